What follows belongs to an exercise in optimizing a design on an open flow for small area and a short achievable clock period; a production flow would make more cautious choices. Where RTL was checked, it was by simulation tests only, not by an equivalence proof against the original. Order is by start time. A run may have started before the one above it ended, and the first run may already hold edits. Some runs may be left out. An edit can pass the tests and still lose a function that they never use. The RTL of run 5 was laid out without a check of its function. Power is estimated from default activity; no workload was simulated.

## design/flow/constraint.sdc

```tcl
create_clock -name core_clock -period 10.5 [get_ports {clk}]
set_input_delay 2.1000 -clock core_clock [delete_from_list [all_inputs] [get_ports {clk}]]
set_output_delay 2.1000 -clock core_clock [all_outputs]
set_load 0.01 [all_outputs]
```

## design/flow/run.sh

```bash
#!/bin/bash
# synth_recipe.tcl (not shown) runs the flow's synth.tcl, then flattens the netlist and writes it again
# the make line also repeats each setting of config.mk as NAME=value (left out here)
make -C /OpenROAD-flow-scripts/flow DESIGN_CONFIG=/design/flow/config.mk WORK_HOME=/design/flow/orfs CLKGATE_MAP_FILE= SYNTH_SCRIPT=/design/flow/synth_recipe.tcl finish
```

## design/flow/config.mk

```make
export PLATFORM = sky130hd
export DESIGN_NAME = easel_xu
export DESIGN_NICKNAME = easel_xu
export VERILOG_FILES = /design/flow/design.v
export SDC_FILE = /design/flow/constraint.sdc
export NUM_CORES = 4
export LEC_CHECK = 0
export CAP_MARGIN = 20
export CORE_MARGIN = 2
export CORE_UTILIZATION = 30
export SLEW_MARGIN = 20
```

## design/flow/design.v

```verilog
module easel_alu (
    input  wire [31:0] instr,
    input  wire [31:0] opa,       
    input  wire [31:0] opb,       
    output reg         legal,     
    output reg  [31:0] result,
    output reg         sat        
);
    wire [5:0]  op   = instr[31:26];
    wire [4:0]  f_rs1 = instr[20:16];
    wire [4:0]  f_k  = instr[15:11];    
    wire [10:0] fn   = instr[10:0];
    wire [15:0] imm  = instr[15:0];
    wire signed [31:0] sa = opa;
    wire signed [31:0] sb = opb;
    wire signed [32:0] sum  = {sa[31], sa} + {sb[31], sb};
    wire signed [32:0] diff = {sa[31], sa} - {sb[31], sb};
    wire sum_ovf  = sum[32]  != sum[31];
    wire diff_ovf = diff[32] != diff[31];
    wire [31:0] max_pos = 32'h7FFF_FFFF;
    wire [31:0] max_neg = 32'h8000_0000;
    wire [4:0] shamt_r = opb[4:0];
    wire signed [32:0] sat_hi  = (33'sd1 <<< f_k) - 33'sd1;             
    wire signed [32:0] sat_lo  = -(33'sd1 <<< f_k);                     
    wire signed [33:0] usat_hi = (34'sd1 <<< (f_k + 6'd1)) - 34'sd1;    
    wire signed [32:0] sa33    = {sa[31], sa};
    reg [5:0] clz;
    integer   i;
    always @(*) begin
        clz = 6'd32;
        for (i = 0; i < 32; i = i + 1)
            if (opa[i]) clz = 6'd31 - i[5:0];
    end
    always @(*) begin
        legal  = 1'b0;
        result = 32'd0;
        sat    = 1'b0;
        case (op)
        6'h00: begin
            legal = 1'b1;
            case (fn)
            11'h000: result = sa + sb;
            11'h001: begin
                if (sum_ovf) begin
                    result = sum[32] ? max_neg : max_pos;
                    sat    = 1'b1;
                end else
                    result = sum[31:0];
            end
            11'h002: result = sa - sb;
            11'h003: begin
                if (diff_ovf) begin
                    result = diff[32] ? max_neg : max_pos;
                    sat    = 1'b1;
                end else
                    result = diff[31:0];
            end
            11'h004: result = opa & opb;
            11'h005: result = opa | opb;
            11'h006: result = opa ^ opb;
            11'h008: result = opa << shamt_r;
            11'h009: result = opa >> shamt_r;
            11'h00A: result = sa >>> shamt_r;
            11'h00C: result = opa << f_k;
            11'h00D: result = opa >> f_k;
            11'h00E: result = sa >>> f_k;
            11'h010: result = {31'd0, sa < sb};
            11'h011: result = {31'd0, opa < opb};
            11'h012: result = (sb < sa) ? opb : opa;
            11'h013: result = (opb < opa) ? opb : opa;
            11'h014: result = (sb > sa) ? opb : opa;
            11'h015: result = (opb > opa) ? opb : opa;
            11'h018: begin
                if (f_k != 5'd0) legal = 1'b0;
                if (opa == max_neg) begin
                    result = max_pos;
                    sat    = 1'b1;
                end else if (sa < 0)
                    result = -sa;
                else
                    result = opa;
            end
            11'h019: begin
                if (f_k != 5'd0) legal = 1'b0;
                result = {26'd0, clz};
            end
            11'h01C: begin
                if (sa33 > sat_hi) begin
                    result = sat_hi[31:0];
                    sat    = 1'b1;
                end else if (sa33 < sat_lo) begin
                    result = sat_lo[31:0];
                    sat    = 1'b1;
                end else
                    result = opa;
            end
            11'h01D: begin
                if (sa < 0) begin
                    result = 32'd0;
                    sat    = 1'b1;
                end else if ({sa[31], sa33} > usat_hi) begin
                    result = usat_hi[31:0];
                    sat    = 1'b1;
                end else
                    result = opa;
            end
            default: legal = 1'b0;
            endcase
        end
        6'h01: begin legal = 1'b1; result = sa + {{16{imm[15]}}, imm}; end
        6'h02: begin legal = 1'b1; result = opa & {16'd0, imm}; end
        6'h03: begin legal = 1'b1; result = opa | {16'd0, imm}; end
        6'h04: begin legal = 1'b1; result = opa ^ {16'd0, imm}; end
        6'h05: begin legal = (f_rs1 == 5'd0); result = {imm, 16'd0}; end
        default: legal = 1'b0;
        endcase
        if (!legal) begin
            result = 32'd0;
            sat    = 1'b0;
        end
    end
endmodule
module easel_xu (
    input  wire        clk,
    input  wire        rst,         
    input  wire        issue,
    input  wire [31:0] instr,
    input  wire [31:0] opa,         
    input  wire [31:0] opb,         
    input  wire        sat_clr,     
    output reg         w1_valid,
    output reg  [4:0]  w1_rd,
    output reg  [31:0] w1_data,
    output reg         w3_valid,
    output reg  [4:0]  w3_rd,
    output reg  [31:0] w3_data,
    output reg         ill,
    output reg         sat
);
    localparam K_MUL  = 2'd0;
    localparam K_MAC  = 2'd1;
    localparam K_ACCR = 2'd2;
    wire [5:0]  op  = instr[31:26];
    wire [4:0]  rd  = instr[25:21];
    wire [1:0]  ad  = instr[22:21];
    wire [1:0]  as_ = instr[17:16];
    wire [10:0] fn  = instr[10:0];
    wire        alu_legal;
    wire [31:0] alu_result;
    wire        alu_sat;
    easel_alu u_alu (
        .instr  (instr),
        .opa    (opa),
        .opb    (opb),
        .legal  (alu_legal),
        .result (alu_result),
        .sat    (alu_sat)
    );
    wire is_mul  = (op == 6'h08) &&
                   (fn == 11'h000 || fn == 11'h001 || fn == 11'h002 ||
                    fn == 11'h004 || fn == 11'h005 || fn == 11'h006 ||
                    fn == 11'h007);
    wire is_mac  = (op == 6'h09) && (instr[25:23] == 3'd0) &&
                   (fn == 11'h000 || fn == 11'h001 || fn == 11'h003 ||
                    fn == 11'h004 || fn == 11'h005 || fn == 11'h007);
    wire is_accr = (op == 6'h0A) && (fn[10:8] == 3'd0) &&
                   (instr[20:18] == 3'd0) && (instr[15:11] == 5'd0) &&
                   (fn[1] == 1'b0 || fn[7:2] == 6'd0);
    wire is_accw = (op == 6'h0A) && (fn[10:8] == 3'd1) && (fn[7:2] == 6'd0) &&
                   (instr[25:23] == 3'd0) && (fn[1:0] != 2'd3) &&
                   (fn[1:0] == 2'd0 || instr[15:11] == 5'd0);
    wire is_accz = (op == 6'h0A) && (fn == 11'h200) &&
                   (instr[25:23] == 3'd0) && (instr[20:11] == 10'd0);
    wire legal = alu_legal || is_mul || is_mac || is_accr || is_accw || is_accz;
    wire go    = issue && !rst;
    reg [32:0] mul_a, mul_b;
    always @(*) begin
        if (is_mul && fn == 11'h002) begin             
            mul_a = {1'b0, opa};
            mul_b = {1'b0, opb};
        end else if ((is_mul && fn[2] && !fn[0]) ||    
                     (is_mac && !fn[0])) begin         
            mul_a = {{17{opa[15]}}, opa[15:0]};
            mul_b = {{17{opb[15]}}, opb[15:0]};
        end else begin
            mul_a = {opa[31], opa};
            mul_b = {opb[31], opb};
        end
    end
    reg [63:0] accw_val;
    always @(*) begin
        case (fn[1:0])
        2'd0:    accw_val = {opb, opa};
        2'd1:    accw_val = {{16{opa[31]}}, opa, 16'd0};
        default: accw_val = {{16{opa[15]}}, opa[15:0], 32'd0};
        endcase
        if (is_accz) accw_val = 64'd0;
    end
    reg [63:0] acc [0:3];
    reg        s1_valid;
    reg [1:0]  s1_kind;
    reg [4:0]  s1_rd;
    reg [1:0]  s1_ad;
    reg [7:0]  s1_fn;
    reg [32:0] s1_a, s1_b;
    reg [63:0] s1_acc;
    wire signed [65:0] s1_prod = $signed(s1_a) * $signed(s1_b);
    wire signed [94:0] s1_accv = $signed({{31{s1_acc[63]}}, s1_acc}) <<< s1_fn[7:3];
    reg        s2_valid;
    reg [1:0]  s2_kind;
    reg [4:0]  s2_rd;
    reg [1:0]  s2_ad;
    reg [7:0]  s2_fn;
    reg signed [65:0] s2_prod;
    reg signed [94:0] s2_accv;
    wire        q15_inc = s2_fn[1] & s2_prod[14] & ((|s2_prod[13:0]) | s2_prod[15]);
    wire signed [51:0] q15_v = $signed(s2_prod[65:15]) + $signed({51'd0, q15_inc});
    wire        q31_inc = s2_fn[1] & s2_prod[30] & ((|s2_prod[29:0]) | s2_prod[31]);
    wire signed [35:0] q31_v = $signed(s2_prod[65:31]) + $signed({35'd0, q31_inc});
    wire        m15_inc = s2_fn[1] & s2_prod[14] & ((|s2_prod[13:0]) | s2_prod[15]);
    wire signed [65:0] mac_p = !s2_fn[0] ? (s2_prod <<< 17)
                             : ($signed(s2_prod >>> 15) + $signed({65'd0, m15_inc}));
    wire signed [65:0] mac_acc = $signed({{2{acc[s2_ad][63]}}, acc[s2_ad]});
    wire signed [65:0] mac_sum = s2_fn[2] ? (mac_acc - mac_p) : (mac_acc + mac_p);
    wire mac_hi = mac_sum > $signed({3'b000, {63{1'b1}}});
    wire mac_lo = mac_sum < $signed({3'b111, {63{1'b0}}});
    wire [63:0] mac_new = mac_hi ? {1'b0, {63{1'b1}}}
                        : mac_lo ? {1'b1, {63{1'b0}}}
                        : mac_sum[63:0];
    wire        a31_inc = s2_fn[2] & s2_accv[15] & ((|s2_accv[14:0]) | s2_accv[16]);
    wire signed [79:0] a31_v = $signed(s2_accv[94:16]) + $signed({79'd0, a31_inc});
    wire        a15_inc = s2_fn[2] & s2_accv[31] & ((|s2_accv[30:0]) | s2_accv[32]);
    wire signed [63:0] a15_v = $signed(s2_accv[94:32]) + $signed({63'd0, a15_inc});
    reg [31:0] s2_result;
    reg        s2_sat;
    always @(*) begin
        s2_result = 32'd0;
        s2_sat    = 1'b0;
        case (s2_kind)
        K_MUL: begin
            case (s2_fn[2:0])
            3'd0: s2_result = s2_prod[31:0];
            3'd1, 3'd2: s2_result = s2_prod[63:32];
            3'd4, 3'd6: begin
                if (q15_v > 52'sd32767) begin
                    s2_result = 32'h0000_7FFF; s2_sat = 1'b1;
                end else if (q15_v < -52'sd32768) begin
                    s2_result = 32'hFFFF_8000; s2_sat = 1'b1;
                end else
                    s2_result = q15_v[31:0];
            end
            default: begin
                if (q31_v > 36'sd2147483647) begin
                    s2_result = 32'h7FFF_FFFF; s2_sat = 1'b1;
                end else if (q31_v < -36'sd2147483648) begin
                    s2_result = 32'h8000_0000; s2_sat = 1'b1;
                end else
                    s2_result = q31_v[31:0];
            end
            endcase
        end
        K_MAC: begin
            s2_sat = mac_hi | mac_lo;
        end
        default: begin  
            case (s2_fn[1:0])
            2'd0: begin
                if (a31_v > 80'sd2147483647) begin
                    s2_result = 32'h7FFF_FFFF; s2_sat = 1'b1;
                end else if (a31_v < -80'sd2147483648) begin
                    s2_result = 32'h8000_0000; s2_sat = 1'b1;
                end else
                    s2_result = a31_v[31:0];
            end
            2'd1: begin
                if (a15_v > 64'sd32767) begin
                    s2_result = 32'h0000_7FFF; s2_sat = 1'b1;
                end else if (a15_v < -64'sd32768) begin
                    s2_result = 32'hFFFF_8000; s2_sat = 1'b1;
                end else
                    s2_result = a15_v[31:0];
            end
            2'd2: s2_result = s2_accv[63:32];
            default: s2_result = s2_accv[31:0];
            endcase
        end
        endcase
    end
    always @(posedge clk) begin
        w1_rd   <= rd;
        w1_data <= alu_result;
        s1_kind <= is_mac ? K_MAC : is_accr ? K_ACCR : K_MUL;
        s1_rd   <= rd;
        s1_ad   <= ad;
        s1_fn   <= fn[7:0];
        s1_a    <= mul_a;
        s1_b    <= mul_b;
        s1_acc  <= acc[as_];
        s2_kind <= s1_kind;
        s2_rd   <= s1_rd;
        s2_ad   <= s1_ad;
        s2_fn   <= s1_fn;
        s2_prod <= s1_prod;
        s2_accv <= s1_accv;
        w3_rd   <= s2_rd;
        w3_data <= s2_result;
        if (rst) begin
            w1_valid <= 1'b0;
            w3_valid <= 1'b0;
            ill      <= 1'b0;
            sat      <= 1'b0;
            s1_valid <= 1'b0;
            s2_valid <= 1'b0;
            acc[0]   <= 64'd0;
            acc[1]   <= 64'd0;
            acc[2]   <= 64'd0;
            acc[3]   <= 64'd0;
        end else begin
            w1_valid <= go && alu_legal && (rd != 5'd0);
            ill      <= go && !legal;
            s1_valid <= go && (is_mul || is_mac || is_accr);
            s2_valid <= s1_valid;
            w3_valid <= s2_valid && (s2_kind != K_MAC) && (s2_rd != 5'd0);
            sat      <= (sat && !sat_clr) || (go && alu_sat) || (s2_valid && s2_sat);
            if (s2_valid && s2_kind == K_MAC)
                acc[s2_ad] <= mac_new;
            if (go && (is_accw || is_accz))
                acc[ad] <= accw_val;
        end
    end
endmodule
```

==> notes.md, run 1 <==
CTS
In this run, post-CTS repair resized a total of 0 instances. No sink is reached through more buffers than the 3 on the longest clock path. The CTS root buffer is sky130_fd_sc_hd__clkbuf_16. The CTS tree is done. The clock latency on the worst-skew pair is 0.72 ns. The TritonCTS sink count is 647. The number of hold buffers added after CTS is 0.

The clock slew seen by the registers of the worst setup and hold paths is 0.06 ns. The number of setup buffers added after CTS is 0. Clock tree synthesis inserted a total of 79 buffers.

The number of levels in the clock H-tree is 3.

Setup path
STA puts the critical path data required time at 11.13 ns. The type of the worst setup path is reg2reg. On the worst path, the slowest cell contributes a delay of 1.00 ns.

For the worst setup path, the data arrival time is 10.03 ns. The worst register-to-register path has a depth of 25. By instance count, the cell type seen most on the critical path is sky130_fd_sc_hd__fa_1. STA classifies the critical path endpoint as a register.

The startpoint of the lowest-slack register-to-register path is s1_b[5]$_DFF_P_. The worst flop-to-flop path endpoint is s2_prod[65]$_DFF_P_. STA classifies the critical path startpoint as a register. The source of the critical timing path is s1_b[5]$_DFF_P_. The most critical setup path has its endpoint at s2_prod[65]$_DFF_P_. In this run the register-to-register setup slack is 1.10 ns. In this run the worst path has a maximum fanout of 20. The largest individual stage delay along the critical path comes from the cell sky130_fd_sc_hd__dfxtp_1.

Floorplanning
The floorplan step defined a die boundary enclosing 0.3547 mm^2. The floorplan has 217 rows. The die is 595.6 um tall. The floorplan die width is 595.6 um. Once the floorplan was initialized, standard cells occupied 30.09% of the core.

The core area is 0.3489 mm^2. For this design the top-level I/O count stands at 178.

Timing
The final worst-path cycle share is 89.54%. Measured against its own limit, the worst slew margin works out to 9.290%. Setup repair after global routing left no endpoint under its margin.

Once routing completed, OpenROAD measured the worst setup slack at 1.098 ns. The sum of negative setup slack is 0 ns. The worst hold margin is 0.3238 ns.

Derived from the worst setup path, the maximum achievable clock frequency is 106.4 MHz. Across the routed clock network, the largest skew measured is 0.02986 ns. At the pin with the least slew margin, the transition time is 1.346 ns. For the finished layout, the period the worst path requires is 9.402 ns. The final hold violation count is 0.

Setup violations remaining at the end of the flow were counted as 0. The number of pins with negative max-slew slack in the final report is 0.

Global route
The number of antenna violations at the first check in global routing was 68. Entering global routing, the biggest net connects 82 pins. The total global routing track utilization is 28.70%. The first global-routing pass estimated 741.3 mm of wire. The global route total overflow is 0. The via count of the first global-routing pass is 98460.

Cells and area
Compared with the post-synthesis result, the final layout area differs by 9.988%. In the final design database the tool counted 14070 nets. Of the cells placed in the final design, the portion with a size suffix greater than 1 is 8.494%. The total of fill cells in the finished design is 36470. The number of cells in the finished layout apart from fillers is 16920.

Placed design
Routability-driven placement finished with a final weighted congestion of 1.109. Port buffering added 177 buffers. After legalization and detailed placement, the total HPWL measured 403.2 mm. At the placement stage, the worst setup path has a slack of 1.047 ns. The cell count after placement is 16730.

Yosys
By area the synthesized netlist is led by sky130_fd_sc_hd__fa_1 22%, sky130_fd_sc_hd__dfxtp_1 7.5%, sky130_fd_sc_hd__edfxtp_1 7.3%, sky130_fd_sc_hd__ha_1 7.2%, sky130_fd_sc_hd__nand2_1 5.7%. The cell taking the most area after synthesis is sky130_fd_sc_hd__fa_1. Of all flip-flops after synthesis, the portion carrying an async set or reset was 0%. Sequential cells were found to cover 14.78% of the synthesized design area.

The total number of yosys warnings is 2. The primary flip-flop cell chosen by synthesis mapping is sky130_fd_sc_hd__dfxtp_1. The synthesized instance count is 12410. The synthesized netlist contains 100 unique library cells.

The mean instance size in the synthesized netlist is 8.461 um^2. The synthesized netlist occupies a cell area of 0.1050 mm^2. Of the post-synthesis cell area, the dominant cell type holds 21.93%. Yosys mapped a number of flops with a built-in enable equal to 256. The flip-flop and latch count after synthesis is 647.

Drt
The detailed-route vias per instance is 6.102. The detailed router placed 103300 vias in this run. The length of the first detailed-routing pass in iterations is 11.

The number of antenna-violating nets in the routed design is 0. The DRC violations left is 0. For this block, the initial DRC count from the detailed router was 14280. Dividing the detail-routed wire length by the instance count gives 30.88 um. The final wirelength is 522.5 mm.

Flow run
Across the run, the number of max-cap violations was 0.

Status
The flow ran to the end and the layout has no timing, DRC or antenna violations.

Hold path
The worst min-delay path class is reg2reg.
## area by class of cell
cell class / count / area (um^2) / share of cell area [%]
multi-input cells: 9562 / 81490 / 70.56
clock inverters: 46 / 478.0 / 0.4139
flip-flops and latches: 647 / 15540 / 13.46
inverters: 1293 / 4853 / 4.203
diodes: 43 / 107.6 / 0.09318
repair buffers: 634 / 5130 / 4.442
well taps: 4599 / 5754 / 4.983
clock buffers: 97 / 2128 / 1.843
## per-layer routing
layer	global-route usage (%)	wire, um	up-vias
li1	-	-	42970
met1	36.68	203400	51220
met2	42.47	220500	7170
met3	8.558	58900	1856
met4	17.41	39330	44
met5	0.06761	298	-
## worst min path at each step
stage / startpoint / end / cells past startpoint
final: s1_fn[0]$_DFF_P_ / s2_fn[0]$_DFF_P_ / 0
after floorplan: s1_fn[0]$_DFF_P_ / s2_fn[0]$_DFF_P_ / 0
after global placement: s1_fn[0]$_DFF_P_ / s2_fn[0]$_DFF_P_ / 0
after detailed placement: s1_fn[0]$_DFF_P_ / s2_fn[0]$_DFF_P_ / 0
after CTS: s1_fn[0]$_DFF_P_ / s2_fn[0]$_DFF_P_ / 0
after global routing: s1_fn[0]$_DFF_P_ / s2_fn[0]$_DFF_P_ / 0
## kinds of logic after synthesis
| kind of cell | synth area share, % |
|---|---|
| simple gates | 17.80 |
| compound gates | 17.48 |
| buf+inv | 8.012 |
| fa+ha+maj | 29.11 |
| flops | 14.78 |
| mux | 8.511 |
| xor+xnor | 4.304 |
| other cells | 0.007153 |
## worst max-delay path: cells and delay by family, from the launching register on
family	cells	cell delay, ns
flops	1	1.00
compound gates	8	2.89
simple gates	5	0.80
buf+inv	3	0.17
fa+ha+maj	9	4.45
## layout by cell type, fill, tap and decap left out, types with 161 or more instances in the layout
cell	count
sky130_fd_sc_hd__nand2b_1	161
sky130_fd_sc_hd__ha_1	603
sky130_fd_sc_hd__inv_1	1276
sky130_fd_sc_hd__nor3_1	201
sky130_fd_sc_hd__mux2i_1	329
sky130_fd_sc_hd__buf_4	446
sky130_fd_sc_hd__xnor2_1	343
sky130_fd_sc_hd__fa_1	1150
sky130_fd_sc_hd__edfxtp_1	256
sky130_fd_sc_hd__nand3_1	242
sky130_fd_sc_hd__nor2_1	670
sky130_fd_sc_hd__mux4_2	199
sky130_fd_sc_hd__o21ai_0	549
sky130_fd_sc_hd__nand2_1	1591
sky130_fd_sc_hd__and2_1	307
sky130_fd_sc_hd__a21o_1	176
sky130_fd_sc_hd__o221ai_1	218
sky130_fd_sc_hd__dfxtp_1	382
sky130_fd_sc_hd__xor2_1	172
sky130_fd_sc_hd__a21oi_1	626
sky130_fd_sc_hd__nand4_1	176
## registers in the layout, summed over array words and instances (netlist names), 3 cells and up
signal / count
s1_a: 33
w3_data: 32
s1_b: 33
w3_rd: 5
s1_acc: 64
s2_prod: 66
s2_accv: 95
s2_rd: 4
w1_data: 32
s2_fn: 3
s1_fn: 8
acc: 256
s1_rd: 4
## synth_stat cells, drive strengths merged, types with 88 or more instances
cell type / number
nand2: 1601
inv: 1276
fa: 1150
clkbuf: 791
nor2: 675
a21oi: 633
ha: 603
o21ai: 565
dfxtp: 391
mux2i: 346
xnor2: 344
and2: 310
edfxtp: 256
nand3: 242
o221ai: 219
nor3: 211
mux4: 199
nand4: 177
a21o: 176
xor2: 172
nand2b: 161
nor4: 130
a31oi: 117
buf: 117
o211ai: 111
a211oi: 98
and3: 92
mux2: 88
## metrics by stage
step	instance area (um^2)	util (%)
6_report	115500	33.10
5_1_grt	115400	33.07
4_1_cts	115300	33.03
3_5_place_dp	112600	32.29
3_3_place_gp	112600	32.28
2_1_floorplan	105000	-
Power of run 1 is not shown: default switching activity piles up to over one toggle a cycle in this logic, so the estimate is an artifact.
## Run 2: large edit since run 1, in outline
design/flow/design.v: 331 -> 2349 lines; modules unchanged: 0
  easel_alu: edited, 122 -> 134 lines
  easel_clz32: new, 35 lines
  easel_xu: edited, 209 -> 261 lines
  easel_mul_tree: new, 1919 lines, shown in part
==> module easel_alu as of run 2 <==
module easel_alu (
    input  wire [31:0] instr,
    input  wire [31:0] opa,       
    input  wire [31:0] opb,       
    output wire        legal,     
    output wire [31:0] result,
    output wire        sat        
);
    wire [5:0]  op   = instr[31:26];
    wire [4:0]  f_k  = instr[15:11];    
    wire [10:0] fn   = instr[10:0];
    wire [15:0] imm  = instr[15:0];
    wire g0   = (op == 6'h00);
    wire fhi0 = (fn[10:5] == 6'd0);
    wire f_add  = g0 & fhi0 & (fn[4:0] == 5'h00);
    wire f_adds = g0 & fhi0 & (fn[4:0] == 5'h01);
    wire f_sub  = g0 & fhi0 & (fn[4:0] == 5'h02);
    wire f_subs = g0 & fhi0 & (fn[4:0] == 5'h03);
    wire f_and  = g0 & fhi0 & (fn[4:0] == 5'h04);
    wire f_or   = g0 & fhi0 & (fn[4:0] == 5'h05);
    wire f_xor  = g0 & fhi0 & (fn[4:0] == 5'h06);
    wire f_sll  = g0 & fhi0 & (fn[4:0] == 5'h08);
    wire f_srl  = g0 & fhi0 & (fn[4:0] == 5'h09);
    wire f_sra  = g0 & fhi0 & (fn[4:0] == 5'h0A);
    wire f_slli = g0 & fhi0 & (fn[4:0] == 5'h0C);
    wire f_srli = g0 & fhi0 & (fn[4:0] == 5'h0D);
    wire f_srai = g0 & fhi0 & (fn[4:0] == 5'h0E);
    wire f_slt  = g0 & fhi0 & (fn[4:0] == 5'h10);
    wire f_sltu = g0 & fhi0 & (fn[4:0] == 5'h11);
    wire f_min  = g0 & fhi0 & (fn[4:0] == 5'h12);
    wire f_minu = g0 & fhi0 & (fn[4:0] == 5'h13);
    wire f_max  = g0 & fhi0 & (fn[4:0] == 5'h14);
    wire f_maxu = g0 & fhi0 & (fn[4:0] == 5'h15);
    wire f_abs  = g0 & fhi0 & (fn[4:0] == 5'h18) & (f_k == 5'd0);
    wire f_clz  = g0 & fhi0 & (fn[4:0] == 5'h19) & (f_k == 5'd0);
    wire f_sat  = g0 & fhi0 & (fn[4:0] == 5'h1C);
    wire f_satu = g0 & fhi0 & (fn[4:0] == 5'h1D);
    wire i_addi = (op == 6'h01);
    wire i_andi = (op == 6'h02);
    wire i_ori  = (op == 6'h03);
    wire i_xori = (op == 6'h04);
    wire i_lui  = (op == 6'h05) & (instr[20:16] == 5'd0);
    assign legal = f_add | f_adds | f_sub | f_subs | f_and | f_or | f_xor |
                   f_sll | f_srl | f_sra | f_slli | f_srli | f_srai |
                   f_slt | f_sltu | f_min | f_minu | f_max | f_maxu |
                   f_abs | f_clz | f_sat | f_satu |
                   i_addi | i_andi | i_ori | i_xori | i_lui;
    wire is_imm  = ~g0;
    wire cmp_grp = fn[4];
    wire do_sub  = g0 & (fn[4] | fn[1]);
    wire sgn     = ~(cmp_grp & fn[0]);           
    wire [31:0] bsrc = is_imm ? {{16{imm[15]}}, imm} : opb;
    wire [32:0] aa = {sgn & opa[31], opa};
    wire [32:0] bb = {sgn & bsrc[31], bsrc} ^ {33{do_sub}};
    wire [32:0] sum = aa + bb + {32'd0, do_sub};
    wire ovf = sum[32] ^ sum[31];
    wire lt  = sum[32];                          
    wire [31:0] sat_add = ovf ? (sum[32] ? 32'h8000_0000 : 32'h7FFF_FFFF) : sum[31:0];
    wire [31:0] lb = is_imm ? {16'd0, imm} : opb;
    wire [31:0] r_and = opa & lb;
    wire [31:0] r_or  = opa | lb;
    wire [31:0] r_xor = opa ^ lb;
    wire       sh_imm  = fn[2];
    wire [4:0] shamt   = sh_imm ? f_k : opb[4:0];
    wire       sh_left = (fn[1:0] == 2'b00);
    wire       sh_fill = (fn[1:0] == 2'b10) & opa[31];
    wire [31:0] opa_rev;
    genvar gi;
    generate
        for (gi = 0; gi < 32; gi = gi + 1) begin : g_rev
            assign opa_rev[gi] = opa[31 - gi];
        end
    endgenerate
    wire [31:0] sh_in = sh_left ? opa_rev : opa;
    wire [63:0] sh_ext = {{32{sh_fill}}, sh_in};
    wire [63:0] sh_full = sh_ext >> shamt;
    wire [31:0] sh_r = sh_full[31:0];
    wire [31:0] sh_l;
    generate
        for (gi = 0; gi < 32; gi = gi + 1) begin : g_rev2
            assign sh_l[gi] = sh_r[31 - gi];
        end
    endgenerate
    reg [31:0] below;
    integer i;
    always @(*) begin
        below[0] = 1'b0;
        for (i = 1; i < 32; i = i + 1)
            below[i] = below[i-1] | opa[i-1];
    end
    wire abs_min = opa[31] & ~(|opa[30:0]);
    wire [31:0] r_abs = abs_min ? 32'h7FFF_FFFF : (opa ^ ({32{opa[31]}} & below));
    wire [5:0] clz;
    easel_clz32 u_clz (.x(opa), .n(clz));
    wire [31:0] m_le;
    generate
        for (gi = 0; gi < 32; gi = gi + 1) begin : g_mask
            assign m_le[gi] = (gi <= f_k);
        end
    endgenerate
    wire [31:0] m_lt = {1'b0, m_le[31:1]};
    wire [30:0] eqs  = ~(opa[30:0] ^ {31{opa[31]}});
    wire s_fits  = &(eqs | m_lt[30:0]);
    wire [31:0] r_sat = s_fits ? opa : (m_lt ^ {32{opa[31]}});
    wire u_big   = |(opa & ~m_le);
    wire [31:0] r_satu = opa[31] ? 32'd0 : (u_big ? m_le : opa);
    wire sel_add  = f_add | f_sub | i_addi;
    wire sel_sadd = f_adds | f_subs;
    wire sel_and  = f_and | i_andi;
    wire sel_or   = f_or | i_ori;
    wire sel_xor  = f_xor | i_xori;
    wire sel_shr  = f_srl | f_sra | f_srli | f_srai;
    wire sel_shl  = f_sll | f_slli;
    wire sel_lt   = f_slt | f_sltu;
    wire sel_a    = ((f_min | f_minu) & lt) | ((f_max | f_maxu) & ~lt);
    wire sel_b    = ((f_min | f_minu) & ~lt) | ((f_max | f_maxu) & lt);
    assign result = ({32{sel_add}}  & sum[31:0]) |
                    ({32{sel_sadd}} & sat_add) |
                    ({32{sel_and}}  & r_and) |
                    ({32{sel_or}}   & r_or) |
                    ({32{sel_xor}}  & r_xor) |
                    ({32{sel_shr}}  & sh_r) |
                    ({32{sel_shl}}  & sh_l) |
                    ({32{sel_lt}}   & {31'd0, lt}) |
                    ({32{sel_a}}    & opa) |
                    ({32{sel_b}}    & opb) |
                    ({32{f_abs}}    & r_abs) |
                    ({32{f_clz}}    & {26'd0, clz}) |
                    ({32{f_sat}}    & r_sat) |
                    ({32{f_satu}}   & r_satu) |
                    ({32{i_lui}}    & {imm, 16'd0});
    assign sat = (sel_sadd & ovf) | (f_abs & abs_min) | (f_sat & ~s_fits) |
                 (f_satu & (opa[31] | u_big));
endmodule
==> module easel_clz32 as of run 2 <==
module easel_clz32 (
    input  wire [31:0] x,
    output wire [5:0]  n
);
    wire [7:0] z4;
    wire [15:0] c4;
    genvar g;
    generate
        for (g = 0; g < 8; g = g + 1) begin : g_n
            wire [3:0] v = x[4*g+3:4*g];
            assign z4[g] = ~|v;
            assign c4[2*g+1:2*g] = v[3] ? 2'd0 : v[2] ? 2'd1 : v[1] ? 2'd2 : 2'd3;
        end
    endgenerate
    wire [3:0] z8;
    wire [11:0] c8;
    generate
        for (g = 0; g < 4; g = g + 1) begin : g_b
            wire zh = z4[2*g+1];
            assign z8[g] = zh & z4[2*g];
            assign c8[3*g+2:3*g] = zh ? {1'b1, c4[4*g+1:4*g]} : {1'b0, c4[4*g+3:4*g+2]};
        end
    endgenerate
    wire [1:0] z16;
    wire [7:0] c16;
    generate
        for (g = 0; g < 2; g = g + 1) begin : g_h
            wire zh = z8[2*g+1];
            assign z16[g] = zh & z8[2*g];
            assign c16[4*g+3:4*g] = zh ? {1'b1, c8[6*g+2:6*g]} : {1'b0, c8[6*g+5:6*g+3]};
        end
    endgenerate
    assign n = (z16[1] & z16[0]) ? 6'd32 :
               z16[1] ? {2'b01, c16[3:0]} : {2'b00, c16[7:4]};
endmodule
==> module easel_xu as of run 2 <==
module easel_xu (
    input  wire        clk,
    input  wire        rst,         
    input  wire        issue,
    input  wire [31:0] instr,
    input  wire [31:0] opa,         
    input  wire [31:0] opb,         
    input  wire        sat_clr,     
    output reg         w1_valid,
    output reg  [4:0]  w1_rd,
    output reg  [31:0] w1_data,
    output reg         w3_valid,
    output reg  [4:0]  w3_rd,
    output reg  [31:0] w3_data,
    output reg         ill,
    output reg         sat
);
    wire [5:0]  op  = instr[31:26];
    wire [4:0]  rd  = instr[25:21];
    wire [10:0] fn  = instr[10:0];
    wire        alu_legal;
    wire [31:0] alu_result;
    wire        alu_sat;
    easel_alu u_alu (
        .instr  (instr),
        .opa    (opa),
        .opb    (opb),
        .legal  (alu_legal),
        .result (alu_result),
        .sat    (alu_sat)
    );
    wire op_mul = (op == 6'h08);
    wire op_mac = (op == 6'h09);
    wire op_acc = (op == 6'h0A);
    wire is_mul  = op_mul &&
                   (fn == 11'h000 || fn == 11'h001 || fn == 11'h002 ||
                    fn == 11'h004 || fn == 11'h005 || fn == 11'h006 ||
                    fn == 11'h007);
    wire is_mac  = op_mac && (instr[25:23] == 3'd0) &&
                   (fn == 11'h000 || fn == 11'h001 || fn == 11'h003 ||
                    fn == 11'h004 || fn == 11'h005 || fn == 11'h007);
    wire is_accr = op_acc && (fn[10:8] == 3'd0) &&
                   (instr[20:18] == 3'd0) && (instr[15:11] == 5'd0) &&
                   (fn[1] == 1'b0 || fn[7:2] == 6'd0);
    wire is_accw = op_acc && (fn[10:8] == 3'd1) && (fn[7:2] == 6'd0) &&
                   (instr[25:23] == 3'd0) && (fn[1:0] != 2'd3) &&
                   (fn[1:0] == 2'd0 || instr[15:11] == 5'd0);
    wire is_accz = op_acc && (fn == 11'h200) &&
                   (instr[25:23] == 3'd0) && (instr[20:11] == 10'd0);
    wire legal = alu_legal || is_mul || is_mac || is_accr || is_accw || is_accz;
    wire go    = issue && !rst;
    wire m_uns  = op_mul & (fn[2:0] == 3'b010);               
    wire m_q15  = op_mul & fn[2] & ~fn[0];                    
    wire a_sh16 = (op_mac & ~fn[0]) | (op_acc & fn[1]);       
    wire b_sh16 = op_mac & ~fn[0];                            
    wire b_c31  = op_acc & (fn[1] | fn[0]);                   
    wire a_zero = op_acc & fn[9];                             
    wire [32:0] a_op, b_op;
    assign a_op[15:0]  = (a_sh16 | a_zero) ? 16'd0 : opa[15:0];
    assign a_op[31:16] = a_zero ? 16'd0 : a_sh16 ? opa[15:0] :
                         m_q15 ? {16{opa[15]}} : opa[31:16];
    assign a_op[32]    = (a_zero | m_uns) ? 1'b0 : (a_sh16 | m_q15) ? opa[15] : opa[31];
    assign b_op[15:0]  = (b_sh16 | b_c31) ? 16'd0 : opb[15:0];
    assign b_op[31:16] = b_c31 ? 16'h8000 : b_sh16 ? opb[15:0] :
                         m_q15 ? {16{opb[15]}} : opb[31:16];
    assign b_op[32]    = (b_c31 | m_uns) ? 1'b0 : (b_sh16 | m_q15) ? opb[15] : opb[31];
    wire mac_w1r  = op_mac & fn[0] & fn[1];                   
    wire mac_sub_floor = op_mac & (fn[2:0] == 3'b101);        
    wire mq15r    = op_mul & (fn[2:0] == 3'b110);
    wire mq31r    = op_mul & (fn[2:0] == 3'b111);
    wire [1:0] inj = mq31r ? 2'd3 : mac_sub_floor ? 2'd2 :
                     (mac_w1r | mq15r) ? 2'd1 : 2'd0;
    wire tie15_en = mac_w1r | mq15r;
    wire neg_all  = op_mac & fn[2];
    wire is_pair  = op_acc & ~fn[9] & (fn[1:0] == 2'd0);
    localparam K_MUL  = 2'd0;
    localparam K_MAC  = 2'd1;
    localparam K_ACCR = 2'd2;
    localparam K_ACCW = 2'd3;
    wire [1:0] kind0 = op_mul ? K_MUL : op_mac ? K_MAC :
                       (fn[9] | fn[8]) ? K_ACCW : K_ACCR;
    wire [1:0] idx0  = (op_acc & ~fn[9] & ~fn[8]) ? instr[17:16] : instr[22:21];
    reg [63:0] acc0, acc1, acc2, acc3;
    reg        s1_valid;
    reg [1:0]  s1_kind;
    reg [4:0]  s1_rd;
    reg [1:0]  s1_idx;
    reg [7:0]  s1_fn;
    reg [32:0] s1_a, s1_b;
    reg [1:0]  s1_inj;
    reg        s1_tie15, s1_neg, s1_pair;
    wire [34:0] bx = {s1_b[32], s1_b, 1'b0};
    wire [16:0] bo, bt, bn;
    genvar gi;
    generate
        for (gi = 0; gi < 17; gi = gi + 1) begin : g_booth
            wire b0 = bx[2*gi];
            wire b1 = bx[2*gi+1];
            wire b2 = bx[2*gi+2];
            assign bo[gi] = b1 ^ b0;
            assign bt[gi] = (b2 & ~b1 & ~b0) | (~b2 & b1 & b0);
            assign bn[gi] = b2 ^ s1_neg;
        end
    endgenerate
    wire [64:0] kin = {31'h2AAAAAAB, 34'd0} |
                      {34'd0, (s1_inj == 2'd3), 15'd0, s1_inj[0] ^ s1_inj[1],
                       {14{s1_inj == 2'd2}}};
    wire [64:0] ps, pc;
    easel_mul_tree u_tree (.A(s1_a), .one(bo), .two(bt), .neg(bn), .K(kin),
                           .ps(ps), .pc(pc));
    wire [16:0] lo = {1'b0, ps[15:0]} + {1'b0, pc[15:0]};
    wire tie15 = s1_tie15 & ~(|lo[14:0]);
    wire [30:0] zp = ps[30:0] ^ pc[30:0];
    wire [30:0] zo = {ps[29:0] | pc[29:0], 1'b0};
    wire zero31 = ~(|(zp ^ zo));
    wire [2:0] gh = {1'b0, ps[64:63]} + {1'b0, pc[64:63]};
    wire ext1 = (gh >= 3'd2);
    wire ext2 = (gh == 3'd6);
    wire [14:0] xext = {{14{ext1}}, ext1 & ~ext2};
    wire [64:0] x_n = {xext, ps[64:16], lo[15] & ~tie15};
    wire [64:0] x_p = {s1_b[31], s1_b[31:0], s1_a[31:0]};
    reg        s2_valid;
    reg [1:0]  s2_kind;
    reg [4:0]  s2_rd;
    reg [1:0]  s2_idx;
    reg [7:0]  s2_fn;
    reg [64:0] s2_x;
    reg [48:0] s2_y;         
    reg        s2_c16;       
    reg [14:0] s2_lo;        
    reg        s2_tie31;
    wire [63:0] acc_sel = (s2_idx == 2'd0) ? acc0 : (s2_idx == 2'd1) ? acc1 :
                          (s2_idx == 2'd2) ? acc2 : acc3;
    wire        k_mac  = (s2_kind == K_MAC);
    wire [64:0] acc_in = {65{k_mac}} & {acc_sel[63], acc_sel};
    wire [64:0] yrow   = {15'd0, s2_y, 1'b0};
    wire [64:0] cs_s = acc_in ^ s2_x ^ yrow;
    wire [64:0] cs_c = (acc_in & s2_x) | (acc_in & yrow) | (s2_x & yrow);
    wire [64:0] add_u = {cs_s[64:1], acc_in[0]};
    wire [64:0] add_v = {cs_c[63:1], s2_c16, s2_x[0]};
    wire [64:0] sum   = add_u + add_v;
    wire        m_ovf   = sum[64] ^ sum[63];
    wire [63:0] acc_new = m_ovf ? {sum[64], {63{~sum[64]}}} : sum[63:0];
    wire        q15_ovf = sum[16] ^ sum[15];
    wire        q31_ovf = sum[48] ^ sum[47];
    reg  [31:0] mul_res;
    reg         mul_sat;
    always @(*) begin
        mul_sat = 1'b0;
        case (s2_fn[2:0])
        3'd0: mul_res = {sum[16:0], s2_lo};
        3'd1, 3'd2: mul_res = sum[48:17];
        3'd4, 3'd6: begin
            mul_res = q15_ovf ? (sum[16] ? 32'hFFFF_8000 : 32'h0000_7FFF)
                              : {{16{sum[15]}}, sum[15:0]};
            mul_sat = q15_ovf;
        end
        default: begin
            mul_res = q31_ovf ? (sum[48] ? 32'h8000_0000 : 32'h7FFF_FFFF)
                              : {sum[47:17], sum[16] & ~s2_tie31};
            mul_sat = q31_ovf;
        end
        endcase
    end
    wire [4:0]  a_sh  = s2_fn[7:3];
    wire        a_r   = s2_fn[2];
    wire [47:0] v48   = acc_sel[47:0] << a_sh;
    reg         fitA, fitB;
    integer     j;
    always @(*) begin
        fitA = 1'b1;
        fitB = 1'b1;
        for (j = 16; j < 63; j = j + 1) begin
            if ((j + a_sh >= 47) && (acc_sel[j] != acc_sel[63])) fitA = 1'b0;
            if ((j + a_sh >= 48) && (acc_sel[j] != acc_sel[63])) fitB = 1'b0;
        end
    end
    wire [31:0] w32   = v48[47:16];
    wire        st0   = |v48[14:0];
    wire        inc0  = a_r & v48[15] & (st0 | v48[16]);
    wire        st1   = |v48[30:0];
    wire        inc1  = a_r & v48[31] & (st1 | v48[32]);
    wire        fmt1  = s2_fn[0];
    wire [31:0] rnd32 = w32 + {15'd0, fmt1 & inc1, 15'd0, ~fmt1 & inc0};
    wire        rmax0 = inc0 & (w32 == 32'h7FFF_FFFF);
    wire        rmax1 = inc1 & (w32[31:16] == 16'h7FFF);
    wire        a_sgn = acc_sel[63];
    wire        asat0 = a_sgn ? (~fitA & ~(fitB & rmax0)) : (~fitA | rmax0);
    wire        asat1 = a_sgn ? (~fitA & ~(fitB & rmax1)) : (~fitA | rmax1);
    reg  [31:0] accr_res;
    reg         accr_sat;
    always @(*) begin
        accr_sat = 1'b0;
        case (s2_fn[1:0])
        2'd0: begin
            accr_sat = asat0;
            accr_res = asat0 ? (a_sgn ? 32'h8000_0000 : 32'h7FFF_FFFF) : rnd32;
        end
        2'd1: begin
            accr_sat = asat1;
            accr_res = asat1 ? (a_sgn ? 32'hFFFF_8000 : 32'h0000_7FFF)
                             : {{16{rnd32[31]}}, rnd32[31:16]};
        end
        2'd2: accr_res = acc_sel[63:32];
        default: accr_res = acc_sel[31:0];
        endcase
    end
    wire s2_sat = (s2_kind == K_MUL)  ? mul_sat :
                  (s2_kind == K_MAC)  ? m_ovf :
                  (s2_kind == K_ACCR) ? accr_sat : 1'b0;
    wire s2_wacc = (s2_kind == K_MAC) | (s2_kind == K_ACCW);
    wire s2_wreg = (s2_kind == K_MUL) | (s2_kind == K_ACCR);
    always @(posedge clk) begin
        w1_rd    <= rd;
        w1_data  <= alu_result;
        s1_kind  <= kind0;
        s1_rd    <= rd;
        s1_idx   <= idx0;
        s1_fn    <= fn[7:0];
        s1_a     <= a_op;
        s1_b     <= b_op;
        s1_inj   <= inj;
        s1_tie15 <= tie15_en;
        s1_neg   <= neg_all;
        s1_pair  <= is_pair;
        s2_kind  <= s1_kind;
        s2_rd    <= s1_rd;
        s2_idx   <= s1_idx;
        s2_fn    <= s1_fn;
        s2_x     <= s1_pair ? x_p : x_n;
        s2_y     <= s1_pair ? 49'd0 : pc[64:16];
        s2_c16   <= s1_pair ? 1'b0 : lo[16];
        s2_lo    <= lo[14:0];
        s2_tie31 <= (s1_inj == 2'd3) & zero31;
        w3_rd    <= s2_rd;
        w3_data  <= (s2_kind == K_ACCR) ? accr_res : mul_res;
        if (rst) begin
            w1_valid <= 1'b0;
            w3_valid <= 1'b0;
            ill      <= 1'b0;
            sat      <= 1'b0;
            s1_valid <= 1'b0;
            s2_valid <= 1'b0;
            acc0     <= 64'd0;
            acc1     <= 64'd0;
            acc2     <= 64'd0;
            acc3     <= 64'd0;
        end else begin
            w1_valid <= go && alu_legal && (rd != 5'd0);
            ill      <= go && !legal;
            s1_valid <= go && (is_mul || is_mac || is_accr || is_accw || is_accz);
            s2_valid <= s1_valid;
            w3_valid <= s2_valid && s2_wreg && (s2_rd != 5'd0);
            sat      <= (sat && !sat_clr) || (go && alu_sat) || (s2_valid && s2_sat);
            if (s2_valid && s2_wacc && s2_idx == 2'd0) acc0 <= acc_new;
            if (s2_valid && s2_wacc && s2_idx == 2'd1) acc1 <= acc_new;
            if (s2_valid && s2_wacc && s2_idx == 2'd2) acc2 <= acc_new;
            if (s2_valid && s2_wacc && s2_idx == 2'd3) acc3 <= acc_new;
        end
    end
endmodule
==> module easel_mul_tree as of run 2, first 33 of 1919 lines <==
module easel_mul_tree (
    input  wire [32:0] A,
    input  wire [16:0] one,
    input  wire [16:0] two,
    input  wire [16:0] neg,
    input  wire [64:0] K,
    output wire [64:0] ps,
    output wire [64:0] pc
);
    wire pp0_0 = (one[0] & A[0]) ^ neg[0];
    wire pp0_1 = ((one[0] & A[1]) | (two[0] & A[0])) ^ neg[0];
    wire pp0_2 = ((one[0] & A[2]) | (two[0] & A[1])) ^ neg[0];
    wire pp0_3 = ((one[0] & A[3]) | (two[0] & A[2])) ^ neg[0];
    wire pp0_4 = ((one[0] & A[4]) | (two[0] & A[3])) ^ neg[0];
    wire pp0_5 = ((one[0] & A[5]) | (two[0] & A[4])) ^ neg[0];
    wire pp0_6 = ((one[0] & A[6]) | (two[0] & A[5])) ^ neg[0];
    wire pp0_7 = ((one[0] & A[7]) | (two[0] & A[6])) ^ neg[0];
    wire pp0_8 = ((one[0] & A[8]) | (two[0] & A[7])) ^ neg[0];
    wire pp0_9 = ((one[0] & A[9]) | (two[0] & A[8])) ^ neg[0];
    wire pp0_10 = ((one[0] & A[10]) | (two[0] & A[9])) ^ neg[0];
    wire pp0_11 = ((one[0] & A[11]) | (two[0] & A[10])) ^ neg[0];
    wire pp0_12 = ((one[0] & A[12]) | (two[0] & A[11])) ^ neg[0];
    wire pp0_13 = ((one[0] & A[13]) | (two[0] & A[12])) ^ neg[0];
    wire pp0_14 = ((one[0] & A[14]) | (two[0] & A[13])) ^ neg[0];
    wire pp0_15 = ((one[0] & A[15]) | (two[0] & A[14])) ^ neg[0];
    wire pp0_16 = ((one[0] & A[16]) | (two[0] & A[15])) ^ neg[0];
    wire pp0_17 = ((one[0] & A[17]) | (two[0] & A[16])) ^ neg[0];
    wire pp0_18 = ((one[0] & A[18]) | (two[0] & A[17])) ^ neg[0];
    wire pp0_19 = ((one[0] & A[19]) | (two[0] & A[18])) ^ neg[0];
    wire pp0_20 = ((one[0] & A[20]) | (two[0] & A[19])) ^ neg[0];
    wire pp0_21 = ((one[0] & A[21]) | (two[0] & A[20])) ^ neg[0];
    wire pp0_22 = ((one[0] & A[22]) | (two[0] & A[21])) ^ neg[0];
    wire pp0_23 = ((one[0] & A[23]) | (two[0] & A[22])) ^ neg[0];
--- a/design/flow/config.mk
+++ b/design/flow/config.mk
@@ -7,5 +7,7 @@
 export LEC_CHECK = 0
+export ABC_CLOCK_PERIOD_IN_PS = 5000
 export CAP_MARGIN = 20
 export CORE_MARGIN = 2
-export CORE_UTILIZATION = 30
+export CORE_UTILIZATION = 40
+export SETUP_SLACK_MARGIN = 5
 export SLEW_MARGIN = 20
==> run 2 against run 1 <==
Via count fell by 25%. Still clean on timing, DRC and antenna. Clock skew rose by 0.036 ns. Non-clock buffer count rose by 381. First-iteration DRC count fell by 25%. Maximum frequency rose by 40%. Worst hold slack improved by 0.0025 ns. Wire length fell by 13%. Register-to-register slack improved by 3.2 ns. Final area fell by 21%. Cell count fell by 33%. Critical path type is now in2reg.
==> notes.md, run 2 <==
Cells and area
The multi-input logic area is 0.06125 mm^2 (was 0.08149 mm^2). The number of cells in the finished layout apart from fillers is 11320 (was 16920). The synthesis-to-finish area growth is 28.62% (was 9.988%).

The total of fill cells in the finished design is 16270 (was 36470). Commonest cells after routing, fill and taps aside: 649 x sky130_fd_sc_hd__nor2_1, 540 x sky130_fd_sc_hd__a22oi_1, 539 x sky130_fd_sc_hd__nand2_1 (was 1591 x sky130_fd_sc_hd__nand2_1, 1276 x sky130_fd_sc_hd__inv_1, 1150 x sky130_fd_sc_hd__fa_1). The storage element area is 0.01144 mm^2 (was 0.01554 mm^2). The fraction of layout cells with a size suffix above 1 was 23.88% (was 8.494%).

The post-layout instance area was 0.09150 mm^2 (was 0.1155 mm^2). The most frequent standard cell in the layout excluding fill and tap cells is sky130_fd_sc_hd__nor2_1 (was sky130_fd_sc_hd__nand2_1). The layout net count was 9886 (was 14070).

Timing
The sum of negative setup slack is 0 ns (unchanged). The worst hold margin is 0.3264 ns (was 0.3238 ns). The final worst-path cycle share is 63.82% (was 89.54%). The worst-margin pin slew is 1.297 ns (was 1.346 ns). The highest achievable clock rate is 149.2 MHz (was 106.4 MHz).

The worst setup skew after layout was 0.06557 ns (was 0.02986 ns). The final critical-path required period came to 6.701 ns (was 9.402 ns). The final-report setup violation count is 0 (unchanged). Setup repair after global routing missed its margin: true (was false). The number of pins with negative max-slew slack in the final report is 0 (unchanged). The final hold violation count is 0 (unchanged).

The tightest slew margin relative to the limit is 12.91% (was 9.290%).

Setup path
The largest incremental delay on the critical path came to 0.97 ns (was 1.00 ns). The critical path required time is 11.13 ns (about the same). The startpoint of the lowest-slack register-to-register path is s2_idx[0]$_DFF_P_ (was s1_b[5]$_DFF_P_). The worst-path cell with the longest stage delay is sky130_fd_sc_hd__clkdlybuf4s50_1 (was sky130_fd_sc_hd__dfxtp_1). The type of the worst setup path is in2reg (was reg2reg). The buffers plus inverters on the worst setup path is 2 (was 3). The signal on the critical path passes through clkdlybuf4s50_1 -> nor4_1 -> and3_1 -> nand3_1 -> o22ai_2 -> buf_4 -> nand2_1 -> o21ai_0 -> a221oi_1 -> o211ai_1 -> a211oi_1 -> o211ai_1 -> a221o_1. The largest fanout on the critical path came to 32 (was 20). The gate family responsible for the most delay along the worst path is compound AO/OA/AOI/OAI gates (was adder cells). The endpoint kind of the worst setup timing path is a register (unchanged). The critical path's most frequent cell is sky130_fd_sc_hd__o211ai_1 (was sky130_fd_sc_hd__fa_1).

The kind of start point of the critical path is a primary input (was register). The source of the critical timing path is instr[5] (was s1_b[5]$_DFF_P_). The arrival time at the worst endpoint is 7.33 ns (was 10.03 ns).

Global route
The pin count of the biggest net entering global routing is 94 (was 82). The number of antenna violations at the first check in global routing came to 31 (was 68). The via count of the first global-routing pass is 75080 (was 98460). The total global routing track utilization is 48.29% (was 28.70%). The global route total overflow is 0 (unchanged). The global-route wire length before repair is 614.7 mm (was 741.3 mm).

Floorplanning
The core area is 0.1765 mm^2 (was 0.3489 mm^2). The number of placement rows came to 154 (was 217). The top-level port count is 178 (unchanged). The die outline area is 0.1812 mm^2 (was 0.3547 mm^2). The starting density of the core came to 40.31% (was 30.09%). The floorplan die width was 425.7 um (was 595.6 um). The die span in y is 425.7 um (was 595.6 um).

Placed design
The number of I/O port buffers came to 177 (unchanged). The routability congestion estimate from global placement is 1.057 (was 1.109). The placed cell area is 0.07588 mm^2 (was 0.1126 mm^2).

The HPWL after detailed placement is 305.7 mm (was 403.2 mm). The cell count after placement is 10640 (was 16730).

Drt
The count of vias placed by the detailed router is 77510 (was 103300). The number of DRC violations after detailed-routing iteration 0 is 10720 (was 14280). The number of antenna-violating nets in the routed design came to 0 (unchanged). The detailed-route vias per instance was 6.844 (was 6.102). The final wirelength is 452.7 mm (was 522.5 mm). The DRC violations left is 0 (unchanged). The average routed wire per standard cell came to 39.97 um (was 30.88 um). The length of the first detailed-routing pass in iterations was 11 (unchanged).

Yosys
The flip-flop and latch count after synthesis came to 566 (was 647). The register area share after synthesis is 15.93% (was 14.78%). The fraction of registers with async set/reset is 0% (unchanged). The total number of yosys warnings was 2 (unchanged). The synthesized instance count is 8589 (was 12410). The distinct cell type count after synthesis is 115 (was 100). The mean instance size in the synthesized netlist is 8.282 um^2 (was 8.461 um^2). The number of enable flip-flop cells after synthesis came to 0 (was 256). The portion of synthesized cell area occupied by the leading cell type is 15.93% (was 21.93%). The primary flip-flop cell chosen by synthesis mapping is sky130_fd_sc_hd__dfxtp_1 (unchanged). The mapped cell area is 0.07114 mm^2 (was 0.1050 mm^2).

Dominant cells by area after synthesis: sky130_fd_sc_hd__dfxtp_1 16%, sky130_fd_sc_hd__fa_1 15%, sky130_fd_sc_hd__a22oi_1 7.1%, sky130_fd_sc_hd__xor2_1 6.4%, sky130_fd_sc_hd__ha_1 5.9% (was sky130_fd_sc_hd__fa_1 22%, sky130_fd_sc_hd__dfxtp_1 7.5%, sky130_fd_sc_hd__edfxtp_1 7.3%, sky130_fd_sc_hd__ha_1 7.2%, sky130_fd_sc_hd__nand2_1 5.7%). Commonest cells post-synth: 696 x sky130_fd_sc_hd__nor2_1, 671 x sky130_fd_sc_hd__a22oi_1, 648 x sky130_fd_sc_hd__clkbuf_1, 604 x sky130_fd_sc_hd__nand2_1, 566 x sky130_fd_sc_hd__dfxtp_1 (was 1598 x sky130_fd_sc_hd__nand2_1, 1276 x sky130_fd_sc_hd__inv_1, 1150 x sky130_fd_sc_hd__fa_1, 790 x sky130_fd_sc_hd__clkbuf_1, 674 x sky130_fd_sc_hd__nor2_1). The cell taking the most area after synthesis is sky130_fd_sc_hd__dfxtp_1 (was sky130_fd_sc_hd__fa_1). The library cell with the highest instance count after synthesis is sky130_fd_sc_hd__nor2_1 (was sky130_fd_sc_hd__nand2_1).

CTS
The CTS tree was done (unchanged). The clock slew seen by the registers of the worst setup and hold paths came to 0.06 ns (about the same). The number of levels in the clock H-tree is 3 (unchanged). The maximum buffer depth of the clock tree is 3 (unchanged). The TritonCTS sink count is 566 (was 647). The number of CTS-inserted buffers is 76 (was 79). The clock latency on the worst-skew pair was 0.78 ns (was 0.72 ns). The CTS root buffer is sky130_fd_sc_hd__clkbuf_16 (unchanged).

Hold path
The worst min-delay path class was reg2reg (unchanged). The startpoint of the most critical hold path is s1_kind[0]$_SDFF_PP0_ (was s1_fn[0]$_DFF_P_).

Flow run
The number of max-capacitance violations reported is 0 (unchanged).

Status
Result of the run: timing/DRC/antenna clean (unchanged).
-- run 2: metrics by stage --
stage               setup slack (ns)  utilization (%)
global placement               1.703            42.97
detailed placement             1.697            42.99
finish                         3.799            51.84
global route                   3.907            51.83
floorplan                      3.819                -
CTS                            4.077            50.15
-- run 2: cell type report --
type                            count  share of cell area (%)
Clock inverter                     43                  0.5442
Sequential cell                   566                   12.50
Tap cell                         2340                   3.200
Inverter                          502                   2.085
Multi-Input combinational cell   6752                   66.94
Antenna cell                        9                 0.02461
Timing Repair Buffer             1015                   12.45
Clock buffer                       97                   2.254
-- run 2: per-layer routing --
layer  up-vias  GRT usage (%)  part of all wire (%)
met5         -          1.058                 0.070
met4        26          41.76                    12
met3      2115          14.91                    12
met2      5975          72.70                    42
met1     38140          55.54                    35
li1      31250              -                     -
-- run 2: cells by family after synthesis --
logic type | synth area share (%)
AOI/OAI and AO/OA | 24.17
xor gates and xnor gates | 11.34
adders and majority gates | 21.09
buffers and inverters | 7.007
DFF | 15.93
muxes | 6.974
and+or+nand+nor | 13.49
-- run 2: worst reg2reg max path, delay by kind of cell, from the launching register on --
| kind | cells | cell delay [ns] |
|---|---|---|
| muxes | 1 | 0.37 |
| and+or+nand+nor | 5 | 0.82 |
| buffers and inverters | 11 | 1.64 |
| adders and majority gates | 2 | 0.82 |
| AOI/OAI and AO/OA | 10 | 1.98 |
| DFF | 1 | 0.45 |
-- run 2: worst paths after layout --
kind                                end  slack (ns)  cells past startpoint
setup / recovery    w1_data[21]$_DFF_P_        3.80                     13
hold / removal       s2_kind[0]$_DFF_P_        0.33                      0
setup reg to reg  acc1[20]$_SDFFE_PP0P_        4.28                     29
hold reg to reg      s2_kind[0]$_DFF_P_        0.33                      0
-- run 2: what timing repair did --
action / 4_1_cts / 5_1_grt
pin swaps: 327 / 230
setup endpoints to repair: 415 / 324
hold buffers: 0 / 0
setup buffers: 328 / 137
gates cloned: 64 / 8
gates resized for setup: 1176 / 352
Power of run 2 is not shown: the default activity estimate is doubtful for this run.
==> run 3: changes to the inputs <==
--- a/design/flow/design.v
+++ b/design/flow/design.v
@@ -49,5 +49,5 @@
     wire cmp_grp = fn[4];
-    wire do_sub  = g0 & (fn[4] | fn[1]);
+    wire do_sub  = ~op[0] & (fn[4] | fn[1]);
     wire sgn     = ~(cmp_grp & fn[0]);           
-    wire [31:0] bsrc = is_imm ? {{16{imm[15]}}, imm} : opb;
+    wire [31:0] bsrc = op[0] ? {{16{imm[15]}}, imm} : opb;
     wire [32:0] aa = {sgn & opa[31], opa};
@@ -251,13 +251,4 @@
     wire [1:0] idx0  = (op_acc & ~fn[9] & ~fn[8]) ? instr[17:16] : instr[22:21];
-    reg [63:0] acc0, acc1, acc2, acc3;
-    reg        s1_valid;
-    reg [1:0]  s1_kind;
-    reg [4:0]  s1_rd;
-    reg [1:0]  s1_idx;
-    reg [7:0]  s1_fn;
-    reg [32:0] s1_a, s1_b;
-    reg [1:0]  s1_inj;
-    reg        s1_tie15, s1_neg, s1_pair;
-    wire [34:0] bx = {s1_b[32], s1_b, 1'b0};
-    wire [16:0] bo, bt, bn;
+    wire [34:0] bx = {b_op[32], b_op, 1'b0};
+    wire [16:0] bo0, bt0, bn0;
     genvar gi;
@@ -268,7 +259,21 @@
             wire b2 = bx[2*gi+2];
-            assign bo[gi] = b1 ^ b0;
-            assign bt[gi] = (b2 & ~b1 & ~b0) | (~b2 & b1 & b0);
-            assign bn[gi] = b2 ^ s1_neg;
+            assign bo0[gi] = b1 ^ b0;
+            assign bt0[gi] = (b2 & ~b1 & ~b0) | (~b2 & b1 & b0);
+            assign bn0[gi] = b2 ^ neg_all;
         end
     endgenerate
+    wire [50:0] booth0 = is_pair ? {19'd0, opb} : {bn0, bt0, bo0};
+    reg [63:0] acc0, acc1, acc2, acc3;
+    reg        s1_valid;
+    reg [1:0]  s1_kind;
+    reg [4:0]  s1_rd;
+    reg [1:0]  s1_idx;
+    reg [7:0]  s1_fn;
+    reg [32:0] s1_a;
+    reg [50:0] s1_booth;     
+    reg [1:0]  s1_inj;
+    reg        s1_tie15, s1_pair;
+    wire [16:0] bo = s1_booth[16:0];
+    wire [16:0] bt = s1_booth[33:17];
+    wire [16:0] bn = s1_booth[50:34];
     wire [64:0] kin = {31'h2AAAAAAB, 34'd0} |
@@ -281,5 +286,2 @@
     wire tie15 = s1_tie15 & ~(|lo[14:0]);
-    wire [30:0] zp = ps[30:0] ^ pc[30:0];
-    wire [30:0] zo = {ps[29:0] | pc[29:0], 1'b0};
-    wire zero31 = ~(|(zp ^ zo));
     wire [2:0] gh = {1'b0, ps[64:63]} + {1'b0, pc[64:63]};
@@ -289,3 +291,3 @@
     wire [64:0] x_n = {xext, ps[64:16], lo[15] & ~tie15};
-    wire [64:0] x_p = {s1_b[31], s1_b[31:0], s1_a[31:0]};
+    wire [64:0] x_p = {s1_booth[31], s1_booth[31:0], s1_a[31:0]};
     reg        s2_valid;
@@ -299,7 +301,6 @@
     reg [14:0] s2_lo;        
-    reg        s2_tie31;
-    wire [63:0] acc_sel = (s2_idx == 2'd0) ? acc0 : (s2_idx == 2'd1) ? acc1 :
-                          (s2_idx == 2'd2) ? acc2 : acc3;
-    wire        k_mac  = (s2_kind == K_MAC);
-    wire [64:0] acc_in = {65{k_mac}} & {acc_sel[63], acc_sel};
+    reg        s2_tie31en;
+    reg [63:0] s2_acc;
+    wire [63:0] acc_sel = s2_acc;
+    wire [64:0] acc_in = {acc_sel[63], acc_sel};
     wire [64:0] yrow   = {15'd0, s2_y, 1'b0};
@@ -312,2 +313,7 @@
     wire [63:0] acc_new = m_ovf ? {sum[64], {63{~sum[64]}}} : sum[63:0];
+    wire [14:0] za = s2_x[15:1];
+    wire [14:0] zb = s2_y[14:0];
+    wire [14:0] zp = za ^ zb;
+    wire [14:0] zo = {za[13:0] | zb[13:0], s2_c16};
+    wire s2_tie31 = s2_tie31en & ~(|s2_lo) & ~s2_x[0] & ~(|(zp ^ zo));
     wire        q15_ovf = sum[16] ^ sum[15];
@@ -389,6 +395,5 @@
         s1_a     <= a_op;
-        s1_b     <= b_op;
+        s1_booth <= booth0;
         s1_inj   <= inj;
         s1_tie15 <= tie15_en;
-        s1_neg   <= neg_all;
         s1_pair  <= is_pair;
@@ -402,3 +407,7 @@
         s2_lo    <= lo[14:0];
-        s2_tie31 <= (s1_inj == 2'd3) & zero31;
+        s2_tie31en <= (s1_inj == 2'd3);
+        s2_acc   <= ~((s1_kind == K_MAC) | (s1_kind == K_ACCR)) ? 64'd0 :
+                    (s2_valid && s2_wacc && s2_idx == s1_idx) ? acc_new :
+                    (s1_idx == 2'd0) ? acc0 : (s1_idx == 2'd1) ? acc1 :
+                    (s1_idx == 2'd2) ? acc2 : acc3;
         w3_rd    <= s2_rd;
==> run 3 against run 2 <==
Worst setup slack better by 1.1 ns. Sequential share of layout area is 3.4 points higher. Area after synthesis is 2.4% higher. Via count is 6.3% lower. Critical path depth is 7 higher. Final area is 10% lower. Register-to-register slack better by 0.61 ns.
==> notes.md, run 3 <==
Pwr
The sequential power share is 12.4%. Cell internal power was estimated by the tool at 13.34 mW. For this design the total switching power over the nets is 14.95 mW. The switching power as a share of total power is 52.85%. The share of power burned in the clock network is 10.3%.

The power density of the placed cells is 345.0 mW/mm^2. For this design the static power due to leakage is 31.58 nW. The largest voltage drop on the vdd net is 0.0003805 V. In this run, the combinational gates consume 77.3% of the power.

Floorplanning
The floorplan die width came to 430.9 um (was 425.7 um). The core area is 0.1809 mm^2 (was 0.1765 mm^2). The starting density of the core is 40.28% (was 40.31%). The top-level port count is 178 (unchanged).

The die span in y was 430.9 um (was 425.7 um). The number of placement rows came to 156 (was 154). The die outline area is 0.1856 mm^2 (was 0.1812 mm^2).

Drt
The count of vias placed by the detailed router is 72640 (was 77510). The number of DRC violations after detailed-routing iteration 0 was 10590 (was 10720). The average routed wire per standard cell is 34.80 um (was 39.97 um).

The DRC violations left is 0 (unchanged). The final wirelength is 376.5 mm (was 452.7 mm). The length of the first detailed-routing pass in iterations was 7 (was 11). The detailed-route vias per instance is 6.714 (was 6.844). The number of antenna-violating nets in the routed design is 0 (unchanged).

Timing
The final hold violation count is 0 (unchanged). The worst setup skew after layout is 0.04400 ns (was 0.06557 ns). The tightest slew margin relative to the limit came to 10.83% (was 12.91%). The final critical-path required period is 5.610 ns (was 6.701 ns). The worst-margin pin slew is 1.328 ns (was 1.297 ns). The sum of negative setup slack came to 0 ns (unchanged). Setup repair after global routing missed its margin: true (unchanged). The final-report setup violation count is 0 (unchanged). The final worst-path cycle share is 53.43% (was 63.82%). The number of pins with negative max-slew slack in the final report came to 0 (unchanged).

The highest achievable clock rate came to 178.3 MHz (was 149.2 MHz).

Placed design
The number of I/O port buffers is 177 (unchanged). The placed cell area is 0.07656 mm^2 (was 0.07588 mm^2). The HPWL after detailed placement is 258.8 mm (was 305.7 mm). The routability congestion estimate from global placement came to 1.066 (was 1.057). The cell count after placement came to 10550 (was 10640).

Yosys
The portion of synthesized cell area occupied by the leading cell type is 17.74% (was 15.93%). The library cell with the highest instance count after synthesis is sky130_fd_sc_hd__xnor2_1 (was sky130_fd_sc_hd__nor2_1). The primary flip-flop cell chosen by synthesis mapping is sky130_fd_sc_hd__dfxtp_1 (unchanged). The synthesized instance count was 8589 (unchanged). The fraction of registers with async set/reset is 0% (unchanged). The total number of yosys warnings came to 2 (unchanged). The number of enable flip-flop cells after synthesis was 0 (unchanged). The mean instance size in the synthesized netlist is 8.485 um^2 (was 8.282 um^2). The register area share after synthesis was 17.74% (was 15.93%). The mapped cell area is 0.07288 mm^2 (was 0.07114 mm^2). The flip-flop and latch count after synthesis is 646 (was 566). The cell taking the most area after synthesis was sky130_fd_sc_hd__dfxtp_1 (unchanged). Commonest cells post-synth: 730 x sky130_fd_sc_hd__xnor2_1, 705 x sky130_fd_sc_hd__clkbuf_1, 685 x sky130_fd_sc_hd__nand2_1, 646 x sky130_fd_sc_hd__dfxtp_1, 615 x sky130_fd_sc_hd__nor2_1 (was 696 x sky130_fd_sc_hd__nor2_1, 671 x sky130_fd_sc_hd__a22oi_1, 648 x sky130_fd_sc_hd__clkbuf_1, 604 x sky130_fd_sc_hd__nand2_1, 566 x sky130_fd_sc_hd__dfxtp_1).

Dominant cells by area after synthesis: sky130_fd_sc_hd__dfxtp_1 18%, sky130_fd_sc_hd__fa_1 15%, sky130_fd_sc_hd__xnor2_1 8.8%, sky130_fd_sc_hd__a22oi_1 5.7%, sky130_fd_sc_hd__ha_1 5.5% (was sky130_fd_sc_hd__dfxtp_1 16%, sky130_fd_sc_hd__fa_1 15%, sky130_fd_sc_hd__a22oi_1 7.1%, sky130_fd_sc_hd__xor2_1 6.4%, sky130_fd_sc_hd__ha_1 5.9%). The distinct cell type count after synthesis is 113 (was 115).

CTS
The TritonCTS sink count is 646 (was 566). The CTS tree is done (unchanged). The number of CTS-inserted buffers was 76 (unchanged).

The number of levels in the clock H-tree is 3 (unchanged). The number of hold buffers added after CTS is 0 (unchanged). The clock slew seen by the registers of the worst setup and hold paths is 0.07 ns (was 0.06 ns).

The CTS root buffer was sky130_fd_sc_hd__clkbuf_16 (unchanged). The clock latency on the worst-skew pair is 0.71 ns (was 0.78 ns). The maximum buffer depth of the clock tree was 3 (unchanged).

Setup path
The arrival time at the worst endpoint came to 6.21 ns (was 7.33 ns). The critical path required time is 11.10 ns (was 11.13 ns). The largest fanout on the critical path is 13 (was 32).

The worst-path cell with the longest stage delay is sky130_fd_sc_hd__mux4_2 (was sky130_fd_sc_hd__clkdlybuf4s50_1). The endpoint kind of the worst setup timing path is a register (unchanged). The critical path's most frequent cell is sky130_fd_sc_hd__mux4_2 (was sky130_fd_sc_hd__o211ai_1). The gate family responsible for the most delay along the worst path was multiplexers (was compound AO/OA/AOI/OAI gates). The kind of start point of the critical path is a register (was primary input). The buffers plus inverters on the worst setup path is 4 (was 2).

The type of the worst setup path is reg2reg (was in2reg). The largest incremental delay on the critical path is 0.61 ns (was 0.97 ns). Ordered list of cells on the worst path: buf_12 -> buf_16 -> mux4_2 -> mux2i_1 -> mux4_2 -> nand2_1 -> nor4_2 -> a31oi_2 -> and2_1 -> ha_1 -> inv_1 -> o32ai_2 -> a41oi_2 -> nor3_2 -> xor2_1 -> buf_4 -> or3_4 -> a21oi_4 -> nor2_4 -> a211oi_4 (was clkdlybuf4s50_1 -> nor4_1 -> and3_1 -> nand3_1 -> o22ai_2 -> buf_4 -> nand2_1 -> o21ai_0 -> a221oi_1 -> o211ai_1 -> a211oi_1 -> o211ai_1 -> a221o_1).

Cells and area
The fraction of layout cells with a size suffix above 1 is 12.95% (was 23.88%). The post-layout instance area is 0.08201 mm^2 (was 0.09150 mm^2). The number of cells in the finished layout apart from fillers is 10820 (was 11320). The synthesis-to-finish area growth is 12.53% (was 28.62%). The total of fill cells in the finished design is 17610 (was 16270).

The most frequent standard cell in the layout excluding fill and tap cells is sky130_fd_sc_hd__xnor2_1 (was sky130_fd_sc_hd__nor2_1). Commonest cells after routing, fill and taps aside: 719 x sky130_fd_sc_hd__xnor2_1, 673 x sky130_fd_sc_hd__nand2_1, 600 x sky130_fd_sc_hd__dfxtp_1 (was 649 x sky130_fd_sc_hd__nor2_1, 540 x sky130_fd_sc_hd__a22oi_1, 539 x sky130_fd_sc_hd__nand2_1). The layout net count is 9339 (was 9886).

Status
Result of the run: timing/DRC/antenna clean (unchanged).

Flow run
The number of max-capacitance violations reported is 0 (unchanged).

Global route
The via count of the first global-routing pass is 71330 (was 75080). The number of antenna violations at the first check in global routing was 22 (was 31). The pin count of the biggest net entering global routing is 100 (was 94). The global-route wire length before repair was 532.4 mm (was 614.7 mm). The global route total overflow is 0 (unchanged). The total global routing track utilization is 39.46% (was 48.29%).

Hold path
The worst min-delay path class is reg2reg (unchanged).
-- run 3: per-layer routing --
layer / part of all wire (%) / track usage [%]
met1: 37 / 49.26
met2: 41 / 57.77
met3: 12 / 11.77
met4: 9.1 / 28.43
met5: 0.033 / 0.1301
-- run 3: what timing repair did --
action	CTS	global route
cloned	9	4
pin swaps	15	45
setup buffers	33	69
setup endpoints to repair	406	362
resized for setup	180	241
-- run 3: worst reg2reg max path, cell delays in order (launching register included) --
cell and delay, ns:
sky130_fd_sc_hd__dfxtp_4 0.46, sky130_fd_sc_hd__buf_12 0.18, sky130_fd_sc_hd__buf_16 0.18, sky130_fd_sc_hd__mux4_2 0.62, sky130_fd_sc_hd__mux2i_1 0.54, sky130_fd_sc_hd__mux4_2 0.41, sky130_fd_sc_hd__nand2_1 0.09, sky130_fd_sc_hd__nor4_2 0.28
sky130_fd_sc_hd__a31oi_2 0.17, sky130_fd_sc_hd__and2_1 0.19, sky130_fd_sc_hd__ha_1 0.32, sky130_fd_sc_hd__inv_1 0.08, sky130_fd_sc_hd__o32ai_2 0.30, sky130_fd_sc_hd__a41oi_2 0.21, sky130_fd_sc_hd__nor3_2 0.17, sky130_fd_sc_hd__xor2_1 0.09
sky130_fd_sc_hd__buf_4 0.17, sky130_fd_sc_hd__or3_4 0.35, sky130_fd_sc_hd__a21oi_4 0.22, sky130_fd_sc_hd__nor2_4 0.14, sky130_fd_sc_hd__a211oi_4 0.34
-- run 3: cell type report --
type                            count  area (um^2)  area share [%]
Inverter                          504         1908           2.327
Multi-Input combinational cell   6576        55820           68.06
Timing Repair Buffer              574         5509           6.717
Clock inverter                     28        493.0          0.6011
Clock buffer                      110         2263           2.760
Sequential cell                   646        13030           15.88
Antenna cell                       11        27.53         0.03356
Tap cell                         2370         2965           3.616
-- run 3: cells by family (layout without fill, tap and decap cells) --
logic type | after synthesis | in the layout | share of synthesized area (%)
compound gates | 2509 | 2509 | 23.65
simple gates | 1922 | 1923 | 11.96
buf+inv | 1369 | 1216 | 7.434
xor+xnor | 889 | 890 | 10.68
fa+ha+maj | 863 | 863 | 20.35
flops | 646 | 646 | 17.74
mux | 391 | 391 | 8.177
other cells | 0 | 11 | 0
-- run 3: power groups by stage --
stage / clock, mW / combinational (mW) / sequential [mW]
floorplan: 0 / 12.8 / 3.36
detailed placement: 0 / 20.6 / 3.55
CTS: 2.96 / 20.9 / 3.49
finish: 2.92 / 21.9 / 3.50
global placement: 0 / 20.4 / 3.55
global route: 3.05 / 23.4 / 3.52
-- run 3: path summary, 6_finish.rpt --
kind	to	from	depth (start not counted)	slack (ns)
max	w3_data[19]$_DFF_P_	s2_fn[4]$_DFF_P_	20	4.89
max reg2reg	w3_data[19]$_DFF_P_	s2_fn[4]$_DFF_P_	20	4.89
min reg2reg	s2_fn[0]$_DFF_P_	s1_fn[0]$_DFF_P_	0	0.32
min	s2_fn[0]$_DFF_P_	s1_fn[0]$_DFF_P_	0	0.32
-- run 3: per-stage QoR --
step | power [mW] | util [%] | setup slack [ns] | hold WS [ns]
2_1_floorplan | 16.20 | - | 4.859 | 0.3096
3_3_place_gp | 23.93 | 42.31 | 2.975 | 0.3122
3_5_place_dp | 24.12 | 42.32 | 2.958 | 0.3125
4_1_cts | 27.34 | 44.45 | 4.853 | 0.3243
5_1_grt | 30.01 | 45.31 | 4.892 | 0.3355
6_report | 28.30 | 45.33 | 4.890 | 0.3225
==> run 4: changes to the inputs <==
--- a/design/flow/design.v
+++ b/design/flow/design.v
@@ -5,3 +5,6 @@
     output wire        legal,     
-    output wire [31:0] result,
+    output wire [32:0] sum,       
+    output wire [31:0] other,     
+    output wire        use_sum,   
+    output wire        sadd,      
     output wire        sat        
@@ -54,6 +57,4 @@
     wire [32:0] bb = {sgn & bsrc[31], bsrc} ^ {33{do_sub}};
-    wire [32:0] sum = aa + bb + {32'd0, do_sub};
-    wire ovf = sum[32] ^ sum[31];
+    assign sum = aa + bb + {32'd0, do_sub};
     wire lt  = sum[32];                          
-    wire [31:0] sat_add = ovf ? (sum[32] ? 32'h8000_0000 : 32'h7FFF_FFFF) : sum[31:0];
     wire [31:0] lb = is_imm ? {16'd0, imm} : opb;
@@ -106,28 +107,35 @@
     wire [31:0] r_satu = opa[31] ? 32'd0 : (u_big ? m_le : opa);
-    wire sel_add  = f_add | f_sub | i_addi;
-    wire sel_sadd = f_adds | f_subs;
-    wire sel_and  = f_and | i_andi;
-    wire sel_or   = f_or | i_ori;
-    wire sel_xor  = f_xor | i_xori;
-    wire sel_shr  = f_srl | f_sra | f_srli | f_srai;
-    wire sel_shl  = f_sll | f_slli;
-    wire sel_lt   = f_slt | f_sltu;
-    wire sel_a    = ((f_min | f_minu) & lt) | ((f_max | f_maxu) & ~lt);
-    wire sel_b    = ((f_min | f_minu) & ~lt) | ((f_max | f_maxu) & lt);
-    assign result = ({32{sel_add}}  & sum[31:0]) |
-                    ({32{sel_sadd}} & sat_add) |
-                    ({32{sel_and}}  & r_and) |
-                    ({32{sel_or}}   & r_or) |
-                    ({32{sel_xor}}  & r_xor) |
-                    ({32{sel_shr}}  & sh_r) |
-                    ({32{sel_shl}}  & sh_l) |
-                    ({32{sel_lt}}   & {31'd0, lt}) |
-                    ({32{sel_a}}    & opa) |
-                    ({32{sel_b}}    & opb) |
-                    ({32{f_abs}}    & r_abs) |
-                    ({32{f_clz}}    & {26'd0, clz}) |
-                    ({32{f_sat}}    & r_sat) |
-                    ({32{f_satu}}   & r_satu) |
-                    ({32{i_lui}}    & {imm, 16'd0});
-    assign sat = (sel_sadd & ovf) | (f_abs & abs_min) | (f_sat & ~s_fits) |
+    wire q0   = (op[2:0] == 3'd0);
+    wire [4:0] f = fn[4:0];
+    wire s_and  = (q0 & (f == 5'h04)) | (op[2:0] == 3'd2);
+    wire s_or   = (q0 & (f == 5'h05)) | (op[2:0] == 3'd3);
+    wire s_xor  = (q0 & (f == 5'h06)) | (op[2:0] == 3'd4);
+    wire s_shr  = q0 & (f[4:3] == 2'b01) & (f[1:0] != 2'b00);
+    wire s_shl  = q0 & (f[4:3] == 2'b01) & (f[1:0] == 2'b00);
+    wire s_lt   = q0 & (f[4:1] == 4'b1000);
+    wire s_min  = q0 & (f[4:1] == 4'b1001);
+    wire s_max  = q0 & (f[4:1] == 4'b1010);
+    wire s_abs  = q0 & (f == 5'h18);
+    wire s_clz  = q0 & (f == 5'h19);
+    wire s_sat  = q0 & (f == 5'h1C);
+    wire s_satu = q0 & (f == 5'h1D);
+    wire s_lui  = (op[2:0] == 3'd5);
+    wire sel_a  = (s_min & lt) | (s_max & ~lt);
+    wire sel_b  = (s_min & ~lt) | (s_max & lt);
+    assign use_sum = (q0 & (f[4:2] == 3'b000)) | (op[2:0] == 3'd1);
+    assign sadd    = f_adds | f_subs;
+    assign other = ({32{s_and}}  & r_and) |
+                   ({32{s_or}}   & r_or) |
+                   ({32{s_xor}}  & r_xor) |
+                   ({32{s_shr}}  & sh_r) |
+                   ({32{s_shl}}  & sh_l) |
+                   ({32{s_lt}}   & {31'd0, lt}) |
+                   ({32{sel_a}}  & opa) |
+                   ({32{sel_b}}  & opb) |
+                   ({32{s_abs}}  & r_abs) |
+                   ({32{s_clz}}  & {26'd0, clz}) |
+                   ({32{s_sat}}  & r_sat) |
+                   ({32{s_satu}} & r_satu) |
+                   ({32{s_lui}}  & {imm, 16'd0});
+    assign sat = (f_abs & abs_min) | (f_sat & ~s_fits) |
                  (f_satu & (opa[31] | u_big));
@@ -179,8 +187,8 @@
     output reg  [4:0]  w1_rd,
-    output reg  [31:0] w1_data,
+    output wire [31:0] w1_data,
     output reg         w3_valid,
     output reg  [4:0]  w3_rd,
-    output reg  [31:0] w3_data,
+    output wire [31:0] w3_data,
     output reg         ill,
-    output reg         sat
+    output wire        sat
 );
@@ -190,11 +198,16 @@
     wire        alu_legal;
-    wire [31:0] alu_result;
+    wire [32:0] alu_sum;
+    wire [31:0] alu_other;
+    wire        alu_use_sum, alu_sadd;
     wire        alu_sat;
     easel_alu u_alu (
-        .instr  (instr),
-        .opa    (opa),
-        .opb    (opb),
-        .legal  (alu_legal),
-        .result (alu_result),
-        .sat    (alu_sat)
+        .instr   (instr),
+        .opa     (opa),
+        .opb     (opb),
+        .legal   (alu_legal),
+        .sum     (alu_sum),
+        .other   (alu_other),
+        .use_sum (alu_use_sum),
+        .sadd    (alu_sadd),
+        .sat     (alu_sat)
     );
@@ -220,8 +233,11 @@
     wire go    = issue && !rst;
-    wire m_uns  = op_mul & (fn[2:0] == 3'b010);               
-    wire m_q15  = op_mul & fn[2] & ~fn[0];                    
-    wire a_sh16 = (op_mac & ~fn[0]) | (op_acc & fn[1]);       
-    wire b_sh16 = op_mac & ~fn[0];                            
-    wire b_c31  = op_acc & (fn[1] | fn[0]);                   
-    wire a_zero = op_acc & fn[9];                             
+    wire p_mul  = (op[1:0] == 2'b00);
+    wire p_mac  = (op[1:0] == 2'b01);
+    wire p_acc  = op[1];
+    wire m_uns  = p_mul & (fn[2:0] == 3'b010);                
+    wire m_q15  = p_mul & fn[2] & ~fn[0];                     
+    wire a_sh16 = (p_mac & ~fn[0]) | (p_acc & fn[1]);         
+    wire b_sh16 = p_mac & ~fn[0];                             
+    wire b_c31  = p_acc & (fn[1] | fn[0]);                    
+    wire a_zero = p_acc & fn[9];                              
     wire [32:0] a_op, b_op;
@@ -235,6 +251,6 @@
     assign b_op[32]    = (b_c31 | m_uns) ? 1'b0 : (b_sh16 | m_q15) ? opb[15] : opb[31];
-    wire mac_w1r  = op_mac & fn[0] & fn[1];                   
-    wire mac_sub_floor = op_mac & (fn[2:0] == 3'b101);        
-    wire mq15r    = op_mul & (fn[2:0] == 3'b110);
-    wire mq31r    = op_mul & (fn[2:0] == 3'b111);
+    wire mac_w1r  = p_mac & fn[0] & fn[1];                    
+    wire mac_sub_floor = p_mac & (fn[2:0] == 3'b101);         
+    wire mq15r    = p_mul & (fn[2:0] == 3'b110);
+    wire mq31r    = p_mul & (fn[2:0] == 3'b111);
     wire [1:0] inj = mq31r ? 2'd3 : mac_sub_floor ? 2'd2 :
@@ -242,4 +258,4 @@
     wire tie15_en = mac_w1r | mq15r;
-    wire neg_all  = op_mac & fn[2];
-    wire is_pair  = op_acc & ~fn[9] & (fn[1:0] == 2'd0);
+    wire neg_all  = p_mac & fn[2];
+    wire is_pair  = p_acc & ~fn[9] & (fn[1:0] == 2'd0);
     localparam K_MUL  = 2'd0;
@@ -248,5 +264,5 @@
     localparam K_ACCW = 2'd3;
-    wire [1:0] kind0 = op_mul ? K_MUL : op_mac ? K_MAC :
+    wire [1:0] kind0 = p_mul ? K_MUL : p_mac ? K_MAC :
                        (fn[9] | fn[8]) ? K_ACCW : K_ACCR;
-    wire [1:0] idx0  = (op_acc & ~fn[9] & ~fn[8]) ? instr[17:16] : instr[22:21];
+    wire [1:0] idx0  = (p_acc & ~fn[9] & ~fn[8]) ? instr[17:16] : instr[22:21];
     wire [34:0] bx = {b_op[32], b_op, 1'b0};
@@ -266,2 +282,3 @@
     reg [63:0] acc0, acc1, acc2, acc3;
+    reg        aco0, aco1, aco2, aco3;
     reg        s1_valid;
@@ -303,3 +320,4 @@
     reg [63:0] s2_acc;
-    wire [63:0] acc_sel = s2_acc;
+    reg        s2_acco;
+    wire [63:0] acc_sel = s2_acco ? {~s2_acc[63], {63{s2_acc[63]}}} : s2_acc;
     wire [64:0] acc_in = {acc_sel[63], acc_sel};
@@ -312,3 +330,3 @@
     wire        m_ovf   = sum[64] ^ sum[63];
-    wire [63:0] acc_new = m_ovf ? {sum[64], {63{~sum[64]}}} : sum[63:0];
+    wire [63:0] acc_new = sum[63:0];
     wire [14:0] za = s2_x[15:1];
@@ -318,23 +336,13 @@
     wire s2_tie31 = s2_tie31en & ~(|s2_lo) & ~s2_x[0] & ~(|(zp ^ zo));
-    wire        q15_ovf = sum[16] ^ sum[15];
-    wire        q31_ovf = sum[48] ^ sum[47];
-    reg  [31:0] mul_res;
-    reg         mul_sat;
+    reg  [32:0] mul_pre;
     always @(*) begin
-        mul_sat = 1'b0;
         case (s2_fn[2:0])
-        3'd0: mul_res = {sum[16:0], s2_lo};
-        3'd1, 3'd2: mul_res = sum[48:17];
-        3'd4, 3'd6: begin
-            mul_res = q15_ovf ? (sum[16] ? 32'hFFFF_8000 : 32'h0000_7FFF)
-                              : {{16{sum[15]}}, sum[15:0]};
-            mul_sat = q15_ovf;
-        end
-        default: begin
-            mul_res = q31_ovf ? (sum[48] ? 32'h8000_0000 : 32'h7FFF_FFFF)
-                              : {sum[47:17], sum[16] & ~s2_tie31};
-            mul_sat = q31_ovf;
-        end
+        3'd0: mul_pre = {1'b0, sum[16:0], s2_lo};
+        3'd1, 3'd2: mul_pre = {1'b0, sum[48:17]};
+        3'd4, 3'd6: mul_pre = {sum[16:0], 16'd0};
+        default: mul_pre = {sum[48:17], sum[16] & ~s2_tie31};
         endcase
     end
+    wire s2_q15 = (s2_kind == K_MUL) & s2_fn[2] & ~s2_fn[0];
+    wire s2_q31 = (s2_kind == K_MUL) & s2_fn[2] & s2_fn[0];
     wire [4:0]  a_sh  = s2_fn[7:3];
@@ -382,4 +390,3 @@
     end
-    wire s2_sat = (s2_kind == K_MUL)  ? mul_sat :
-                  (s2_kind == K_MAC)  ? m_ovf :
+    wire s2_sat = (s2_kind == K_MAC)  ? m_ovf :
                   (s2_kind == K_ACCR) ? accr_sat : 1'b0;
@@ -387,5 +394,22 @@
     wire s2_wreg = (s2_kind == K_MUL) | (s2_kind == K_ACCR);
+    reg  [32:0] w1_sum;
+    reg  [31:0] w1_other;
+    reg         w1_use_sum, w1_sadd;     
+    reg  [32:0] w3_pre;
+    reg         w3_q15, w3_q31;          
+    reg         sat_r;
+    wire        w1_ovf = w1_sum[32] ^ w1_sum[31];
+    assign w1_data = ~w1_use_sum ? w1_other :
+                     (w1_sadd & w1_ovf) ? (w1_sum[32] ? 32'h8000_0000 : 32'h7FFF_FFFF) :
+                     w1_sum[31:0];
+    wire        w3_ovf = w3_pre[32] ^ w3_pre[31];
+    assign w3_data = (w3_q31 & w3_ovf) ? (w3_pre[32] ? 32'h8000_0000 : 32'h7FFF_FFFF) :
+                     (w3_q15 & w3_ovf) ? (w3_pre[32] ? 32'hFFFF_8000 : 32'h0000_7FFF) :
+                     w3_q15 ? {{16{w3_pre[31]}}, w3_pre[31:16]} : w3_pre[31:0];
+    assign sat = sat_r | (w1_sadd & w1_ovf) | ((w3_q15 | w3_q31) & w3_ovf);
     always @(posedge clk) begin
         w1_rd    <= rd;
-        w1_data  <= alu_result;
+        w1_sum   <= alu_sum;
+        w1_other <= alu_other;
+        w1_use_sum <= alu_use_sum;
         s1_kind  <= kind0;
@@ -412,4 +436,8 @@
                     (s1_idx == 2'd2) ? acc2 : acc3;
+        s2_acco  <= ~((s1_kind == K_MAC) | (s1_kind == K_ACCR)) ? 1'b0 :
+                    (s2_valid && s2_wacc && s2_idx == s1_idx) ? m_ovf :
+                    (s1_idx == 2'd0) ? aco0 : (s1_idx == 2'd1) ? aco1 :
+                    (s1_idx == 2'd2) ? aco2 : aco3;
         w3_rd    <= s2_rd;
-        w3_data  <= (s2_kind == K_ACCR) ? accr_res : mul_res;
+        w3_pre   <= (s2_kind == K_ACCR) ? {1'b0, accr_res} : mul_pre;
         if (rst) begin
@@ -418,3 +446,6 @@
             ill      <= 1'b0;
-            sat      <= 1'b0;
+            sat_r    <= 1'b0;
+            w1_sadd  <= 1'b0;
+            w3_q15   <= 1'b0;
+            w3_q31   <= 1'b0;
             s1_valid <= 1'b0;
@@ -422,2 +453,6 @@
             acc0     <= 64'd0;
+            aco0     <= 1'b0;
+            aco1     <= 1'b0;
+            aco2     <= 1'b0;
+            aco3     <= 1'b0;
             acc1     <= 64'd0;
@@ -431,7 +466,22 @@
             w3_valid <= s2_valid && s2_wreg && (s2_rd != 5'd0);
-            sat      <= (sat && !sat_clr) || (go && alu_sat) || (s2_valid && s2_sat);
-            if (s2_valid && s2_wacc && s2_idx == 2'd0) acc0 <= acc_new;
-            if (s2_valid && s2_wacc && s2_idx == 2'd1) acc1 <= acc_new;
-            if (s2_valid && s2_wacc && s2_idx == 2'd2) acc2 <= acc_new;
-            if (s2_valid && s2_wacc && s2_idx == 2'd3) acc3 <= acc_new;
+            sat_r    <= (sat && !sat_clr) || (go && alu_sat) || (s2_valid && s2_sat);
+            w1_sadd  <= go && alu_sadd;
+            w3_q15   <= s2_valid && s2_q15;
+            w3_q31   <= s2_valid && s2_q31;
+            if (s2_valid && s2_wacc && s2_idx == 2'd0) begin
+                acc0 <= acc_new;
+                aco0 <= m_ovf;
+            end
+            if (s2_valid && s2_wacc && s2_idx == 2'd1) begin
+                acc1 <= acc_new;
+                aco1 <= m_ovf;
+            end
+            if (s2_valid && s2_wacc && s2_idx == 2'd2) begin
+                acc2 <= acc_new;
+                aco2 <= m_ovf;
+            end
+            if (s2_valid && s2_wacc && s2_idx == 2'd3) begin
+                acc3 <= acc_new;
+                aco3 <= m_ovf;
+            end
         end
==> run 4 against run 3 <==
Still clean on timing, DRC and antenna. Via count rose by 1.3%. Flip-flop and latch count up 43. Worst setup slack improved by 0.090 ns. Wire length down 4.5%.
==> notes.md, run 4 <==
Pwr
The sequential power share was 13.5% (was 12.4%). The proportion of power drawn by combinational gates came to 76.0% (was 77.3%). The power dissipated by switching net loads was 14.82 mW (was 14.95 mW). The power density of the placed cells was 352.6 mW/mm^2 (was 345.0 mW/mm^2). The leakage power came to 32.07 nW (was 31.58 nW). The largest voltage drop on the vdd net was 0.0003610 V (was 0.0003805 V). The share of power burned in the clock network is 10.5% (was 10.3%).

The switching power as a share of total power is 50.74% (was 52.85%). The design internal power is 14.39 mW (was 13.34 mW). The overall power consumption is 29.21 mW (was 28.30 mW).

Hold path
The startpoint of the most critical hold path is s1_fn[2]$_DFF_P_ (was s1_fn[0]$_DFF_P_). The worst min-delay path class is reg2reg (unchanged).

Cells and area
The most frequent standard cell in the layout excluding fill and tap cells is sky130_fd_sc_hd__nand2_1 (was sky130_fd_sc_hd__xnor2_1). The layout net count is 9639 (was 9339). Commonest cells after routing, fill and taps aside: 958 x sky130_fd_sc_hd__nand2_1, 697 x sky130_fd_sc_hd__a21oi_1, 688 x sky130_fd_sc_hd__xnor2_1 (was 719 x sky130_fd_sc_hd__xnor2_1, 673 x sky130_fd_sc_hd__nand2_1, 600 x sky130_fd_sc_hd__dfxtp_1). The fraction of layout cells with a size suffix above 1 came to 12.53% (was 12.95%). The synthesis-to-finish area growth came to 13.75% (was 12.53%).

Global route
The pin count of the biggest net entering global routing is 114 (was 100). The via count of the first global-routing pass was 71080 (was 71330). The global-route wire length before repair is 505.3 mm (was 532.4 mm). The number of antenna violations at the first check in global routing is 25 (was 22).

The total global routing track utilization is 36.83% (was 39.46%). The global route total overflow was 0 (unchanged).

Timing
Setup repair after global routing missed its margin: true (unchanged). The highest achievable clock rate was 181.2 MHz (was 178.3 MHz). The sum of negative setup slack is 0 ns (unchanged). The final-report setup violation count is 0 (unchanged).

The worst-margin pin slew is 1.256 ns (was 1.328 ns). The final critical-path required period is 5.520 ns (was 5.610 ns). The tightest slew margin relative to the limit is 15.98% (was 10.83%). The number of pins with negative max-slew slack in the final report is 0 (unchanged). The worst setup skew after layout is 0.07690 ns (was 0.04400 ns). The final worst-path cycle share is 52.57% (was 53.43%). The final hold violation count is 0 (unchanged).

Setup path
The worst-case reg-to-reg path depth came to 15 (was 20). The worst flop-to-flop path endpoint is w3_pre[30]$_DFF_P_ (was w3_data[19]$_DFF_P_). The largest fanout on the critical path is 13 (unchanged). The critical path's most frequent cell is sky130_fd_sc_hd__a221oi_2 (was sky130_fd_sc_hd__mux4_2). The endpoint kind of the worst setup timing path is a register (unchanged). The arrival time at the worst endpoint is 6.12 ns (was 6.21 ns). The largest incremental delay on the critical path was 0.58 ns (was 0.61 ns). The capture point of the critical path was w1_other[18]$_DFF_P_ (was w3_data[19]$_DFF_P_). The worst-path cell with the longest stage delay was sky130_fd_sc_hd__clkdlybuf4s15_2 (was sky130_fd_sc_hd__mux4_2). The critical path required time is 11.10 ns (about the same). The type of the worst setup path is in2reg (was reg2reg). Ordered list of cells on the worst path: clkdlybuf4s15_2 -> nor2_1 -> a21oi_2 -> o22ai_1 -> or3_1 -> a221oi_2 -> o311ai_4 -> clkbuf_16 -> buf_4 -> o21ai_0 -> o221ai_1 -> a221oi_2 -> nand2_1 (was buf_12 -> buf_16 -> mux4_2 -> mux2i_1 -> mux4_2 -> nand2_1 -> nor4_2 -> a31oi_2 -> and2_1 -> ha_1 -> inv_1 -> o32ai_2 -> a41oi_2 -> nor3_2 -> xor2_1 -> buf_4 -> or3_4 -> a21oi_4 -> nor2_4 -> a211oi_4).

The startpoint of the lowest-slack register-to-register path is s2_fn[4]$_DFF_P_ (unchanged). The source of the critical timing path is instr[11] (was s2_fn[4]$_DFF_P_). The kind of start point of the critical path is a primary input (was register). The register-to-register path setup slack is 5.00 ns (was 4.89 ns).

Drt
The count of vias placed by the detailed router is 73600 (was 72640). The number of antenna-violating nets in the routed design is 0 (unchanged). The number of DRC violations after detailed-routing iteration 0 came to 10970 (was 10590). The final wirelength was 359.7 mm (was 376.5 mm). The average routed wire per standard cell was 32.32 um (was 34.80 um). The length of the first detailed-routing pass in iterations is 7 (unchanged). The detailed-route vias per instance is 6.614 (was 6.714). The DRC violations left is 0 (unchanged).

Floorplanning
The floorplan die width is 430.7 um (was 430.9 um). The number of placement rows came to 156 (unchanged). The die span in y came to 430.7 um (was 430.9 um). The starting density of the core is 40.29% (was 40.28%). The die outline area is 0.1855 mm^2 (was 0.1856 mm^2). The top-level port count came to 178 (unchanged).

The core area is 0.1807 mm^2 (was 0.1809 mm^2).

Status
Result of the run: timing/DRC/antenna clean (unchanged).

CTS
The maximum buffer depth of the clock tree came to 3 (unchanged). The number of levels in the clock H-tree is 3 (unchanged). The clock slew seen by the registers of the worst setup and hold paths is 0.06 ns (was 0.07 ns).

The number of hold buffers added after CTS is 0 (unchanged). The CTS root buffer is sky130_fd_sc_hd__clkbuf_16 (unchanged). The CTS tree is done (unchanged). The clock latency on the worst-skew pair is 0.75 ns (was 0.71 ns). The number of CTS-inserted buffers is 81 (was 76).

The TritonCTS sink count is 689 (was 646).

Yosys
The synthesized instance count is 8875 (was 8589). The library cell with the highest instance count after synthesis is sky130_fd_sc_hd__nand2_1 (was sky130_fd_sc_hd__xnor2_1). The mean instance size in the synthesized netlist was 8.205 um^2 (was 8.485 um^2).

The primary flip-flop cell chosen by synthesis mapping was sky130_fd_sc_hd__dfxtp_1 (unchanged). The mapped cell area is 0.07282 mm^2 (was 0.07288 mm^2). The total number of yosys warnings came to 2 (unchanged).

The number of enable flip-flop cells after synthesis is 0 (unchanged). The distinct cell type count after synthesis is 104 (was 113). Dominant cells by area after synthesis: sky130_fd_sc_hd__dfxtp_1 19%, sky130_fd_sc_hd__fa_1 15%, sky130_fd_sc_hd__xnor2_1 8.6%, sky130_fd_sc_hd__a22oi_1 5.9%, sky130_fd_sc_hd__ha_1 5.6% (was sky130_fd_sc_hd__dfxtp_1 18%, sky130_fd_sc_hd__fa_1 15%, sky130_fd_sc_hd__xnor2_1 8.8%, sky130_fd_sc_hd__a22oi_1 5.7%, sky130_fd_sc_hd__ha_1 5.5%). The portion of synthesized cell area occupied by the leading cell type is 18.94% (was 17.74%). The register area share after synthesis was 18.94% (was 17.74%). Commonest cells post-synth: 965 x sky130_fd_sc_hd__nand2_1, 751 x sky130_fd_sc_hd__clkbuf_1, 713 x sky130_fd_sc_hd__a21oi_1, 711 x sky130_fd_sc_hd__xnor2_1, 689 x sky130_fd_sc_hd__dfxtp_1 (was 730 x sky130_fd_sc_hd__xnor2_1, 705 x sky130_fd_sc_hd__clkbuf_1, 685 x sky130_fd_sc_hd__nand2_1, 646 x sky130_fd_sc_hd__dfxtp_1, 615 x sky130_fd_sc_hd__nor2_1). The flip-flop and latch count after synthesis is 689 (was 646). The cell taking the most area after synthesis was sky130_fd_sc_hd__dfxtp_1 (unchanged). The fraction of registers with async set/reset was 0% (unchanged).

Placed design
The number of I/O port buffers is 177 (unchanged). The HPWL after detailed placement is 240.4 mm (was 258.8 mm). The routability congestion estimate from global placement is 1.071 (was 1.066).

Flow run
The number of max-capacitance violations reported came to 0 (unchanged).
-- run 4: changes by cell type after synthesis, moves of 46 or more --
cell                       previous run  this run
sky130_fd_sc_hd__clkbuf_1           705       751
sky130_fd_sc_hd__mux4_2             149        95
sky130_fd_sc_hd__a21oi_1            427       713
sky130_fd_sc_hd__a211oi_1           265        77
sky130_fd_sc_hd__a221oi_1            95        42
sky130_fd_sc_hd__nand2_1            685       965
sky130_fd_sc_hd__nor2_1             615       566
sky130_fd_sc_hd__o21a_1              78        32
-- run 4: power groups by stage --
stage,registers (mW),clock network [mW],logic [mW]
after detailed placement,3.98,0,20.9
after CTS,3.92,3.09,21.1
after global routing,3.97,3.20,23.9
after floorplan,3.61,0,13.6
final,3.96,3.06,22.2
after global placement,3.97,0,20.5
-- run 4: cells by family (layout without fill, tap and decap cells) --
| logic type | count (synthesis) | count (layout) | synth area share [%] |
|---|---|---|---|
| AOI/OAI and AO/OA | 2545 | 2546 | 23.00 |
| and+or+nand+nor | 2175 | 2176 | 13.35 |
| buffers and inverters | 1384 | 1250 | 7.325 |
| xor gates and xnor gates | 895 | 895 | 10.77 |
| adders and majority gates | 863 | 863 | 20.37 |
| DFF | 689 | 689 | 18.94 |
| muxes | 324 | 325 | 6.251 |
| other | 0 | 13 | 0 |
-- run 4: final cells by class --
class                           count  area, um^2
Sequential cell                   689       13910
Inverter                          523        2003
Timing Repair Buffer              577        5803
Clock buffer                      110        2336
Tap cell                         2370        2965
Fill cell                       17580       97910
Timing Repair inverter              1       5.005
Clock inverter                     39       565.5
Multi-Input combinational cell   6805       55210
Antenna cell                       13       32.53
-- run 4: worst min path at each step --
stage                       end  depth (start not counted)  slack [ns]
3_5_place_dp   s2_fn[2]$_DFF_P_                          0        0.31
4_1_cts        s2_fn[2]$_DFF_P_                          0        0.33
5_1_grt        s2_rd[3]$_DFF_P_                          0        0.35
3_3_place_gp   s2_fn[2]$_DFF_P_                          0        0.31
2_1_floorplan  s2_fn[0]$_DFF_P_                          0        0.31
6_report       s2_fn[2]$_DFF_P_                          0        0.33
-- run 4: per-layer routing --
metal | vias up | global-route usage (%) | routed length [um]
met4 | 18 | 26.05 | 31930
met5 | - | 0.5204 | 262
met1 | 35680 | 45.80 | 130500
li1 | 30580 | - | -
met2 | 5621 | 55.45 | 153100
met3 | 1700 | 9.505 | 43920
-- run 4: repair_timing --
item,in CTS,in global routing
gates cloned,6,20
gates resized for setup,194,243
setup buffers,59,61
endpoints found under the setup margin,338,148
pin swaps,29,40
-- run 4: critical path: cells and delay by family --
family          cells  cell delay (ns)
simple gates        3             0.84
buf+inv             3             0.98
compound gates      7             2.18
-- run 4: metrics by stage --
step | utilization, % | cells | instance area, um^2 | hold WS, ns | setup WS [ns]
CTS | 44.71 | 11030 | 80820 | 0.3258 | 4.973
detailed placement | 42.31 | 10820 | 76460 | 0.3121 | 2.440
global route | 45.81 | 11120 | 82810 | 0.3521 | 4.862
floorplan | - | 8875 | 72990 | 0.3096 | 4.816
global placement | 42.29 | 10820 | 76440 | 0.3123 | 2.515
finish | 45.83 | 11130 | 82830 | 0.3260 | 4.980
==> run 5: changes to the inputs <==
--- a/design/flow/design.v
+++ b/design/flow/design.v
@@ -409,2 +409,10 @@
     assign sat = sat_r | (w1_sadd & w1_ovf) | ((w3_q15 | w3_q31) & w3_ovf);
+    wire [64:0] acc_wd = rst ? 65'd0 : {m_ovf, acc_new};
+    wire        acc_w  = s2_valid && s2_wacc;
+    always @(posedge clk) begin
+        if (rst || (acc_w && s2_idx == 2'd0)) {aco0, acc0} <= acc_wd;
+        if (rst || (acc_w && s2_idx == 2'd1)) {aco1, acc1} <= acc_wd;
+        if (rst || (acc_w && s2_idx == 2'd2)) {aco2, acc2} <= acc_wd;
+        if (rst || (acc_w && s2_idx == 2'd3)) {aco3, acc3} <= acc_wd;
+    end
     always @(posedge clk) begin
@@ -452,10 +460,2 @@
             s2_valid <= 1'b0;
-            acc0     <= 64'd0;
-            aco0     <= 1'b0;
-            aco1     <= 1'b0;
-            aco2     <= 1'b0;
-            aco3     <= 1'b0;
-            acc1     <= 64'd0;
-            acc2     <= 64'd0;
-            acc3     <= 64'd0;
         end else begin
@@ -470,18 +470,2 @@
             w3_q31   <= s2_valid && s2_q31;
-            if (s2_valid && s2_wacc && s2_idx == 2'd0) begin
-                acc0 <= acc_new;
-                aco0 <= m_ovf;
-            end
-            if (s2_valid && s2_wacc && s2_idx == 2'd1) begin
-                acc1 <= acc_new;
-                aco1 <= m_ovf;
-            end
-            if (s2_valid && s2_wacc && s2_idx == 2'd2) begin
-                acc2 <= acc_new;
-                aco2 <= m_ovf;
-            end
-            if (s2_valid && s2_wacc && s2_idx == 2'd3) begin
-                acc3 <= acc_new;
-                aco3 <= m_ovf;
-            end
         end
--- a/design/flow/config.mk
+++ b/design/flow/config.mk
@@ -10,3 +10,3 @@
 export CORE_MARGIN = 2
-export CORE_UTILIZATION = 40
+export CORE_UTILIZATION = 55
 export SETUP_SLACK_MARGIN = 5
==> run 5 against run 4 <==
Cell count is 13% lower. First-iteration DRC count increased by 5.7%. Non-clock buffer count decreased by 104. Utilization grew 16 points. Wire length down 8.5%. Critical path depth down 2. Still clean on timing, DRC and antenna. Sequential share of layout area increased by 3.9 points. Synthesized cell count is 9.1% lower. Final area is 4.0% lower.
==> notes.md, run 5 <==
Floorplanning
The starting density of the core is 55.44% (was 40.29%). The number of placement rows is 132 (was 156). The core area was 0.1295 mm^2 (was 0.1807 mm^2). The die outline area is 0.1334 mm^2 (was 0.1855 mm^2).

The floorplan die width came to 365.3 um (was 430.7 um). The die span in y is 365.3 um (was 430.7 um). The top-level port count came to 178 (unchanged).

Cells and area
The total of fill cells in the finished design is 11250 (was 17580). The share of the core filled with cells is 61.41% (was 45.83%). The layout net count is 8811 (was 9639).

The fraction of layout cells with a size suffix above 1 was 10.97% (was 12.53%). The most frequent standard cell in the layout excluding fill and tap cells is sky130_fd_sc_hd__xnor2_1 (was sky130_fd_sc_hd__nand2_1). Commonest cells after routing, fill and taps aside: 685 x sky130_fd_sc_hd__xnor2_1, 595 x sky130_fd_sc_hd__a22oi_1, 559 x sky130_fd_sc_hd__nor2_1 (was 958 x sky130_fd_sc_hd__nand2_1, 697 x sky130_fd_sc_hd__a21oi_1, 688 x sky130_fd_sc_hd__xnor2_1). The synthesis-to-finish area growth is 10.78% (was 13.75%).

Drt
The count of vias placed by the detailed router is 69340 (was 73600). The detailed-route vias per instance was 7.164 (was 6.614). The number of antenna-violating nets in the routed design is 0 (unchanged). The average routed wire per standard cell is 33.99 um (was 32.32 um).

The final wirelength is 329.0 mm (was 359.7 mm). The DRC violations left is 0 (unchanged). The number of DRC violations after detailed-routing iteration 0 came to 11590 (was 10970). The length of the first detailed-routing pass in iterations came to 10 (was 7).

Setup path
The startpoint of the lowest-slack register-to-register path is s2_acc[22]$_SDFF_PN0_ (was s2_fn[4]$_DFF_P_). The worst flop-to-flop path endpoint is w3_pre[15]$_DFF_P_ (was w3_pre[30]$_DFF_P_). The kind of start point of the critical path was a register (was primary input). The worst-case reg-to-reg path depth is 11 (was 15). The critical path required time came to 11.06 ns (was 11.10 ns). The largest fanout on the critical path is 16 (was 13).

The arrival time at the worst endpoint is 6.17 ns (was 6.12 ns). The type of the worst setup path is reg2reg (was in2reg). The endpoint kind of the worst setup timing path is a register (unchanged). The register-to-register path setup slack was 4.89 ns (was 5.00 ns).

Global route
The total global routing track utilization is 48.19% (was 36.83%). The number of antenna violations at the first check in global routing is 30 (was 25). The pin count of the biggest net entering global routing was 82 (was 114). The global route total overflow came to 0 (unchanged).

The global-route wire length before repair came to 466.9 mm (was 505.3 mm). The via count of the first global-routing pass was 66220 (was 71080).

Yosys
The mean instance size in the synthesized netlist is 8.899 um^2 (was 8.205 um^2). The total number of yosys warnings is 2 (unchanged). Dominant cells by area after synthesis: sky130_fd_sc_hd__fa_1 15%, sky130_fd_sc_hd__dfxtp_1 12%, sky130_fd_sc_hd__edfxtp_1 11%, sky130_fd_sc_hd__xnor2_1 8.6%, sky130_fd_sc_hd__a22oi_1 6.2% (was sky130_fd_sc_hd__dfxtp_1 19%, sky130_fd_sc_hd__fa_1 15%, sky130_fd_sc_hd__xnor2_1 8.6%, sky130_fd_sc_hd__a22oi_1 5.9%, sky130_fd_sc_hd__ha_1 5.6%).

The largest family of logic cells by synthesized area was compound AO/OA/AOI/OAI gates (unchanged). The synthesized instance count is 8066 (was 8875). The share of synthesized area spent on multiplexers is 6.008% (was 6.251%). Commonest cells post-synth: 702 x sky130_fd_sc_hd__xnor2_1, 667 x sky130_fd_sc_hd__clkbuf_1, 596 x sky130_fd_sc_hd__a22oi_1, 571 x sky130_fd_sc_hd__nor2_1, 538 x sky130_fd_sc_hd__fa_1 (was 965 x sky130_fd_sc_hd__nand2_1, 751 x sky130_fd_sc_hd__clkbuf_1, 713 x sky130_fd_sc_hd__a21oi_1, 711 x sky130_fd_sc_hd__xnor2_1, 689 x sky130_fd_sc_hd__dfxtp_1). The fraction of registers with async set/reset was 0% (unchanged). The distinct cell type count after synthesis is 101 (was 104). The library cell with the highest instance count after synthesis is sky130_fd_sc_hd__xnor2_1 (was sky130_fd_sc_hd__nand2_1). The basic-gate share of the synthesized area counting and, or, nand and nor cells is 11.31% (was 13.35%). The register area share after synthesis was 22.84% (was 18.94%).

The number of enable flip-flop cells after synthesis is 260 (was 0). The fraction of the mapped netlist area in compound gates is 21.53% (was 23.00%). The primary flip-flop cell chosen by synthesis mapping was sky130_fd_sc_hd__dfxtp_1 (unchanged). The cell taking the most area after synthesis is sky130_fd_sc_hd__fa_1 (was sky130_fd_sc_hd__dfxtp_1).

The mapped cell area is 0.07178 mm^2 (was 0.07282 mm^2). The share of synthesized cell area in full adder, half adder and majority cells is 20.65% (was 20.37%). The post-synthesis xor/xnor area fraction is 10.82% (was 10.77%). The portion of synthesized cell area occupied by the leading cell type is 15.00% (was 18.94%). The flip-flop and latch count after synthesis is 689 (unchanged).

CTS
The TritonCTS sink count is 689 (unchanged). The clock slew seen by the registers of the worst setup and hold paths is 0.06 ns (about the same). The number of CTS-inserted buffers is 78 (was 81).

The clock latency on the worst-skew pair is 0.73 ns (was 0.75 ns). The number of hold buffers added after CTS is 0 (unchanged). The CTS root buffer is sky130_fd_sc_hd__clkbuf_16 (unchanged). The number of levels in the clock H-tree is 3 (unchanged). The CTS tree is done (unchanged). The maximum buffer depth of the clock tree is 3 (unchanged).

Timing
The number of pins with negative max-slew slack in the final report is 0 (unchanged). The final-report setup violation count came to 0 (unchanged). The worst-margin pin slew came to 1.156 ns (was 1.256 ns). The final critical-path required period is 5.606 ns (was 5.520 ns).

Setup repair after global routing missed its margin: true (unchanged). The final hold violation count came to 0 (unchanged). The tightest slew margin relative to the limit was 22.37% (was 15.98%).

The sum of negative setup slack is 0 ns (unchanged). The highest achievable clock rate came to 178.4 MHz (was 181.2 MHz). The final worst-path cycle share came to 53.39% (was 52.57%). The worst setup skew after layout is 0.07780 ns (was 0.07690 ns).

Placed design
The number of I/O port buffers came to 177 (unchanged). The HPWL after detailed placement is 223.3 mm (was 240.4 mm). The routability congestion estimate from global placement is 1.085 (was 1.071).

Hold path
The destination of the worst hold path is s2_fn[3]$_DFF_P_ (was s2_fn[2]$_DFF_P_). The worst min-delay path class is reg2reg (unchanged). The startpoint of the most critical hold path is s1_fn[3]$_DFF_P_ (was s1_fn[2]$_DFF_P_). The number of stages on the worst hold path is 0 (unchanged).

Status
Result of the run: timing/DRC/antenna clean (unchanged).

Flow run
The number of max-capacitance violations reported is 0 (unchanged).
## run 5: what timing repair did
item / in CTS / in global routing
gates cloned: 8 / 7
hold endpoints to repair: 0 / 0
setup buffers: 23 / 27
setup endpoints to repair: 227 / 164
pin swaps: 14 / 29
gates resized for setup: 140 / 185
## run 5: area by class of cell
type	count	area, um^2	area share [%]
well taps	1742	2180	2.741
inverters	512	1939	2.439
flip-flops and latches	689	16470	20.71
clock buffers	96	2079	2.615
multi-input cells	6096	51550	64.83
repair buffers	473	4638	5.833
clock inverters	50	616.8	0.7758
diodes	20	50.05	0.06294
## run 5: metrics by stage
stage / setup slack, ns / cell area, um^2 / hold slack (ns) / std cells
final: 4.894 / 79520 / 0.3264 / 9678
after global routing: 4.851 / 79480 / 0.3322 / 9663
after global placement: 3.336 / 74720 / 0.3095 / 9444
after CTS: 4.948 / 78360 / 0.3256 / 9621
after floorplan: 4.630 / 71960 / 0.3096 / 8066
after detailed placement: 3.291 / 74730 / 0.3142 / 9444
## run 5: layer usage
layer	global-route usage [%]	share of wire, %	wire length, um	vias up
met4	34.16	9.3	30680	26
met1	60.71	36	117200	33330
met5	0.2542	0.059	194	-
li1	-	-	-	28160
met3	16.64	14	47300	1669
met2	68.85	41	133700	6150
## run 5: logic make-up (layout without fill, tap and decap cells)
| family | Yosys count | after routing |
|---|---|---|
| xor+xnor | 887 | 887 |
| flops | 689 | 689 |
| compound gates | 2296 | 2296 |
| simple gates | 1748 | 1750 |
| other cells | 0 | 20 |
| mux | 301 | 301 |
| buf+inv | 1283 | 1131 |
| fa+ha+maj | 862 | 862 |
## run 5: worst max-delay path by stage
stage	from	endpoint	slack [ns]
floorplan	s2_kind[0]$_DFF_P_	acc0[0]$_DFFE_PP_	4.63
global placement	instr[1]	w1_other[3]$_DFF_P_	3.34
detailed placement	instr[1]	w1_other[3]$_DFF_P_	3.29
CTS	instr[1]	w1_other[3]$_DFF_P_	4.95
global route	instr[0]	w1_other[11]$_DFF_P_	4.85
finish	s2_acc[22]$_SDFF_PN0_	w3_pre[15]$_DFF_P_	4.89
## run 5: worst max-delay path, stage by stage (launching register included)
cell and delay [ns]:
sky130_fd_sc_hd__dfxtp_1 0.87, sky130_fd_sc_hd__mux2i_1 0.42, sky130_fd_sc_hd__a22oi_1 0.27, sky130_fd_sc_hd__or3b_1 0.50, sky130_fd_sc_hd__o21a_1 0.23, sky130_fd_sc_hd__a2111o_1 0.36
sky130_fd_sc_hd__or4_1 0.54, sky130_fd_sc_hd__or4_1 0.65, sky130_fd_sc_hd__o31ai_4 0.47, sky130_fd_sc_hd__and2_4 0.38, sky130_fd_sc_hd__o21ai_0 0.25, sky130_fd_sc_hd__a31oi_1 0.50
Power of run 5 is not shown: the default activity estimate is doubtful for this run.
--- run 6: outline of the changes from run 5 ---
design/flow/design.v: 2392 -> 2381 lines; modules unchanged: 1
  easel_alu: edited, 142 -> 144 lines
  easel_xu: edited, 296 -> 289 lines
  easel_mul_tree: edited, 1919 -> 1913 lines, shown in part
==> module easel_alu, changes in run 6 <==
@@ -52,3 +52,3 @@
     wire cmp_grp = fn[4];
-    wire do_sub  = ~op[0] & (fn[4] | fn[1]);
+    wire do_sub  = ~op[0] & fn[1];
     wire sgn     = ~(cmp_grp & fn[0]);           
@@ -58,3 +58,5 @@
     assign sum = aa + bb + {32'd0, do_sub};
-    wire lt  = sum[32];                          
+    wire [32:0] ca = {sgn & opa[31], opa};
+    wire [32:0] cb = {sgn & opb[31], opb};
+    wire lt  = $signed(ca) < $signed(cb);
     wire [31:0] lb = is_imm ? {16'd0, imm} : opb;
==> module easel_xu, changes in run 6 <==
@@ -10,3 +10,3 @@
     output reg  [4:0]  w1_rd,
-    output wire [31:0] w1_data,
+    output reg  [31:0] w1_data,
     output reg         w3_valid,
@@ -55,2 +55,6 @@
     wire legal = alu_legal || is_mul || is_mac || is_accr || is_accw || is_accz;
+    wire        alu_ovf = alu_sum[32] ^ alu_sum[31];
+    wire [31:0] alu_result = ~alu_use_sum ? alu_other :
+                             (alu_sadd & alu_ovf) ? (alu_sum[32] ? 32'h8000_0000 : 32'h7FFF_FFFF) :
+                             alu_sum[31:0];
     wire go    = issue && !rst;
@@ -125,3 +129,5 @@
     wire [16:0] lo = {1'b0, ps[15:0]} + {1'b0, pc[15:0]};
-    wire tie15 = s1_tie15 & ~(|lo[14:0]);
+    wire [14:0] lzp = ps[14:0] ^ pc[14:0];
+    wire [14:0] lzo = {ps[13:0] | pc[13:0], 1'b0};
+    wire tie15 = s1_tie15 & ~(|(lzp ^ lzo));
     wire [2:0] gh = {1'b0, ps[64:63]} + {1'b0, pc[64:63]};
@@ -142,4 +148,7 @@
     reg        s2_tie31en;
-    reg [63:0] s2_acc;
-    reg        s2_acco;
+    reg [3:0]  s2_rsel;
+    wire [63:0] s2_acc = ({64{s2_rsel[0]}} & acc0) | ({64{s2_rsel[1]}} & acc1) |
+                         ({64{s2_rsel[2]}} & acc2) | ({64{s2_rsel[3]}} & acc3);
+    wire        s2_acco = (s2_rsel[0] & aco0) | (s2_rsel[1] & aco1) |
+                          (s2_rsel[2] & aco2) | (s2_rsel[3] & aco3);
     wire [63:0] acc_sel = s2_acco ? {~s2_acc[63], {63{s2_acc[63]}}} : s2_acc;
@@ -172,3 +181,3 @@
     wire        a_r   = s2_fn[2];
-    wire [47:0] v48   = acc_sel[47:0] << a_sh;
+    wire [47:0] v48   = s2_acc[47:0] << a_sh;
     reg         fitA, fitB;
@@ -179,4 +188,4 @@
         for (j = 16; j < 63; j = j + 1) begin
-            if ((j + a_sh >= 47) && (acc_sel[j] != acc_sel[63])) fitA = 1'b0;
-            if ((j + a_sh >= 48) && (acc_sel[j] != acc_sel[63])) fitB = 1'b0;
+            if ((j + a_sh >= 47) && (s2_acc[j] != s2_acc[63])) fitA = 1'b0;
+            if ((j + a_sh >= 48) && (s2_acc[j] != s2_acc[63])) fitB = 1'b0;
         end
@@ -192,5 +201,5 @@
     wire        rmax1 = inc1 & (w32[31:16] == 16'h7FFF);
-    wire        a_sgn = acc_sel[63];
-    wire        asat0 = a_sgn ? (~fitA & ~(fitB & rmax0)) : (~fitA | rmax0);
-    wire        asat1 = a_sgn ? (~fitA & ~(fitB & rmax1)) : (~fitA | rmax1);
+    wire        a_sgn = s2_acc[63] ^ s2_acco;        
+    wire        asat0 = s2_acco | (a_sgn ? (~fitA & ~(fitB & rmax0)) : (~fitA | rmax0));
+    wire        asat1 = s2_acco | (a_sgn ? (~fitA & ~(fitB & rmax1)) : (~fitA | rmax1));
     reg  [31:0] accr_res;
@@ -209,4 +218,4 @@
         end
-        2'd2: accr_res = acc_sel[63:32];
-        default: accr_res = acc_sel[31:0];
+        2'd2: accr_res = s2_acco ? {a_sgn, {31{~a_sgn}}} : s2_acc[63:32];
+        default: accr_res = s2_acco ? {32{~a_sgn}} : s2_acc[31:0];
         endcase
@@ -217,5 +226,2 @@
     wire s2_wreg = (s2_kind == K_MUL) | (s2_kind == K_ACCR);
-    reg  [32:0] w1_sum;
-    reg  [31:0] w1_other;
-    reg         w1_use_sum, w1_sadd;     
     reg  [32:0] w3_pre;
@@ -223,6 +229,2 @@
     reg         sat_r;
-    wire        w1_ovf = w1_sum[32] ^ w1_sum[31];
-    assign w1_data = ~w1_use_sum ? w1_other :
-                     (w1_sadd & w1_ovf) ? (w1_sum[32] ? 32'h8000_0000 : 32'h7FFF_FFFF) :
-                     w1_sum[31:0];
     wire        w3_ovf = w3_pre[32] ^ w3_pre[31];
@@ -231,3 +233,3 @@
                      w3_q15 ? {{16{w3_pre[31]}}, w3_pre[31:16]} : w3_pre[31:0];
-    assign sat = sat_r | (w1_sadd & w1_ovf) | ((w3_q15 | w3_q31) & w3_ovf);
+    assign sat = sat_r | ((w3_q15 | w3_q31) & w3_ovf);
     wire [64:0] acc_wd = rst ? 65'd0 : {m_ovf, acc_new};
@@ -242,5 +244,3 @@
         w1_rd    <= rd;
-        w1_sum   <= alu_sum;
-        w1_other <= alu_other;
-        w1_use_sum <= alu_use_sum;
+        w1_data  <= alu_result;
         s1_kind  <= kind0;
@@ -263,10 +263,4 @@
         s2_tie31en <= (s1_inj == 2'd3);
-        s2_acc   <= ~((s1_kind == K_MAC) | (s1_kind == K_ACCR)) ? 64'd0 :
-                    (s2_valid && s2_wacc && s2_idx == s1_idx) ? acc_new :
-                    (s1_idx == 2'd0) ? acc0 : (s1_idx == 2'd1) ? acc1 :
-                    (s1_idx == 2'd2) ? acc2 : acc3;
-        s2_acco  <= ~((s1_kind == K_MAC) | (s1_kind == K_ACCR)) ? 1'b0 :
-                    (s2_valid && s2_wacc && s2_idx == s1_idx) ? m_ovf :
-                    (s1_idx == 2'd0) ? aco0 : (s1_idx == 2'd1) ? aco1 :
-                    (s1_idx == 2'd2) ? aco2 : aco3;
+        s2_rsel  <= {4{(s1_kind == K_MAC) | (s1_kind == K_ACCR)}} &
+                    {s1_idx == 2'd3, s1_idx == 2'd2, s1_idx == 2'd1, s1_idx == 2'd0};
         w3_rd    <= s2_rd;
@@ -278,3 +272,2 @@
             sat_r    <= 1'b0;
-            w1_sadd  <= 1'b0;
             w3_q15   <= 1'b0;
@@ -289,4 +282,4 @@
             w3_valid <= s2_valid && s2_wreg && (s2_rd != 5'd0);
-            sat_r    <= (sat && !sat_clr) || (go && alu_sat) || (s2_valid && s2_sat);
-            w1_sadd  <= go && alu_sadd;
+            sat_r    <= (sat && !sat_clr) || (go && (alu_sat || (alu_sadd && alu_ovf))) ||
+                        (s2_valid && s2_sat);
             w3_q15   <= s2_valid && s2_q15;
==> module easel_mul_tree, changes in run 6, first 44 of 2578 lines <==
@@ -9,2 +9,35 @@
 );
+    wire pp16_0 = one[16] & A[0];
+    wire pp16_1 = one[16] & A[1];
+    wire pp16_2 = one[16] & A[2];
+    wire pp16_3 = one[16] & A[3];
+    wire pp16_4 = one[16] & A[4];
+    wire pp16_5 = one[16] & A[5];
+    wire pp16_6 = one[16] & A[6];
+    wire pp16_7 = one[16] & A[7];
+    wire pp16_8 = one[16] & A[8];
+    wire pp16_9 = one[16] & A[9];
+    wire pp16_10 = one[16] & A[10];
+    wire pp16_11 = one[16] & A[11];
+    wire pp16_12 = one[16] & A[12];
+    wire pp16_13 = one[16] & A[13];
+    wire pp16_14 = one[16] & A[14];
+    wire pp16_15 = one[16] & A[15];
+    wire pp16_16 = one[16] & A[16];
+    wire pp16_17 = one[16] & A[17];
+    wire pp16_18 = one[16] & A[18];
+    wire pp16_19 = one[16] & A[19];
+    wire pp16_20 = one[16] & A[20];
+    wire pp16_21 = one[16] & A[21];
+    wire pp16_22 = one[16] & A[22];
+    wire pp16_23 = one[16] & A[23];
+    wire pp16_24 = one[16] & A[24];
+    wire pp16_25 = one[16] & A[25];
+    wire pp16_26 = one[16] & A[26];
+    wire pp16_27 = one[16] & A[27];
+    wire pp16_28 = one[16] & A[28];
+    wire pp16_29 = one[16] & A[29];
+    wire pp16_30 = one[16] & A[30];
+    wire pp16_31 = one[16] & A[31];
+    wire pp16_32 = one[16] & A[32];
     wire pp0_0 = (one[0] & A[0]) ^ neg[0];
@@ -569,35 +602,2 @@
     wire pp15_s = ~(((one[15] | two[15]) & A[32]) ^ neg[15]);
-    wire pp16_0 = (one[16] & A[0]) ^ neg[16];
-    wire pp16_1 = ((one[16] & A[1]) | (two[16] & A[0])) ^ neg[16];
-    wire pp16_2 = ((one[16] & A[2]) | (two[16] & A[1])) ^ neg[16];
-    wire pp16_3 = ((one[16] & A[3]) | (two[16] & A[2])) ^ neg[16];
-    wire pp16_4 = ((one[16] & A[4]) | (two[16] & A[3])) ^ neg[16];
-    wire pp16_5 = ((one[16] & A[5]) | (two[16] & A[4])) ^ neg[16];
==> run 6 against run 5 <==
Final area increased by 1.8%. Critical path type unchanged. Critical endpoint is now w3_pre[27]$_DFF_P_. Sequential share of layout area decreased by 2.8 points. Clock-buffer cell count decreased by 14. Still clean on timing, DRC and antenna. Flip-flop and latch count decreased by 97.
==> notes.md, run 6 <==
Floorplanning
The starting density of the core came to 55.55% (was 55.44%). The top-level port count is 178 (unchanged). The core area is 0.1280 mm^2 (was 0.1295 mm^2). The floorplan die width came to 363.6 um (was 365.3 um). The die span in y is 363.6 um (was 365.3 um). The number of placement rows is 131 (was 132). The die outline area was 0.1322 mm^2 (was 0.1334 mm^2).

Yosys
The portion of synthesized cell area occupied by the leading cell type is 15.12% (was 15.00%). The post-synthesis xor/xnor area fraction is 10.54% (was 10.82%). The flip-flop and latch count after synthesis is 592 (was 689).

The distinct cell type count after synthesis is 97 (was 101). The largest family of logic cells by synthesized area is compound AO/OA/AOI/OAI gates (unchanged). The share of synthesized cell area in full adder, half adder and majority cells is 21.55% (was 20.65%).

The cell taking the most area after synthesis is sky130_fd_sc_hd__fa_1 (unchanged). The library cell with the highest instance count after synthesis was sky130_fd_sc_hd__xnor2_1 (unchanged). The register area share after synthesis is 20.33% (was 22.84%). Commonest cells post-synth: 740 x sky130_fd_sc_hd__xnor2_1, 705 x sky130_fd_sc_hd__inv_1, 672 x sky130_fd_sc_hd__a22oi_1, 634 x sky130_fd_sc_hd__clkbuf_1, 537 x sky130_fd_sc_hd__fa_1 (was 702 x sky130_fd_sc_hd__xnor2_1, 667 x sky130_fd_sc_hd__clkbuf_1, 596 x sky130_fd_sc_hd__a22oi_1, 571 x sky130_fd_sc_hd__nor2_1, 538 x sky130_fd_sc_hd__fa_1).

The fraction of the mapped netlist area in compound gates is 23.34% (was 21.53%). The synthesized instance count is 8272 (was 8066). The number of enable flip-flop cells after synthesis is 260 (unchanged). The mean instance size in the synthesized netlist was 8.596 um^2 (was 8.899 um^2). Dominant cells by area after synthesis: sky130_fd_sc_hd__fa_1 15%, sky130_fd_sc_hd__edfxtp_1 11%, sky130_fd_sc_hd__dfxtp_1 9.3%, sky130_fd_sc_hd__xnor2_1 9.1%, sky130_fd_sc_hd__a22oi_1 7.1% (was sky130_fd_sc_hd__fa_1 15%, sky130_fd_sc_hd__dfxtp_1 12%, sky130_fd_sc_hd__edfxtp_1 11%, sky130_fd_sc_hd__xnor2_1 8.6%, sky130_fd_sc_hd__a22oi_1 6.2%). The share of synthesized area spent on multiplexers is 4.677% (was 6.008%). The primary flip-flop cell chosen by synthesis mapping is sky130_fd_sc_hd__dfxtp_1 (unchanged). The mapped cell area is 0.07111 mm^2 (was 0.07178 mm^2). The fraction of registers with async set/reset is 0% (unchanged). The total number of yosys warnings is 2 (unchanged). The basic-gate share of the synthesized area counting and, or, nand and nor cells was 11.49% (was 11.31%).

Placed design
The cell count after placement is 9653 (was 9444). The number of I/O port buffers is 177 (unchanged). The placed cell area is 0.07418 mm^2 (was 0.07473 mm^2). The routability congestion estimate from global placement is 1.125 (was 1.085). The HPWL after detailed placement is 236.3 mm (was 223.3 mm).

Hold path
The number of stages on the worst hold path was 0 (unchanged). The destination of the worst hold path is s2_fn[0]$_DFF_P_ (was s2_fn[3]$_DFF_P_). The startpoint of the most critical hold path is s1_fn[0]$_DFF_P_ (was s1_fn[3]$_DFF_P_). The worst min-delay path class is reg2reg (unchanged).

Setup path
The worst-path cell with the longest stage delay is sky130_fd_sc_hd__dfxtp_4 (was sky130_fd_sc_hd__dfxtp_1). The worst flop-to-flop path endpoint is w3_pre[27]$_DFF_P_ (was w3_pre[15]$_DFF_P_). The register-to-register path setup slack came to 4.83 ns (was 4.89 ns).

The endpoint kind of the worst setup timing path is a register (unchanged). The worst-case reg-to-reg path depth came to 19 (was 11). Ordered list of cells on the worst path: buf_12 -> clkbuf_16 -> a221oi_4 -> buf_4 -> mux4_2 -> a22oi_1 -> nand3_1 -> o21ai_1 -> nor4_2 -> a21oi_1 -> ha_1 -> nand3_4 -> o31a_1 -> a211o_1 -> and4b_4 -> o31ai_4 -> buf_6 -> a221o_1 -> a22o_1 (was mux2i_1 -> a22oi_1 -> or3b_1 -> o21a_1 -> a2111o_1 -> or4_1 -> or4_1 -> o31ai_4 -> and2_4 -> o21ai_0 -> a31oi_1). The startpoint of the lowest-slack register-to-register path is s2_rsel[3]$_DFF_P_ (was s2_acc[22]$_SDFF_PN0_). The largest fanout on the critical path came to 23 (was 16). The kind of start point of the critical path is a register (unchanged). The arrival time at the worst endpoint is 6.23 ns (was 6.17 ns). The type of the worst setup path is reg2reg (unchanged). The largest incremental delay on the critical path is 0.52 ns (was 0.87 ns).

The critical path required time came to 11.06 ns (about the same).

Timing
The final-report setup violation count is 0 (unchanged). The number of pins with negative max-slew slack in the final report is 0 (unchanged). Setup repair after global routing missed its margin: true (unchanged). The sum of negative setup slack came to 0 ns (unchanged). The final critical-path required period is 5.670 ns (was 5.606 ns). The worst-margin pin slew is 1.306 ns (was 1.156 ns). The worst setup skew after layout was 0.05183 ns (was 0.07780 ns). The final hold violation count is 0 (unchanged). The final worst-path cycle share came to 54.00% (was 53.39%). The tightest slew margin relative to the limit came to 12.94% (was 22.37%).

The highest achievable clock rate was 176.4 MHz (was 178.4 MHz).

Drt
The detailed-route vias per instance is 7.380 (was 7.164). The final wirelength was 357.6 mm (was 329.0 mm). The DRC violations left was 0 (unchanged). The count of vias placed by the detailed router is 73520 (was 69340). The number of antenna-violating nets in the routed design is 0 (unchanged). The number of DRC violations after detailed-routing iteration 0 is 12560 (was 11590). The length of the first detailed-routing pass in iterations is 13 (was 10). The average routed wire per standard cell came to 35.90 um (was 33.99 um).

Cells and area
The number of cells in the finished layout apart from fillers is 9963 (was 9678). The synthesis-to-finish area growth is 13.83% (was 10.78%). The most frequent standard cell in the layout excluding fill and tap cells is sky130_fd_sc_hd__xnor2_1 (unchanged).

The total of fill cells in the finished design was 10910 (was 11250). The layout net count is 9153 (was 8811). The fraction of layout cells with a size suffix above 1 is 13.99% (was 10.97%). Commonest cells after routing, fill and taps aside: 734 x sky130_fd_sc_hd__xnor2_1, 695 x sky130_fd_sc_hd__inv_1, 626 x sky130_fd_sc_hd__a22oi_1 (was 685 x sky130_fd_sc_hd__xnor2_1, 595 x sky130_fd_sc_hd__a22oi_1, 559 x sky130_fd_sc_hd__nor2_1). The post-layout instance area is 0.08094 mm^2 (was 0.07952 mm^2). The share of the core filled with cells came to 63.23% (was 61.41%).

CTS
The clock slew seen by the registers of the worst setup and hold paths is 0.06 ns (about the same). The number of CTS-inserted buffers is 69 (was 78). The TritonCTS sink count is 592 (was 689). The CTS root buffer is sky130_fd_sc_hd__clkbuf_16 (unchanged). The CTS tree is done (unchanged). The clock latency on the worst-skew pair came to 0.74 ns (was 0.73 ns). The number of hold buffers added after CTS is 0 (unchanged). The maximum buffer depth of the clock tree was 3 (unchanged). The number of levels in the clock H-tree is 3 (unchanged).

Global route
The pin count of the biggest net entering global routing was 66 (was 82). The via count of the first global-routing pass is 69720 (was 66220). The number of antenna violations at the first check in global routing is 34 (was 30). The total global routing track utilization is 52.31% (was 48.19%).

The global route total overflow is 0 (unchanged). The global-route wire length before repair was 500.3 mm (was 466.9 mm).

Status
Result of the run: timing/DRC/antenna clean (unchanged).

Flow run
The number of max-capacitance violations reported is 0 (unchanged).
==> run 6: stage by stage <==
stage               hold slack [ns]  worst slack (ns)
finish                       0.3266             4.830
CTS                          0.3264             4.894
floorplan                    0.3096             4.643
detailed placement           0.3120             3.170
global placement             0.3108             3.153
global route                 0.3302             4.858
==> run 6: cell families (layout without fill, tap and decap cells) <==
logic type | Yosys count | count (layout)
other | 0 | 27
DFF | 592 | 592
AOI/OAI and AO/OA | 2463 | 2463
xor gates and xnor gates | 856 | 856
adders and majority gates | 903 | 903
buffers and inverters | 1486 | 1417
muxes | 235 | 235
and+or+nand+nor | 1737 | 1741
==> run 6: per-layer routing <==
layer	up-vias	part of all wire (%)	track usage (%)
li1	29020	-	-
met1	35040	33	61.82
met2	7124	40	73.63
met3	2314	17	24.76
met4	32	9.9	38.87
met5	-	0.078	0
==> run 6: critical path, delay by kind of cell (launching register included) <==
| kind | cells | cell delay (ns) |
|---|---|---|
| AO/OA/AOI/OAI | 9 | 2.43 |
| AND/OR/NAND/NOR | 4 | 0.88 |
| buffers and inverters | 4 | 0.86 |
| flip-flops | 1 | 0.52 |
| multiplexers | 1 | 0.51 |
| adder cells (fa/ha/maj) | 1 | 0.28 |
==> run 6: worst max path at each step <==
stage,start,end
finish,s2_rsel[3]$_DFF_P_,w3_pre[27]$_DFF_P_
global route,opa[30],w1_data[8]$_DFF_P_
CTS,s2_rsel[0]$_DFF_P_,w3_pre[27]$_DFF_P_
detailed placement,instr[15],sat_r$_SDFF_PP0_
global placement,instr[15],sat_r$_SDFF_PP0_
floorplan,s2_kind[0]$_DFF_P_,acc0[0]$_DFFE_PP_
==> run 6: timing repair <==
action                     in CTS  in global routing
setup buffers                  51                 84
cloned                          9                 12
pin swaps                      37                 83
gates resized for setup       345                338
setup endpoints to repair     251                193
==> run 6: final cells by class <==
type	count	area (um^2)	share of cell area, %
Tap cell	1729	2163	2.673
Clock buffer	82	1879	2.322
Antenna cell	27	67.56	0.08348
Sequential cell	592	14510	17.93
Inverter	713	2716	3.356
Multi-Input combinational cell	6198	53400	65.98
Timing Repair Buffer	578	5634	6.961
Clock inverter	44	566.8	0.7003
Power of run 6 is not shown: the default activity estimate is doubtful for this run.
==> run 7: changes to the inputs <==
--- a/design/flow/config.mk
+++ b/design/flow/config.mk
@@ -7,3 +7,3 @@
 export LEC_CHECK = 0
-export ABC_CLOCK_PERIOD_IN_PS = 5000
+export ABC_AREA = 1
 export CAP_MARGIN = 20
==> run 7 against run 6 <==
Still clean. Worst setup slack improved by 0.091 ns. Critical path type is now in2reg. Sequential share of layout area rose by 0.68 points. Largest cell class unchanged. Clock skew rose by 0.0057 ns. Global-route usage fell by 0.91 points. Maximum frequency rose by 1.6%.
==> notes.md, run 7 <==
Cells and area
The share of the core filled with cells is 61.18% (was 63.23%). The total of fill cells in the finished design is 11260 (was 10910). The multi-input logic area is 0.04923 mm^2 (was 0.05340 mm^2).

The most frequent standard cell in the layout excluding fill and tap cells is sky130_fd_sc_hd__nand2_1 (was sky130_fd_sc_hd__xnor2_1). The fraction of layout cells with a size suffix above 1 is 7.899% (was 13.99%). The layout net count came to 10700 (was 9153). The synthesis-to-finish area growth is 10.53% (was 13.83%). Commonest cells after routing, fill and taps aside: 1929 x sky130_fd_sc_hd__nand2_1, 1264 x sky130_fd_sc_hd__inv_1, 705 x sky130_fd_sc_hd__nor2_1 (was 734 x sky130_fd_sc_hd__xnor2_1, 695 x sky130_fd_sc_hd__inv_1, 626 x sky130_fd_sc_hd__a22oi_1). The storage element area is 0.01450 mm^2 (was 0.01451 mm^2).

Setup path
The kind of start point of the critical path is a primary input (was register). The buffers plus inverters on the worst setup path is 3 (was 4). The type of the worst setup path is in2reg (was reg2reg). The worst-path cell with the longest stage delay is sky130_fd_sc_hd__clkinv_1 (was sky130_fd_sc_hd__dfxtp_4). The critical path required time is 11.13 ns (was 11.06 ns).

Ordered list of cells on the worst path: clkdlybuf4s50_1 -> buf_4 -> clkinv_1 -> nand2_1 -> o21ai_0 -> o21ai_0 -> o21ai_0 -> nand2_1 -> o21ai_0 -> o21ai_0 -> nand2_1 -> o21ai_1 -> nand2_1 -> nand3_1 -> nor2_1 -> o211ai_1 -> a31oi_1 -> nand2_1 (was buf_12 -> clkbuf_16 -> a221oi_4 -> buf_4 -> mux4_2 -> a22oi_1 -> nand3_1 -> o21ai_1 -> nor4_2 -> a21oi_1 -> ha_1 -> nand3_4 -> o31a_1 -> a211o_1 -> and4b_4 -> o31ai_4 -> buf_6 -> a221o_1 -> a22o_1). The largest fanout on the critical path is 9 (was 23). The startpoint of the lowest-slack register-to-register path was bn[4]$_SDFF_PP0_ (was s2_rsel[3]$_DFF_P_). The endpoint kind of the worst setup timing path is a register (unchanged). The arrival time at the worst endpoint came to 6.21 ns (was 6.23 ns). The largest incremental delay on the critical path is 0.67 ns (was 0.52 ns). The gate family responsible for the most delay along the worst path is compound AO/OA/AOI/OAI gates (unchanged).

The source of the critical timing path is opa[6] (was s2_rsel[3]$_DFF_P_).

Yosys
The distinct cell type count after synthesis is 69 (was 97). Dominant cells by area after synthesis: sky130_fd_sc_hd__fa_1 15%, sky130_fd_sc_hd__edfxtp_1 11%, sky130_fd_sc_hd__nand2_1 10%, sky130_fd_sc_hd__dfxtp_1 9.4%, sky130_fd_sc_hd__xor2_1 8.2% (was sky130_fd_sc_hd__fa_1 15%, sky130_fd_sc_hd__edfxtp_1 11%, sky130_fd_sc_hd__dfxtp_1 9.3%, sky130_fd_sc_hd__xnor2_1 9.1%, sky130_fd_sc_hd__a22oi_1 7.1%). The portion of synthesized cell area occupied by the leading cell type is 15.25% (was 15.12%). The flip-flop and latch count after synthesis is 592 (unchanged).

The total number of yosys warnings is 2 (unchanged). The library cell with the highest instance count after synthesis is sky130_fd_sc_hd__nand2_1 (was sky130_fd_sc_hd__xnor2_1). The register area share after synthesis is 20.50% (was 20.33%). The number of enable flip-flop cells after synthesis is 260 (unchanged). Commonest cells post-synth: 1957 x sky130_fd_sc_hd__nand2_1, 1305 x sky130_fd_sc_hd__inv_1, 733 x sky130_fd_sc_hd__nor2_1, 703 x sky130_fd_sc_hd__o21ai_0, 662 x sky130_fd_sc_hd__xor2_1 (was 740 x sky130_fd_sc_hd__xnor2_1, 705 x sky130_fd_sc_hd__inv_1, 672 x sky130_fd_sc_hd__a22oi_1, 634 x sky130_fd_sc_hd__clkbuf_1, 537 x sky130_fd_sc_hd__fa_1). The fraction of registers with async set/reset is 0% (unchanged).

The mean instance size in the synthesized netlist is 7.236 um^2 (was 8.596 um^2). The cell taking the most area after synthesis is sky130_fd_sc_hd__fa_1 (unchanged). The mapped cell area is 0.07049 mm^2 (was 0.07111 mm^2). The synthesized instance count came to 9742 (was 8272). The primary flip-flop cell chosen by synthesis mapping is sky130_fd_sc_hd__dfxtp_1 (unchanged).

Drt
The average routed wire per standard cell came to 30.78 um (was 35.90 um). The met2 wire length is 140.1 mm (was 142.9 mm). The wire length on met3 came to 55.08 mm (was 59.43 mm). The length of the first detailed-routing pass in iterations is 14 (was 13). The count of vias placed by the detailed router is 76790 (was 73520). The detailed-routing wirelength on met1 came to 118.7 mm (was 119.6 mm). The DRC violations left was 0 (unchanged).

The uppermost signal routing layer after detailed routing is met5 (unchanged). The number of antenna-violating nets in the routed design is 0 (unchanged). The detailed-route vias per instance is 6.722 (was 7.380). The number of DRC violations after detailed-routing iteration 0 came to 13420 (was 12560).

The final wirelength is 351.6 mm (was 357.6 mm).

Global route
The global-route wire length before repair is 492.3 mm (was 500.3 mm). The via count of the first global-routing pass is 72370 (was 69720). The pin count of the biggest net entering global routing is 75 (was 66).

The global route total overflow was 0 (unchanged). The total global routing track utilization is 51.40% (was 52.31%). The number of antenna violations at the first check in global routing is 24 (was 34).

Hold path
The startpoint of the most critical hold path was s1_fn[6]$_DFF_P_ (was s1_fn[0]$_DFF_P_). The worst min-delay path class is reg2reg (unchanged).

Floorplanning
The number of placement rows was 131 (unchanged). The starting density of the core came to 55.35% (was 55.55%). The die span in y is 362.0 um (was 363.6 um).

The core area came to 0.1274 mm^2 (was 0.1280 mm^2). The floorplan die width is 362.0 um (was 363.6 um). The die outline area is 0.1311 mm^2 (was 0.1322 mm^2). The top-level port count is 178 (unchanged).

Timing
Setup repair after global routing missed its margin: true (unchanged). The tightest slew margin relative to the limit is 19.62% (was 12.94%). The sum of negative setup slack was 0 ns (unchanged). The final hold violation count is 0 (unchanged). The final-report setup violation count was 0 (unchanged). The highest achievable clock rate is 179.3 MHz (was 176.4 MHz). The final critical-path required period is 5.579 ns (was 5.670 ns). The worst setup skew after layout is 0.05756 ns (was 0.05183 ns). The final worst-path cycle share is 53.13% (was 54.00%). The worst-margin pin slew is 1.206 ns (was 1.306 ns). The number of pins with negative max-slew slack in the final report came to 0 (unchanged).

Flow run
The number of max-capacitance violations reported is 0 (unchanged).

Status
Result of the run: timing/DRC/antenna clean (unchanged).

CTS
The clock slew seen by the registers of the worst setup and hold paths is 0.06 ns (about the same). The number of CTS-inserted buffers came to 67 (was 69). The number of hold buffers added after CTS came to 0 (unchanged).

The CTS tree is done (unchanged). The clock latency on the worst-skew pair came to 0.72 ns (was 0.74 ns). The maximum buffer depth of the clock tree was 3 (unchanged). The TritonCTS sink count was 592 (unchanged). The number of levels in the clock H-tree is 3 (unchanged). The CTS root buffer is sky130_fd_sc_hd__clkbuf_16 (unchanged).

Placed design
The number of I/O port buffers is 177 (unchanged). The HPWL after detailed placement is 247.5 mm (was 236.3 mm). The routability congestion estimate from global placement was 1.135 (was 1.125).
[run 7: cell types whose count changed after synthesis, moves of 102 or more]
cell | previous run | this run
sky130_fd_sc_hd__nand3_1 | 125 | 529
sky130_fd_sc_hd__inv_1 | 705 | 1305
sky130_fd_sc_hd__mux2i_1 | 105 | 3
sky130_fd_sc_hd__clkbuf_1 | 634 | 324
sky130_fd_sc_hd__a22oi_1 | 672 | 10
sky130_fd_sc_hd__nand2_1 | 535 | 1957
sky130_fd_sc_hd__xor2_1 | 116 | 662
sky130_fd_sc_hd__xnor2_1 | 740 | 77
sky130_fd_sc_hd__nor2_1 | 466 | 733
sky130_fd_sc_hd__and2_1 | 110 | 2
sky130_fd_sc_hd__o21ai_0 | 435 | 703
sky130_fd_sc_hd__o22ai_1 | 60 | 546
[run 7: final timing paths]
check | end | slack [ns] | cells past startpoint
setup / recovery | w1_data[26]$_DFF_P_ | 4.92 | 18
hold / removal | s2_fn[6]$_DFF_P_ | 0.33 | 0
setup reg to reg | s2_x[28]$_DFF_P_ | 4.97 | 12
hold reg to reg | s2_fn[6]$_DFF_P_ | 0.33 | 0
[run 7: stage by stage]
| stage | hold WS, ns | instances | cell area (um^2) | worst slack [ns] |
|---|---|---|---|---|
| after floorplan | 0.3096 | 9742 | 70500 | 4.653 |
| after global placement | 0.3111 | 11180 | 73450 | 2.463 |
| after detailed placement | 0.3210 | 11180 | 73450 | 2.407 |
| after CTS | 0.3318 | 11330 | 76390 | 4.910 |
| after global routing | 0.3359 | 11410 | 77880 | 4.850 |
| final | 0.3289 | 11420 | 77920 | 4.921 |
[run 7: cell families (layout without fill, tap and decap cells)]
| family | count (synthesis) | in the layout | share of synthesized area (%) |
|---|---|---|---|
| buffers and inverters | 1962 | 1964 | 10.88 |
| AND/OR/NAND/NOR | 3473 | 3477 | 20.44 |
| AO/OA/AOI/OAI | 2068 | 2068 | 17.17 |
| other | 0 | 14 | 0 |
| XOR/XNOR | 739 | 739 | 9.182 |
| multiplexers | 7 | 7 | 0.1065 |
| adder cells (fa/ha/maj) | 901 | 901 | 21.71 |
| flip-flops | 592 | 592 | 20.50 |
[run 7: repair_timing]
action	4_1_cts	5_1_grt
setup buffers	18	69
pin swaps	6	26
setup endpoints to repair	307	269
resized for setup	140	249
gates cloned	10	10
[run 7: metal layers]
layer | vias up | GRT usage [%]
met5 | - | 1.110
met4 | 34 | 39.33
met3 | 2303 | 20.43
met2 | 7108 | 73.72
met1 | 35440 | 61.51
li1 | 31910 | -
[run 7: cell type report]
type | instances | share of cell area, %
inverters | 1364 | 6.780
repair inverters | 3 | 0.02569
multi-input cells | 7192 | 63.18
diodes | 14 | 0.04496
clock buffers | 81 | 2.301
flip-flops and latches | 592 | 18.61
clock inverters | 40 | 0.5267
well taps | 1662 | 2.669
repair buffers | 476 | 5.858
Power of run 7 is left out: the tool's default activity adds up to more than one toggle a clock period on the data nets, which glitch-free logic cannot reach.
==> run 8: changes to the inputs <==
--- a/design/flow/design.v
+++ b/design/flow/design.v
@@ -63,3 +63,2 @@
     wire [31:0] r_and = opa & lb;
-    wire [31:0] r_or  = opa | lb;
     wire [31:0] r_xor = opa ^ lb;
@@ -104,7 +103,8 @@
     wire [31:0] m_lt = {1'b0, m_le[31:1]};
-    wire [30:0] eqs  = ~(opa[30:0] ^ {31{opa[31]}});
-    wire s_fits  = &(eqs | m_lt[30:0]);
-    wire [31:0] r_sat = s_fits ? opa : (m_lt ^ {32{opa[31]}});
-    wire u_big   = |(opa & ~m_le);
-    wire [31:0] r_satu = opa[31] ? 32'd0 : (u_big ? m_le : opa);
+    wire        c_u   = fn[0];
+    wire [31:0] c_mb  = c_u ? {1'b0, m_le[30:0]} : m_lt;
+    wire        c_r   = ~c_u & opa[31];
+    wire        c_fit = &(~(opa ^ {32{c_r}}) | c_mb);
+    wire [31:0] c_val = c_u ? ({32{~opa[31]}} & m_le) : (m_lt ^ {32{opa[31]}});
+    wire [31:0] r_clamp = c_fit ? opa : c_val;
     wire q0   = (op[2:0] == 3'd0);
@@ -121,4 +121,3 @@
     wire s_clz  = q0 & (f == 5'h19);
-    wire s_sat  = q0 & (f == 5'h1C);
-    wire s_satu = q0 & (f == 5'h1D);
+    wire s_clamp = q0 & (f[4:1] == 4'b1110);
     wire s_lui  = (op[2:0] == 3'd5);
@@ -128,5 +127,4 @@
     assign sadd    = f_adds | f_subs;
-    assign other = ({32{s_and}}  & r_and) |
-                   ({32{s_or}}   & r_or) |
-                   ({32{s_xor}}  & r_xor) |
+    assign other = ({32{s_and | s_or}} & r_and) |
+                   ({32{s_xor | s_or}} & r_xor) |
                    ({32{s_shr}}  & sh_r) |
@@ -138,7 +136,5 @@
                    ({32{s_clz}}  & {26'd0, clz}) |
-                   ({32{s_sat}}  & r_sat) |
-                   ({32{s_satu}} & r_satu) |
+                   ({32{s_clamp}} & r_clamp) |
                    ({32{s_lui}}  & {imm, 16'd0});
-    assign sat = (f_abs & abs_min) | (f_sat & ~s_fits) |
-                 (f_satu & (opa[31] | u_big));
+    assign sat = (f_abs & abs_min) | ((f_sat | f_satu) & ~c_fit);
 endmodule
@@ -327,8 +323,7 @@
     reg        s2_tie31en;
-    reg [3:0]  s2_rsel;
-    wire [63:0] s2_acc = ({64{s2_rsel[0]}} & acc0) | ({64{s2_rsel[1]}} & acc1) |
-                         ({64{s2_rsel[2]}} & acc2) | ({64{s2_rsel[3]}} & acc3);
-    wire        s2_acco = (s2_rsel[0] & aco0) | (s2_rsel[1] & aco1) |
-                          (s2_rsel[2] & aco2) | (s2_rsel[3] & aco3);
-    wire [63:0] acc_sel = s2_acco ? {~s2_acc[63], {63{s2_acc[63]}}} : s2_acc;
+    reg [3:0]  s2_rsv;
+    reg        s2_osel, s2_osgn;
+    wire [63:0] acc_sel = ({64{s2_rsv[0]}} & acc0) | ({64{s2_rsv[1]}} & acc1) |
+                          ({64{s2_rsv[2]}} & acc2) | ({64{s2_rsv[3]}} & acc3) |
+                          ({64{s2_osel}} & {~s2_osgn, {63{s2_osgn}}});
     wire [64:0] acc_in = {acc_sel[63], acc_sel};
@@ -360,3 +355,3 @@
     wire        a_r   = s2_fn[2];
-    wire [47:0] v48   = s2_acc[47:0] << a_sh;
+    wire [47:0] v48   = acc_sel[47:0] << a_sh;
     reg         fitA, fitB;
@@ -367,4 +362,4 @@
         for (j = 16; j < 63; j = j + 1) begin
-            if ((j + a_sh >= 47) && (s2_acc[j] != s2_acc[63])) fitA = 1'b0;
-            if ((j + a_sh >= 48) && (s2_acc[j] != s2_acc[63])) fitB = 1'b0;
+            if ((j + a_sh >= 47) && (acc_sel[j] != acc_sel[63])) fitA = 1'b0;
+            if ((j + a_sh >= 48) && (acc_sel[j] != acc_sel[63])) fitB = 1'b0;
         end
@@ -377,8 +372,7 @@
     wire        fmt1  = s2_fn[0];
-    wire [31:0] rnd32 = w32 + {15'd0, fmt1 & inc1, 15'd0, ~fmt1 & inc0};
     wire        rmax0 = inc0 & (w32 == 32'h7FFF_FFFF);
     wire        rmax1 = inc1 & (w32[31:16] == 16'h7FFF);
-    wire        a_sgn = s2_acc[63] ^ s2_acco;        
-    wire        asat0 = s2_acco | (a_sgn ? (~fitA & ~(fitB & rmax0)) : (~fitA | rmax0));
-    wire        asat1 = s2_acco | (a_sgn ? (~fitA & ~(fitB & rmax1)) : (~fitA | rmax1));
+    wire        a_sgn = acc_sel[63];
+    wire        asat0 = a_sgn ? (~fitA & ~(fitB & rmax0)) : (~fitA | rmax0);
+    wire        asat1 = a_sgn ? (~fitA & ~(fitB & rmax1)) : (~fitA | rmax1);
     reg  [31:0] accr_res;
@@ -390,3 +384,3 @@
             accr_sat = asat0;
-            accr_res = asat0 ? (a_sgn ? 32'h8000_0000 : 32'h7FFF_FFFF) : rnd32;
+            accr_res = asat0 ? (a_sgn ? 32'h8000_0000 : 32'h7FFF_FFFF) : w32;
         end
@@ -394,7 +388,6 @@
             accr_sat = asat1;
-            accr_res = asat1 ? (a_sgn ? 32'hFFFF_8000 : 32'h0000_7FFF)
-                             : {{16{rnd32[31]}}, rnd32[31:16]};
+            accr_res = asat1 ? (a_sgn ? 32'h8000_0000 : 32'h7FFF_0000) : w32;
         end
-        2'd2: accr_res = s2_acco ? {a_sgn, {31{~a_sgn}}} : s2_acc[63:32];
-        default: accr_res = s2_acco ? {32{~a_sgn}} : s2_acc[31:0];
+        2'd2: accr_res = acc_sel[63:32];
+        default: accr_res = acc_sel[31:0];
         endcase
@@ -407,7 +400,10 @@
     reg         w3_q15, w3_q31;          
+    reg         w3_hi;                   
+    reg         w3_i0, w3_i16;           
     reg         sat_r;
     wire        w3_ovf = w3_pre[32] ^ w3_pre[31];
+    wire [31:0] w3_v   = w3_pre[31:0] + {15'd0, w3_i16, 15'd0, w3_i0};
     assign w3_data = (w3_q31 & w3_ovf) ? (w3_pre[32] ? 32'h8000_0000 : 32'h7FFF_FFFF) :
                      (w3_q15 & w3_ovf) ? (w3_pre[32] ? 32'hFFFF_8000 : 32'h0000_7FFF) :
-                     w3_q15 ? {{16{w3_pre[31]}}, w3_pre[31:16]} : w3_pre[31:0];
+                     w3_hi ? {{16{w3_v[31]}}, w3_v[31:16]} : w3_v;
     assign sat = sat_r | ((w3_q15 | w3_q31) & w3_ovf);
@@ -421,2 +417,9 @@
     end
+    wire [3:0] rsel_n = {4{(s1_kind == K_MAC) | (s1_kind == K_ACCR)}} &
+                        {s1_idx == 2'd3, s1_idx == 2'd2, s1_idx == 2'd1, s1_idx == 2'd0};
+    wire [3:0] acc_we = {4{acc_w}} & {s2_idx == 2'd3, s2_idx == 2'd2, s2_idx == 2'd1, s2_idx == 2'd0};
+    wire [3:0] aco_nx = {4{~rst}} & ((acc_we & {4{m_ovf}}) |
+                                     (~acc_we & {aco3, aco2, aco1, aco0}));
+    wire [3:0] a63_nx = {4{~rst}} & ((acc_we & {4{sum[63]}}) |
+                                     (~acc_we & {acc3[63], acc2[63], acc1[63], acc0[63]}));
     always @(posedge clk) begin
@@ -442,6 +445,10 @@
         s2_tie31en <= (s1_inj == 2'd3);
-        s2_rsel  <= {4{(s1_kind == K_MAC) | (s1_kind == K_ACCR)}} &
-                    {s1_idx == 2'd3, s1_idx == 2'd2, s1_idx == 2'd1, s1_idx == 2'd0};
+        s2_rsv   <= rsel_n & ~aco_nx;
+        s2_osel  <= |(rsel_n & aco_nx);
+        s2_osgn  <= |(rsel_n & a63_nx);
         w3_rd    <= s2_rd;
         w3_pre   <= (s2_kind == K_ACCR) ? {1'b0, accr_res} : mul_pre;
+        w3_hi    <= (s2_kind == K_ACCR) ? (s2_fn[1:0] == 2'd1) : s2_q15;
+        w3_i0    <= (s2_kind == K_ACCR) & (s2_fn[1:0] == 2'd0) & inc0 & ~asat0;
+        w3_i16   <= (s2_kind == K_ACCR) & (s2_fn[1:0] == 2'd1) & inc1 & ~asat1;
         if (rst) begin
==> run 8 against run 7 <==
Utilization down 0.16 points. Maximum frequency down 5.0%. Worst setup slack worse by 0.29 ns. Worst hold slack better by 0.0026 ns. Sequential share of layout area up 0.42 points. Die area down 1.0%. Critical path type is now reg2out.
==> notes.md, run 8 <==
CTS
The clock slew seen by the registers of the worst setup and hold paths is 0.06 ns (about the same). The number of levels in the clock H-tree is 3 (unchanged). The CTS root buffer is sky130_fd_sc_hd__clkbuf_16 (unchanged). The TritonCTS sink count is 597 (was 592). The number of CTS-inserted buffers is 70 (was 67). The clock latency on the worst-skew pair is 0.71 ns (was 0.72 ns). The CTS tree is done (unchanged). The maximum buffer depth of the clock tree was 3 (unchanged).

Yosys
The portion of synthesized cell area occupied by the leading cell type came to 15.41% (was 15.25%). The distinct cell type count after synthesis is 82 (was 69). The primary flip-flop cell chosen by synthesis mapping is sky130_fd_sc_hd__dfxtp_1 (unchanged). The library cell with the highest instance count after synthesis is sky130_fd_sc_hd__nand2_1 (unchanged).

The total number of yosys warnings was 2 (unchanged). The number of enable flip-flop cells after synthesis was 260 (unchanged). Commonest cells post-synth: 1818 x sky130_fd_sc_hd__nand2_1, 1350 x sky130_fd_sc_hd__inv_1, 692 x sky130_fd_sc_hd__xor2_1, 653 x sky130_fd_sc_hd__nor2_1, 640 x sky130_fd_sc_hd__o21ai_0 (was 1957 x sky130_fd_sc_hd__nand2_1, 1305 x sky130_fd_sc_hd__inv_1, 733 x sky130_fd_sc_hd__nor2_1, 703 x sky130_fd_sc_hd__o21ai_0, 662 x sky130_fd_sc_hd__xor2_1). The mean instance size in the synthesized netlist is 7.338 um^2 (was 7.236 um^2).

The synthesized instance count came to 9506 (was 9742). The fraction of registers with async set/reset is 0% (unchanged). The flip-flop and latch count after synthesis is 597 (was 592). The mapped cell area is 0.06975 mm^2 (was 0.07049 mm^2).

The register area share after synthesis is 20.86% (was 20.50%). Dominant cells by area after synthesis: sky130_fd_sc_hd__fa_1 15%, sky130_fd_sc_hd__edfxtp_1 11%, sky130_fd_sc_hd__nand2_1 9.8%, sky130_fd_sc_hd__dfxtp_1 9.7%, sky130_fd_sc_hd__xor2_1 8.7% (was sky130_fd_sc_hd__fa_1 15%, sky130_fd_sc_hd__edfxtp_1 11%, sky130_fd_sc_hd__nand2_1 10%, sky130_fd_sc_hd__dfxtp_1 9.4%, sky130_fd_sc_hd__xor2_1 8.2%). The cell taking the most area after synthesis is sky130_fd_sc_hd__fa_1 (unchanged).

Drt
The number of DRC violations after detailed-routing iteration 0 is 13430 (was 13420). The detailed-route vias per instance is 6.717 (was 6.722). The final wirelength is 341.3 mm (was 351.6 mm). The number of antenna-violating nets in the routed design came to 0 (unchanged). The count of vias placed by the detailed router is 75090 (was 76790). The length of the first detailed-routing pass in iterations is 13 (was 14).

The average routed wire per standard cell was 30.53 um (was 30.78 um). The DRC violations left is 0 (unchanged).

Cells and area
The share of the core filled with cells is 61.02% (was 61.18%). The fraction of layout cells with a size suffix above 1 came to 7.822% (was 7.899%). The layout net count is 10460 (was 10700). Commonest cells after routing, fill and taps aside: 1797 x sky130_fd_sc_hd__nand2_1, 1325 x sky130_fd_sc_hd__inv_1, 679 x sky130_fd_sc_hd__xor2_1 (was 1929 x sky130_fd_sc_hd__nand2_1, 1264 x sky130_fd_sc_hd__inv_1, 705 x sky130_fd_sc_hd__nor2_1). The synthesis-to-finish area growth came to 9.986% (was 10.53%).

The most frequent standard cell in the layout excluding fill and tap cells was sky130_fd_sc_hd__nand2_1 (unchanged).

Setup path
The kind of start point of the critical path is a register (was primary input). Among the stages of the critical path, the cell type that occurs most often is sky130_fd_sc_hd__nor2_4. The startpoint of the lowest-slack register-to-register path is bn[1]$_SDFF_PP0_ (was bn[4]$_SDFF_PP0_). The endpoint kind of the worst setup timing path is an output pin (was register). The type of the worst setup path is reg2out (was in2reg). The buffers plus inverters on the worst setup path is 3 (unchanged). The gate family responsible for the most delay along the worst path is simple AND/OR/NAND/NOR gates (was compound AO/OA/AOI/OAI gates). The arrival time at the worst endpoint is 3.77 ns (was 6.21 ns). The worst flop-to-flop path endpoint is s2_x[24]$_DFF_P_ (was s2_x[28]$_DFF_P_).

The largest fanout on the critical path is 6 (was 9). The register-to-register path setup slack is 5.01 ns (was 4.97 ns). The largest incremental delay on the critical path came to 0.34 ns (was 0.67 ns). Ordered list of cells on the worst path: ha_4 -> and3_4 -> nand3_2 -> nor2_4 -> nand2_2 -> nor2_4 -> nand3_4 -> o21ai_4 -> nand2_2 -> nor2_4 -> nand2_4 -> nor2_4 -> nand4_4 -> nor2_4 -> nand3_4 -> o21bai_4 -> buf_6 -> nand3_4 -> buf_4 -> nand3_2 -> nand2_1 -> nand2_1 -> buf_2 (was clkdlybuf4s50_1 -> buf_4 -> clkinv_1 -> nand2_1 -> o21ai_0 -> o21ai_0 -> o21ai_0 -> nand2_1 -> o21ai_0 -> o21ai_0 -> nand2_1 -> o21ai_1 -> nand2_1 -> nand3_1 -> nor2_1 -> o211ai_1 -> a31oi_1 -> nand2_1). The worst-path cell with the longest stage delay is sky130_fd_sc_hd__dfxtp_2 (was sky130_fd_sc_hd__clkinv_1). The critical path required time came to 8.40 ns (was 11.13 ns).

The worst-case reg-to-reg path depth came to 12 (unchanged).

Timing
The highest achievable clock rate was 170.3 MHz (was 179.3 MHz). The final critical-path required period is 5.873 ns (was 5.579 ns). The worst setup skew after layout is 0.05507 ns (was 0.05756 ns). The sum of negative setup slack was 0 ns (unchanged). The final worst-path cycle share is 55.93% (was 53.13%). The worst-margin pin slew is 1.214 ns (was 1.206 ns). The final-report setup violation count was 0 (unchanged). The number of pins with negative max-slew slack in the final report is 0 (unchanged). The final hold violation count is 0 (unchanged).

The worst hold margin is 0.3315 ns (was 0.3289 ns). Setup repair after global routing missed its margin: true (unchanged). The tightest slew margin relative to the limit was 18.96% (was 19.62%).

Hold path
The worst min-delay path class is reg2reg (unchanged). The destination of the worst hold path is s2_fn[6]$_DFF_P_ (unchanged). The startpoint of the most critical hold path is s1_fn[6]$_DFF_P_ (unchanged). The number of stages on the worst hold path is 0 (unchanged).

Global route
The pin count of the biggest net entering global routing was 68 (was 75). The number of antenna violations at the first check in global routing is 21 (was 24). The global route total overflow came to 0 (unchanged). The total global routing track utilization is 50.56% (was 51.40%). The global-route wire length before repair was 481.0 mm (was 492.3 mm).

The via count of the first global-routing pass was 71090 (was 72370).

Placed design
The HPWL after detailed placement came to 240.7 mm (was 247.5 mm). The number of I/O port buffers came to 177 (unchanged). The routability congestion estimate from global placement is 1.072 (was 1.135).

Floorplanning
The die span in y is 360.1 um (was 362.0 um). The die outline area is 0.1297 mm^2 (was 0.1311 mm^2). The core area is 0.1257 mm^2 (was 0.1274 mm^2). The floorplan die width is 360.1 um (was 362.0 um). The number of placement rows is 130 (was 131).

The top-level port count was 178 (unchanged). The starting density of the core is 55.48% (was 55.35%).

Flow run
The number of max-capacitance violations reported is 0 (unchanged).

Status
Result of the run: timing/DRC/antenna clean (unchanged).
## run 8: cell families after synthesis
kind of cell    Yosys count  synth area share [%]
compound gates         1958                 16.49
xor+xnor                760                 9.575
fa+ha+maj               899                 21.90
buf+inv                1998                 11.31
flops                   597                 20.86
mux                       7                0.1022
simple gates           3287                 19.75
## run 8: what timing repair did
item                       in CTS  in global routing
setup buffers                  50                 49
setup endpoints to repair     205                239
pin swaps                      35                 35
cloned                          2                  2
hold buffers                    0                  0
resized for setup             238                169
## run 8: worst max path at each step
stage | slack (ns) | depth (start not counted) | end | start
after global routing | 4.50 | 22 | w3_data[18] | w3_i0$_DFF_P_
after global placement | 3.58 | 17 | w1_data[19]$_DFF_P_ | opa[31]
final | 4.63 | 23 | w3_data[16] | w3_i0$_DFF_P_
after floorplan | 5.02 | 23 | w1_data[24]$_DFF_P_ | instr[1]
after detailed placement | 3.62 | 17 | w1_data[19]$_DFF_P_ | opa[31]
after CTS | 4.55 | 17 | w3_data[8] | w3_i0$_DFF_P_
## run 8: layer usage
layer | vias to the layer above | GRT usage, % | wire length (um) | part of all wire (%)
met2 | 7044 | 72.56 | 137200 | 40
li1 | 31060 | - | - | -
met3 | 2257 | 20.52 | 51610 | 15
met5 | - | 1.961 | 526 | 0.15
met1 | 34700 | 60.33 | 116200 | 34
met4 | 30 | 38.14 | 35790 | 10
## run 8: final cells by class
class | instances | area, um^2
repair buffers | 454 | 4076
flip-flops and latches | 597 | 14600
fillers | 11100 | 49010
well taps | 1650 | 2064
diodes | 17 | 42.54
clock inverters | 36 | 466.7
repair inverters | 1 | 7.507
clock buffers | 91 | 1933
multi-input cells | 6913 | 48070
inverters | 1420 | 5454
## run 8: worst register-to-register path: cells and delay by family, from the launching register on
kind,cells,cell delay (ns)
AO/OA/AOI/OAI,1,0.20
adder cells (fa/ha/maj),6,2.94
flip-flops,1,0.31
XOR/XNOR,1,0.48
buffers and inverters,3,1.20
AND/OR/NAND/NOR,1,0.11
## run 8: per-stage QoR
stage               cell area [um^2]  instances  setup WS [ns]
finish                         76720      11180          4.627
global route                   76680      11160          4.496
CTS                            75720      11110          4.554
detailed placement             72450      10930          3.619
global placement               72450      10930          3.584
floorplan                      69760       9506          5.016
Power of run 8 is not shown: the default activity estimate is doubtful for this run.
==> run 9: changes to the inputs <==
--- a/design/flow/config.mk
+++ b/design/flow/config.mk
@@ -11,2 +11,4 @@
 export CORE_UTILIZATION = 55
+export CTS_BUF_LIST = sky130_fd_sc_hd__clkbuf_8
+export CTS_CLUSTER_SIZE = 25
 export SETUP_SLACK_MARGIN = 5
==> run 9 against run 8 <==
Die area did not move. Flip-flop and latch count did not move. Cell count rose by 0.70%. Maximum frequency fell by 4.0%. Wire length fell by 0.27%. Register-to-register slack got worse by 0.10 ns. Clock skew rose by 0.049 ns. Still clean on timing, DRC and antenna. Synthesized cell count did not move. Clock-buffer cell count rose by 27. Non-clock buffer count rose by 10. Sequential share of layout area barely moved.
==> notes.md, run 9 <==
Global route
The total global routing track utilization was 50.46% (was 50.56%). The via count of the first global-routing pass was 71000 (was 71090). The number of antenna violations at the first check in global routing is 29 (was 21).

The global-route wire length before repair was 479.9 mm (was 481.0 mm). The global route total overflow was 0 (unchanged). The pin count of the biggest net entering global routing came to 68 (unchanged).

Yosys
The mean instance size in the synthesized netlist is 7.338 um^2 (unchanged). Commonest cells post-synth: 1818 x sky130_fd_sc_hd__nand2_1, 1350 x sky130_fd_sc_hd__inv_1, 692 x sky130_fd_sc_hd__xor2_1, 653 x sky130_fd_sc_hd__nor2_1, 640 x sky130_fd_sc_hd__o21ai_0 (unchanged). The basic-gate share of the synthesized area counting and, or, nand and nor cells is 19.75% (unchanged). The share of synthesized area spent on multiplexers was 0.1022% (unchanged). The cell taking the most area after synthesis is sky130_fd_sc_hd__fa_1 (unchanged). The number of enable flip-flop cells after synthesis came to 260 (unchanged). The largest family of logic cells by synthesized area was adder cells (unchanged). The share of synthesized cell area in full adder, half adder and majority cells came to 21.90% (unchanged). The fraction of the mapped netlist area in compound gates is 16.49% (unchanged).

The distinct cell type count after synthesis was 82 (unchanged). The post-synthesis xor/xnor area fraction came to 9.575% (unchanged). The fraction of registers with async set/reset is 0% (unchanged). The library cell with the highest instance count after synthesis is sky130_fd_sc_hd__nand2_1 (unchanged).

The primary flip-flop cell chosen by synthesis mapping was sky130_fd_sc_hd__dfxtp_1 (unchanged). The register area share after synthesis is 20.86% (unchanged). The mapped cell area is 0.06975 mm^2 (unchanged). The flip-flop and latch count after synthesis is 597 (unchanged). Dominant cells by area after synthesis: sky130_fd_sc_hd__fa_1 15%, sky130_fd_sc_hd__edfxtp_1 11%, sky130_fd_sc_hd__nand2_1 9.8%, sky130_fd_sc_hd__dfxtp_1 9.7%, sky130_fd_sc_hd__xor2_1 8.7% (unchanged). The total number of yosys warnings was 2 (unchanged). The portion of synthesized cell area occupied by the leading cell type is 15.41% (unchanged). The synthesized instance count is 9506 (unchanged).

Drt
The length of the first detailed-routing pass in iterations came to 14 (was 13). The number of antenna-violating nets in the routed design is 0 (unchanged). The final wirelength is 340.3 mm (was 341.3 mm). The average routed wire per standard cell is 30.23 um (was 30.53 um).

The DRC violations left was 0 (unchanged). The detailed-route vias per instance is 6.688 (was 6.717). The number of DRC violations after detailed-routing iteration 0 came to 13120 (was 13430). The count of vias placed by the detailed router came to 75290 (was 75090).

Timing
The worst-margin pin slew is 1.215 ns (was 1.214 ns). The highest achievable clock rate is 163.4 MHz (was 170.3 MHz). The final worst-path cycle share is 58.28% (was 55.93%). The final critical-path required period came to 6.120 ns (was 5.873 ns). The sum of negative setup slack came to 0 ns (unchanged). The final hold violation count is 0 (unchanged).

Setup repair after global routing missed its margin: true (unchanged). The final-report setup violation count is 0 (unchanged). The worst setup skew after layout is 0.1036 ns (was 0.05507 ns). The number of pins with negative max-slew slack in the final report is 0 (unchanged). The tightest slew margin relative to the limit is 18.85% (was 18.96%).

CTS
The number of levels in the clock H-tree came to 3 (unchanged). The CTS tree was done (unchanged). The clock latency on the worst-skew pair is 0.93 ns (was 0.71 ns). The clock slew seen by the registers of the worst setup and hold paths was 0.06 ns (about the same). The number of CTS-inserted buffers was 102 (was 70). The maximum buffer depth of the clock tree is 3 (unchanged). The CTS root buffer is sky130_fd_sc_hd__clkbuf_8 (was sky130_fd_sc_hd__clkbuf_16).

The TritonCTS sink count was 597 (unchanged). The number of hold buffers added after CTS was 0 (unchanged).

Placed design
The routability congestion estimate from global placement is 1.072 (unchanged). The number of I/O port buffers is 177 (unchanged). The HPWL after detailed placement is 240.7 mm (unchanged).

Setup path
The largest fanout on the critical path is 6 (unchanged). The critical path's most frequent cell is sky130_fd_sc_hd__nor2_4 (unchanged). The worst-path cell with the longest stage delay is sky130_fd_sc_hd__dfxtp_2 (unchanged).

The kind of start point of the critical path is a register (unchanged). The gate family responsible for the most delay along the worst path is simple AND/OR/NAND/NOR gates (unchanged). The largest incremental delay on the critical path came to 0.35 ns (was 0.34 ns). Ordered list of cells on the worst path: ha_4 -> and3_4 -> nand3_2 -> nor2_4 -> nand2_2 -> nor2_4 -> nand3_4 -> o21ai_4 -> nand2_2 -> nor2_4 -> nand2_2 -> nor2_4 -> nand4_4 -> nor2_4 -> nand3_4 -> o21bai_4 -> buf_6 -> nand3_4 -> buf_6 -> nand3_2 -> nand2_1 -> nand2_1 -> buf_2 (was ha_4 -> and3_4 -> nand3_2 -> nor2_4 -> nand2_2 -> nor2_4 -> nand3_4 -> o21ai_4 -> nand2_2 -> nor2_4 -> nand2_4 -> nor2_4 -> nand4_4 -> nor2_4 -> nand3_4 -> o21bai_4 -> buf_6 -> nand3_4 -> buf_4 -> nand3_2 -> nand2_1 -> nand2_1 -> buf_2). The buffers plus inverters on the worst setup path is 3 (unchanged). The type of the worst setup path was reg2out (unchanged).

The arrival time at the worst endpoint was 4.02 ns (was 3.77 ns). The critical path required time is 8.40 ns (about the same). The endpoint kind of the worst setup timing path is an output pin (unchanged).

Cells and area
The storage element area is 0.01461 mm^2 (was 0.01460 mm^2). The most frequent standard cell in the layout excluding fill and tap cells is sky130_fd_sc_hd__nand2_1 (unchanged). The synthesis-to-finish area growth is 9.901% (was 9.986%). The fraction of layout cells with a size suffix above 1 is 8.083% (was 7.822%).

The layout net count is 10500 (was 10460). The total of fill cells in the finished design came to 11110 (was 11100). Commonest cells after routing, fill and taps aside: 1801 x sky130_fd_sc_hd__nand2_1, 1362 x sky130_fd_sc_hd__inv_1, 680 x sky130_fd_sc_hd__xor2_1 (was 1797 x sky130_fd_sc_hd__nand2_1, 1325 x sky130_fd_sc_hd__inv_1, 679 x sky130_fd_sc_hd__xor2_1). The multi-input logic area is 0.04804 mm^2 (was 0.04807 mm^2).

Floorplanning
The top-level port count was 178 (unchanged). The die span in y is 360.1 um (unchanged). The starting density of the core is 55.48% (unchanged). The die outline area was 0.1297 mm^2 (unchanged).

The number of placement rows is 130 (unchanged). The floorplan die width came to 360.1 um (unchanged). The core area is 0.1257 mm^2 (unchanged).

Flow run
The number of max-capacitance violations reported was 0 (unchanged).

Hold path
The worst min-delay path class is reg2reg (unchanged).

Status
Result of the run: timing/DRC/antenna clean (unchanged).
run 9: cell counts after synthesis:
Identical to the previous run, type by type.
run 9: what timing repair did:
item                                    CTS  global route
resized for setup                       217           153
gates cloned                              1             3
pin swaps                                34            36
setup buffers                            56            53
endpoints found under the setup margin  182           205
run 9: metal layers:
layer	GRT usage, %	wire length, um
met2	72.49	136600
met1	60.55	116400
met5	1.554	509
met3	20.05	51730
met4	37.77	35050
run 9: cell type report:
cell class,instances,share of cell area (%)
clock inverters,75,0.9760
multi-input cells,6914,62.66
flip-flops and latches,597,19.06
well taps,1650,2.693
inverters,1420,7.079
diodes,19,0.06202
clock buffers,118,2.118
repair buffers,464,5.353
run 9: cell families (layout without fill, tap and decap cells):
family                     after synthesis  count (layout)
buffers and inverters                 1998            2077
DFF                                    597             597
and+or+nand+nor                       3287            3290
AOI/OAI and AO/OA                     1958            1958
other                                    0              19
xor gates and xnor gates               760             760
adders and majority gates              899             899
muxes                                    7               7
run 9: final timing paths:
| path | from | endpoint | slack, ns | depth (start not counted) |
|---|---|---|---|---|
| min reg2reg | s1_fn[6]$_DFF_P_ | s2_fn[6]$_DFF_P_ | 0.33 | 0 |
| max | w3_pre[0]$_DFF_P_ | w3_data[20] | 4.38 | 23 |
| min | s1_fn[6]$_DFF_P_ | s2_fn[6]$_DFF_P_ | 0.33 | 0 |
| max reg2reg | bo[9]$_DFF_P_ | s2_y[25]$_SDFF_PP0_ | 4.91 | 12 |
run 9: through the flow:
stage	hold WS (ns)	cells	setup WS (ns)	area (um^2)	util [%]
final	0.3273	11260	4.380	76660	60.97
after global placement	0.3130	10930	3.584	72450	57.62
after CTS	0.3391	11180	4.383	75680	60.19
after floorplan	0.3096	9506	5.016	69760	-
after detailed placement	0.3177	10930	3.619	72450	57.62
after global routing	0.3391	11240	4.186	76620	60.94
Power of run 9 is not shown: the default activity estimate is doubtful for this run.
==> run 10: changes to the inputs <==
==> design/flow/flow/run.sh (new file) <==
#!/bin/bash
set -euo pipefail
bash standard.sh "BUFFER_PORTS_ARGS=-buffer_cell sky130_fd_sc_hd__buf_2" \
  SETUP_SLACK_MARGIN=5.5 finish > standard_make.log 2>&1
==> design/flow/standard.sh (new file) <==
#!/bin/bash
# synth_recipe.tcl (not shown) runs the flow's synth.tcl, then flattens the netlist and writes it again
# the make line also repeats each setting of config.mk as NAME=value (left out here)
make -C /OpenROAD-flow-scripts/flow DESIGN_CONFIG=/design/flow/config.mk WORK_HOME=/design/flow/orfs CLKGATE_MAP_FILE= SYNTH_SCRIPT=/design/flow/synth_recipe.tcl "${@:-finish}"
--- a/design/flow/config.mk
+++ b/design/flow/config.mk
@@ -11,5 +11,2 @@
 export CORE_UTILIZATION = 55
-export CTS_BUF_LIST = sky130_fd_sc_hd__clkbuf_8
-export CTS_CLUSTER_SIZE = 25
-export SETUP_SLACK_MARGIN = 5
 export SLEW_MARGIN = 20
removed: design/flow/run.sh
==> run 10 against run 9 <==
Die area did not move. Still clean. Largest cell class unchanged. First-iteration DRC count rose by 3.1%. Non-clock buffer count rose by 29. Synthesized cell count did not move. Maximum frequency rose by 5.7%. Final area rose by 1.1%. Worst hold slack got worse by 0.0024 ns. Clock-buffer cell count fell by 30. Via count fell by 0.73%. Highest routed layer unchanged.
==> notes.md, run 10 <==
Yosys
The mean instance size in the synthesized netlist is 7.338 um^2 (unchanged). The fraction of registers with async set/reset is 0% (unchanged). The flip-flop and latch count after synthesis is 597 (unchanged). The number of enable flip-flop cells after synthesis is 260 (unchanged). The register area share after synthesis came to 20.86% (unchanged).

Dominant cells by area after synthesis: sky130_fd_sc_hd__fa_1 15%, sky130_fd_sc_hd__edfxtp_1 11%, sky130_fd_sc_hd__nand2_1 9.8%, sky130_fd_sc_hd__dfxtp_1 9.7%, sky130_fd_sc_hd__xor2_1 8.7% (unchanged). The synthesized instance count is 9506 (unchanged). The primary flip-flop cell chosen by synthesis mapping is sky130_fd_sc_hd__dfxtp_1 (unchanged). Commonest cells post-synth: 1818 x sky130_fd_sc_hd__nand2_1, 1350 x sky130_fd_sc_hd__inv_1, 692 x sky130_fd_sc_hd__xor2_1, 653 x sky130_fd_sc_hd__nor2_1, 640 x sky130_fd_sc_hd__o21ai_0 (unchanged). The cell taking the most area after synthesis is sky130_fd_sc_hd__fa_1 (unchanged). The mapped cell area is 0.06975 mm^2 (unchanged). The library cell with the highest instance count after synthesis is sky130_fd_sc_hd__nand2_1 (unchanged).

The distinct cell type count after synthesis is 82 (unchanged). The total number of yosys warnings is 2 (unchanged). The portion of synthesized cell area occupied by the leading cell type came to 15.41% (unchanged).

Drt
The length of the first detailed-routing pass in iterations is 14 (unchanged). The number of DRC violations after detailed-routing iteration 0 came to 13530 (was 13120). The count of vias placed by the detailed router is 74740 (was 75290). The DRC violations left is 0 (unchanged). The detailed-route vias per instance came to 6.660 (was 6.688). The number of antenna-violating nets in the routed design is 0 (unchanged). The final wirelength is 344.9 mm (was 340.3 mm).

The average routed wire per standard cell is 30.74 um (was 30.23 um).

Floorplanning
The die span in y came to 360.1 um (unchanged). The number of placement rows is 130 (unchanged). The core area is 0.1257 mm^2 (unchanged). The starting density of the core is 55.48% (unchanged).

The die outline area came to 0.1297 mm^2 (unchanged). The top-level port count is 178 (unchanged). The floorplan die width was 360.1 um (unchanged).

Setup path
The register-to-register path setup slack is 5.46 ns (was 4.91 ns). The buffers plus inverters on the worst setup path is 3 (unchanged). The arrival time at the worst endpoint was 3.69 ns (was 4.02 ns). The endpoint kind of the worst setup timing path is an output pin (unchanged). The gate family responsible for the most delay along the worst path was simple AND/OR/NAND/NOR gates (unchanged). The critical path required time is 8.40 ns (about the same).

The largest incremental delay on the critical path came to 0.35 ns (about the same). The kind of start point of the critical path is a register (unchanged). Ordered list of cells on the worst path: ha_4 -> ha_4 -> nand3_4 -> nor2_4 -> nand2_2 -> nor3_4 -> nand2_2 -> inv_2 -> nand3_4 -> a21boi_4 -> nand3_2 -> nor3_4 -> buf_6 -> nand2_4 -> nor2_4 -> nand3_4 -> xnor2_4 -> a21oi_2 -> nand2_1 -> nand2_1 -> nand2_1 -> buf_2 (was ha_4 -> and3_4 -> nand3_2 -> nor2_4 -> nand2_2 -> nor2_4 -> nand3_4 -> o21ai_4 -> nand2_2 -> nor2_4 -> nand2_2 -> nor2_4 -> nand4_4 -> nor2_4 -> nand3_4 -> o21bai_4 -> buf_6 -> nand3_4 -> buf_6 -> nand3_2 -> nand2_1 -> nand2_1 -> buf_2). The worst-path cell with the longest stage delay was sky130_fd_sc_hd__dfxtp_2 (unchanged).

The largest fanout on the critical path was 3 (was 6). The type of the worst setup path is reg2out (unchanged). The worst-case reg-to-reg path depth is 14 (was 12). The startpoint of the lowest-slack register-to-register path is bt[7]$_DFF_P_ (was bo[9]$_DFF_P_). The worst flop-to-flop path endpoint was s2_x[27]$_DFF_P_ (was s2_y[25]$_SDFF_PP0_).

Cells and area
The most frequent standard cell in the layout excluding fill and tap cells is sky130_fd_sc_hd__nand2_1 (unchanged). The layout net count is 10500 (about the same). Commonest cells after routing, fill and taps aside: 1777 x sky130_fd_sc_hd__nand2_1, 1304 x sky130_fd_sc_hd__inv_1, 671 x sky130_fd_sc_hd__xor2_1 (was 1801 x sky130_fd_sc_hd__nand2_1, 1362 x sky130_fd_sc_hd__inv_1, 680 x sky130_fd_sc_hd__xor2_1). The synthesis-to-finish area growth is 11.12% (was 9.901%). The fraction of layout cells with a size suffix above 1 is 11.08% (was 8.083%).

Hold path
The number of stages on the worst hold path came to 0 (unchanged). The worst min-delay path class is reg2reg (unchanged). The destination of the worst hold path is s2_fn[5]$_DFF_P_ (was s2_fn[6]$_DFF_P_). The startpoint of the most critical hold path was s1_fn[5]$_DFF_P_ (was s1_fn[6]$_DFF_P_).

Global route
The total global routing track utilization is 50.79% (was 50.46%). The pin count of the biggest net entering global routing is 68 (unchanged). The global-route wire length before repair is 481.4 mm (was 479.9 mm).

The global route total overflow came to 0 (unchanged). The number of antenna violations at the first check in global routing is 26 (was 29). The via count of the first global-routing pass was 70240 (was 71000).

Placed design
The HPWL after detailed placement was 240.3 mm (was 240.7 mm). The number of I/O port buffers is 177 (unchanged). The routability congestion estimate from global placement is 1.085 (was 1.072).

Timing
The final-report setup violation count is 0 (unchanged). The tightest slew margin relative to the limit is 24.55% (was 18.85%). The worst setup skew after layout came to 0.05651 ns (was 0.1036 ns).

The final hold violation count is 0 (unchanged). The number of pins with negative max-slew slack in the final report is 0 (unchanged). The worst-margin pin slew is 1.132 ns (was 1.215 ns). The highest achievable clock rate came to 172.8 MHz (was 163.4 MHz). The final critical-path required period is 5.788 ns (was 6.120 ns). The final worst-path cycle share is 55.13% (was 58.28%). Setup repair after global routing missed its margin: true (unchanged). The sum of negative setup slack came to 0 ns (unchanged).

CTS
The CTS tree is done (unchanged). The clock latency on the worst-skew pair is 0.73 ns (was 0.93 ns). The number of hold buffers added after CTS came to 0 (unchanged). The clock slew seen by the registers of the worst setup and hold paths is 0.06 ns (about the same).

The TritonCTS sink count is 597 (unchanged). The CTS root buffer is sky130_fd_sc_hd__clkbuf_16 (was sky130_fd_sc_hd__clkbuf_8). The number of CTS-inserted buffers was 69 (was 102). The maximum buffer depth of the clock tree is 3 (unchanged).

The number of levels in the clock H-tree was 3 (unchanged).

Status
Result of the run: timing/DRC/antenna clean (unchanged).

Flow run
The number of max-capacitance violations reported is 0 (unchanged).
run 10: cell counts after synthesis:
Identical to the previous run, type by type.
run 10: stage by stage:
step	worst slack, ns	cells	hold WS, ns	cell area [um^2]	util [%]
after detailed placement	3.586	10910	0.3120	71500	56.86
after global placement	3.531	10910	0.3107	71480	56.85
after floorplan	5.456	9506	0.3096	69900	-
final	4.712	11220	0.3249	77510	61.65
after CTS	4.688	11090	0.3248	75300	59.89
after global routing	4.518	11210	0.3238	77480	61.62
run 10: worst max-delay path by stage:
| stage | start | to | slack, ns | cells past startpoint |
|---|---|---|---|---|
| 5_1_grt | w3_pre[0]$_DFF_P_ | w3_data[28] | 4.52 | 22 |
| 4_1_cts | w3_i0$_DFF_P_ | w3_data[28] | 4.69 | 22 |
| 2_1_floorplan | instr[1] | w1_data[24]$_DFF_P_ | 5.46 | 23 |
| 3_3_place_gp | instr[0] | w1_data[28]$_DFF_P_ | 3.53 | 19 |
| 3_5_place_dp | instr[0] | w1_data[28]$_DFF_P_ | 3.59 | 19 |
| 6_report | w3_pre[0]$_DFF_P_ | w3_data[28] | 4.71 | 22 |
run 10: layout make-up:
type | count | area [um^2]
diodes | 15 | 37.54
repair buffers | 493 | 4088
multi-input cells | 6916 | 48780
inverters | 1420 | 5565
clock inverters | 39 | 447.9
well taps | 1650 | 2064
repair inverters | 3 | 23.77
fillers | 11380 | 48220
clock buffers | 88 | 1891
flip-flops and latches | 597 | 14620
run 10: per-layer routing:
metal  vias up  wire length (um)  global-route usage, %
li1      31150                 -                      -
met1     34770            118900                  61.30
met2      6721            136200                  71.59
met3      2066             53700                  21.36
met4        30             35700                  38.29
met5         -               441                  1.073
run 10: cells by family (layout without fill, tap and decap cells):
family          count (synthesis)  after routing  synth area share, %
xor+xnor                      760            760                9.575
other cells                     0             15                    0
mux                             7              7               0.1022
flops                         597            597                20.86
simple gates                 3287           3292                19.75
buf+inv                      1998           2043                11.31
compound gates               1958           1958                16.49
fa+ha+maj                     899            899                21.90
run 10: what timing repair did:
item,in CTS,in global routing
hold endpoints to repair,0,0
gates cloned,6,12
pin swaps,39,55
endpoints found under the setup margin,400,314
setup buffers,49,100
gates resized for setup,226,328
Power of run 10 is not shown: the default activity estimate is doubtful for this run.
==> run 11: changes to the inputs <==
--- a/design/flow/config.mk
+++ b/design/flow/config.mk
@@ -10,3 +10,3 @@
 export CORE_MARGIN = 2
-export CORE_UTILIZATION = 55
+export CORE_UTILIZATION = 50
 export SLEW_MARGIN = 20
==> run 11 against run 10 <==
Still clean. Wire length hardly changed. First-iteration DRC count is 18% lower. Sequential share of layout area is 0.13 points lower. Global-route usage is 4.1 points lower. Area after synthesis is the same.
==> notes.md, run 11 <==
Flow run
The number of max-capacitance violations reported is 0 (unchanged).

Yosys
The portion of synthesized cell area occupied by the leading cell type was 15.41% (unchanged). Dominant cells by area after synthesis: sky130_fd_sc_hd__fa_1 15%, sky130_fd_sc_hd__edfxtp_1 11%, sky130_fd_sc_hd__nand2_1 9.8%, sky130_fd_sc_hd__dfxtp_1 9.7%, sky130_fd_sc_hd__xor2_1 8.7% (unchanged). The library cell with the highest instance count after synthesis is sky130_fd_sc_hd__nand2_1 (unchanged). The distinct cell type count after synthesis came to 82 (unchanged).

The total number of yosys warnings was 2 (unchanged). The synthesized instance count is 9506 (unchanged). The flip-flop and latch count after synthesis was 597 (unchanged).

The fraction of registers with async set/reset came to 0% (unchanged). The mean instance size in the synthesized netlist is 7.338 um^2 (unchanged). The mapped cell area was 0.06975 mm^2 (unchanged). The number of enable flip-flop cells after synthesis is 260 (unchanged).

The primary flip-flop cell chosen by synthesis mapping was sky130_fd_sc_hd__dfxtp_1 (unchanged). Commonest cells post-synth: 1818 x sky130_fd_sc_hd__nand2_1, 1350 x sky130_fd_sc_hd__inv_1, 692 x sky130_fd_sc_hd__xor2_1, 653 x sky130_fd_sc_hd__nor2_1, 640 x sky130_fd_sc_hd__o21ai_0 (unchanged). The cell taking the most area after synthesis is sky130_fd_sc_hd__fa_1 (unchanged). The register area share after synthesis came to 20.86% (unchanged).

Cells and area
Commonest cells after routing, fill and taps aside: 1780 x sky130_fd_sc_hd__nand2_1, 1309 x sky130_fd_sc_hd__inv_1, 670 x sky130_fd_sc_hd__xor2_1 (was 1777 x sky130_fd_sc_hd__nand2_1, 1304 x sky130_fd_sc_hd__inv_1, 671 x sky130_fd_sc_hd__xor2_1). The most frequent standard cell in the layout excluding fill and tap cells is sky130_fd_sc_hd__nand2_1 (unchanged). The layout net count is 10510 (was 10500). The post-layout instance area is 0.07815 mm^2 (was 0.07751 mm^2). The synthesis-to-finish area growth is 12.04% (was 11.12%).

The number of cells in the finished layout apart from fillers is 11460 (was 11220). The fraction of layout cells with a size suffix above 1 is 11.22% (was 11.08%).

CTS
The number of levels in the clock H-tree was 3 (unchanged). The TritonCTS sink count is 597 (unchanged). The CTS tree is done (unchanged).

The clock slew seen by the registers of the worst setup and hold paths is 0.07 ns (was 0.06 ns). The maximum buffer depth of the clock tree is 3 (unchanged). The number of CTS-inserted buffers is 71 (was 69).

The number of hold buffers added after CTS is 0 (unchanged). The CTS root buffer is sky130_fd_sc_hd__clkbuf_16 (unchanged). The clock latency on the worst-skew pair is 0.68 ns (was 0.73 ns).

Timing
The worst-margin pin slew came to 1.124 ns (was 1.132 ns). The final hold violation count came to 0 (unchanged). The sum of negative setup slack is 0 ns (unchanged). Setup repair after global routing missed its margin: true (unchanged).

The worst setup skew after layout was 0.03502 ns (was 0.05651 ns). The highest achievable clock rate is 174.3 MHz (was 172.8 MHz). The tightest slew margin relative to the limit is 24.51% (was 24.55%). The worst hold margin is 0.3250 ns (was 0.3249 ns). The number of pins with negative max-slew slack in the final report is 0 (unchanged). The final-report setup violation count is 0 (unchanged). The final worst-path cycle share is 54.65% (was 55.13%). The final critical-path required period is 5.738 ns (was 5.788 ns).

Floorplanning
The starting density of the core is 50.18% (was 55.48%). The core area is 0.1390 mm^2 (was 0.1257 mm^2). The floorplan die width is 377.5 um (was 360.1 um). The top-level port count is 178 (unchanged). The die outline area was 0.1425 mm^2 (was 0.1297 mm^2). The die span in y is 377.5 um (was 360.1 um). The number of placement rows came to 137 (was 130).

Setup path
The largest incremental delay on the critical path came to 0.34 ns (was 0.35 ns). The kind of start point of the critical path is a register (unchanged). Ordered list of cells on the worst path: ha_4 -> and3_4 -> nand3_4 -> nor2_4 -> nand2_2 -> nor2_4 -> nand3_4 -> o21ai_2 -> nand2_1 -> nor2_2 -> nand2_2 -> nor2_4 -> nand4_4 -> nor2_4 -> buf_4 -> nand2_2 -> xnor2_2 -> a21oi_1 -> o21ai_1 -> buf_2 (was ha_4 -> ha_4 -> nand3_4 -> nor2_4 -> nand2_2 -> nor3_4 -> nand2_2 -> inv_2 -> nand3_4 -> a21boi_4 -> nand3_2 -> nor3_4 -> buf_6 -> nand2_4 -> nor2_4 -> nand3_4 -> xnor2_4 -> a21oi_2 -> nand2_1 -> nand2_1 -> nand2_1 -> buf_2). The critical path required time is 8.40 ns (about the same). The type of the worst setup path is reg2out (unchanged). The worst-path cell with the longest stage delay is sky130_fd_sc_hd__dfxtp_2 (unchanged). Counting stages on the worst path, the most repeated cell is sky130_fd_sc_hd__nor2_4.

The endpoint kind of the worst setup timing path was an output pin (unchanged). The arrival time at the worst endpoint is 3.64 ns (was 3.69 ns). The largest fanout on the critical path is 2 (was 3).

The gate family responsible for the most delay along the worst path is simple AND/OR/NAND/NOR gates (unchanged). The buffers plus inverters on the worst setup path is 2 (was 3).

Drt
The final wirelength is 345.0 mm (was 344.9 mm). The average routed wire per standard cell came to 30.12 um (was 30.74 um). The length of the first detailed-routing pass in iterations is 13 (was 14). The count of vias placed by the detailed router is 73080 (was 74740). The number of antenna-violating nets in the routed design is 0 (unchanged).

The number of DRC violations after detailed-routing iteration 0 is 11090 (was 13530). The DRC violations left is 0 (unchanged). The detailed-route vias per instance was 6.380 (was 6.660).

Placed design
The number of I/O port buffers is 177 (unchanged). The placed cell area is 0.07175 mm^2 (was 0.07150 mm^2). The routability congestion estimate from global placement is 1.077 (was 1.085). The cell count after placement is 11130 (was 10910).

The HPWL after detailed placement is 243.8 mm (was 240.3 mm).

Global route
The number of antenna violations at the first check in global routing came to 29 (was 26). The global route total overflow is 0 (unchanged). The via count of the first global-routing pass came to 68340 (was 70240).

The total global routing track utilization is 46.71% (was 50.79%). The global-route wire length before repair was 482.9 mm (was 481.4 mm). The pin count of the biggest net entering global routing came to 64 (was 68).

Status
Result of the run: timing/DRC/antenna clean (unchanged).

Hold path
The worst min-delay path class is reg2reg (unchanged).
## run 11: cell counts after synthesis
Identical to the previous run, type by type.
## run 11: metal layers
| metal | part of all wire (%) | wire length, um | global-route usage [%] |
|---|---|---|---|
| met4 | 9.2 | 31860 | 32.27 |
| met1 | 36 | 125700 | 59.06 |
| met2 | 40 | 138800 | 66.65 |
| met5 | 0.14 | 488 | 0.8576 |
| met3 | 14 | 48210 | 15.97 |
## run 11: worst register-to-register path, stage by stage (launching register included)
cell and delay, ns:
sky130_fd_sc_hd__dfxtp_2 0.43, sky130_fd_sc_hd__clkinv_1 0.10, sky130_fd_sc_hd__clkbuf_8 0.33, sky130_fd_sc_hd__a21oi_1 0.29, sky130_fd_sc_hd__xor2_1 0.25, sky130_fd_sc_hd__inv_1 0.10
sky130_fd_sc_hd__fa_1 0.53, sky130_fd_sc_hd__fa_1 0.59, sky130_fd_sc_hd__fa_1 0.45, sky130_fd_sc_hd__fa_1 0.43, sky130_fd_sc_hd__fa_1 0.51, sky130_fd_sc_hd__fa_1 0.45
sky130_fd_sc_hd__nand2_1 0.08, sky130_fd_sc_hd__o21ai_0 0.25
## run 11: final timing paths
check	start	endpoint	slack, ns	cells past startpoint
worst min register to register	s1_fn[0]$_DFF_P_	s2_fn[0]$_DFF_P_	0.33	0
worst min-delay path	s1_fn[0]$_DFF_P_	s2_fn[0]$_DFF_P_	0.33	0
worst max-delay path	w3_pre[0]$_DFF_P_	w3_data[13]	4.76	20
worst max register to register	bo[4]$_DFF_P_	s2_x[28]$_DFF_P_	5.46	13
## run 11: kinds of logic after synthesis
kind of cell | after synthesis | synth area share, %
AOI/OAI and AO/OA | 1958 | 16.49
xor gates and xnor gates | 760 | 9.575
adders and majority gates | 899 | 21.90
buffers and inverters | 1998 | 11.31
DFF | 597 | 20.86
muxes | 7 | 0.1022
and+or+nand+nor | 3287 | 19.75
## run 11: stage by stage
step                setup WS (ns)  util [%]
global route                4.601     56.20
detailed placement          3.558     51.62
floorplan                   5.456         -
finish                      4.762     56.22
global placement            3.270     51.61
CTS                         4.677     54.73
## run 11: layout make-up
type,instances,area [um^2]
inverter,1420,5528
clock inverter,31,405.4
fill,13340,60870
multi-input combinational,6916,48840
sequential,597,14640
timing repair buffer,498,4217
antenna,14,35.03
clock buffer,100,2125
tap,1876,2347
timing repair inverter,3,17.52
## run 11: timing repair
item                       in CTS  in global routing
resized for setup             260                298
pin swaps                      36                 69
gates cloned                   10                  8
setup buffers                  65                 93
setup endpoints to repair     325                282
Power of run 11 is not shown: the default activity estimate is doubtful for this run.
==> run 12: changes to the inputs <==
--- a/design/flow/design.v
+++ b/design/flow/design.v
@@ -372,2 +372,3 @@
     wire        fmt1  = s2_fn[0];
+    wire [31:0] rnd32 = w32 + {15'd0, fmt1 & inc1, 15'd0, ~fmt1 & inc0};
     wire        rmax0 = inc0 & (w32 == 32'h7FFF_FFFF);
@@ -384,3 +385,3 @@
             accr_sat = asat0;
-            accr_res = asat0 ? (a_sgn ? 32'h8000_0000 : 32'h7FFF_FFFF) : w32;
+            accr_res = asat0 ? (a_sgn ? 32'h8000_0000 : 32'h7FFF_FFFF) : rnd32;
         end
@@ -388,3 +389,4 @@
             accr_sat = asat1;
-            accr_res = asat1 ? (a_sgn ? 32'h8000_0000 : 32'h7FFF_0000) : w32;
+            accr_res = asat1 ? (a_sgn ? 32'hFFFF_8000 : 32'h0000_7FFF)
+                             : {{16{rnd32[31]}}, rnd32[31:16]};
         end
@@ -400,10 +402,7 @@
     reg         w3_q15, w3_q31;          
-    reg         w3_hi;                   
-    reg         w3_i0, w3_i16;           
     reg         sat_r;
     wire        w3_ovf = w3_pre[32] ^ w3_pre[31];
-    wire [31:0] w3_v   = w3_pre[31:0] + {15'd0, w3_i16, 15'd0, w3_i0};
     assign w3_data = (w3_q31 & w3_ovf) ? (w3_pre[32] ? 32'h8000_0000 : 32'h7FFF_FFFF) :
                      (w3_q15 & w3_ovf) ? (w3_pre[32] ? 32'hFFFF_8000 : 32'h0000_7FFF) :
-                     w3_hi ? {{16{w3_v[31]}}, w3_v[31:16]} : w3_v;
+                     w3_q15 ? {{16{w3_pre[31]}}, w3_pre[31:16]} : w3_pre[31:0];
     assign sat = sat_r | ((w3_q15 | w3_q31) & w3_ovf);
@@ -450,5 +449,2 @@
         w3_pre   <= (s2_kind == K_ACCR) ? {1'b0, accr_res} : mul_pre;
-        w3_hi    <= (s2_kind == K_ACCR) ? (s2_fn[1:0] == 2'd1) : s2_q15;
-        w3_i0    <= (s2_kind == K_ACCR) & (s2_fn[1:0] == 2'd0) & inc0 & ~asat0;
-        w3_i16   <= (s2_kind == K_ACCR) & (s2_fn[1:0] == 2'd1) & inc1 & ~asat1;
         if (rst) begin
==> run 12 against run 11 <==
First-iteration DRC count fell by 2.4%. Wire length increased by 2.2%. Highest routed layer unchanged. Area after synthesis decreased by 0.25%. Critical endpoint is now s2_x[25]$_DFF_P_.
==> notes.md, run 12 <==
Placed design
The number of I/O port buffers was 177 (unchanged). The routability congestion estimate from global placement is 1.129 (was 1.077). The worst setup slack after placement is 3.622 ns (was 3.558 ns). The HPWL after detailed placement is 258.0 mm (was 243.8 mm).

The placed cell area came to 0.07161 mm^2 (was 0.07175 mm^2).

Yosys
The synthesized instance count is 9498 (was 9506). The number of enable flip-flop cells after synthesis is 260 (unchanged). The primary flip-flop cell chosen by synthesis mapping is sky130_fd_sc_hd__dfxtp_1 (unchanged). The total number of yosys warnings is 2 (unchanged). Commonest cells post-synth: 1945 x sky130_fd_sc_hd__nand2_1, 1324 x sky130_fd_sc_hd__inv_1, 676 x sky130_fd_sc_hd__xor2_1, 652 x sky130_fd_sc_hd__o21ai_0, 639 x sky130_fd_sc_hd__nor2_1 (was 1818 x sky130_fd_sc_hd__nand2_1, 1350 x sky130_fd_sc_hd__inv_1, 692 x sky130_fd_sc_hd__xor2_1, 653 x sky130_fd_sc_hd__nor2_1, 640 x sky130_fd_sc_hd__o21ai_0).

The cell taking the most area after synthesis was sky130_fd_sc_hd__fa_1 (unchanged). The fraction of registers with async set/reset was 0% (unchanged). The library cell with the highest instance count after synthesis is sky130_fd_sc_hd__nand2_1 (unchanged).

The portion of synthesized cell area occupied by the leading cell type is 15.45% (was 15.41%). The mapped cell area is 0.06958 mm^2 (was 0.06975 mm^2). The distinct cell type count after synthesis came to 81 (was 82).

The mean instance size in the synthesized netlist is 7.326 um^2 (was 7.338 um^2). The flip-flop and latch count after synthesis was 594 (was 597). Dominant cells by area after synthesis: sky130_fd_sc_hd__fa_1 15%, sky130_fd_sc_hd__edfxtp_1 11%, sky130_fd_sc_hd__nand2_1 10%, sky130_fd_sc_hd__dfxtp_1 9.6%, sky130_fd_sc_hd__xor2_1 8.5% (was sky130_fd_sc_hd__fa_1 15%, sky130_fd_sc_hd__edfxtp_1 11%, sky130_fd_sc_hd__nand2_1 9.8%, sky130_fd_sc_hd__dfxtp_1 9.7%, sky130_fd_sc_hd__xor2_1 8.7%).

The register area share after synthesis was 20.83% (was 20.86%).

Cells and area
The multi-input logic area was 0.04868 mm^2 (was 0.04884 mm^2). The layout net count is 10460 (was 10510). Commonest cells after routing, fill and taps aside: 1890 x sky130_fd_sc_hd__nand2_1, 1270 x sky130_fd_sc_hd__inv_1, 663 x sky130_fd_sc_hd__xor2_1 (was 1780 x sky130_fd_sc_hd__nand2_1, 1309 x sky130_fd_sc_hd__inv_1, 670 x sky130_fd_sc_hd__xor2_1).

The total of fill cells in the finished design is 12920 (was 13340). The storage element area was 0.01455 mm^2 (was 0.01464 mm^2). The synthesis-to-finish area growth was 10.82% (was 12.04%).

The most frequent standard cell in the layout excluding fill and tap cells is sky130_fd_sc_hd__nand2_1 (unchanged). The fraction of layout cells with a size suffix above 1 is 10.68% (was 11.22%). The post-layout instance area is 0.07711 mm^2 (was 0.07815 mm^2).

Global route
The global-route wire length before repair was 492.6 mm (was 482.9 mm). The met2 track demand over resource in global routing is 72.08% (was 66.65%). The total global routing track utilization came to 48.09% (was 46.71%). The met3 global-route usage is 16.60% (was 15.97%). The via count of the first global-routing pass came to 69750 (was 68340). The global-route met1 utilization is 56.94% (was 59.06%). The pin count of the biggest net entering global routing was 99 (was 64). The number of antenna violations at the first check in global routing is 27 (was 29). The most used routing layer was met2 (unchanged). The global route total overflow is 0 (unchanged).

CTS
The CTS tree is done (unchanged). The clock latency on the worst-skew pair is 0.71 ns (was 0.68 ns). The number of levels in the clock H-tree is 3 (unchanged). The number of CTS-inserted buffers was 70 (was 71). The TritonCTS sink count is 594 (was 597). The clock slew seen by the registers of the worst setup and hold paths is 0.07 ns (about the same). The maximum buffer depth of the clock tree is 3 (unchanged). The CTS root buffer is sky130_fd_sc_hd__clkbuf_16 (unchanged).

Timing
The worst hold margin is 0.3290 ns (was 0.3250 ns). The highest achievable clock rate was 194.2 MHz (was 174.3 MHz). The final worst-path cycle share is 49.05% (was 54.65%). The smallest setup slack after layout is 5.350 ns (was 4.762 ns). The final critical-path required period came to 5.150 ns (was 5.738 ns).

The final hold violation count was 0 (unchanged). The number of pins with negative max-slew slack in the final report is 0 (unchanged). Setup repair after global routing missed its margin: true (unchanged). The sum of negative setup slack came to 0 ns (unchanged). The worst setup skew after layout is 0.04033 ns (was 0.03502 ns). The final-report setup violation count is 0 (unchanged). The worst-margin pin slew was 1.215 ns (was 1.124 ns). The tightest slew margin relative to the limit is 19.03% (was 24.51%).

Drt
The final wirelength is 352.8 mm (was 345.0 mm). The length of the first detailed-routing pass in iterations was 11 (was 13). The detailed-route vias per instance is 6.495 (was 6.380). The number of DRC violations after detailed-routing iteration 0 came to 10830 (was 11090). The DRC violations left is 0 (unchanged). The number of antenna-violating nets in the routed design is 0 (unchanged). The average routed wire per standard cell is 31.14 um (was 30.12 um). The count of vias placed by the detailed router is 73570 (was 73080).

Setup path
The arrival time at the worst endpoint is 5.56 ns (was 3.64 ns). The kind of start point of the critical path was a register (unchanged). The critical path required time was 10.91 ns (was 8.40 ns). The register-to-register path setup slack is 5.35 ns (was 5.46 ns).

The type of the worst setup path is reg2reg (was reg2out). The startpoint of the lowest-slack register-to-register path was bo[10]$_DFF_P_ (was bo[4]$_DFF_P_). The gate family responsible for the most delay along the worst path is adder cells (was simple AND/OR/NAND/NOR gates). The worst-path cell with the longest stage delay is sky130_fd_sc_hd__fa_1 (was sky130_fd_sc_hd__dfxtp_2). The worst flop-to-flop path endpoint is s2_x[25]$_DFF_P_ (was s2_x[28]$_DFF_P_). The largest fanout on the critical path is 19 (was 2). The endpoint kind of the worst setup timing path is a register (was output pin). The largest incremental delay on the critical path is 0.57 ns (was 0.34 ns). Ordered list of cells on the worst path: inv_4 -> buf_6 -> o22ai_1 -> xor2_1 -> fa_1 -> fa_1 -> fa_1 -> fa_1 -> fa_1 -> fa_1 -> nand2_1 -> o21ai_0 (was ha_4 -> and3_4 -> nand3_4 -> nor2_4 -> nand2_2 -> nor2_4 -> nand3_4 -> o21ai_2 -> nand2_1 -> nor2_2 -> nand2_2 -> nor2_4 -> nand4_4 -> nor2_4 -> buf_4 -> nand2_2 -> xnor2_2 -> a21oi_1 -> o21ai_1 -> buf_2). The worst-case reg-to-reg path depth is 12 (was 13). The critical path's most frequent cell is sky130_fd_sc_hd__fa_1 (was sky130_fd_sc_hd__nor2_4). The buffers plus inverters on the worst setup path is 2 (unchanged).

Floorplanning
The core area is 0.1378 mm^2 (was 0.1390 mm^2). The die span in y is 377.0 um (was 377.5 um). The number of placement rows is 136 (was 137).

The top-level port count is 178 (unchanged). The die outline area is 0.1422 mm^2 (was 0.1425 mm^2). The starting density of the core came to 50.48% (was 50.18%). The floorplan die width is 377.0 um (was 377.5 um).

Hold path
The number of stages on the worst hold path is 0 (unchanged). The startpoint of the most critical hold path is s1_fn[0]$_DFF_P_ (unchanged). The worst min-delay path class was reg2reg (unchanged).

The destination of the worst hold path is s2_fn[0]$_DFF_P_ (unchanged).

Status
Result of the run: timing/DRC/antenna clean (unchanged).

Flow run
The number of max-capacitance violations reported is 0 (unchanged).
## run 12: cell count changes in the layout (fill, tap and decap cells not counted), sizes merged, moves of 25 or more
cell and change:
nor2 -27, buf -44, nand2 +118, inv -27
a21oi -27, a31oi -25
## run 12: worst register-to-register path: cells and delay by family, from the launching register on
family	cells	cell delay [ns]
compound gates	2	0.50
xor+xnor	1	0.19
fa+ha+maj	6	2.98
buf+inv	2	0.62
flops	1	0.45
simple gates	1	0.12
## run 12: how the worst max path moves through the flow
stage | start | endpoint | slack (ns) | depth (start not counted)
6_report | bo[10]$_DFF_P_ | s2_x[25]$_DFF_P_ | 5.35 | 12
5_1_grt | bt[9]$_DFF_P_ | s2_x[25]$_DFF_P_ | 5.37 | 12
4_1_cts | opb[1] | w1_data[6]$_DFF_P_ | 5.45 | 16
3_5_place_dp | instr[26] | w1_data[26]$_DFF_P_ | 3.62 | 20
3_3_place_gp | instr[26] | w1_data[26]$_DFF_P_ | 3.61 | 20
2_1_floorplan | instr[1] | w1_data[17]$_DFF_P_ | 5.41 | 26
## run 12: metal layers
metal / part of all wire (%) / up-vias / wire (um)
met5: 0.11 / - / 377
met1: 35 / 34510 / 122900
li1: - / 31070 / -
met4: 10 / 30 / 35260
met2: 42 / 6069 / 147600
met3: 13 / 1883 / 46660
## run 12: cells by family after synthesis
logic type	share of synthesized area [%]
AOI/OAI and AO/OA	16.33
xor gates and xnor gates	9.622
adders and majority gates	21.92
buffers and inverters	11.13
DFF	20.83
muxes	0.05934
and+or+nand+nor	20.11
## run 12: area by class of cell
type | instances | share of cell area [%]
diodes | 18 | 0.05841
clock buffers | 89 | 2.491
clock inverters | 39 | 0.5306
inverters | 1383 | 7.013
multi-input cells | 6949 | 63.13
flip-flops and latches | 594 | 18.86
well taps | 1794 | 2.911
repair buffers | 457 | 4.964
repair inverters | 4 | 0.04219
## run 12: per-stage QoR
stage               utilization (%)  std cells
CTS                           54.52      11230
finish                        55.95      11330
floorplan                         -       9498
global route                  55.91      11310
detailed placement            51.95      11070
global placement              51.95      11070
## run 12: timing repair
item | in CTS | in global routing
hold buffers | 0 | 0
setup buffers | 26 | 72
gates resized for setup | 206 | 333
pin swaps | 8 | 32
cloned | 9 | 6
endpoints found under the setup margin | 274 | 231
Power of run 12 is not shown: default switching activity piles up to over one toggle a cycle in this logic, so the estimate is an artifact.
==> run 13: changes to the inputs <==
==> design/flow/flow/run.sh (replaced) <==
#!/bin/bash
set -euo pipefail
bash standard.sh "BUFFER_PORTS_ARGS=-buffer_cell sky130_fd_sc_hd__buf_2" \
  SETUP_SLACK_MARGIN=5.75 finish > standard_make.log 2>&1
==> run 13 against run 12 <==
Utilization up 1.8 points. Via count grew 0.51%. Still clean on timing, DRC and antenna. Flip-flop and latch count unchanged. Highest routed layer unchanged. Worst setup slack gained 0.27 ns. Clock-buffer cell count down 4. Worst hold slack worse by 0.052 ns.
==> notes.md, run 13 <==
Status
Result of the run: timing/DRC/antenna clean (unchanged).

Yosys
The distinct cell type count after synthesis is 81 (unchanged). The mean instance size in the synthesized netlist is 7.326 um^2 (unchanged). The number of enable flip-flop cells after synthesis is 260 (unchanged).

The fraction of registers with async set/reset is 0% (unchanged). The synthesized instance count came to 9498 (unchanged). The total number of yosys warnings was 2 (unchanged). Dominant cells by area after synthesis: sky130_fd_sc_hd__fa_1 15%, sky130_fd_sc_hd__edfxtp_1 11%, sky130_fd_sc_hd__nand2_1 10%, sky130_fd_sc_hd__dfxtp_1 9.6%, sky130_fd_sc_hd__xor2_1 8.5% (unchanged).

The library cell with the highest instance count after synthesis is sky130_fd_sc_hd__nand2_1 (unchanged). The primary flip-flop cell chosen by synthesis mapping is sky130_fd_sc_hd__dfxtp_1 (unchanged). The cell taking the most area after synthesis is sky130_fd_sc_hd__fa_1 (unchanged). The register area share after synthesis is 20.83% (unchanged).

The mapped cell area is 0.06958 mm^2 (unchanged). Commonest cells post-synth: 1945 x sky130_fd_sc_hd__nand2_1, 1324 x sky130_fd_sc_hd__inv_1, 676 x sky130_fd_sc_hd__xor2_1, 652 x sky130_fd_sc_hd__o21ai_0, 639 x sky130_fd_sc_hd__nor2_1 (unchanged). The flip-flop and latch count after synthesis is 594 (unchanged). The portion of synthesized cell area occupied by the leading cell type came to 15.45% (unchanged).

Placed design
The worst setup slack after placement was 3.743 ns (was 3.622 ns). The routability congestion estimate from global placement is 1.126 (was 1.129). The HPWL after detailed placement came to 248.0 mm (was 258.0 mm). The number of I/O port buffers is 177 (unchanged).

Setup path
The worst-case reg-to-reg path depth is 20 (was 12). The arrival time at the worst endpoint was 5.43 ns (was 5.56 ns). The total number of cells along the worst setup path is 20 (was 12). The kind of start point of the critical path is a register (unchanged).

Ordered list of cells on the worst path: buf_12 -> clkbuf_16 -> nand2_1 -> nand2_1 -> nor2_4 -> nand2_2 -> inv_1 -> fa_1 -> inv_1 -> ha_1 -> nand2_1 -> nor4_1 -> nand4_1 -> nand2_1 -> nand2_1 -> nand2_1 -> nand3_1 -> nand3_2 -> nand2_1 -> a21boi_0 (was inv_4 -> buf_6 -> o22ai_1 -> xor2_1 -> fa_1 -> fa_1 -> fa_1 -> fa_1 -> fa_1 -> fa_1 -> nand2_1 -> o21ai_0). The endpoint kind of the worst setup timing path was a register (unchanged). The type of the worst setup path is reg2reg (unchanged). The buffers plus inverters on the worst setup path was 4 (was 2).

The critical path required time was 11.04 ns (was 10.91 ns). The gate family responsible for the most delay along the worst path is simple AND/OR/NAND/NOR gates (was adder cells). The critical path's most frequent cell is sky130_fd_sc_hd__nand2_1 (was sky130_fd_sc_hd__fa_1). The largest incremental delay on the critical path is 0.59 ns (was 0.57 ns). The largest fanout on the critical path is 8 (was 19). The worst-path cell with the longest stage delay is sky130_fd_sc_hd__nor4_1 (was sky130_fd_sc_hd__fa_1).

Cells and area
The fraction of layout cells with a size suffix above 1 is 12.96% (was 10.68%). The synthesis-to-finish area growth is 14.32% (was 10.82%). The layout net count is 10530 (was 10460). The most frequent standard cell in the layout excluding fill and tap cells is sky130_fd_sc_hd__nand2_1 (unchanged). Commonest cells after routing, fill and taps aside: 1863 x sky130_fd_sc_hd__nand2_1, 1251 x sky130_fd_sc_hd__inv_1, 662 x sky130_fd_sc_hd__xor2_1 (was 1890 x sky130_fd_sc_hd__nand2_1, 1270 x sky130_fd_sc_hd__inv_1, 663 x sky130_fd_sc_hd__xor2_1).

Timing
The final-report setup violation count is 0 (unchanged). Setup repair after global routing missed its margin: true (unchanged). The sum of negative setup slack is 0 ns (unchanged). The worst-margin pin slew came to 1.184 ns (was 1.215 ns). The tightest slew margin relative to the limit is 21.04% (was 19.03%).

The final hold violation count was 0 (unchanged). The smallest setup slack after layout is 5.616 ns (was 5.350 ns). The final worst-path cycle share is 46.52% (was 49.05%). The worst setup skew after layout is 0.05415 ns (was 0.04033 ns).

The final critical-path required period came to 4.884 ns (was 5.150 ns). The highest achievable clock rate is 204.7 MHz (was 194.2 MHz). The number of pins with negative max-slew slack in the final report is 0 (unchanged).

Global route
The number of antenna violations at the first check in global routing came to 31 (was 27). The global-route wire length before repair came to 487.5 mm (was 492.6 mm). The via count of the first global-routing pass is 69110 (was 69750). The global route total overflow is 0 (unchanged).

The pin count of the biggest net entering global routing is 90 (was 99). The total global routing track utilization is 47.46% (was 48.09%).

CTS
The number of levels in the clock H-tree is 3 (unchanged). The maximum buffer depth of the clock tree was 3 (unchanged). The number of CTS-inserted buffers is 70 (unchanged).

The clock latency on the worst-skew pair was 0.71 ns (about the same). The CTS tree is done (unchanged). The TritonCTS sink count is 594 (unchanged). The CTS root buffer is sky130_fd_sc_hd__clkbuf_16 (unchanged). The clock slew seen by the registers of the worst setup and hold paths is 0.06 ns (was 0.07 ns).

Drt
The detailed-route vias per instance came to 6.486 (was 6.495). The average routed wire per standard cell is 30.87 um (was 31.14 um). The length of the first detailed-routing pass in iterations is 13 (was 11). The DRC violations left is 0 (unchanged). The number of antenna-violating nets in the routed design was 0 (unchanged).

The count of vias placed by the detailed router was 73940 (was 73570). The number of DRC violations after detailed-routing iteration 0 is 11540 (was 10830). The final wirelength is 351.9 mm (was 352.8 mm).

Flow run
The number of max-capacitance violations reported is 0 (unchanged).

Floorplanning
The core area is 0.1378 mm^2 (unchanged). The top-level port count is 178 (unchanged). The die outline area is 0.1422 mm^2 (unchanged). The die span in y was 377.0 um (unchanged). The number of placement rows was 136 (unchanged). The floorplan die width is 377.0 um (unchanged). The starting density of the core is 50.48% (unchanged).

Hold path
The worst min-delay path class was reg2reg (unchanged). The number of stages on the worst hold path came to 0 (unchanged).
## run 13: cell types whose count changed in the layout (fill, tap and decap cells not counted), sizes merged, moves of 6 or more
cell / before / now
bufinv: 1 / 9
clkinvlp: 35 / 42
bufbuf: 5 / 11
diode: 18 / 12
buf: 435 / 496
## run 13: kinds of logic (layout without fill, tap and decap cells)
logic type / count (synthesis) / count (layout) / synth area share [%]
other: 0 / 12 / 0
muxes: 4 / 4 / 0.05934
AOI/OAI and AO/OA: 1916 / 1916 / 16.33
and+or+nand+nor: 3370 / 3374 / 20.11
DFF: 594 / 594 / 20.83
xor gates and xnor gates: 761 / 761 / 9.622
adders and majority gates: 897 / 897 / 21.92
buffers and inverters: 1956 / 2048 / 11.13
## run 13: cell type report
| cell class | count | area (um^2) |
|---|---|---|
| inverter | 1383 | 5463 |
| timing repair buffer | 532 | 5213 |
| multi-input combinational | 6952 | 49470 |
| clock buffer | 85 | 1859 |
| fill | 12950 | 58280 |
| timing repair inverter | 4 | 35.03 |
| tap | 1794 | 2245 |
| antenna | 12 | 30.03 |
| sequential | 594 | 14580 |
| clock inverter | 44 | 653.1 |
## run 13: metrics by stage
stage / util, % / hold slack [ns] / std cells / cell area, um^2
floorplan: - / 0.3096 / 9498 / 69720
global placement: 51.93 / 0.3109 / 11060 / 71570
detailed placement: 51.93 / 0.3120 / 11060 / 71570
CTS: 55.54 / 0.2806 / 11270 / 76560
global route: 57.70 / 0.2870 / 11390 / 79520
finish: 57.71 / 0.2765 / 11400 / 79550
## run 13: worst paths after layout
path | start | end | slack (ns)
setup / recovery | s2_rsv[1]$_DFF_P_ | s2_rsv[0]$_DFF_P_ | 5.62
hold reg to reg | s1_fn[3]$_DFF_P_ | s2_fn[3]$_DFF_P_ | 0.28
hold / removal | s1_fn[3]$_DFF_P_ | s2_fn[3]$_DFF_P_ | 0.28
setup reg to reg | s2_rsv[1]$_DFF_P_ | s2_rsv[0]$_DFF_P_ | 5.62
## run 13: worst register-to-register path: stages (launching register included)
cell	delay, ns
sky130_fd_sc_hd__dfxtp_4	0.52
sky130_fd_sc_hd__buf_12	0.18
sky130_fd_sc_hd__clkbuf_16	0.19
sky130_fd_sc_hd__nand2_1	0.06
sky130_fd_sc_hd__nand2_1	0.10
sky130_fd_sc_hd__nor2_4	0.07
sky130_fd_sc_hd__nand2_2	0.15
sky130_fd_sc_hd__inv_1	0.15
sky130_fd_sc_hd__fa_1	0.52
sky130_fd_sc_hd__inv_1	0.05
sky130_fd_sc_hd__ha_1	0.47
sky130_fd_sc_hd__nand2_1	0.17
sky130_fd_sc_hd__nor4_1	0.59
sky130_fd_sc_hd__nand4_1	0.35
sky130_fd_sc_hd__nand2_1	0.15
sky130_fd_sc_hd__nand2_1	0.06
sky130_fd_sc_hd__nand2_1	0.15
sky130_fd_sc_hd__nand3_1	0.14
sky130_fd_sc_hd__nand3_2	0.15
sky130_fd_sc_hd__nand2_1	0.09
sky130_fd_sc_hd__a21boi_0	0.41
## run 13: repair_timing
item	CTS	global route
setup endpoints to repair	374	253
setup buffers	64	98
cloned	20	15
gates resized for setup	400	505
hold buffers	0	0
pin swaps	27	80
## run 13: layer usage
layer	part of all wire, %	vias up	wire length, um	track usage [%]
met5	0.067	-	235	0.06861
met1	35	34830	124400	57.80
met3	13	1773	47290	15.91
met4	9.7	24	33980	34.40
met2	41	6050	146000	69.95
li1	-	31270	-	-
Power of run 13 is not shown: the default activity estimate is doubtful for this run.
==> run 14: changes to the inputs <==
==> design/flow/flow/run.sh (replaced) <==
#!/bin/bash
set -euo pipefail
bash standard.sh "BUFFER_PORTS_ARGS=-buffer_cell sky130_fd_sc_hd__buf_2" \
  SETUP_SLACK_MARGIN=6 finish > standard_make.log 2>&1
==> run 14 against run 13 <==
Via count up 2.1%. Wire length increased by 3.0%. Cell count increased by 1.4%. Still clean on timing, DRC and antenna. Clock skew down 0.0097 ns. Largest cell class unchanged. Maximum frequency up 2.6%.
==> notes.md, run 14 <==
Status
Result of the run: timing/DRC/antenna clean (unchanged).

Yosys
The primary flip-flop cell chosen by synthesis mapping is sky130_fd_sc_hd__dfxtp_1 (unchanged). Commonest cells post-synth: 1945 x sky130_fd_sc_hd__nand2_1, 1324 x sky130_fd_sc_hd__inv_1, 676 x sky130_fd_sc_hd__xor2_1, 652 x sky130_fd_sc_hd__o21ai_0, 639 x sky130_fd_sc_hd__nor2_1 (unchanged). The total number of yosys warnings was 2 (unchanged). The mapped cell area was 0.06958 mm^2 (unchanged). Dominant cells by area after synthesis: sky130_fd_sc_hd__fa_1 15%, sky130_fd_sc_hd__edfxtp_1 11%, sky130_fd_sc_hd__nand2_1 10%, sky130_fd_sc_hd__dfxtp_1 9.6%, sky130_fd_sc_hd__xor2_1 8.5% (unchanged). The register area share after synthesis came to 20.83% (unchanged).

The library cell with the highest instance count after synthesis is sky130_fd_sc_hd__nand2_1 (unchanged). The flip-flop and latch count after synthesis is 594 (unchanged). The number of enable flip-flop cells after synthesis was 260 (unchanged). The distinct cell type count after synthesis was 81 (unchanged). The cell taking the most area after synthesis is sky130_fd_sc_hd__fa_1 (unchanged). The portion of synthesized cell area occupied by the leading cell type is 15.45% (unchanged).

The mean instance size in the synthesized netlist is 7.326 um^2 (unchanged). The fraction of registers with async set/reset came to 0% (unchanged). The synthesized instance count is 9498 (unchanged).

Floorplanning
The floorplan die width is 377.0 um (unchanged). The core area was 0.1378 mm^2 (unchanged). The starting density of the core is 50.48% (unchanged).

The top-level port count is 178 (unchanged). The number of placement rows is 136 (unchanged). The die outline area is 0.1422 mm^2 (unchanged). The die span in y is 377.0 um (unchanged).

Global route
The pin count of the biggest net entering global routing is 71 (was 90). The most used routing layer is met2 (unchanged). The global route total overflow came to 0 (unchanged).

The total global routing track utilization came to 48.61% (was 47.46%). The number of antenna violations at the first check in global routing is 32 (was 31). The global-route met1 utilization is 58.26% (was 57.80%).

The met3 global-route usage is 16.96% (was 15.91%). The global-route wire length before repair is 498.6 mm (was 487.5 mm). The via count of the first global-routing pass is 70950 (was 69110).

The met2 track demand over resource in global routing is 71.12% (was 69.95%).

Placed design
The placed cell area was 0.07154 mm^2 (was 0.07157 mm^2). The routability congestion estimate from global placement came to 1.106 (was 1.126). The worst setup slack after placement was 3.624 ns (was 3.743 ns). The number of I/O port buffers is 177 (unchanged). The HPWL after detailed placement is 249.4 mm (was 248.0 mm).

CTS
The number of hold buffers added after CTS is 0 (unchanged). The number of levels in the clock H-tree is 3 (unchanged). The CTS root buffer is sky130_fd_sc_hd__clkbuf_16 (unchanged). The clock slew seen by the registers of the worst setup and hold paths is 0.06 ns (about the same).

The maximum buffer depth of the clock tree was 3 (unchanged). The number of CTS-inserted buffers is 69 (was 70). The CTS tree is done (unchanged). The clock latency on the worst-skew pair is 0.73 ns (was 0.71 ns). The TritonCTS sink count is 594 (unchanged).

Setup path
The worst-case reg-to-reg path depth came to 20 (unchanged). The capture point of the critical path is w1_data[30]$_DFF_P_ (was s2_rsv[0]$_DFF_P_). The type of the worst setup path is in2reg (was reg2reg). The startpoint of the lowest-slack register-to-register path is s1_a[9]$_SDFF_PP0_ (was s2_rsv[1]$_DFF_P_). The kind of start point of the critical path is a primary input (was register). The critical path required time is 11.15 ns (was 11.04 ns).

The register-to-register path setup slack is 5.87 ns (was 5.62 ns). The endpoint kind of the worst setup timing path is a register (unchanged). The largest fanout on the critical path is 9 (was 8).

The arrival time at the worst endpoint is 5.41 ns (was 5.43 ns). The worst flop-to-flop path endpoint is s2_x[0]$_DFF_P_ (was s2_rsv[0]$_DFF_P_). The source of the critical timing path is opa[27] (was s2_rsv[1]$_DFF_P_).

Cells and area
The fraction of layout cells with a size suffix above 1 was 19.02% (was 12.96%). The synthesis-to-finish area growth came to 20.15% (was 14.32%). The layout net count is 10690 (was 10530). The most frequent standard cell in the layout excluding fill and tap cells was sky130_fd_sc_hd__nand2_1 (unchanged). Commonest cells after routing, fill and taps aside: 1787 x sky130_fd_sc_hd__nand2_1, 1191 x sky130_fd_sc_hd__inv_1, 644 x sky130_fd_sc_hd__xor2_1 (was 1863 x sky130_fd_sc_hd__nand2_1, 1251 x sky130_fd_sc_hd__inv_1, 662 x sky130_fd_sc_hd__xor2_1). The total of fill cells in the finished design is 12460 (was 12950).

The post-layout instance area was 0.08360 mm^2 (was 0.07955 mm^2).

Timing
The final worst-path cycle share is 45.35% (was 46.52%). The worst setup skew after layout is 0.04442 ns (was 0.05415 ns). Setup repair after global routing missed its margin: true (unchanged). The sum of negative setup slack was 0 ns (unchanged).

The final hold violation count is 0 (unchanged). The tightest slew margin relative to the limit is 21.08% (was 21.04%). The final critical-path required period is 4.762 ns (was 4.884 ns). The smallest setup slack after layout is 5.738 ns (was 5.616 ns).

The highest achievable clock rate was 210.0 MHz (was 204.7 MHz). The worst hold margin is 0.3016 ns (was 0.2765 ns). The worst-margin pin slew was 1.184 ns (about the same). The number of pins with negative max-slew slack in the final report was 0 (unchanged). The final-report setup violation count is 0 (unchanged).

Drt
The DRC violations left is 0 (unchanged). The number of antenna-violating nets in the routed design came to 0 (unchanged). The length of the first detailed-routing pass in iterations was 20 (was 13).

The detailed-route vias per instance is 6.530 (was 6.486). The count of vias placed by the detailed router came to 75480 (was 73940). The final wirelength is 362.3 mm (was 351.9 mm).

The number of DRC violations after detailed-routing iteration 0 was 11780 (was 11540). The average routed wire per standard cell is 31.35 um (was 30.87 um).

Hold path
The worst min-delay path class is reg2reg (unchanged).

Flow run
The number of max-capacitance violations reported is 0 (unchanged).
[run 14: cell count changes in the layout (fill, tap and decap cells not counted), moves of 35 or more]
cell,delta
sky130_fd_sc_hd__nand3_2,+43
sky130_fd_sc_hd__fa_1,-52
sky130_fd_sc_hd__o22ai_1,-38
sky130_fd_sc_hd__nand3_1,-44
sky130_fd_sc_hd__nor2_1,-35
sky130_fd_sc_hd__nand2_1,-76
sky130_fd_sc_hd__fa_2,+52
sky130_fd_sc_hd__inv_1,-60
sky130_fd_sc_hd__nand2_2,+60
sky130_fd_sc_hd__buf_4,+128
[run 14: per-stage QoR]
| stage | std cells | util, % |
|---|---|---|
| final | 11560 | 60.66 |
| after global routing | 11540 | 60.62 |
| after CTS | 11400 | 57.57 |
| after detailed placement | 11060 | 51.90 |
| after global placement | 11060 | 51.90 |
| after floorplan | 9498 | - |
[run 14: worst max-delay path, stage by stage]
cell                         delay (ns)
sky130_fd_sc_hd__buf_2             0.49
sky130_fd_sc_hd__clkinvlp_4        0.53
sky130_fd_sc_hd__o21ai_0           0.32
sky130_fd_sc_hd__nand2_1           0.07
sky130_fd_sc_hd__o21ai_0           0.19
sky130_fd_sc_hd__nand2_1           0.13
sky130_fd_sc_hd__nand3_1           0.15
sky130_fd_sc_hd__o21ai_0           0.16
sky130_fd_sc_hd__mux2i_1           0.25
sky130_fd_sc_hd__nand2_1           0.09
sky130_fd_sc_hd__nand2_1           0.21
sky130_fd_sc_hd__nand2_1           0.09
sky130_fd_sc_hd__o21ai_0           0.13
sky130_fd_sc_hd__nor2_1            0.10
sky130_fd_sc_hd__o221ai_1          0.19
sky130_fd_sc_hd__nand2_1           0.10
sky130_fd_sc_hd__inv_1             0.07
[run 14: area by class of cell]
type | instances | area, um^2 | area share (%)
multi-input combinational | 6952 | 51460 | 61.56
sequential | 594 | 14610 | 17.48
timing repair buffer | 688 | 7258 | 8.682
inverter | 1383 | 5632 | 6.736
tap | 1794 | 2245 | 2.685
clock buffer | 91 | 1962 | 2.347
clock inverter | 34 | 342.8 | 0.4101
timing repair inverter | 6 | 48.80 | 0.05837
antenna | 17 | 42.54 | 0.05088
[run 14: logic make-up after synthesis]
logic type                 Yosys count  synth area share (%)
AOI/OAI and AO/OA                 1916                 16.33
xor gates and xnor gates           761                 9.622
adders and majority gates          897                 21.92
buffers and inverters             1956                 11.13
DFF                                594                 20.83
muxes                                4               0.05934
and+or+nand+nor                   3370                 20.11
[run 14: metal layers]
layer,vias to the layer above,wire length [um]
met1,35500,126900
met2,6328,147700
met3,2034,49150
li1,31580,-
met5,-,726
met4,42,37830
[run 14: worst min path at each step]
stage	slack, ns	to	start	cells after the start
after floorplan	0.31	s2_fn[0]$_DFF_P_	s1_fn[0]$_DFF_P_	0
after global placement	0.31	s2_fn[7]$_DFF_P_	s1_fn[7]$_DFF_P_	0
after detailed placement	0.31	s2_fn[5]$_DFF_P_	s1_fn[5]$_DFF_P_	0
after CTS	0.29	s2_fn[5]$_DFF_P_	s1_fn[5]$_DFF_P_	0
after global routing	0.31	s2_fn[5]$_DFF_P_	s1_fn[5]$_DFF_P_	0
final	0.30	s2_fn[5]$_DFF_P_	s1_fn[5]$_DFF_P_	0
[run 14: timing repair]
| item | in CTS | in global routing |
|---|---|---|
| pin swaps | 89 | 224 |
| gates cloned | 35 | 17 |
| setup endpoints to repair | 482 | 287 |
| resized for setup | 827 | 774 |
| setup buffers | 179 | 128 |
Power of run 14 is not shown: default switching activity piles up to over one toggle a cycle in this logic, so the estimate is an artifact.
==> run 15: changes to the inputs <==
==> design/flow/flow/run.sh (replaced) <==
#!/bin/bash
set -euo pipefail
bash standard.sh "BUFFER_PORTS_ARGS=-buffer_cell sky130_fd_sc_hd__buf_2" \
  SETUP_SLACK_MARGIN=5.75 MATCH_CELL_FOOTPRINT=0 finish > standard_make.log 2>&1
==> run 15 against run 14 <==
Still clean on timing, DRC and antenna. Synthesized cell count unchanged. Worst hold slack improved by 0.024 ns. Critical path type unchanged. Highest routed layer unchanged. Utilization decreased by 2.4 points.
==> notes.md, run 15 <==
Global route
The number of antenna violations at the first check in global routing was 24 (was 32). The global-route met1 utilization is 56.84% (was 58.26%). The global route total overflow was 0 (unchanged).

The total global routing track utilization is 47.45% (was 48.61%). The met2 track demand over resource in global routing is 70.46% (was 71.12%). The global-route wire length before repair came to 488.8 mm (was 498.6 mm). The via count of the first global-routing pass is 69420 (was 70950). The met3 global-route usage is 16.22% (was 16.96%). The most used routing layer was met2 (unchanged). The pin count of the biggest net entering global routing is 68 (was 71).

Setup path
The source of the critical timing path is opa[2] (was opa[27]). The critical path required time was 11.11 ns (was 11.15 ns). The worst-path cell with the longest stage delay is sky130_fd_sc_hd__o21ai_0 (was sky130_fd_sc_hd__clkinvlp_4). The worst-case reg-to-reg path depth is 12 (was 20). The critical path's most frequent cell is sky130_fd_sc_hd__inv_1 (was sky130_fd_sc_hd__nand2_1). The kind of start point of the critical path is a primary input (unchanged).

The worst flop-to-flop path endpoint is s2_x[15]$_DFF_P_ (was s2_x[0]$_DFF_P_). The register-to-register path setup slack came to 5.74 ns (was 5.87 ns). The largest fanout on the critical path was 15 (was 9). The capture point of the critical path is w1_data[8]$_DFF_P_ (was w1_data[30]$_DFF_P_). The buffers plus inverters on the worst setup path is 8 (was 3). Ordered list of cells on the worst path: clkbuf_4 -> clkinvlp_4 -> nand2_1 -> nor2_2 -> inv_1 -> nor2_4 -> nand2_2 -> nor2_1 -> inv_1 -> nor2_1 -> inv_1 -> nor2_1 -> inv_1 -> nor3_2 -> buf_6 -> o21ai_0 -> nand3_1 -> a311oi_1 -> o211ai_1 -> nand2_1 -> inv_1 (was buf_2 -> clkinvlp_4 -> o21ai_0 -> nand2_1 -> o21ai_0 -> nand2_1 -> nand3_1 -> o21ai_0 -> mux2i_1 -> nand2_1 -> nand2_1 -> nand2_1 -> o21ai_0 -> nor2_1 -> o221ai_1 -> nand2_1 -> inv_1). The startpoint of the lowest-slack register-to-register path is s1_a[21]$_SDFF_PP0_ (was s1_a[9]$_SDFF_PP0_). The gate family responsible for the most delay along the worst path is buffers and inverters (unchanged). The largest incremental delay on the critical path is 0.52 ns (was 0.53 ns). The type of the worst setup path is in2reg (unchanged). The total number of cells along the worst setup path is 21 (was 17). The endpoint kind of the worst setup timing path is a register (unchanged). The arrival time at the worst endpoint is 5.46 ns (was 5.41 ns).

Timing
The highest achievable clock rate came to 206.1 MHz (was 210.0 MHz). The final-report setup violation count is 0 (unchanged). The tightest slew margin relative to the limit is 22.25% (was 21.08%). The sum of negative setup slack is 0 ns (unchanged). The final worst-path cycle share is 46.20% (was 45.35%). The worst-margin pin slew was 1.166 ns (was 1.184 ns). The worst setup skew after layout is 0.04068 ns (was 0.04442 ns).

The final critical-path required period is 4.851 ns (was 4.762 ns). The final hold violation count was 0 (unchanged). Setup repair after global routing missed its margin: true (unchanged).

The number of pins with negative max-slew slack in the final report is 0 (unchanged). The worst hold margin is 0.3260 ns (was 0.3016 ns). The smallest setup slack after layout was 5.649 ns (was 5.738 ns).

Yosys
The fraction of registers with async set/reset is 0% (unchanged). The number of enable flip-flop cells after synthesis is 260 (unchanged). The register area share after synthesis is 20.83% (unchanged).

The total number of yosys warnings is 2 (unchanged). The mean instance size in the synthesized netlist was 7.326 um^2 (unchanged). The library cell with the highest instance count after synthesis is sky130_fd_sc_hd__nand2_1 (unchanged). The synthesized instance count is 9498 (unchanged). The flip-flop and latch count after synthesis is 594 (unchanged). The distinct cell type count after synthesis is 81 (unchanged). The portion of synthesized cell area occupied by the leading cell type is 15.45% (unchanged). The primary flip-flop cell chosen by synthesis mapping is sky130_fd_sc_hd__dfxtp_1 (unchanged). Commonest cells post-synth: 1945 x sky130_fd_sc_hd__nand2_1, 1324 x sky130_fd_sc_hd__inv_1, 676 x sky130_fd_sc_hd__xor2_1, 652 x sky130_fd_sc_hd__o21ai_0, 639 x sky130_fd_sc_hd__nor2_1 (unchanged). Dominant cells by area after synthesis: sky130_fd_sc_hd__fa_1 15%, sky130_fd_sc_hd__edfxtp_1 11%, sky130_fd_sc_hd__nand2_1 10%, sky130_fd_sc_hd__dfxtp_1 9.6%, sky130_fd_sc_hd__xor2_1 8.5% (unchanged). The mapped cell area is 0.06958 mm^2 (unchanged). The cell taking the most area after synthesis is sky130_fd_sc_hd__fa_1 (unchanged).

CTS
The number of CTS-inserted buffers is 70 (was 69). The number of levels in the clock H-tree is 3 (unchanged). The CTS root buffer is sky130_fd_sc_hd__clkbuf_16 (unchanged). The CTS tree was done (unchanged).

The maximum buffer depth of the clock tree is 3 (unchanged). The TritonCTS sink count is 594 (unchanged). The number of hold buffers added after CTS was 0 (unchanged).

The clock latency on the worst-skew pair is 0.73 ns (about the same). The clock slew seen by the registers of the worst setup and hold paths is 0.07 ns (was 0.06 ns).

Cells and area
The number of cells in the finished layout apart from fillers is 11470 (was 11560). Commonest cells after routing, fill and taps aside: 1860 x sky130_fd_sc_hd__nand2_1, 1243 x sky130_fd_sc_hd__inv_1, 659 x sky130_fd_sc_hd__xor2_1 (was 1787 x sky130_fd_sc_hd__nand2_1, 1191 x sky130_fd_sc_hd__inv_1, 644 x sky130_fd_sc_hd__xor2_1). The most frequent standard cell in the layout excluding fill and tap cells is sky130_fd_sc_hd__nand2_1 (unchanged).

The fraction of layout cells with a size suffix above 1 is 14.14% (was 19.02%). The layout net count is 10600 (was 10690). The synthesis-to-finish area growth is 15.45% (was 20.15%).

Floorplanning
The die span in y is 377.0 um (unchanged). The die outline area is 0.1422 mm^2 (unchanged). The floorplan die width was 377.0 um (unchanged).

The top-level port count is 178 (unchanged). The core area is 0.1378 mm^2 (unchanged). The number of placement rows is 136 (unchanged). The starting density of the core was 50.48% (unchanged).

Drt
The length of the first detailed-routing pass in iterations came to 10 (was 20). The number of DRC violations after detailed-routing iteration 0 is 11310 (was 11780). The number of antenna-violating nets in the routed design was 0 (unchanged). The final wirelength is 353.5 mm (was 362.3 mm). The average routed wire per standard cell is 30.82 um (was 31.35 um).

The detailed-route vias per instance is 6.474 (was 6.530). The count of vias placed by the detailed router was 74250 (was 75480). The DRC violations left is 0 (unchanged).

Placed design
The routability congestion estimate from global placement came to 1.147 (was 1.106). The cell count after placement is 11070 (was 11060). The HPWL after detailed placement is 251.6 mm (was 249.4 mm). The worst setup slack after placement came to 3.338 ns (was 3.624 ns). The number of I/O port buffers is 177 (unchanged).

Flow run
The number of max-capacitance violations reported was 0 (unchanged).

Status
Result of the run: timing/DRC/antenna clean (unchanged).

Hold path
The worst min-delay path class is reg2reg (unchanged).
run 15: cell counts after synthesis:
No cell type changed its count.
run 15: layer usage:
| metal | routed length [um] | part of all wire [%] |
|---|---|---|
| met1 | 123200 | 35 |
| met2 | 146600 | 41 |
| met3 | 47600 | 13 |
| met4 | 35740 | 10 |
| met5 | 456 | 0.13 |
run 15: final cells by class:
class                           count  area [um^2]
Clock buffer                       92         2009
Timing Repair inverter              3        21.27
Multi-Input combinational cell   6952        49710
Fill cell                       12910        57500
Timing Repair Buffer              599         5738
Inverter                         1383         5475
Sequential cell                   594        14580
Clock inverter                     38        518.0
Antenna cell                       15        37.54
Tap cell                         1794         2245
run 15: kinds of logic after synthesis:
family / after synthesis / share of synthesized area, %
compound gates: 1916 / 16.33
buf+inv: 1956 / 11.13
fa+ha+maj: 897 / 21.92
flops: 594 / 20.83
simple gates: 3370 / 20.11
mux: 4 / 0.05934
xor+xnor: 761 / 9.622
run 15: worst min-delay path by stage:
stage	end	slack, ns	start	depth (start not counted)
floorplan	s2_fn[0]$_DFF_P_	0.31	s1_fn[0]$_DFF_P_	0
global placement	s2_fn[7]$_DFF_P_	0.31	s1_fn[7]$_DFF_P_	0
detailed placement	s2_fn[7]$_DFF_P_	0.31	s1_fn[7]$_DFF_P_	0
CTS	s2_fn[7]$_DFF_P_	0.33	s1_fn[7]$_DFF_P_	0
global route	s2_fn[4]$_DFF_P_	0.33	s1_fn[4]$_DFF_P_	0
finish	s2_fn[4]$_DFF_P_	0.33	s1_fn[4]$_DFF_P_	0
run 15: metrics by stage:
stage          util [%]  instance area, um^2
3_3_place_gp      51.94                71600
5_1_grt           58.26                80300
3_5_place_dp      51.94                71600
2_1_floorplan         -                69690
4_1_cts           55.49                76480
6_report          58.28                80330
run 15: worst register-to-register path, stage by stage, from the launching register on:
cell and delay [ns]:
sky130_fd_sc_hd__dfxtp_1 0.32, sky130_fd_sc_hd__inv_1 0.06, sky130_fd_sc_hd__buf_6 0.38, sky130_fd_sc_hd__o22ai_1 0.24, sky130_fd_sc_hd__xor2_1 0.19, sky130_fd_sc_hd__fa_1 0.53
sky130_fd_sc_hd__fa_1 0.43, sky130_fd_sc_hd__fa_1 0.54, sky130_fd_sc_hd__fa_1 0.47, sky130_fd_sc_hd__fa_1 0.56, sky130_fd_sc_hd__fa_1 0.46, sky130_fd_sc_hd__nand2_1 0.09
sky130_fd_sc_hd__o21ai_0 0.22
run 15: timing repair:
item                                   CTS  global route
gates cloned                            13            23
gates resized for setup                446           585
endpoints found under the hold margin    0             0
setup endpoints to repair              372           241
pin swaps                               27           128
setup buffers                           75           141
Power of run 15 is not shown: the default activity estimate is doubtful for this run.

## what the ideal ports hide
No port has a modelled driver above. Below, the same layouts with a new extraction and two added sets of constraints. Step 1, drivers: a clkbuf_16 drives clk and a buf_2 each remaining input, both assumed. Step 2 also shifts input and output timing later by t, the mid clock arrival at the registers, as if the neighbouring blocks saw the same clock. a / b / c = ideal ports / drivers / drivers and shift; a / b = the first two.
| run | t (ns) | setup slack, ns | worst slew at a driven data input, ns | pins driven straight from the clock port |
|---|---|---|---|---|
| run 1 | 0.788 | 1.098 / 1.098 / 0.797 | 0.08 | 1 |
| run 2 | 0.853 | 3.799 / 3.887 / 3.035 | 0.05 | 1 |
| run 3 | 0.776 | 4.890 / 4.890 / 4.246 | 0.12 | 1 |
| run 4 | 0.796 | 4.980 / 4.995 / 4.240 | 0.11 | 1 |
| run 5 | 0.779 | 4.894 / 4.894 / 4.227 | 0.15 | 1 |
| run 6 | 0.789 | 4.830 / 4.830 / 4.200 | 0.06 | 1 |
| run 7 | 0.784 | 4.921 / 4.974 / 4.207 | 0.13 | 1 |
| run 8 | 0.782 | 4.627 / 4.532 / 4.204 | 0.13 | 1 |
| run 9 | 0.964 | 4.380 / 4.288 / 4.107 | 0.12 | 1 |
| run 10 | 0.787 | 4.712 / 4.626 / 4.703 | 0.06 | 1 |
| run 11 | 0.756 | 4.762 / 4.671 / 4.806 | 0.08 | 1 |
| run 12 | 0.780 | 5.350 / 5.350 / 4.730 | 0.07 | 1 |
| run 13 | 0.781 | 5.616 / 5.616 / 4.934 | 0.12 | 1 |
| run 14 | 0.801 | 5.738 / 5.800 / 4.999 | 0.17 | 1 |
| run 15 | 0.800 | 5.649 / 5.664 / 4.864 | 0.19 | 1 |
After both steps setup and hold are still met in every run listed. For run 15, which loses most, drivers alone change the setup slack by +0.015 ns; drivers and shift together by -0.785 ns.
